What follows belongs to an exercise in optimizing a design on an open flow for small area; a production flow would make more cautious choices.
Where RTL was checked, it was by simulation tests only, not by an equivalence proof against the original.
The runs stand in the order in which they began. Some may have run side by side, so a run need not build on the results above it, and the first need not be the original design.
The series may have gaps, and a smaller design here may also do less where the tests do not look.
No functional check of the RTL was part of run 3.
Power and IR drop assume default switching activity.

===== flow/design.v =====
module valu_slice (
    input  wire         clk,
    input  wire [127:0] a,
    input  wire [127:0] b,
    input  wire [4:0]   func,
    input  wire         l,
    input  wire [4:0]   n,
    output reg  [127:0] y,
    output reg          sat
);
    wire [127:0] y32, y16;
    wire [3:0]   sat32;
    wire [7:0]   sat16;
    genvar i;
    generate
        for (i = 0; i < 4; i = i + 1) begin : g32
            valu_lane #(.W(32)) u_lane (
                .a(a[32*i +: 32]), .b(b[32*i +: 32]), .func(func), .n(n),
                .y(y32[32*i +: 32]), .sat(sat32[i])
            );
        end
        for (i = 0; i < 8; i = i + 1) begin : g16
            valu_lane #(.W(16)) u_lane (
                .a(a[16*i +: 16]), .b(b[16*i +: 16]), .func(func), .n(n),
                .y(y16[16*i +: 16]), .sat(sat16[i])
            );
        end
    endgenerate
    always @(posedge clk) begin
        y   <= l ? y16 : y32;
        sat <= l ? |sat16 : |sat32;
    end
endmodule
module valu_lane #(
    parameter W = 32
) (
    input  wire [W-1:0] a,
    input  wire [W-1:0] b,
    input  wire [4:0]   func,
    input  wire [4:0]   n,
    output reg  [W-1:0] y,
    output reg          sat
);
    localparam [4:0] F_ADD  = 5'h00, F_SUB  = 5'h01, F_ADDS = 5'h02, F_SUBS = 5'h03,
                     F_MIN  = 5'h04, F_MAX  = 5'h05, F_ABS  = 5'h06, F_NEG  = 5'h07,
                     F_AND  = 5'h08, F_OR   = 5'h09, F_XOR  = 5'h0A,
                     F_SLLI = 5'h10, F_SRLI = 5'h11, F_SRAI = 5'h12, F_SLSI = 5'h13,
                     F_NORM = 5'h18;
    localparam signed [W:0] MAXV = (1 <<< (W - 1)) - 1;
    localparam signed [W:0] MINV = -(1 <<< (W - 1));
    wire signed [W-1:0] sa = a;
    wire signed [W-1:0] sb = b;
    wire [3:0] sh = n[3:0];
    wire [4:0] shamt = (W == 16) ? {1'b0, sh} : n;
    wire signed [W:0] sum  = sa + sb;
    wire signed [W:0] diff = sa - sb;
    wire signed [W:0] neg  = -sa;
    wire signed [W:0] absv = sa[W-1] ? -sa : sa;
    wire signed [2*W-1:0] wide  = sa;
    wire signed [2*W-1:0] slsi  = wide <<< shamt;
    wire slsi_hi = slsi > MAXV;
    wire slsi_lo = slsi < MINV;
    reg [4:0] norm;
    integer k;
    always @* begin
        norm = W - 1;
        for (k = 0; k <= W - 2; k = k + 1)
            if (a[k] != a[W-1])
                norm = W - 2 - k;
    end
    always @* begin
        y   = {W{1'b0}};
        sat = 1'b0;
        case (func)
            F_ADD:  y = sum[W-1:0];
            F_SUB:  y = diff[W-1:0];
            F_ADDS: begin
                if (sum > MAXV)      begin y = MAXV[W-1:0]; sat = 1'b1; end
                else if (sum < MINV) begin y = MINV[W-1:0]; sat = 1'b1; end
                else                 y = sum[W-1:0];
            end
            F_SUBS: begin
                if (diff > MAXV)      begin y = MAXV[W-1:0]; sat = 1'b1; end
                else if (diff < MINV) begin y = MINV[W-1:0]; sat = 1'b1; end
                else                  y = diff[W-1:0];
            end
            F_MIN:  y = (sa < sb) ? a : b;
            F_MAX:  y = (sa > sb) ? a : b;
            F_ABS: begin
                if (absv > MAXV) begin y = MAXV[W-1:0]; sat = 1'b1; end
                else             y = absv[W-1:0];
            end
            F_NEG: begin
                if (neg > MAXV) begin y = MAXV[W-1:0]; sat = 1'b1; end
                else            y = neg[W-1:0];
            end
            F_AND:  y = a & b;
            F_OR:   y = a | b;
            F_XOR:  y = a ^ b;
            F_SLLI: y = a << shamt;
            F_SRLI: y = a >> shamt;
            F_SRAI: y = sa >>> shamt;
            F_SLSI: begin
                if (slsi_hi)      begin y = MAXV[W-1:0]; sat = 1'b1; end
                else if (slsi_lo) begin y = MINV[W-1:0]; sat = 1'b1; end
                else              y = slsi[W-1:0];
            end
            F_NORM: y = {{(W-5){1'b0}}, norm};
            default: y = {W{1'b0}};
        endcase
    end
endmodule

===== flow/run.sh =====
#!/bin/bash
# synth_recipe.tcl (not shown) runs the flow's synth.tcl, then flattens the netlist and writes it again
# the make line also repeats each setting of config.mk as NAME=value (left out here)
make -C /OpenROAD-flow-scripts/flow DESIGN_CONFIG=/design/flow/config.mk WORK_HOME=/design/flow/orfs CLKGATE_MAP_FILE= SYNTH_SCRIPT=/design/flow/synth_recipe.tcl finish

===== flow/config.mk =====
export PLATFORM = sky130hd
export DESIGN_NAME = valu_slice
export DESIGN_NICKNAME = valu_slice
export VERILOG_FILES = /design/flow/design.v
export SDC_FILE = /design/flow/constraint.sdc
export NUM_CORES = 8
export LEC_CHECK = 0
export CAP_MARGIN = 20
export CORE_MARGIN = 2
export CORE_UTILIZATION = 25
export SLEW_MARGIN = 20

===== flow/constraint.sdc =====
create_clock -name core_clock -period 10.0 [get_ports {clk}]
set_input_delay 2.0000 -clock core_clock [delete_from_list [all_inputs] [get_ports {clk}]]
set_output_delay 2.0000 -clock core_clock [all_outputs]
set_load 0.01 [all_outputs]

==> impl_metrics.yaml, run 1 <==
floorplanning:
  ios: 397
  die_area_um2: 317000
  fp-row-count: 205
  die_y_um: 563
  die_w_um: 563
  core-area_um2: 311000
  initial_utilization: 0.251
route:
  vias: 112007
  via_per_inst: 7.09
  ant_nets: 0
  wl_per_cell_um: 38.8
  drcViolationCount: 0
  initialDrtViolationCount: 23372
  wl_um: 612000
  dr.pass1.iters: 13
synthesis:
  synth_simple_gate_area_frac: 0.234
  synth_compound_area_frac: 0.392
  synth_mux_area_frac: 0.127
  synthCells: 11835
  synth_comb_area_leader: "compound AO/OA/AOI/OAI gates"
  synth.net_count: 12555
  ys_seq_area_frac: 0.0331
  yosysWarningCount: 3
  synth_edf_count: 0
  synthFlopType: "dfxtp_1"
  netlist_area_um2: 78000
  synth_most_common_cell: "nor2_1"
  synthTopCellsByArea: "a21oi_1 (7.1%), ha_1 (7.0%), mux2i_1 (5.7%)"
  synth_cell_types: 127
  synth_largest_area_cell: "a21oi_1"
  ys_seq_elements: 129
  synth_common_cells: "nor2_1 (1171), nand2_1 (1113), a21oi_1 (1111)"
  synthArstFlopShare: 0
  syn_avg_cell_area_um2: 6.59
  synthXorXnorAreaFrac: 0.0539
  synthAdderAreaFrac: 0.0740
  synth_top_area_frac: 0.0713
clock_network:
  cts_buffers: 25
  postCtsSetupBuffers: 0
  post_cts_resized: 0
  clockBufferDepth: 3
  cts_tree: "built"
  cts_root_buffer: "clkbuf_16"
  clock_sinks: 129
  ctsHoldBuffers: 0
  clk_pin_slew_worst_paths_ps: 80
  cts_max_level: 4
worst_hold_path:
  hold_class: "in2reg"
timing:
  relSlewSlack: 0.0940
  max_freq_mhz: 124
  rsz0062_at_grt: "false"
  slew_viol_final: 0
  hold_viol_final: 0
  finalSetupTns_ps: 0
  post-route-period-util: 0.809
  setup_viol: 0
  period_needed_ps: 8090
  worstMarginPinSlew_ps: 1350
place:
  placedCellCount: 15717
  dp_hpwl_um: 461000
  io_buffer_count: 396
  placed_area_um2: 86400
  place_congestion: 1.09
critical_path:
  worstSetupPathType: "in2reg"
  crit_fanout: 17
  worst_ep_arrival_time_ps: 8630
  worstPathRequired_ps: 10540
  cp-start-kind: "input port"
  cp-end-kind: "flop"
layout:
  final_cells: 15797
  final_cell_area_um2: 87300
  num-nets-final: 12325
  drive_gt1_frac: 0.0935
  area.growth.synth_to_final_pct: 11.8
power:
  power.leakage_nw: 31.8
  ir_drop_mv: 0.129
  power_density_nw_per_um2: 83.6
  total_power_w: 0.00729
status:
  status: "timing/DRC/antenna clean"
global_routing:
  overflow: 0
  track_usage: 0.364
  grt_pass1_vias: 99885
  antenna_found_initial: 62
  grt_max_degree: 144
  grt_pass1_wl_um: 832000
run:
  maxCapViolations: 0
[placed cells by master (no fill, tap or decap), types with 80 or more instances in the layout]
master | synthesis | final
nand3_1 | 284 | 281
o211ai_1 | 147 | 147
o22ai_1 | 189 | 187
nand4_1 | 118 | 118
xnor2_1 | 442 | 440
o21a_1 | 80 | 80
o21bai_1 | 84 | 84
inv_1 | 388 | 386
mux2_2 | 93 | 93
nor2b_1 | 95 | 91
dfxtp_1 | 129 | 129
nor4_1 | 165 | 165
a31oi_1 | 186 | 184
o21ai_0 | 888 | 884
mux2i_1 | 448 | 447
a2111oi_0 | 104 | 102
or3_1 | 84 | 84
nand2_1 | 1113 | 1101
a21o_1 | 119 | 119
a221oi_1 | 215 | 215
clkdlybuf4s50_1 | 0 | 382
a22oi_1 | 138 | 138
a211oi_1 | 182 | 181
nand2b_1 | 93 | 93
buf_4 | 55 | 485
a21oi_1 | 1111 | 1110
o2111ai_1 | 86 | 86
o31ai_1 | 120 | 119
and2_1 | 88 | 87
mux4_2 | 181 | 181
nor3_1 | 342 | 336
ha_1 | 436 | 436
nor2_1 | 1171 | 1147
o221ai_1 | 160 | 160
[layer usage]
metal,vias up,global-route usage,part of all wire
met2,11377,0.487,0.38
met3,2466,0.152,0.17
met5,-,0.0110,0.0014
met1,53488,0.472,0.38
met4,52,0.230,0.078
li1,44624,-,-
[kinds of logic (layout without fill, tap and decap cells)]
group	count (synthesis)	count (layout)
fa+ha+maj	452	452
other cells	0	48
compound gates	4547	4547
flops	129	129
buf+inv	1602	1376
simple gates	3888	3888
xor+xnor	480	480
mux	737	737
[final timing paths]
kind | startpoint | end | slack [ps] | depth (start not counted)
setup / recovery | a[51] | sat | 1910 | 15
hold / removal | a[15] | y[15] | 2020 | 3
[area by class of cell]
cell class / instances / area [µm²]
Sequential cell: 129 / 2580
Inverter: 453 / 1720
Timing Repair Buffer: 892 / 7800
Antenna cell: 48 / 120
Tap cell: 4140 / 5180
Multi-Input combinational cell: 10104 / 69200
Fill cell: 34772 / 224000
Clock inverter: 3 / 42.5
Clock buffer: 28 / 657
[flip-flops by register name, indices dropped and copies added (netlist names)]
register / cells
y: 128
sat: 1
[stage by stage]
stage | utilization | setup WS [ps] | hold WS, ps
3_5_place_dp | 0.278 | 1710 | 2630
5_1_grt | 0.280 | 1880 | 2020
2_1_floorplan | - | 3590 | 2140
4_1_cts | 0.280 | 2330 | 1960
6_report | 0.280 | 1910 | 2020
3_3_place_gp | 0.278 | 1380 | 2590
[critical path, cell delays in order]
cell and delay [ps]:
clkdlybuf4s50_1 490, clkinv_1 640, ha_1 970, and2_1 310, a221o_1 280, o311ai_0 180, and3_1 230, nor2_1 440
xnor2_1 210, buf_4 260, a211oi_1 910, o2111ai_1 790, o31ai_1 440, a31oi_1 200, o41a_1 200
[report_power, final]
group / switching [W] / internal, W / total, W
combinational: 0.00399 / 0.00174 / 0.00573
sequential: 0.0000637 / 0.000577 / 0.000640
clock: 0.000430 / 0.000488 / 0.000917
==> run 2: changes to the inputs <==
==> flow/design.v (replaced) <==
module valu_slice (
    input  wire         clk,
    input  wire [127:0] a,
    input  wire [127:0] b,
    input  wire [4:0]   func,
    input  wire         l,
    input  wire [4:0]   n,
    output reg  [127:0] y,
    output reg          sat
);
    wire g_ar = ~func[4] & ~func[3];             
    wire g_lg = ~func[4] &  func[3];             
    wire g_sh =  func[4] & ~func[3];             
    wire g_nm =  func[4] &  func[3];             
    wire sh_left  = ~(func[1] ^ func[0]);        
    wire sh_arith = func[1] & ~func[0];          
    wire sh_sat   = g_sh & func[1] & func[0];    
    wire [4:0] rot = sh_left ? (5'd0 - n) : n;
    reg [31:0] keep;
    integer i;
    always @* begin
        for (i = 0; i < 32; i = i + 1) begin
            if (l) begin
                if (sh_left) keep[i] = (i % 16) >= n[3:0];
                else         keep[i] = (i % 16) + n[3:0] <= 15;
            end else begin
                if (sh_left) keep[i] = i >= n;
                else         keep[i] = i + n <= 31;
            end
        end
    end
    wire [127:0] yl;
    wire [3:0]   sl;
    genvar j;
    generate
        for (j = 0; j < 4; j = j + 1) begin : g_lane
            valu_lane u_lane (
                .a(a[32*j +: 32]), .b(b[32*j +: 32]), .func(func), .l(l), .n(n),
                .g_ar(g_ar), .g_lg(g_lg), .g_sh(g_sh), .g_nm(g_nm),
                .sh_arith(sh_arith), .sh_sat(sh_sat), .rot(rot), .keep(keep),
                .y(yl[32*j +: 32]), .sat(sl[j])
            );
        end
    endgenerate
    always @(posedge clk) begin
        y   <= yl;
        sat <= |sl;
    end
endmodule
module valu_lane (
    input  wire [31:0] a,
    input  wire [31:0] b,
    input  wire [4:0]  func,
    input  wire        l,
    input  wire [4:0]  n,
    input  wire        g_ar,
    input  wire        g_lg,
    input  wire        g_sh,
    input  wire        g_nm,
    input  wire        sh_arith,
    input  wire        sh_sat,
    input  wire [4:0]  rot,
    input  wire [31:0] keep,
    output wire [31:0] y,
    output wire        sat
);
    wire s_hi = a[31];
    wire s_lo = l ? a[15] : a[31];
    wire neg_abs = func[2] & func[1];
    wire inv_b   = func[2] | func[0];
    wire inv_ahi = neg_abs & (func[0] | s_hi);
    wire inv_alo = neg_abs & (func[0] | s_lo);
    wire [31:0] xa = a ^ {{16{inv_ahi}}, {16{inv_alo}}};
    wire [31:0] ya = neg_abs ? 32'd0 : (b ^ {32{inv_b}});
    wire cin_lo = neg_abs ? inv_alo : inv_b;
    wire cin_hi = neg_abs ? inv_ahi : inv_b;
    wire [16:0] sum_lo = {1'b0, xa[15:0]} + {1'b0, ya[15:0]} + {16'd0, cin_lo};
    wire c16 = l ? cin_hi : sum_lo[16];
    wire [15:0] sum_hi = xa[31:16] + ya[31:16] + {15'd0, c16};
    wire [31:0] sum = {sum_hi, sum_lo[15:0]};
    wire ovf_hi = (xa[31] == ya[31]) & (sum[31] != xa[31]);
    wire ovf_lo = (xa[15] == ya[15]) & (sum[15] != xa[15]);
    wire lt_hi = sum[31] ^ ovf_hi;
    wire lt_lo = l ? (sum[15] ^ ovf_lo) : lt_hi;
    wire [30:0] d = a[31:1] ^ a[30:0];
    reg [3:0] clz_hi, clz_lo;
    integer k;
    always @* begin
        clz_hi = 4'd15;
        for (k = 16; k <= 30; k = k + 1)
            if (d[k]) clz_hi = 30 - k;
        clz_lo = 4'd15;
        for (k = 0; k <= 14; k = k + 1)
            if (d[k]) clz_lo = 14 - k;
    end
    wire hiz = ~|d[30:16];
    wire [4:0] norm32 = ~hiz ? {1'b0, clz_hi} : d[15] ? 5'd15 : {1'b1, clz_lo};
    wire lt4_hi = clz_hi < n[3:0];
    wire lt4_lo = clz_lo < n[3:0];
    wire sov32 = (hiz & ~d[15]) ? (n[4] & lt4_lo) : (n[4] | lt4_hi);
    wire sov_hi = l ? lt4_hi : sov32;
    wire sov_lo = l ? lt4_lo : sov32;
    wire sat_ar = g_ar & func[1];    
    wire st_hi = (sat_ar & ovf_hi) | (sh_sat & sov_hi);
    wire st_lo = l ? ((sat_ar & ovf_lo) | (sh_sat & sov_lo)) : st_hi;
    assign sat = st_hi | st_lo;
    wire na = g_ar & neg_abs;
    wire ss_hi = s_hi ^ na;
    wire ss_lo = s_lo ^ na;
    wire [31:0] sv = {ss_hi, {15{~ss_hi}}, l ? ss_lo : ~ss_hi, {15{~ss_lo}}};
    wire [31:0] r0 = rot[0] ? {a[0], a[31:1]}    : a;
    wire [31:0] r1 = rot[1] ? {r0[1:0], r0[31:2]} : r0;
    wire [31:0] r2 = rot[2] ? {r1[3:0], r1[31:4]} : r1;
    wire [31:0] r3 = rot[3] ? {r2[7:0], r2[31:8]} : r2;
    wire [31:0] r4 = rot[4] ? {r3[15:0], r3[31:16]} : r3;
    wire f_hi = sh_arith & s_hi;
    wire f_lo = sh_arith & s_lo;
    wire [31:0] shv = (r4 & keep) | (~keep & {{16{f_hi}}, {16{f_lo}}});
    wire mm   = g_ar & func[2] & ~func[1];               
    wire e_sum = g_ar & ~mm;
    wire pa_hi = lt_hi ^ func[0];                        
    wire pa_lo = lt_lo ^ func[0];
    wire lg_and = g_lg & ~func[1] & ~func[0];
    wire lg_or  = g_lg & func[0];
    wire lg_xor = g_lg & func[1];
    wire c11    = lg_and | lg_or | mm;
    wire c10_hi = lg_or | lg_xor | (mm & pa_hi);
    wire c10_lo = lg_or | lg_xor | (mm & pa_lo);
    wire c01_hi = lg_or | lg_xor | (mm & ~pa_hi);
    wire c01_lo = lg_or | lg_xor | (mm & ~pa_lo);
    wire [31:0] c10 = {{16{c10_hi}}, {16{c10_lo}}};
    wire [31:0] c01 = {{16{c01_hi}}, {16{c01_lo}}};
    wire [31:0] lgv = (a & b & {32{c11}}) | (a & ~b & c10) | (~a & b & c01);
    wire [31:0] nmv = l ? {12'd0, clz_hi, 12'd0, clz_lo} : {27'd0, norm32};
    wire [31:0] pre = ({32{e_sum}} & sum) | lgv | ({32{g_sh}} & shv) | ({32{g_nm}} & nmv);
    wire [31:0] stm = {{16{st_hi}}, {16{st_lo}}};
    assign y = (stm & sv) | (~stm & pre);
endmodule
--- a/flow/config.mk
+++ b/flow/config.mk
@@ -5,7 +5,8 @@
 export SDC_FILE = /design/flow/constraint.sdc
 export NUM_CORES = 8
 export LEC_CHECK = 0
+export ABC_AREA = 1
 export CAP_MARGIN = 20
 export CORE_MARGIN = 2
-export CORE_UTILIZATION = 25
+export CORE_UTILIZATION = 55
 export SLEW_MARGIN = 20
==> run 2 against run 1 <==
Net effect:
- clock-buffer cell count is 8 lower
- final cell count is 58% lower
- core utilization is 36 points higher
- sequential power is 6.2% higher
- highest routed layer unchanged
==> impl_metrics.yaml, run 2 <==
route:
  via_per_inst: 6.37
  ant_nets: 0
  wl_per_cell_um: 23.5
  drcViolationCount: 0
  initialDrtViolationCount: 7283
  wl_um: 156000
  vias: 42246
  dr.pass1.iters: 11
worst_hold_path:
  hold_class: "in2reg"
clock_network:
  cts_buffers: 17
  cts_max_level: 4
  cts_root_buffer: "clkbuf_16"
  ctsHoldBuffers: 0
  clk_pin_slew_worst_paths_ps: 70
  clockBufferDepth: 2
  cts_tree: "built"
  clock_sinks: 129
layout:
  drive_gt1_frac: 0.0359
  area.growth.synth_to_final_pct: 15.1
  num-nets-final: 6307
  final_common_cell: "nand2_1"
  max_flop_register: "y"
  final_cell_area_um2: 35500
  largest_reg_flops: 128
  top_regs: "y x128, sat x1"
  layout_common_cells: "nand2_1 (1590), o21ai_0 (729), inv_1 (682), a21oi_1 (440), nor2_1 (396)"
global_routing:
  grt_pass1_vias: 36818
  grt_pass1_wl_um: 224000
  grt_max_degree: 257
  track_usage: 0.514
  overflow: 0
  antenna_found_initial: 16
status:
  status: "timing/DRC/antenna clean"
synthesis:
  synth_common_cells: "nand2_1 (1590), o21ai_0 (729), inv_1 (685)"
  synth_most_common_cell: "nand2_1"
  syn_avg_cell_area_um2: 5.39
  synth_top_area_frac: 0.194
  synth_edf_count: 0
  synth.net_count: 6169
  synthArstFlopShare: 0
  netlist_area_um2: 30800
  ys_seq_elements: 129
  yosysWarningCount: 2
  synth_cell_types: 67
  synthTopCellsByArea: "nand2_1 (19%), o21ai_0 (12%), dfxtp_1 (8.4%)"
  synthFlopType: "dfxtp_1"
  synth_largest_area_cell: "nand2_1"
  ys_seq_area_frac: 0.0838
  synthCells: 5722
place:
  dp_slack_ps: 309
  placed_area_um2: 34800
  io_buffer_count: 396
  dp_hpwl_um: 118000
  place_congestion: 1.17
floorplanning:
  fp-row-count: 86
  ios: 397
  core-area_um2: 55200
  die_y_um: 241
  die_area_um2: 57900
  initial_utilization: 0.558
  die_w_um: 241
power:
  total_power_w: 0.00448
  ir_drop_mv: 0.159
  power_density_nw_per_um2: 126
  power.leakage_nw: 17.1
critical_path:
  worst_ep_arrival_time_ps: 10170
  worstSetupPathType: "in2reg"
  worst_path_dominant_cell_family: "compound AO/OA/AOI/OAI gates"
  cp-start-kind: "input port"
  cp-end-kind: "flop"
  crit_path_max_incr_delay_ps: 890
  slowest_stage: "clkdlybuf4s50_1"
  crit_fanout: 14
  crit_top_cell: "nand2_1"
  worstPathRequired_ps: 10450
  worst-path-buf-inv: 4
timing:
  worstMarginPinSlew_ps: 1300
  hold_viol_final: 0
  fin_ws_ps: 277
  max_freq_mhz: 103
  post-route-period-util: 0.972
  relSlewSlack: 0.131
  slew_viol_final: 0
  finalSetupTns_ps: 0
  period_needed_ps: 9720
  setup_viol: 0
  rsz0062_at_grt: "false"
  hold_slack_ps: 2160
run:
  maxCapViolations: 0
run 2: cell count changes after synthesis, moves of 332 or more:
| cell | delta |
|---|---|
| nand2_1 | +477 |
| xnor2_1 | -332 |
| mux2i_1 | -444 |
| a21oi_1 | -668 |
| clkbuf_1 | -611 |
| nor2_1 | -773 |
run 2: cell families (layout without fill, tap and decap cells):
| group | after synthesis | in the layout | synth area share |
|---|---|---|---|
| DFF | 129 | 129 | 0.0838 |
| AOI/OAI and AO/OA | 1620 | 1620 | 0.297 |
| other | 0 | 9 | 0 |
| adders and majority gates | 179 | 179 | 0.0775 |
| buffers and inverters | 1054 | 1205 | 0.138 |
| xor gates and xnor gates | 266 | 266 | 0.0763 |
| muxes | 4 | 4 | 0.00130 |
| and+or+nand+nor | 2470 | 2470 | 0.326 |
run 2: layout make-up:
type | count | area [µm²]
Antenna cell | 9 | 22.5
Clock buffer | 20 | 457
Clock inverter | 12 | 159
Fill cell | 5414 | 19700
Inverter | 700 | 2630
Multi-Input combinational cell | 4539 | 24100
Sequential cell | 129 | 2580
Tap cell | 748 | 936
Timing Repair Buffer | 473 | 4580
run 2: worst min-delay path: stages:
cell	delay, ps
clkdlybuf4s50_1	430
a31oi_1	140
o21ai_1	60
run 2: where the power goes:
part / internal [W] / switching, W
Clock: 0.000405 / 0.000305
Sequential: 0.000632 / 0.0000472
Combinational: 0.00104 / 0.00205
Total: 0.00208 / 0.00241
run 2: path summary, 6_finish.rpt:
| check | slack [ps] | depth (start not counted) | start | end |
|---|---|---|---|---|
| setup / recovery | 280 | 34 | func[2] | y[6] |
| hold / removal | 2160 | 3 | b[28] | y[28] |
run 2: per-layer routing:
layer	GRT usage	routed length, µm	vias to the layer above
met5	0.0135	407	-
met4	0.331	12000	20
met3	0.229	27700	803
met2	0.697	58700	3526
met1	0.652	57000	18690
li1	-	-	19207
run 2: timing repair:
item                       4_1_cts  5_1_grt
setup endpoints to repair        0        5
setup buffers                    0        4
resized for setup                0        1
run 2: metrics by stage:
step,utilization,cells
CTS,0.641,6617
global route,0.642,6621
global placement,0.630,6585
floorplan,-,5722
finish,0.642,6630
detailed placement,0.630,6585
==> run 3: changes to the inputs <==
==> flow/design.v (replaced) <==
module valu_slice (
    input  wire         clk,
    input  wire [127:0] a,
    input  wire [127:0] b,
    input  wire [4:0]   func,
    input  wire         l,
    input  wire [4:0]   n,
    output reg  [127:0] y,
    output reg          sat
);
    wire g_ar = ~func[4] & ~func[3];             
    wire g_lg = ~func[4] &  func[3];             
    wire g_sh =  func[4] & ~func[3];             
    wire g_nm =  func[4] &  func[3];             
    wire sh_left = ~(func[1] ^ func[0]);         
    wire sh_ar   = g_sh & func[1] & ~func[0];    
    wire sh_sat  = g_sh & func[1] & func[0];     
    wire [4:0] rot = sh_left ? (5'd0 - n) : n;
    wire [15:0] t16;
    genvar k;
    generate
        for (k = 0; k < 16; k = k + 1) begin : g_t
            assign t16[k] = (n[3:0] <= k);
        end
    endgenerate
    wire q = ~n[4] & ~l;
    wire [31:0] keep;
    generate
        for (k = 0; k < 16; k = k + 1) begin : g_keep
            assign keep[k]      = sh_left ? (~n[4] & t16[k]) : (q | t16[15-k]);
            assign keep[k + 16] = sh_left ? (q | t16[k])      : (~n[4] & t16[15-k]);
        end
    endgenerate
    wire [31:0] kp  = {32{g_sh}} & keep;
    wire [31:0] s4a = kp & {32{rot[4]}};         
    wire [31:0] s4b = kp & {32{~rot[4]}};        
    wire [31:0] s4x = ~({32{sh_ar}} & keep);     
    wire [127:0] yl;
    wire [3:0]   sl;
    genvar j;
    generate
        for (j = 0; j < 4; j = j + 1) begin : g_lane
            valu_lane u_lane (
                .a(a[32*j +: 32]), .b(b[32*j +: 32]), .func(func), .l(l), .n(n),
                .g_ar(g_ar), .g_lg(g_lg), .g_nm(g_nm), .sh_ar(sh_ar), .sh_sat(sh_sat),
                .rot(rot[3:0]), .s4a(s4a), .s4b(s4b), .s4x(s4x),
                .y(yl[32*j +: 32]), .sat(sl[j])
            );
        end
    endgenerate
    always @(posedge clk) begin
        y   <= yl;
        sat <= |sl;
    end
endmodule
module valu_lzc15 (
    input  wire [14:0] x,
    output wire [3:0]  c
);
    wire [15:0] v = {x, 1'b1};
    wire [3:0] nz;
    wire [7:0] cg;
    genvar g;
    generate
        for (g = 0; g < 4; g = g + 1) begin : g_grp
            wire [3:0] q = v[4*g +: 4];
            assign nz[g] = |q;
            assign cg[2*g+1] = ~(q[3] | q[2]);
            assign cg[2*g]   = ~q[3] & (q[2] | ~q[1]);
        end
    endgenerate
    wire k1 = ~(nz[3] | nz[2]);
    wire k0 = ~nz[3] & (nz[2] | ~nz[1]);
    reg [1:0] cl;
    always @* begin
        case ({k1, k0})
            2'd0: cl = cg[7:6];
            2'd1: cl = cg[5:4];
            2'd2: cl = cg[3:2];
            default: cl = cg[1:0];
        endcase
    end
    assign c = {k1, k0, cl};
endmodule
module valu_lane (
    input  wire [31:0] a,
    input  wire [31:0] b,
    input  wire [4:0]  func,
    input  wire        l,
    input  wire [4:0]  n,
    input  wire        g_ar,
    input  wire        g_lg,
    input  wire        g_nm,
    input  wire        sh_ar,
    input  wire        sh_sat,
    input  wire [3:0]  rot,
    input  wire [31:0] s4a,
    input  wire [31:0] s4b,
    input  wire [31:0] s4x,
    output wire [31:0] y,
    output wire        sat
);
    genvar i;
    wire s_hi = a[31];
    wire s_lo = l ? a[15] : a[31];
    wire zy    = ~func[4] & func[2] & func[1];
    wire inv_b = func[2] | func[0];
    wire kill  = g_lg & func[1];
    wire ia_m  = func[4] | zy;
    wire ia_f  = func[0] & ~func[4];
    wire ia_hi = ia_m & (s_hi | ia_f);
    wire ia_lo = ia_m & (s_lo | ia_f);
    wire kb1   = ~inv_b & ~zy;                   
    wire kb0   =  inv_b & ~zy;                   
    wire cin_lo = zy ? ia_lo : inv_b;
    wire cin_hi = zy ? ia_hi : inv_b;
    wire [31:0] xn, yn, pp, g, s;                
    wire [32:0] c;                                
    wire c16;
    assign c[0] = cin_lo;
    generate
        for (i = 0; i < 32; i = i + 1) begin : g_add
            g_xnor2 u_x (.a(a[i]), .b(i < 16 ? ia_lo : ia_hi), .y(xn[i]));
            g_mux2i u_y (.a0(kb0), .a1(kb1), .s(b[i]), .y(yn[i]));
            g_nor3  u_g (.a(xn[i]), .b(yn[i]), .c(kill), .y(g[i]));
            if (i % 2 == 0) begin : g_ev
                wire ci = (i == 16) ? c16 : c[i];
                g_xor2  u_p (.a(xn[i]), .b(yn[i]), .y(pp[i]));
                g_a21oi u_c (.a1(pp[i]), .a2(ci), .b1(g[i]), .y(c[i+1]));
                g_xor2  u_s (.a(pp[i]), .b(ci), .y(s[i]));
            end else begin : g_od
                g_xnor2  u_p (.a(xn[i]), .b(yn[i]), .y(pp[i]));
                g_o21bai u_c (.a1(pp[i]), .a2(c[i]), .b1n(g[i]), .y(c[i+1]));
                g_xor2   u_s (.a(pp[i]), .b(c[i]), .y(s[i]));
            end
        end
    endgenerate
    assign c16 = l ? cin_hi : c[16];
    wire x15 = ~xn[15], x31 = ~xn[31];
    wire y15 = ~yn[15], y31 = ~yn[31];
    wire ovf_hi = ~(x31 ^ y31) & (s[31] ^ x31);
    wire ovf_lo = ~(x15 ^ y15) & (s[15] ^ x15);
    wire lt_hi = s[31] ^ ovf_hi;
    wire lt_lo = l ? (s[15] ^ ovf_lo) : lt_hi;
    wire [3:0] clz_hi, clz_lo;
    valu_lzc15 u_lzh (.x(~xn[30:16]), .c(clz_hi));
    valu_lzc15 u_lzl (.x(~xn[14:0]),  .c(clz_lo));
    wire lo_ext = &xn[30:15];                    
    wire [4:0] norm32 = {lo_ext, lo_ext ? clz_lo : clz_hi};
    wire lt4_hi = clz_hi < n[3:0];
    wire lt4_lo = clz_lo < n[3:0];
    wire sov32 = lo_ext ? (n[4] & lt4_lo) : (n[4] | lt4_hi);
    wire sov_hi = l ? lt4_hi : sov32;
    wire sov_lo = l ? lt4_lo : sov32;
    wire sat_ar = g_ar & func[1];                
    wire st_hi = (sat_ar & ovf_hi) | (sh_sat & sov_hi);
    wire st_lo = l ? ((sat_ar & ovf_lo) | (sh_sat & sov_lo)) : st_hi;
    assign sat = st_hi | st_lo;
    wire na = g_ar & zy;
    wire ss_hi = s_hi ^ na;
    wire ss_lo = s_lo ^ na;
    wire f1_hs = st_hi & ss_hi,  f0_hs = st_hi & ~ss_hi;
    wire f1_hb = st_hi & ~ss_hi, f0_hb = st_hi & ss_hi;
    wire f1_ls = st_lo & ss_lo,  f0_ls = st_lo & ~ss_lo;
    wire f1_lb = st_lo & ~ss_lo, f0_lb = st_lo & ss_lo;
    wire f1_15 = l ? f1_ls : f1_lb;
    wire f0_15 = l ? f0_ls : f0_lb;
    wire z_hs = (sh_ar & s_hi) | f1_hs;
    wire z_hb = (sh_ar & s_hi) | f1_hb;
    wire z_15 = (sh_ar & s_lo) | f1_15;
    wire z_lb = (sh_ar & s_lo) | f1_lb;
    wire mm    = g_ar & func[2] & ~func[1];      
    wire e_sum = (g_ar & ~mm) | kill;
    wire pa_hi = lt_hi ^ func[0];                
    wire pa_lo = lt_lo ^ func[0];
    wire eg     = g_lg & ~func[1] & ~func[0];    
    wire lg_or  = g_lg & func[0];
    wire c10_hi = lg_or | (mm & pa_hi);
    wire c10_lo = lg_or | (mm & pa_lo);
    wire c01_hi = lg_or | (mm & ~pa_hi);
    wire c01_lo = lg_or | (mm & ~pa_lo);
    wire [31:0] nmv = {12'd0, {4{g_nm & l}} & clz_hi, 11'd0,
                       g_nm & ~l & norm32[4], {4{g_nm}} & (l ? clz_lo : norm32[3:0])};
    wire [31:0] r0n, r1, r2n, r3, rr;
    wire [3:0] rotn = ~rot;
    generate
        for (i = 0; i < 32; i = i + 1) begin : g_rot
            g_o22ai u_0 (.a1(a[i]),   .a2(rot[0]), .b1(a[(i+1)%32]),   .b2(rotn[0]), .y(r0n[i]));
            g_o22ai u_1 (.a1(r0n[i]), .a2(rot[1]), .b1(r0n[(i+2)%32]), .b2(rotn[1]), .y(r1[i]));
            g_o22ai u_2 (.a1(r1[i]),  .a2(rot[2]), .b1(r1[(i+4)%32]),  .b2(rotn[2]), .y(r2n[i]));
            g_o22ai u_3 (.a1(r2n[i]), .a2(rot[3]), .b1(r2n[(i+8)%32]), .b2(rotn[3]), .y(r3[i]));
            g_a222oi u_4 (.a1(r3[i]), .a2(s4b[i]), .b1(r3[(i+16)%32]), .b2(s4a[i]),
                          .c1(s4x[i]),
                          .c2(i == 31 ? z_hs : i >= 16 ? z_hb : i == 15 ? z_15 : z_lb),
                          .y(rr[i]));
        end
    endgenerate
    generate
        for (i = 0; i < 32; i = i + 1) begin : g_out
            wire sn, ln;
            if (nmv_bit(i)) begin : g_nm
                g_a21oi u_s (.a1(s[i]), .a2(e_sum), .b1(nmv[i]), .y(sn));
            end else begin : g_sn
                g_nand2 u_s (.a(s[i]), .b(e_sum), .y(sn));
            end
            g_a222oi u_l (.a1(a[i]), .a2(i < 16 ? c10_lo : c10_hi),
                          .b1(b[i]), .b2(i < 16 ? c01_lo : c01_hi),
                          .c1(g[i]), .c2(eg), .y(ln));
            g_a31oi u_y (.a1(rr[i]), .a2(ln), .a3(sn),
                         .b1(i == 31 ? f0_hs : i >= 16 ? f0_hb : i == 15 ? f0_15 : f0_lb),
                         .y(y[i]));
        end
    endgenerate
    function nmv_bit(input integer bi);
        nmv_bit = (bi <= 4) || (bi >= 16 && bi <= 19);
    endfunction
endmodule
module g_xnor2 (input wire a, input wire b, output wire y);
    assign y = ~(a ^ b);
endmodule
module g_xor2 (input wire a, input wire b, output wire y);
    assign y = a ^ b;
endmodule
module g_nand2 (input wire a, input wire b, output wire y);
    assign y = ~(a & b);
endmodule
module g_nor3 (input wire a, input wire b, input wire c, output wire y);
    assign y = ~(a | b | c);
endmodule
module g_mux2i (input wire a0, input wire a1, input wire s, output wire y);
    assign y = ~(s ? a1 : a0);
endmodule
module g_a21oi (input wire a1, input wire a2, input wire b1, output wire y);
    assign y = ~((a1 & a2) | b1);
endmodule
module g_o21bai (input wire a1, input wire a2, input wire b1n, output wire y);
    assign y = ~((a1 | a2) & ~b1n);
endmodule
module g_o22ai (input wire a1, input wire a2, input wire b1, input wire b2, output wire y);
    assign y = ~((a1 | a2) & (b1 | b2));
endmodule
module g_a222oi (input wire a1, input wire a2, input wire b1, input wire b2,
                 input wire c1, input wire c2, output wire y);
    assign y = ~((a1 & a2) | (b1 & b2) | (c1 & c2));
endmodule
module g_a31oi (input wire a1, input wire a2, input wire a3, input wire b1, output wire y);
    assign y = ~((a1 & a2 & a3) | b1);
endmodule
==> flow/flow/run.sh (new file) <==
#!/bin/bash
# Layout flow: the standard ORFS flow, with three changes:
#  - synthesis keeps the design's module hierarchy through technology
#    mapping (SYNTH_HIERARCHICAL=1) and maps each module with an
#    area-oriented ABC script (flow/area.abc) instead of ORFS's
#    delay-oriented one; the netlist is flattened afterwards as usual;
#  - ports are buffered with sky130_fd_sc_hd__buf_1;
#  - everything else is standard.sh unchanged.
# Each tool's output goes to the ORFS logs under orfs/logs/ in this folder;
# this script's own output goes to flow.log.
set -uo pipefail
W=$(pwd)
F=$W/flow
exec > >(tee -a "$W/flow.log") 2>&1

{
  echo "proc abc {args} {"
  echo "  set i [lsearch -exact \$args -script]"
  echo "  if {\$i >= 0} { set args [lreplace \$args \$i [expr {\$i + 1}] -script $F/area.abc] }"
  echo "  yosys abc {*}\$args"
  echo "}"
  cat "$W/synth_recipe.tcl"
} > "$W/my_synth.tcl"

EXTRA="SYNTH_SCRIPT=$W/my_synth.tcl SYNTH_HIERARCHICAL=1"
if [ -f "$F/extra.mk" ]; then EXTRA="$EXTRA $(cat "$F/extra.mk")"; fi
sed -e "s|SYNTH_SCRIPT=[^ ]*|$EXTRA \"BUFFER_PORTS_ARGS=-buffer_cell sky130_fd_sc_hd__buf_1\"|" \
    "$W/standard.sh" > "$W/my_standard.sh"
echo "=== my_standard.sh"; cat "$W/my_standard.sh"
bash "$W/my_standard.sh" finish
rc=$?
echo "flow exit $rc"
exit $rc
==> flow/flow/area.abc (new file) <==
strash
dc2
dch -f
amap
topo
==> flow/standard.sh (new file) <==
#!/bin/bash
# synth_recipe.tcl (not shown) runs the flow's synth.tcl, then flattens the netlist and writes it again
# the make line also repeats each setting of config.mk as NAME=value (left out here)
make -C /OpenROAD-flow-scripts/flow DESIGN_CONFIG=/design/flow/config.mk WORK_HOME=/design/flow/orfs CLKGATE_MAP_FILE= SYNTH_SCRIPT=/design/flow/synth_recipe.tcl "${@:-finish}"
--- a/flow/config.mk
+++ b/flow/config.mk
@@ -5,8 +5,7 @@
 export SDC_FILE = /design/flow/constraint.sdc
 export NUM_CORES = 8
 export LEC_CHECK = 0
-export ABC_AREA = 1
 export CAP_MARGIN = 20
 export CORE_MARGIN = 2
-export CORE_UTILIZATION = 55
+export CORE_UTILIZATION = 25
 export SLEW_MARGIN = 20
removed: flow/run.sh
==> run 3 against run 2 <==
Net effect:
- the layout now fails its checks (setup timing)
- non-clock buffer count increased by 772
- worst hold slack got worse by 270 ps
- final cell count decreased by 12%
- synthesized cell count decreased by 39%
- sequential share of layout area increased by 0.47 points
- total power decreased by 2.1%
- first-iteration DRC count decreased by 21%
- combinational power decreased by 4%
- critical endpoint is now y[105]
- largest cell class unchanged
==> impl_metrics.yaml, run 3 <==
status:
  status: "failed layout checks"
  so_faults: "setup timing"
critical_path:
  worst_ep_arrival_time_ps: 10500
  slowest_stage: "o21ai_4"
  worstSetupPathType: "in2reg"
  endpoint: "y[105]"
  worst-path-stages: 68
  crit_top_cell: "buf_4"
  cp-start-kind: "input port"
  crit_path_max_incr_delay_ps: 270
  critPathLaunch: "l"
  worst_path_dominant_cell_family: "buffers and inverters"
  cp-end-kind: "flop"
  worstPathRequired_ps: 10360
  crit_fanout: 8
  worst-path-buf-inv: 49
layout:
  final_common_cell: "buf_4"
  largest_reg_flops: 128
  num-nets-final: 5020
  top_regs: "y x128, sat x1"
  post-route-util: 0.399
  layout_common_cells: "buf_4 (771), o22ai_1 (663), nor2_1 (412), buf_1 (390), clkinv_1 (353)"
  final_cell_area_um2: 33300
  drive_gt1_frac: 0.254
  fill_cells: 8737
  area.growth.synth_to_final_pct: 57.8
  max_flop_register: "y"
route:
  ant_nets: 0
  initialDrtViolationCount: 5782
  wl_per_cell_um: 25.2
  vias: 36017
  wl_um: 147000
  dr.pass1.iters: 13
  drcViolationCount: 0
  via_per_inst: 6.19
floorplanning:
  initial_utilization: 0.253
  ios: 397
  die_area_um2: 86800
  die_w_um: 295
  fp-row-count: 106
  core-area_um2: 83600
  die_y_um: 295
timing:
  max_freq_mhz: 98.6
  fin_ws_ps: -140
  relSlewSlack: 0.117
  worstMarginPinSlew_ps: 1320
  hold_viol_final: 0
  setup_viol: 9
  period_needed_ps: 10140
  slew_viol_final: 0
  rsz0062_at_grt: "true"
  post-route-period-util: 1.01
power:
  power.leakage_nw: 12.1
  p_sw_frac: 0.482
  p_int_w: 0.00227
  switchingPower_w: 0.00212
  p_clk_frac: 0.164
  total_power_w: 0.00439
  ir_drop_mv: 0.152
  seqPwrFrac: 0.160
  power_density_nw_per_um2: 132
  comb_power_share: 0.676
clock_network:
  ctsHoldBuffers: 0
  clockBufferDepth: 2
  clock_sinks: 129
  cts_root_buffer: "clkbuf_16"
  clk_pin_slew_worst_paths_ps: 60
  cts_tree: "built"
  cts_max_level: 4
  cts_buffers: 17
place:
  io_buffer_count: 396
  placed_area_um2: 28900
  place_congestion: 1.10
  dp_hpwl_um: 108000
synthesis:
  synth_top_area_frac: 0.202
  synthFlopType: "dfxtp_1"
  synth_common_cells: "o22ai_1 (683), nor2_1 (452), clkinv_1 (385)"
  synth_cell_types: 27
  syn_avg_cell_area_um2: 6.07
  netlist_area_um2: 21100
  synth_largest_area_cell: "o22ai_1"
  synthCells: 3476
  synthArstFlopShare: 0
  ys_seq_elements: 129
  synth_edf_count: 0
  ys_seq_area_frac: 0.122
  yosysWarningCount: 8
  synthTopCellsByArea: "o22ai_1 (20%), dfxtp_1 (12%), a222oi_1 (12%)"
  synth_most_common_cell: "o22ai_1"
  synth.net_count: 3772
worst_hold_path:
  hold_class: "in2reg"
run:
  maxCapViolations: 0
global_routing:
  grt_max_degree: 66
  overflow: 0
  grt_pass1_wl_um: 203000
  antenna_found_initial: 7
  track_usage: 0.315
  grt_pass1_vias: 31647
run 3: cell families after synthesis:
family,count (synthesis),share of synthesized area
simple gates,1121,0.230
compound gates,1797,0.557
flops,129,0.122
fa+ha+maj,28,0.0166
buf+inv,401,0.0742
run 3: layout make-up:
type                    count  area (µm²)  share of cell area
diodes                      5        12.5            0.000376
clock buffers              17         425              0.0128
clock inverters            15         184             0.00552
inverters                 385        1490              0.0446
multi-input cells        2946       18800               0.564
flip-flops and latches    129        2580              0.0775
well taps                1080        1350              0.0406
repair buffers           1245        8500               0.255
run 3: power groups by stage:
stage	Clock [W]	Sequential, W	Combinational, W
2_1_floorplan	0	0.000743	0.00128
3_3_place_gp	0	0.000713	0.00238
3_5_place_dp	0	0.000710	0.00239
4_1_cts	0.000734	0.000700	0.00263
5_1_grt	0.000752	0.000707	0.00315
6_report	0.000722	0.000702	0.00297
run 3: repair_timing:
| item | CTS | global route |
|---|---|---|
| cloned | 0 | 4 |
| resized for setup | 101 | 288 |
| pin swaps | 97 | 204 |
| setup buffers | 182 | 121 |
| setup endpoints to repair | 129 | 129 |
run 3: worst min-delay path by stage:
stage / from / endpoint / slack (ps) / depth (start not counted)
final: b[20] / y[20] / 1890 / 3
after global routing: b[20] / y[20] / 1900 / 3
after CTS: b[35] / y[35] / 1860 / 3
after detailed placement: y[31] / y[31] / 2380 / 1
after global placement: y[81] / y[81] / 2390 / 1
after floorplan: a[0] / y[0] / 2190 / 2
run 3: stage by stage:
stage               hold slack [ps]  instances  worst slack [ps]  TNS, ps
floorplan                      2190       3476              2.62        0
global placement               2390       5489             -1740  -138240
detailed placement             2380       5490             -1750  -148450
CTS                            1860       5704             -50.0    -50.0
global route                   1900       5820              -470   -24720
finish                         1890       5822              -140     -381
run 3: Yosys stat by module, one instance, submodules excluded, excerpt:
module	times used	cell area (µm²)
valu_lane	4	738
g_xnor2	192	8.76
valu_lzc15	8	148
g_xor2	192	8.76
g_mux2i	128	10.0
g_a31oi	128	6.26
g_o21bai	60	7.51
run 3: routing by layer:
metal	global-route usage	routed length [µm]	vias up	share of wire
met1	0.391	56700	16577	0.39
met5	0	47	-	0.00032
met3	0.0900	16800	486	0.11
li1	-	-	16557	-
met2	0.483	63400	2391	0.43
met4	0.181	9790	6	0.067
==> run 4: changes to the inputs <==
==> flow/design.v (replaced) <==
module valu_slice (
    input  wire         clk,
    input  wire [127:0] a,
    input  wire [127:0] b,
    input  wire [4:0]   func,
    input  wire         l,
    input  wire [4:0]   n,
    output reg  [127:0] y,
    output reg          sat
);
    wire g_ar = ~func[4] & ~func[3];             
    wire g_lg = ~func[4] &  func[3];             
    wire g_sh =  func[4] & ~func[3];             
    wire g_nm =  func[4] &  func[3];             
    wire sh_left = ~(func[1] ^ func[0]);         
    wire sh_ar   = g_sh & func[1] & ~func[0];    
    wire sh_sat  = g_sh & func[1] & func[0];     
    wire [4:0] rot = sh_left ? (5'd0 - n) : n;
    wire [15:0] t16 = 16'hFFFF << n[3:0];
    wire q = ~n[4] & ~l;
    wire [31:0] keep;
    genvar k;
    generate
        for (k = 0; k < 16; k = k + 1) begin : g_keep
            assign keep[k]      = sh_left ? (~n[4] & t16[k]) : (q | t16[15-k]);
            assign keep[k + 16] = sh_left ? (q | t16[k])      : (~n[4] & t16[15-k]);
        end
    endgenerate
    wire [31:0] kp  = {32{g_sh}} & keep;
    wire [31:0] s4a = kp & {32{rot[4]}};         
    wire [31:0] s4b = kp & {32{~rot[4]}};        
    wire [31:0] s4x = ~({32{sh_ar}} & keep);     
    wire [127:0] yl;
    wire [3:0]   sl;
    genvar j;
    generate
        for (j = 0; j < 4; j = j + 1) begin : g_lane
            valu_lane u_lane (
                .a(a[32*j +: 32]), .b(b[32*j +: 32]), .func(func), .l(l), .n(n),
                .g_ar(g_ar), .g_lg(g_lg), .g_nm(g_nm), .sh_ar(sh_ar), .sh_sat(sh_sat),
                .rot(rot[3:0]), .s4a(s4a), .s4b(s4b), .s4x(s4x),
                .y(yl[32*j +: 32]), .sat(sl[j])
            );
        end
    endgenerate
    always @(posedge clk) begin
        y   <= yl;
        sat <= |sl;
    end
endmodule
module valu_lsc (
    input  wire [30:0] xn,
    input  wire        l,
    input  wire [4:0]  n,
    input  wire        g_nm,
    output wire [8:0]  nm,       
    output wire        sov_hi,
    output wire        sov_lo
);
    function [3:0] clo15(input [14:0] x);
        reg [15:0] v;
        reg [3:0] al;
        reg [7:0] cg;
        reg k1, k0;
        integer g;
        begin
            v = {x, 1'b0};
            for (g = 0; g < 4; g = g + 1) begin
                al[g] = &v[4*g +: 4];
                cg[2*g+1] = v[4*g+3] & v[4*g+2];
                cg[2*g]   = v[4*g+3] & (~v[4*g+2] | v[4*g+1]);
            end
            k1 = al[3] & al[2];
            k0 = al[3] & (~al[2] | al[1]);
            case ({k1, k0})
                2'd0: clo15 = {k1, k0, cg[7:6]};
                2'd1: clo15 = {k1, k0, cg[5:4]};
                2'd2: clo15 = {k1, k0, cg[3:2]};
                default: clo15 = {k1, k0, cg[1:0]};
            endcase
        end
    endfunction
    function lt4(input [3:0] u, input [3:0] v);
        begin
            lt4 = (~u[3] & v[3]) |
                  (~(u[3] ^ v[3]) & ((~u[2] & v[2]) |
                  (~(u[2] ^ v[2]) & ((~u[1] & v[1]) |
                  (~(u[1] ^ v[1]) & (~u[0] & v[0]))))));
        end
    endfunction
    wire [3:0] c_hi = clo15(xn[30:16]);
    wire [3:0] c_lo = clo15(xn[14:0]);
    wire lo_ext = &xn[30:15];                    
    wire lt_hi = lt4(c_hi, n[3:0]);
    wire lt_lo = lt4(c_lo, n[3:0]);
    wire sov32 = lo_ext ? (n[4] & lt_lo) : (n[4] | lt_hi);
    assign sov_hi = l ? lt_hi : sov32;
    assign sov_lo = l ? lt_lo : sov32;
    assign nm[8:5] = {4{g_nm & l}} & c_hi;
    assign nm[4]   = g_nm & ~l & lo_ext;
    assign nm[3:0] = {4{g_nm}} & ((l | lo_ext) ? c_lo : c_hi);
endmodule
module valu_lane (
    input  wire [31:0] a,
    input  wire [31:0] b,
    input  wire [4:0]  func,
    input  wire        l,
    input  wire [4:0]  n,
    input  wire        g_ar,
    input  wire        g_lg,
    input  wire        g_nm,
    input  wire        sh_ar,
    input  wire        sh_sat,
    input  wire [3:0]  rot,
    input  wire [31:0] s4a,
    input  wire [31:0] s4b,
    input  wire [31:0] s4x,
    output wire [31:0] y,
    output wire        sat
);
    wire s_hi = a[31];
    wire s_lo = l ? a[15] : a[31];
    wire zy    = ~func[4] & func[2] & func[1];
    wire inv_b = func[2] | func[0];
    wire kill  = g_lg & func[1];
    wire ia_m  = func[4] | zy;
    wire ia_f  = func[0] & ~func[4];
    wire ia_hi = ia_m & (s_hi | ia_f);
    wire ia_lo = ia_m & (s_lo | ia_f);
    wire kb1   = ~inv_b & ~zy;                   
    wire kb0   =  inv_b & ~zy;                   
    wire cin_lo = zy ? ia_lo : inv_b;
    wire cin_hi = zy ? ia_hi : inv_b;
    wire [31:0] xn, yn, g, s;
    wire C1, C1n, C2, C2n;
    wire p0, pn1, p2, pn3, p4, pn5, p6, pn7, p8, pn9, p10, pn11, p12, pn13, p14, pn15, p16, p17, pn18, p19, pn20, p21, pn22, p23, p24, p25, pn26, p27, pn28, p29, pn30, p31, cn1, c2, cn3, c4, cn5, c6, cn7, c8, cn9, c10, cn11, c12, cn13, c14, cn15, c16, cn17, gcn16_2, ppn16_2, c18, gc16_3, pp16_3, cn19, gcn16_4, ppn16_4, c20, gc16_5, pp16_5, cn21, gcn16_6, ppn16_6, c22, gc16_7, pp16_7, cn23, gcn16_8, ppn16_8, c24, cn25, gcn24_2, ppn24_2, c26, gc24_3, pp24_3, cn27, gcn24_4, ppn24_4, c28, gc24_5, pp24_5, cn29, gcn24_6, ppn24_6, c30, gc24_7, pp24_7, cn31, gcn24_8, ppn24_8;
    g_xnor2 ux0 (.a(a[0]), .b(ia_lo), .y(xn[0]));
    g_mux2i uy0 (.a0(kb0), .a1(kb1), .s(b[0]), .y(yn[0]));
    g_nor3  ug0 (.a(xn[0]), .b(yn[0]), .c(kill), .y(g[0]));
    g_xnor2 ux1 (.a(a[1]), .b(ia_lo), .y(xn[1]));
    g_mux2i uy1 (.a0(kb0), .a1(kb1), .s(b[1]), .y(yn[1]));
    g_nor3  ug1 (.a(xn[1]), .b(yn[1]), .c(kill), .y(g[1]));
    g_xnor2 ux2 (.a(a[2]), .b(ia_lo), .y(xn[2]));
    g_mux2i uy2 (.a0(kb0), .a1(kb1), .s(b[2]), .y(yn[2]));
    g_nor3  ug2 (.a(xn[2]), .b(yn[2]), .c(kill), .y(g[2]));
    g_xnor2 ux3 (.a(a[3]), .b(ia_lo), .y(xn[3]));
    g_mux2i uy3 (.a0(kb0), .a1(kb1), .s(b[3]), .y(yn[3]));
    g_nor3  ug3 (.a(xn[3]), .b(yn[3]), .c(kill), .y(g[3]));
    g_xnor2 ux4 (.a(a[4]), .b(ia_lo), .y(xn[4]));
    g_mux2i uy4 (.a0(kb0), .a1(kb1), .s(b[4]), .y(yn[4]));
    g_nor3  ug4 (.a(xn[4]), .b(yn[4]), .c(kill), .y(g[4]));
    g_xnor2 ux5 (.a(a[5]), .b(ia_lo), .y(xn[5]));
    g_mux2i uy5 (.a0(kb0), .a1(kb1), .s(b[5]), .y(yn[5]));
    g_nor3  ug5 (.a(xn[5]), .b(yn[5]), .c(kill), .y(g[5]));
    g_xnor2 ux6 (.a(a[6]), .b(ia_lo), .y(xn[6]));
    g_mux2i uy6 (.a0(kb0), .a1(kb1), .s(b[6]), .y(yn[6]));
    g_nor3  ug6 (.a(xn[6]), .b(yn[6]), .c(kill), .y(g[6]));
    g_xnor2 ux7 (.a(a[7]), .b(ia_lo), .y(xn[7]));
    g_mux2i uy7 (.a0(kb0), .a1(kb1), .s(b[7]), .y(yn[7]));
    g_nor3  ug7 (.a(xn[7]), .b(yn[7]), .c(kill), .y(g[7]));
    g_xnor2 ux8 (.a(a[8]), .b(ia_lo), .y(xn[8]));
    g_mux2i uy8 (.a0(kb0), .a1(kb1), .s(b[8]), .y(yn[8]));
    g_nor3  ug8 (.a(xn[8]), .b(yn[8]), .c(kill), .y(g[8]));
    g_xnor2 ux9 (.a(a[9]), .b(ia_lo), .y(xn[9]));
    g_mux2i uy9 (.a0(kb0), .a1(kb1), .s(b[9]), .y(yn[9]));
    g_nor3  ug9 (.a(xn[9]), .b(yn[9]), .c(kill), .y(g[9]));
    g_xnor2 ux10 (.a(a[10]), .b(ia_lo), .y(xn[10]));
    g_mux2i uy10 (.a0(kb0), .a1(kb1), .s(b[10]), .y(yn[10]));
    g_nor3  ug10 (.a(xn[10]), .b(yn[10]), .c(kill), .y(g[10]));
    g_xnor2 ux11 (.a(a[11]), .b(ia_lo), .y(xn[11]));
    g_mux2i uy11 (.a0(kb0), .a1(kb1), .s(b[11]), .y(yn[11]));
    g_nor3  ug11 (.a(xn[11]), .b(yn[11]), .c(kill), .y(g[11]));
    g_xnor2 ux12 (.a(a[12]), .b(ia_lo), .y(xn[12]));
    g_mux2i uy12 (.a0(kb0), .a1(kb1), .s(b[12]), .y(yn[12]));
    g_nor3  ug12 (.a(xn[12]), .b(yn[12]), .c(kill), .y(g[12]));
    g_xnor2 ux13 (.a(a[13]), .b(ia_lo), .y(xn[13]));
    g_mux2i uy13 (.a0(kb0), .a1(kb1), .s(b[13]), .y(yn[13]));
    g_nor3  ug13 (.a(xn[13]), .b(yn[13]), .c(kill), .y(g[13]));
    g_xnor2 ux14 (.a(a[14]), .b(ia_lo), .y(xn[14]));
    g_mux2i uy14 (.a0(kb0), .a1(kb1), .s(b[14]), .y(yn[14]));
    g_nor3  ug14 (.a(xn[14]), .b(yn[14]), .c(kill), .y(g[14]));
    g_xnor2 ux15 (.a(a[15]), .b(ia_lo), .y(xn[15]));
    g_mux2i uy15 (.a0(kb0), .a1(kb1), .s(b[15]), .y(yn[15]));
    g_nor3  ug15 (.a(xn[15]), .b(yn[15]), .c(kill), .y(g[15]));
    g_xnor2 ux16 (.a(a[16]), .b(ia_hi), .y(xn[16]));
    g_mux2i uy16 (.a0(kb0), .a1(kb1), .s(b[16]), .y(yn[16]));
    g_nor3  ug16 (.a(xn[16]), .b(yn[16]), .c(kill), .y(g[16]));
    g_xnor2 ux17 (.a(a[17]), .b(ia_hi), .y(xn[17]));
    g_mux2i uy17 (.a0(kb0), .a1(kb1), .s(b[17]), .y(yn[17]));
    g_nor3  ug17 (.a(xn[17]), .b(yn[17]), .c(kill), .y(g[17]));
    g_xnor2 ux18 (.a(a[18]), .b(ia_hi), .y(xn[18]));
    g_mux2i uy18 (.a0(kb0), .a1(kb1), .s(b[18]), .y(yn[18]));
    g_nor3  ug18 (.a(xn[18]), .b(yn[18]), .c(kill), .y(g[18]));
    g_xnor2 ux19 (.a(a[19]), .b(ia_hi), .y(xn[19]));
    g_mux2i uy19 (.a0(kb0), .a1(kb1), .s(b[19]), .y(yn[19]));
    g_nor3  ug19 (.a(xn[19]), .b(yn[19]), .c(kill), .y(g[19]));
    g_xnor2 ux20 (.a(a[20]), .b(ia_hi), .y(xn[20]));
    g_mux2i uy20 (.a0(kb0), .a1(kb1), .s(b[20]), .y(yn[20]));
    g_nor3  ug20 (.a(xn[20]), .b(yn[20]), .c(kill), .y(g[20]));
    g_xnor2 ux21 (.a(a[21]), .b(ia_hi), .y(xn[21]));
    g_mux2i uy21 (.a0(kb0), .a1(kb1), .s(b[21]), .y(yn[21]));
    g_nor3  ug21 (.a(xn[21]), .b(yn[21]), .c(kill), .y(g[21]));
    g_xnor2 ux22 (.a(a[22]), .b(ia_hi), .y(xn[22]));
    g_mux2i uy22 (.a0(kb0), .a1(kb1), .s(b[22]), .y(yn[22]));
    g_nor3  ug22 (.a(xn[22]), .b(yn[22]), .c(kill), .y(g[22]));
    g_xnor2 ux23 (.a(a[23]), .b(ia_hi), .y(xn[23]));
    g_mux2i uy23 (.a0(kb0), .a1(kb1), .s(b[23]), .y(yn[23]));
    g_nor3  ug23 (.a(xn[23]), .b(yn[23]), .c(kill), .y(g[23]));
    g_xnor2 ux24 (.a(a[24]), .b(ia_hi), .y(xn[24]));
    g_mux2i uy24 (.a0(kb0), .a1(kb1), .s(b[24]), .y(yn[24]));
    g_nor3  ug24 (.a(xn[24]), .b(yn[24]), .c(kill), .y(g[24]));
    g_xnor2 ux25 (.a(a[25]), .b(ia_hi), .y(xn[25]));
    g_mux2i uy25 (.a0(kb0), .a1(kb1), .s(b[25]), .y(yn[25]));
    g_nor3  ug25 (.a(xn[25]), .b(yn[25]), .c(kill), .y(g[25]));
    g_xnor2 ux26 (.a(a[26]), .b(ia_hi), .y(xn[26]));
    g_mux2i uy26 (.a0(kb0), .a1(kb1), .s(b[26]), .y(yn[26]));
    g_nor3  ug26 (.a(xn[26]), .b(yn[26]), .c(kill), .y(g[26]));
    g_xnor2 ux27 (.a(a[27]), .b(ia_hi), .y(xn[27]));
    g_mux2i uy27 (.a0(kb0), .a1(kb1), .s(b[27]), .y(yn[27]));
    g_nor3  ug27 (.a(xn[27]), .b(yn[27]), .c(kill), .y(g[27]));
    g_xnor2 ux28 (.a(a[28]), .b(ia_hi), .y(xn[28]));
    g_mux2i uy28 (.a0(kb0), .a1(kb1), .s(b[28]), .y(yn[28]));
    g_nor3  ug28 (.a(xn[28]), .b(yn[28]), .c(kill), .y(g[28]));
    g_xnor2 ux29 (.a(a[29]), .b(ia_hi), .y(xn[29]));
    g_mux2i uy29 (.a0(kb0), .a1(kb1), .s(b[29]), .y(yn[29]));
    g_nor3  ug29 (.a(xn[29]), .b(yn[29]), .c(kill), .y(g[29]));
    g_xnor2 ux30 (.a(a[30]), .b(ia_hi), .y(xn[30]));
    g_mux2i uy30 (.a0(kb0), .a1(kb1), .s(b[30]), .y(yn[30]));
    g_nor3  ug30 (.a(xn[30]), .b(yn[30]), .c(kill), .y(g[30]));
    g_xnor2 ux31 (.a(a[31]), .b(ia_hi), .y(xn[31]));
    g_mux2i uy31 (.a0(kb0), .a1(kb1), .s(b[31]), .y(yn[31]));
    g_nor3  ug31 (.a(xn[31]), .b(yn[31]), .c(kill), .y(g[31]));
    g_xor2 up0 (.a(xn[0]), .b(yn[0]), .y(p0));
    g_xnor2 up1 (.a(xn[1]), .b(yn[1]), .y(pn1));
    g_xor2 up2 (.a(xn[2]), .b(yn[2]), .y(p2));
    g_xnor2 up3 (.a(xn[3]), .b(yn[3]), .y(pn3));
    g_xor2 up4 (.a(xn[4]), .b(yn[4]), .y(p4));
    g_xnor2 up5 (.a(xn[5]), .b(yn[5]), .y(pn5));
    g_xor2 up6 (.a(xn[6]), .b(yn[6]), .y(p6));
    g_xnor2 up7 (.a(xn[7]), .b(yn[7]), .y(pn7));
    g_xor2 up8 (.a(xn[8]), .b(yn[8]), .y(p8));
    g_xnor2 up9 (.a(xn[9]), .b(yn[9]), .y(pn9));
    g_xor2 up10 (.a(xn[10]), .b(yn[10]), .y(p10));
    g_xnor2 up11 (.a(xn[11]), .b(yn[11]), .y(pn11));
    g_xor2 up12 (.a(xn[12]), .b(yn[12]), .y(p12));
    g_xnor2 up13 (.a(xn[13]), .b(yn[13]), .y(pn13));
    g_xor2 up14 (.a(xn[14]), .b(yn[14]), .y(p14));
    g_xnor2 up15 (.a(xn[15]), .b(yn[15]), .y(pn15));
    g_xor2 up16 (.a(xn[16]), .b(yn[16]), .y(p16));
    g_xor2 up17 (.a(xn[17]), .b(yn[17]), .y(p17));
    g_xnor2 up18 (.a(xn[18]), .b(yn[18]), .y(pn18));
    g_xor2 up19 (.a(xn[19]), .b(yn[19]), .y(p19));
    g_xnor2 up20 (.a(xn[20]), .b(yn[20]), .y(pn20));
    g_xor2 up21 (.a(xn[21]), .b(yn[21]), .y(p21));
    g_xnor2 up22 (.a(xn[22]), .b(yn[22]), .y(pn22));
    g_xor2 up23 (.a(xn[23]), .b(yn[23]), .y(p23));
    g_xor2 up24 (.a(xn[24]), .b(yn[24]), .y(p24));
    g_xor2 up25 (.a(xn[25]), .b(yn[25]), .y(p25));
    g_xnor2 up26 (.a(xn[26]), .b(yn[26]), .y(pn26));
    g_xor2 up27 (.a(xn[27]), .b(yn[27]), .y(p27));
    g_xnor2 up28 (.a(xn[28]), .b(yn[28]), .y(pn28));
    g_xor2 up29 (.a(xn[29]), .b(yn[29]), .y(p29));
    g_xnor2 up30 (.a(xn[30]), .b(yn[30]), .y(pn30));
    g_xor2 up31 (.a(xn[31]), .b(yn[31]), .y(p31));
    g_a21oi uc0 (.a1(p0), .a2(cin_lo), .b1(g[0]), .y(cn1));
    g_xor2  us0 (.a(p0), .b(cin_lo), .y(s[0]));
    g_o21bai uc1 (.a1(pn1), .a2(cn1), .b1n(g[1]), .y(c2));
    g_xor2  us1 (.a(pn1), .b(cn1), .y(s[1]));
    g_a21oi uc2 (.a1(p2), .a2(c2), .b1(g[2]), .y(cn3));
    g_xor2  us2 (.a(p2), .b(c2), .y(s[2]));
    g_o21bai uc3 (.a1(pn3), .a2(cn3), .b1n(g[3]), .y(c4));
    g_xor2  us3 (.a(pn3), .b(cn3), .y(s[3]));
    g_a21oi uc4 (.a1(p4), .a2(c4), .b1(g[4]), .y(cn5));
    g_xor2  us4 (.a(p4), .b(c4), .y(s[4]));
    g_o21bai uc5 (.a1(pn5), .a2(cn5), .b1n(g[5]), .y(c6));
    g_xor2  us5 (.a(pn5), .b(cn5), .y(s[5]));
    g_a21oi uc6 (.a1(p6), .a2(c6), .b1(g[6]), .y(cn7));
    g_xor2  us6 (.a(p6), .b(c6), .y(s[6]));
    g_o21bai uc7 (.a1(pn7), .a2(cn7), .b1n(g[7]), .y(c8));
    g_xor2  us7 (.a(pn7), .b(cn7), .y(s[7]));
    g_a21oi uc8 (.a1(p8), .a2(c8), .b1(g[8]), .y(cn9));
    g_xor2  us8 (.a(p8), .b(c8), .y(s[8]));
    g_o21bai uc9 (.a1(pn9), .a2(cn9), .b1n(g[9]), .y(c10));
    g_xor2  us9 (.a(pn9), .b(cn9), .y(s[9]));
    g_a21oi uc10 (.a1(p10), .a2(c10), .b1(g[10]), .y(cn11));
    g_xor2  us10 (.a(p10), .b(c10), .y(s[10]));
    g_o21bai uc11 (.a1(pn11), .a2(cn11), .b1n(g[11]), .y(c12));
    g_xor2  us11 (.a(pn11), .b(cn11), .y(s[11]));
    g_a21oi uc12 (.a1(p12), .a2(c12), .b1(g[12]), .y(cn13));
    g_xor2  us12 (.a(p12), .b(c12), .y(s[12]));
    g_o21bai uc13 (.a1(pn13), .a2(cn13), .b1n(g[13]), .y(c14));
    g_xor2  us13 (.a(pn13), .b(cn13), .y(s[13]));
    g_a21oi uc14 (.a1(p14), .a2(c14), .b1(g[14]), .y(cn15));
    g_xor2  us14 (.a(p14), .b(c14), .y(s[14]));
    g_o21bai uc15 (.a1(pn15), .a2(cn15), .b1n(g[15]), .y(c16));
    g_xor2  us15 (.a(pn15), .b(cn15), .y(s[15]));
    g_xor2  us16 (.a(p16), .b(C1), .y(s[16]));
    g_a21oi uc17 (.a1(p16), .a2(C1), .b1(g[16]), .y(cn17));
    g_xnor2 us17 (.a(p17), .b(cn17), .y(s[17]));
    g_a21oi ugc16_1 (.a1(p17), .a2(g[16]), .b1(g[17]), .y(gcn16_2));
    g_nand2 upp16_1 (.a(p16), .b(p17), .y(ppn16_2));
    g_o21ai uc18 (.a1(ppn16_2), .a2(C1n), .b1(gcn16_2), .y(c18));
    g_xnor2 us18 (.a(pn18), .b(c18), .y(s[18]));
    g_o21bai ugc16_2 (.a1(pn18), .a2(gcn16_2), .b1n(g[18]), .y(gc16_3));
    g_nor2  upp16_2 (.a(ppn16_2), .b(pn18), .y(pp16_3));
    g_a21oi uc19 (.a1(pp16_3), .a2(C1), .b1(gc16_3), .y(cn19));
    g_xnor2 us19 (.a(p19), .b(cn19), .y(s[19]));
    g_a21oi ugc16_3 (.a1(p19), .a2(gc16_3), .b1(g[19]), .y(gcn16_4));
    g_nand2 upp16_3 (.a(pp16_3), .b(p19), .y(ppn16_4));
    g_o21ai uc20 (.a1(ppn16_4), .a2(C1n), .b1(gcn16_4), .y(c20));
    g_xnor2 us20 (.a(pn20), .b(c20), .y(s[20]));
    g_o21bai ugc16_4 (.a1(pn20), .a2(gcn16_4), .b1n(g[20]), .y(gc16_5));
    g_nor2  upp16_4 (.a(ppn16_4), .b(pn20), .y(pp16_5));
    g_a21oi uc21 (.a1(pp16_5), .a2(C1), .b1(gc16_5), .y(cn21));
    g_xnor2 us21 (.a(p21), .b(cn21), .y(s[21]));
    g_a21oi ugc16_5 (.a1(p21), .a2(gc16_5), .b1(g[21]), .y(gcn16_6));
    g_nand2 upp16_5 (.a(pp16_5), .b(p21), .y(ppn16_6));
    g_o21ai uc22 (.a1(ppn16_6), .a2(C1n), .b1(gcn16_6), .y(c22));
    g_xnor2 us22 (.a(pn22), .b(c22), .y(s[22]));
    g_o21bai ugc16_6 (.a1(pn22), .a2(gcn16_6), .b1n(g[22]), .y(gc16_7));
    g_nor2  upp16_6 (.a(ppn16_6), .b(pn22), .y(pp16_7));
    g_a21oi uc23 (.a1(pp16_7), .a2(C1), .b1(gc16_7), .y(cn23));
    g_xnor2 us23 (.a(p23), .b(cn23), .y(s[23]));
    g_a21oi ugc16_7 (.a1(p23), .a2(gc16_7), .b1(g[23]), .y(gcn16_8));
    g_nand2 upp16_7 (.a(pp16_7), .b(p23), .y(ppn16_8));
    g_o21ai ucb (.a1(ppn16_8), .a2(C1n), .b1(gcn16_8), .y(c24));
    g_xor2  us24 (.a(p24), .b(C2), .y(s[24]));
    g_a21oi uc25 (.a1(p24), .a2(C2), .b1(g[24]), .y(cn25));
    g_xnor2 us25 (.a(p25), .b(cn25), .y(s[25]));
    g_a21oi ugc24_1 (.a1(p25), .a2(g[24]), .b1(g[25]), .y(gcn24_2));
    g_nand2 upp24_1 (.a(p24), .b(p25), .y(ppn24_2));
    g_o21ai uc26 (.a1(ppn24_2), .a2(C2n), .b1(gcn24_2), .y(c26));
    g_xnor2 us26 (.a(pn26), .b(c26), .y(s[26]));
    g_o21bai ugc24_2 (.a1(pn26), .a2(gcn24_2), .b1n(g[26]), .y(gc24_3));
    g_nor2  upp24_2 (.a(ppn24_2), .b(pn26), .y(pp24_3));
    g_a21oi uc27 (.a1(pp24_3), .a2(C2), .b1(gc24_3), .y(cn27));
    g_xnor2 us27 (.a(p27), .b(cn27), .y(s[27]));
    g_a21oi ugc24_3 (.a1(p27), .a2(gc24_3), .b1(g[27]), .y(gcn24_4));
    g_nand2 upp24_3 (.a(pp24_3), .b(p27), .y(ppn24_4));
    g_o21ai uc28 (.a1(ppn24_4), .a2(C2n), .b1(gcn24_4), .y(c28));
    g_xnor2 us28 (.a(pn28), .b(c28), .y(s[28]));
    g_o21bai ugc24_4 (.a1(pn28), .a2(gcn24_4), .b1n(g[28]), .y(gc24_5));
    g_nor2  upp24_4 (.a(ppn24_4), .b(pn28), .y(pp24_5));
    g_a21oi uc29 (.a1(pp24_5), .a2(C2), .b1(gc24_5), .y(cn29));
    g_xnor2 us29 (.a(p29), .b(cn29), .y(s[29]));
    g_a21oi ugc24_5 (.a1(p29), .a2(gc24_5), .b1(g[29]), .y(gcn24_6));
    g_nand2 upp24_5 (.a(pp24_5), .b(p29), .y(ppn24_6));
    g_o21ai uc30 (.a1(ppn24_6), .a2(C2n), .b1(gcn24_6), .y(c30));
    g_xnor2 us30 (.a(pn30), .b(c30), .y(s[30]));
    g_o21bai ugc24_6 (.a1(pn30), .a2(gcn24_6), .b1n(g[30]), .y(gc24_7));
    g_nor2  upp24_6 (.a(ppn24_6), .b(pn30), .y(pp24_7));
    g_a21oi uc31 (.a1(pp24_7), .a2(C2), .b1(gc24_7), .y(cn31));
    g_xnor2 us31 (.a(p31), .b(cn31), .y(s[31]));
    g_a21oi ugc24_7 (.a1(p31), .a2(gc24_7), .b1(g[31]), .y(gcn24_8));
    g_nand2 upp24_7 (.a(pp24_7), .b(p31), .y(ppn24_8));
    assign C1  = l ? cin_hi : c16;               
    assign C1n = ~C1;
    assign C2  = c24;
    assign C2n = ~c24;
    wire x15 = ~xn[15], x31 = ~xn[31];
    wire y15 = ~yn[15], y31 = ~yn[31];
    wire ovf_hi = ~(x31 ^ y31) & (s[31] ^ x31);
    wire ovf_lo = ~(x15 ^ y15) & (s[15] ^ x15);
    wire lt_hi = s[31] ^ ovf_hi;
    wire lt_lo = l ? (s[15] ^ ovf_lo) : lt_hi;
    wire [8:0] nm;
    wire sov_hi, sov_lo;
    valu_lsc u_lsc (.xn(xn[30:0]), .l(l), .n(n), .g_nm(g_nm),
                    .nm(nm), .sov_hi(sov_hi), .sov_lo(sov_lo));
    wire sat_ar = g_ar & func[1];                
    wire st_hi = (sat_ar & ovf_hi) | (sh_sat & sov_hi);
    wire st_lo = l ? ((sat_ar & ovf_lo) | (sh_sat & sov_lo)) : st_hi;
    assign sat = st_hi | st_lo;
    wire na = g_ar & zy;
    wire ss_hi = s_hi ^ na;
    wire ss_lo = s_lo ^ na;
    wire f1_hs = st_hi & ss_hi,  f0_hs = st_hi & ~ss_hi;
    wire f1_hb = st_hi & ~ss_hi, f0_hb = st_hi & ss_hi;
    wire f1_ls = st_lo & ss_lo,  f0_ls = st_lo & ~ss_lo;
    wire f1_lb = st_lo & ~ss_lo, f0_lb = st_lo & ss_lo;
    wire f1_15 = l ? f1_ls : f1_lb;
    wire f0_15 = l ? f0_ls : f0_lb;
    wire z_hs = (sh_ar & s_hi) | f1_hs;
    wire z_hb = (sh_ar & s_hi) | f1_hb;
    wire z_15 = (sh_ar & s_lo) | f1_15;
    wire z_lb = (sh_ar & s_lo) | f1_lb;
    wire mm    = g_ar & func[2] & ~func[1];      
    wire e_sum = (g_ar & ~mm) | kill;
    wire pa_hi = lt_hi ^ func[0];                
    wire pa_lo = lt_lo ^ func[0];
    wire eg     = g_lg & ~func[1] & ~func[0];    
    wire lg_or  = g_lg & func[0];
    wire c10_hi = lg_or | (mm & pa_hi);
    wire c10_lo = lg_or | (mm & pa_lo);
    wire c01_hi = lg_or | (mm & ~pa_hi);
    wire c01_lo = lg_or | (mm & ~pa_lo);
    wire [31:0] r0n, r1, r2n, r3, rr;
    wire [3:0] rotn = ~rot;
    g_o22ai ur0_0 (.a1(a[0]),   .a2(rot[0]), .b1(a[1]),   .b2(rotn[0]), .y(r0n[0]));
    g_o22ai ur1_0 (.a1(r0n[0]), .a2(rot[1]), .b1(r0n[2]), .b2(rotn[1]), .y(r1[0]));
    g_o22ai ur2_0 (.a1(r1[0]),  .a2(rot[2]), .b1(r1[4]),  .b2(rotn[2]), .y(r2n[0]));
    g_o22ai ur3_0 (.a1(r2n[0]), .a2(rot[3]), .b1(r2n[8]), .b2(rotn[3]), .y(r3[0]));
    g_a222oi ur4_0 (.a1(r3[0]), .a2(s4b[0]), .b1(r3[16]), .b2(s4a[0]), .c1(s4x[0]), .c2(z_lb), .y(rr[0]));
    g_o22ai ur0_1 (.a1(a[1]),   .a2(rot[0]), .b1(a[2]),   .b2(rotn[0]), .y(r0n[1]));
    g_o22ai ur1_1 (.a1(r0n[1]), .a2(rot[1]), .b1(r0n[3]), .b2(rotn[1]), .y(r1[1]));
    g_o22ai ur2_1 (.a1(r1[1]),  .a2(rot[2]), .b1(r1[5]),  .b2(rotn[2]), .y(r2n[1]));
    g_o22ai ur3_1 (.a1(r2n[1]), .a2(rot[3]), .b1(r2n[9]), .b2(rotn[3]), .y(r3[1]));
    g_a222oi ur4_1 (.a1(r3[1]), .a2(s4b[1]), .b1(r3[17]), .b2(s4a[1]), .c1(s4x[1]), .c2(z_lb), .y(rr[1]));
    g_o22ai ur0_2 (.a1(a[2]),   .a2(rot[0]), .b1(a[3]),   .b2(rotn[0]), .y(r0n[2]));
    g_o22ai ur1_2 (.a1(r0n[2]), .a2(rot[1]), .b1(r0n[4]), .b2(rotn[1]), .y(r1[2]));
    g_o22ai ur2_2 (.a1(r1[2]),  .a2(rot[2]), .b1(r1[6]),  .b2(rotn[2]), .y(r2n[2]));
    g_o22ai ur3_2 (.a1(r2n[2]), .a2(rot[3]), .b1(r2n[10]), .b2(rotn[3]), .y(r3[2]));
    g_a222oi ur4_2 (.a1(r3[2]), .a2(s4b[2]), .b1(r3[18]), .b2(s4a[2]), .c1(s4x[2]), .c2(z_lb), .y(rr[2]));
    g_o22ai ur0_3 (.a1(a[3]),   .a2(rot[0]), .b1(a[4]),   .b2(rotn[0]), .y(r0n[3]));
    g_o22ai ur1_3 (.a1(r0n[3]), .a2(rot[1]), .b1(r0n[5]), .b2(rotn[1]), .y(r1[3]));
    g_o22ai ur2_3 (.a1(r1[3]),  .a2(rot[2]), .b1(r1[7]),  .b2(rotn[2]), .y(r2n[3]));
    g_o22ai ur3_3 (.a1(r2n[3]), .a2(rot[3]), .b1(r2n[11]), .b2(rotn[3]), .y(r3[3]));
    g_a222oi ur4_3 (.a1(r3[3]), .a2(s4b[3]), .b1(r3[19]), .b2(s4a[3]), .c1(s4x[3]), .c2(z_lb), .y(rr[3]));
    g_o22ai ur0_4 (.a1(a[4]),   .a2(rot[0]), .b1(a[5]),   .b2(rotn[0]), .y(r0n[4]));
    g_o22ai ur1_4 (.a1(r0n[4]), .a2(rot[1]), .b1(r0n[6]), .b2(rotn[1]), .y(r1[4]));
    g_o22ai ur2_4 (.a1(r1[4]),  .a2(rot[2]), .b1(r1[8]),  .b2(rotn[2]), .y(r2n[4]));
    g_o22ai ur3_4 (.a1(r2n[4]), .a2(rot[3]), .b1(r2n[12]), .b2(rotn[3]), .y(r3[4]));
    g_a222oi ur4_4 (.a1(r3[4]), .a2(s4b[4]), .b1(r3[20]), .b2(s4a[4]), .c1(s4x[4]), .c2(z_lb), .y(rr[4]));
    g_o22ai ur0_5 (.a1(a[5]),   .a2(rot[0]), .b1(a[6]),   .b2(rotn[0]), .y(r0n[5]));
    g_o22ai ur1_5 (.a1(r0n[5]), .a2(rot[1]), .b1(r0n[7]), .b2(rotn[1]), .y(r1[5]));
    g_o22ai ur2_5 (.a1(r1[5]),  .a2(rot[2]), .b1(r1[9]),  .b2(rotn[2]), .y(r2n[5]));
    g_o22ai ur3_5 (.a1(r2n[5]), .a2(rot[3]), .b1(r2n[13]), .b2(rotn[3]), .y(r3[5]));
    g_a222oi ur4_5 (.a1(r3[5]), .a2(s4b[5]), .b1(r3[21]), .b2(s4a[5]), .c1(s4x[5]), .c2(z_lb), .y(rr[5]));
    g_o22ai ur0_6 (.a1(a[6]),   .a2(rot[0]), .b1(a[7]),   .b2(rotn[0]), .y(r0n[6]));
    g_o22ai ur1_6 (.a1(r0n[6]), .a2(rot[1]), .b1(r0n[8]), .b2(rotn[1]), .y(r1[6]));
    g_o22ai ur2_6 (.a1(r1[6]),  .a2(rot[2]), .b1(r1[10]),  .b2(rotn[2]), .y(r2n[6]));
    g_o22ai ur3_6 (.a1(r2n[6]), .a2(rot[3]), .b1(r2n[14]), .b2(rotn[3]), .y(r3[6]));
    g_a222oi ur4_6 (.a1(r3[6]), .a2(s4b[6]), .b1(r3[22]), .b2(s4a[6]), .c1(s4x[6]), .c2(z_lb), .y(rr[6]));
    g_o22ai ur0_7 (.a1(a[7]),   .a2(rot[0]), .b1(a[8]),   .b2(rotn[0]), .y(r0n[7]));
    g_o22ai ur1_7 (.a1(r0n[7]), .a2(rot[1]), .b1(r0n[9]), .b2(rotn[1]), .y(r1[7]));
    g_o22ai ur2_7 (.a1(r1[7]),  .a2(rot[2]), .b1(r1[11]),  .b2(rotn[2]), .y(r2n[7]));
    g_o22ai ur3_7 (.a1(r2n[7]), .a2(rot[3]), .b1(r2n[15]), .b2(rotn[3]), .y(r3[7]));
    g_a222oi ur4_7 (.a1(r3[7]), .a2(s4b[7]), .b1(r3[23]), .b2(s4a[7]), .c1(s4x[7]), .c2(z_lb), .y(rr[7]));
    g_o22ai ur0_8 (.a1(a[8]),   .a2(rot[0]), .b1(a[9]),   .b2(rotn[0]), .y(r0n[8]));
    g_o22ai ur1_8 (.a1(r0n[8]), .a2(rot[1]), .b1(r0n[10]), .b2(rotn[1]), .y(r1[8]));
    g_o22ai ur2_8 (.a1(r1[8]),  .a2(rot[2]), .b1(r1[12]),  .b2(rotn[2]), .y(r2n[8]));
    g_o22ai ur3_8 (.a1(r2n[8]), .a2(rot[3]), .b1(r2n[16]), .b2(rotn[3]), .y(r3[8]));
    g_a222oi ur4_8 (.a1(r3[8]), .a2(s4b[8]), .b1(r3[24]), .b2(s4a[8]), .c1(s4x[8]), .c2(z_lb), .y(rr[8]));
    g_o22ai ur0_9 (.a1(a[9]),   .a2(rot[0]), .b1(a[10]),   .b2(rotn[0]), .y(r0n[9]));
    g_o22ai ur1_9 (.a1(r0n[9]), .a2(rot[1]), .b1(r0n[11]), .b2(rotn[1]), .y(r1[9]));
    g_o22ai ur2_9 (.a1(r1[9]),  .a2(rot[2]), .b1(r1[13]),  .b2(rotn[2]), .y(r2n[9]));
    g_o22ai ur3_9 (.a1(r2n[9]), .a2(rot[3]), .b1(r2n[17]), .b2(rotn[3]), .y(r3[9]));
    g_a222oi ur4_9 (.a1(r3[9]), .a2(s4b[9]), .b1(r3[25]), .b2(s4a[9]), .c1(s4x[9]), .c2(z_lb), .y(rr[9]));
    g_o22ai ur0_10 (.a1(a[10]),   .a2(rot[0]), .b1(a[11]),   .b2(rotn[0]), .y(r0n[10]));
    g_o22ai ur1_10 (.a1(r0n[10]), .a2(rot[1]), .b1(r0n[12]), .b2(rotn[1]), .y(r1[10]));
    g_o22ai ur2_10 (.a1(r1[10]),  .a2(rot[2]), .b1(r1[14]),  .b2(rotn[2]), .y(r2n[10]));
    g_o22ai ur3_10 (.a1(r2n[10]), .a2(rot[3]), .b1(r2n[18]), .b2(rotn[3]), .y(r3[10]));
    g_a222oi ur4_10 (.a1(r3[10]), .a2(s4b[10]), .b1(r3[26]), .b2(s4a[10]), .c1(s4x[10]), .c2(z_lb), .y(rr[10]));
    g_o22ai ur0_11 (.a1(a[11]),   .a2(rot[0]), .b1(a[12]),   .b2(rotn[0]), .y(r0n[11]));
    g_o22ai ur1_11 (.a1(r0n[11]), .a2(rot[1]), .b1(r0n[13]), .b2(rotn[1]), .y(r1[11]));
    g_o22ai ur2_11 (.a1(r1[11]),  .a2(rot[2]), .b1(r1[15]),  .b2(rotn[2]), .y(r2n[11]));
    g_o22ai ur3_11 (.a1(r2n[11]), .a2(rot[3]), .b1(r2n[19]), .b2(rotn[3]), .y(r3[11]));
    g_a222oi ur4_11 (.a1(r3[11]), .a2(s4b[11]), .b1(r3[27]), .b2(s4a[11]), .c1(s4x[11]), .c2(z_lb), .y(rr[11]));
    g_o22ai ur0_12 (.a1(a[12]),   .a2(rot[0]), .b1(a[13]),   .b2(rotn[0]), .y(r0n[12]));
    g_o22ai ur1_12 (.a1(r0n[12]), .a2(rot[1]), .b1(r0n[14]), .b2(rotn[1]), .y(r1[12]));
    g_o22ai ur2_12 (.a1(r1[12]),  .a2(rot[2]), .b1(r1[16]),  .b2(rotn[2]), .y(r2n[12]));
    g_o22ai ur3_12 (.a1(r2n[12]), .a2(rot[3]), .b1(r2n[20]), .b2(rotn[3]), .y(r3[12]));
    g_a222oi ur4_12 (.a1(r3[12]), .a2(s4b[12]), .b1(r3[28]), .b2(s4a[12]), .c1(s4x[12]), .c2(z_lb), .y(rr[12]));
    g_o22ai ur0_13 (.a1(a[13]),   .a2(rot[0]), .b1(a[14]),   .b2(rotn[0]), .y(r0n[13]));
    g_o22ai ur1_13 (.a1(r0n[13]), .a2(rot[1]), .b1(r0n[15]), .b2(rotn[1]), .y(r1[13]));
    g_o22ai ur2_13 (.a1(r1[13]),  .a2(rot[2]), .b1(r1[17]),  .b2(rotn[2]), .y(r2n[13]));
    g_o22ai ur3_13 (.a1(r2n[13]), .a2(rot[3]), .b1(r2n[21]), .b2(rotn[3]), .y(r3[13]));
    g_a222oi ur4_13 (.a1(r3[13]), .a2(s4b[13]), .b1(r3[29]), .b2(s4a[13]), .c1(s4x[13]), .c2(z_lb), .y(rr[13]));
    g_o22ai ur0_14 (.a1(a[14]),   .a2(rot[0]), .b1(a[15]),   .b2(rotn[0]), .y(r0n[14]));
    g_o22ai ur1_14 (.a1(r0n[14]), .a2(rot[1]), .b1(r0n[16]), .b2(rotn[1]), .y(r1[14]));
    g_o22ai ur2_14 (.a1(r1[14]),  .a2(rot[2]), .b1(r1[18]),  .b2(rotn[2]), .y(r2n[14]));
    g_o22ai ur3_14 (.a1(r2n[14]), .a2(rot[3]), .b1(r2n[22]), .b2(rotn[3]), .y(r3[14]));
    g_a222oi ur4_14 (.a1(r3[14]), .a2(s4b[14]), .b1(r3[30]), .b2(s4a[14]), .c1(s4x[14]), .c2(z_lb), .y(rr[14]));
    g_o22ai ur0_15 (.a1(a[15]),   .a2(rot[0]), .b1(a[16]),   .b2(rotn[0]), .y(r0n[15]));
    g_o22ai ur1_15 (.a1(r0n[15]), .a2(rot[1]), .b1(r0n[17]), .b2(rotn[1]), .y(r1[15]));
    g_o22ai ur2_15 (.a1(r1[15]),  .a2(rot[2]), .b1(r1[19]),  .b2(rotn[2]), .y(r2n[15]));
    g_o22ai ur3_15 (.a1(r2n[15]), .a2(rot[3]), .b1(r2n[23]), .b2(rotn[3]), .y(r3[15]));
    g_a222oi ur4_15 (.a1(r3[15]), .a2(s4b[15]), .b1(r3[31]), .b2(s4a[15]), .c1(s4x[15]), .c2(z_15), .y(rr[15]));
    g_o22ai ur0_16 (.a1(a[16]),   .a2(rot[0]), .b1(a[17]),   .b2(rotn[0]), .y(r0n[16]));
    g_o22ai ur1_16 (.a1(r0n[16]), .a2(rot[1]), .b1(r0n[18]), .b2(rotn[1]), .y(r1[16]));
    g_o22ai ur2_16 (.a1(r1[16]),  .a2(rot[2]), .b1(r1[20]),  .b2(rotn[2]), .y(r2n[16]));
    g_o22ai ur3_16 (.a1(r2n[16]), .a2(rot[3]), .b1(r2n[24]), .b2(rotn[3]), .y(r3[16]));
    g_a222oi ur4_16 (.a1(r3[16]), .a2(s4b[16]), .b1(r3[0]), .b2(s4a[16]), .c1(s4x[16]), .c2(z_hb), .y(rr[16]));
    g_o22ai ur0_17 (.a1(a[17]),   .a2(rot[0]), .b1(a[18]),   .b2(rotn[0]), .y(r0n[17]));
    g_o22ai ur1_17 (.a1(r0n[17]), .a2(rot[1]), .b1(r0n[19]), .b2(rotn[1]), .y(r1[17]));
    g_o22ai ur2_17 (.a1(r1[17]),  .a2(rot[2]), .b1(r1[21]),  .b2(rotn[2]), .y(r2n[17]));
    g_o22ai ur3_17 (.a1(r2n[17]), .a2(rot[3]), .b1(r2n[25]), .b2(rotn[3]), .y(r3[17]));
    g_a222oi ur4_17 (.a1(r3[17]), .a2(s4b[17]), .b1(r3[1]), .b2(s4a[17]), .c1(s4x[17]), .c2(z_hb), .y(rr[17]));
    g_o22ai ur0_18 (.a1(a[18]),   .a2(rot[0]), .b1(a[19]),   .b2(rotn[0]), .y(r0n[18]));
    g_o22ai ur1_18 (.a1(r0n[18]), .a2(rot[1]), .b1(r0n[20]), .b2(rotn[1]), .y(r1[18]));
    g_o22ai ur2_18 (.a1(r1[18]),  .a2(rot[2]), .b1(r1[22]),  .b2(rotn[2]), .y(r2n[18]));
    g_o22ai ur3_18 (.a1(r2n[18]), .a2(rot[3]), .b1(r2n[26]), .b2(rotn[3]), .y(r3[18]));
    g_a222oi ur4_18 (.a1(r3[18]), .a2(s4b[18]), .b1(r3[2]), .b2(s4a[18]), .c1(s4x[18]), .c2(z_hb), .y(rr[18]));
    g_o22ai ur0_19 (.a1(a[19]),   .a2(rot[0]), .b1(a[20]),   .b2(rotn[0]), .y(r0n[19]));
    g_o22ai ur1_19 (.a1(r0n[19]), .a2(rot[1]), .b1(r0n[21]), .b2(rotn[1]), .y(r1[19]));
    g_o22ai ur2_19 (.a1(r1[19]),  .a2(rot[2]), .b1(r1[23]),  .b2(rotn[2]), .y(r2n[19]));
    g_o22ai ur3_19 (.a1(r2n[19]), .a2(rot[3]), .b1(r2n[27]), .b2(rotn[3]), .y(r3[19]));
    g_a222oi ur4_19 (.a1(r3[19]), .a2(s4b[19]), .b1(r3[3]), .b2(s4a[19]), .c1(s4x[19]), .c2(z_hb), .y(rr[19]));
    g_o22ai ur0_20 (.a1(a[20]),   .a2(rot[0]), .b1(a[21]),   .b2(rotn[0]), .y(r0n[20]));
    g_o22ai ur1_20 (.a1(r0n[20]), .a2(rot[1]), .b1(r0n[22]), .b2(rotn[1]), .y(r1[20]));
    g_o22ai ur2_20 (.a1(r1[20]),  .a2(rot[2]), .b1(r1[24]),  .b2(rotn[2]), .y(r2n[20]));
    g_o22ai ur3_20 (.a1(r2n[20]), .a2(rot[3]), .b1(r2n[28]), .b2(rotn[3]), .y(r3[20]));
    g_a222oi ur4_20 (.a1(r3[20]), .a2(s4b[20]), .b1(r3[4]), .b2(s4a[20]), .c1(s4x[20]), .c2(z_hb), .y(rr[20]));
    g_o22ai ur0_21 (.a1(a[21]),   .a2(rot[0]), .b1(a[22]),   .b2(rotn[0]), .y(r0n[21]));
    g_o22ai ur1_21 (.a1(r0n[21]), .a2(rot[1]), .b1(r0n[23]), .b2(rotn[1]), .y(r1[21]));
    g_o22ai ur2_21 (.a1(r1[21]),  .a2(rot[2]), .b1(r1[25]),  .b2(rotn[2]), .y(r2n[21]));
    g_o22ai ur3_21 (.a1(r2n[21]), .a2(rot[3]), .b1(r2n[29]), .b2(rotn[3]), .y(r3[21]));
    g_a222oi ur4_21 (.a1(r3[21]), .a2(s4b[21]), .b1(r3[5]), .b2(s4a[21]), .c1(s4x[21]), .c2(z_hb), .y(rr[21]));
    g_o22ai ur0_22 (.a1(a[22]),   .a2(rot[0]), .b1(a[23]),   .b2(rotn[0]), .y(r0n[22]));
    g_o22ai ur1_22 (.a1(r0n[22]), .a2(rot[1]), .b1(r0n[24]), .b2(rotn[1]), .y(r1[22]));
    g_o22ai ur2_22 (.a1(r1[22]),  .a2(rot[2]), .b1(r1[26]),  .b2(rotn[2]), .y(r2n[22]));
    g_o22ai ur3_22 (.a1(r2n[22]), .a2(rot[3]), .b1(r2n[30]), .b2(rotn[3]), .y(r3[22]));
    g_a222oi ur4_22 (.a1(r3[22]), .a2(s4b[22]), .b1(r3[6]), .b2(s4a[22]), .c1(s4x[22]), .c2(z_hb), .y(rr[22]));
    g_o22ai ur0_23 (.a1(a[23]),   .a2(rot[0]), .b1(a[24]),   .b2(rotn[0]), .y(r0n[23]));
    g_o22ai ur1_23 (.a1(r0n[23]), .a2(rot[1]), .b1(r0n[25]), .b2(rotn[1]), .y(r1[23]));
    g_o22ai ur2_23 (.a1(r1[23]),  .a2(rot[2]), .b1(r1[27]),  .b2(rotn[2]), .y(r2n[23]));
    g_o22ai ur3_23 (.a1(r2n[23]), .a2(rot[3]), .b1(r2n[31]), .b2(rotn[3]), .y(r3[23]));
    g_a222oi ur4_23 (.a1(r3[23]), .a2(s4b[23]), .b1(r3[7]), .b2(s4a[23]), .c1(s4x[23]), .c2(z_hb), .y(rr[23]));
    g_o22ai ur0_24 (.a1(a[24]),   .a2(rot[0]), .b1(a[25]),   .b2(rotn[0]), .y(r0n[24]));
    g_o22ai ur1_24 (.a1(r0n[24]), .a2(rot[1]), .b1(r0n[26]), .b2(rotn[1]), .y(r1[24]));
    g_o22ai ur2_24 (.a1(r1[24]),  .a2(rot[2]), .b1(r1[28]),  .b2(rotn[2]), .y(r2n[24]));
    g_o22ai ur3_24 (.a1(r2n[24]), .a2(rot[3]), .b1(r2n[0]), .b2(rotn[3]), .y(r3[24]));
    g_a222oi ur4_24 (.a1(r3[24]), .a2(s4b[24]), .b1(r3[8]), .b2(s4a[24]), .c1(s4x[24]), .c2(z_hb), .y(rr[24]));
    g_o22ai ur0_25 (.a1(a[25]),   .a2(rot[0]), .b1(a[26]),   .b2(rotn[0]), .y(r0n[25]));
    g_o22ai ur1_25 (.a1(r0n[25]), .a2(rot[1]), .b1(r0n[27]), .b2(rotn[1]), .y(r1[25]));
    g_o22ai ur2_25 (.a1(r1[25]),  .a2(rot[2]), .b1(r1[29]),  .b2(rotn[2]), .y(r2n[25]));
    g_o22ai ur3_25 (.a1(r2n[25]), .a2(rot[3]), .b1(r2n[1]), .b2(rotn[3]), .y(r3[25]));
    g_a222oi ur4_25 (.a1(r3[25]), .a2(s4b[25]), .b1(r3[9]), .b2(s4a[25]), .c1(s4x[25]), .c2(z_hb), .y(rr[25]));
    g_o22ai ur0_26 (.a1(a[26]),   .a2(rot[0]), .b1(a[27]),   .b2(rotn[0]), .y(r0n[26]));
    g_o22ai ur1_26 (.a1(r0n[26]), .a2(rot[1]), .b1(r0n[28]), .b2(rotn[1]), .y(r1[26]));
    g_o22ai ur2_26 (.a1(r1[26]),  .a2(rot[2]), .b1(r1[30]),  .b2(rotn[2]), .y(r2n[26]));
    g_o22ai ur3_26 (.a1(r2n[26]), .a2(rot[3]), .b1(r2n[2]), .b2(rotn[3]), .y(r3[26]));
    g_a222oi ur4_26 (.a1(r3[26]), .a2(s4b[26]), .b1(r3[10]), .b2(s4a[26]), .c1(s4x[26]), .c2(z_hb), .y(rr[26]));
    g_o22ai ur0_27 (.a1(a[27]),   .a2(rot[0]), .b1(a[28]),   .b2(rotn[0]), .y(r0n[27]));
    g_o22ai ur1_27 (.a1(r0n[27]), .a2(rot[1]), .b1(r0n[29]), .b2(rotn[1]), .y(r1[27]));
    g_o22ai ur2_27 (.a1(r1[27]),  .a2(rot[2]), .b1(r1[31]),  .b2(rotn[2]), .y(r2n[27]));
    g_o22ai ur3_27 (.a1(r2n[27]), .a2(rot[3]), .b1(r2n[3]), .b2(rotn[3]), .y(r3[27]));
    g_a222oi ur4_27 (.a1(r3[27]), .a2(s4b[27]), .b1(r3[11]), .b2(s4a[27]), .c1(s4x[27]), .c2(z_hb), .y(rr[27]));
    g_o22ai ur0_28 (.a1(a[28]),   .a2(rot[0]), .b1(a[29]),   .b2(rotn[0]), .y(r0n[28]));
    g_o22ai ur1_28 (.a1(r0n[28]), .a2(rot[1]), .b1(r0n[30]), .b2(rotn[1]), .y(r1[28]));
    g_o22ai ur2_28 (.a1(r1[28]),  .a2(rot[2]), .b1(r1[0]),  .b2(rotn[2]), .y(r2n[28]));
    g_o22ai ur3_28 (.a1(r2n[28]), .a2(rot[3]), .b1(r2n[4]), .b2(rotn[3]), .y(r3[28]));
    g_a222oi ur4_28 (.a1(r3[28]), .a2(s4b[28]), .b1(r3[12]), .b2(s4a[28]), .c1(s4x[28]), .c2(z_hb), .y(rr[28]));
    g_o22ai ur0_29 (.a1(a[29]),   .a2(rot[0]), .b1(a[30]),   .b2(rotn[0]), .y(r0n[29]));
    g_o22ai ur1_29 (.a1(r0n[29]), .a2(rot[1]), .b1(r0n[31]), .b2(rotn[1]), .y(r1[29]));
    g_o22ai ur2_29 (.a1(r1[29]),  .a2(rot[2]), .b1(r1[1]),  .b2(rotn[2]), .y(r2n[29]));
    g_o22ai ur3_29 (.a1(r2n[29]), .a2(rot[3]), .b1(r2n[5]), .b2(rotn[3]), .y(r3[29]));
    g_a222oi ur4_29 (.a1(r3[29]), .a2(s4b[29]), .b1(r3[13]), .b2(s4a[29]), .c1(s4x[29]), .c2(z_hb), .y(rr[29]));
    g_o22ai ur0_30 (.a1(a[30]),   .a2(rot[0]), .b1(a[31]),   .b2(rotn[0]), .y(r0n[30]));
    g_o22ai ur1_30 (.a1(r0n[30]), .a2(rot[1]), .b1(r0n[0]), .b2(rotn[1]), .y(r1[30]));
    g_o22ai ur2_30 (.a1(r1[30]),  .a2(rot[2]), .b1(r1[2]),  .b2(rotn[2]), .y(r2n[30]));
    g_o22ai ur3_30 (.a1(r2n[30]), .a2(rot[3]), .b1(r2n[6]), .b2(rotn[3]), .y(r3[30]));
    g_a222oi ur4_30 (.a1(r3[30]), .a2(s4b[30]), .b1(r3[14]), .b2(s4a[30]), .c1(s4x[30]), .c2(z_hb), .y(rr[30]));
    g_o22ai ur0_31 (.a1(a[31]),   .a2(rot[0]), .b1(a[0]),   .b2(rotn[0]), .y(r0n[31]));
    g_o22ai ur1_31 (.a1(r0n[31]), .a2(rot[1]), .b1(r0n[1]), .b2(rotn[1]), .y(r1[31]));
    g_o22ai ur2_31 (.a1(r1[31]),  .a2(rot[2]), .b1(r1[3]),  .b2(rotn[2]), .y(r2n[31]));
    g_o22ai ur3_31 (.a1(r2n[31]), .a2(rot[3]), .b1(r2n[7]), .b2(rotn[3]), .y(r3[31]));
    g_a222oi ur4_31 (.a1(r3[31]), .a2(s4b[31]), .b1(r3[15]), .b2(s4a[31]), .c1(s4x[31]), .c2(z_hs), .y(rr[31]));
    wire [31:0] sn, ln;
    g_a21oi uo_s0 (.a1(s[0]), .a2(e_sum), .b1(nm[0]), .y(sn[0]));
    g_a222oi uo_l0 (.a1(a[0]), .a2(c10_lo), .b1(b[0]), .b2(c01_lo), .c1(g[0]), .c2(eg), .y(ln[0]));
    g_a31oi uo_y0 (.a1(rr[0]), .a2(ln[0]), .a3(sn[0]), .b1(f0_lb), .y(y[0]));
    g_a21oi uo_s1 (.a1(s[1]), .a2(e_sum), .b1(nm[1]), .y(sn[1]));
    g_a222oi uo_l1 (.a1(a[1]), .a2(c10_lo), .b1(b[1]), .b2(c01_lo), .c1(g[1]), .c2(eg), .y(ln[1]));
    g_a31oi uo_y1 (.a1(rr[1]), .a2(ln[1]), .a3(sn[1]), .b1(f0_lb), .y(y[1]));
    g_a21oi uo_s2 (.a1(s[2]), .a2(e_sum), .b1(nm[2]), .y(sn[2]));
    g_a222oi uo_l2 (.a1(a[2]), .a2(c10_lo), .b1(b[2]), .b2(c01_lo), .c1(g[2]), .c2(eg), .y(ln[2]));
    g_a31oi uo_y2 (.a1(rr[2]), .a2(ln[2]), .a3(sn[2]), .b1(f0_lb), .y(y[2]));
    g_a21oi uo_s3 (.a1(s[3]), .a2(e_sum), .b1(nm[3]), .y(sn[3]));
    g_a222oi uo_l3 (.a1(a[3]), .a2(c10_lo), .b1(b[3]), .b2(c01_lo), .c1(g[3]), .c2(eg), .y(ln[3]));
    g_a31oi uo_y3 (.a1(rr[3]), .a2(ln[3]), .a3(sn[3]), .b1(f0_lb), .y(y[3]));
    g_a21oi uo_s4 (.a1(s[4]), .a2(e_sum), .b1(nm[4]), .y(sn[4]));
    g_a222oi uo_l4 (.a1(a[4]), .a2(c10_lo), .b1(b[4]), .b2(c01_lo), .c1(g[4]), .c2(eg), .y(ln[4]));
    g_a31oi uo_y4 (.a1(rr[4]), .a2(ln[4]), .a3(sn[4]), .b1(f0_lb), .y(y[4]));
    g_nand2 uo_s5 (.a(s[5]), .b(e_sum), .y(sn[5]));
    g_a222oi uo_l5 (.a1(a[5]), .a2(c10_lo), .b1(b[5]), .b2(c01_lo), .c1(g[5]), .c2(eg), .y(ln[5]));
    g_a31oi uo_y5 (.a1(rr[5]), .a2(ln[5]), .a3(sn[5]), .b1(f0_lb), .y(y[5]));
    g_nand2 uo_s6 (.a(s[6]), .b(e_sum), .y(sn[6]));
    g_a222oi uo_l6 (.a1(a[6]), .a2(c10_lo), .b1(b[6]), .b2(c01_lo), .c1(g[6]), .c2(eg), .y(ln[6]));
    g_a31oi uo_y6 (.a1(rr[6]), .a2(ln[6]), .a3(sn[6]), .b1(f0_lb), .y(y[6]));
    g_nand2 uo_s7 (.a(s[7]), .b(e_sum), .y(sn[7]));
    g_a222oi uo_l7 (.a1(a[7]), .a2(c10_lo), .b1(b[7]), .b2(c01_lo), .c1(g[7]), .c2(eg), .y(ln[7]));
    g_a31oi uo_y7 (.a1(rr[7]), .a2(ln[7]), .a3(sn[7]), .b1(f0_lb), .y(y[7]));
    g_nand2 uo_s8 (.a(s[8]), .b(e_sum), .y(sn[8]));
    g_a222oi uo_l8 (.a1(a[8]), .a2(c10_lo), .b1(b[8]), .b2(c01_lo), .c1(g[8]), .c2(eg), .y(ln[8]));
    g_a31oi uo_y8 (.a1(rr[8]), .a2(ln[8]), .a3(sn[8]), .b1(f0_lb), .y(y[8]));
    g_nand2 uo_s9 (.a(s[9]), .b(e_sum), .y(sn[9]));
    g_a222oi uo_l9 (.a1(a[9]), .a2(c10_lo), .b1(b[9]), .b2(c01_lo), .c1(g[9]), .c2(eg), .y(ln[9]));
    g_a31oi uo_y9 (.a1(rr[9]), .a2(ln[9]), .a3(sn[9]), .b1(f0_lb), .y(y[9]));
    g_nand2 uo_s10 (.a(s[10]), .b(e_sum), .y(sn[10]));
    g_a222oi uo_l10 (.a1(a[10]), .a2(c10_lo), .b1(b[10]), .b2(c01_lo), .c1(g[10]), .c2(eg), .y(ln[10]));
    g_a31oi uo_y10 (.a1(rr[10]), .a2(ln[10]), .a3(sn[10]), .b1(f0_lb), .y(y[10]));
    g_nand2 uo_s11 (.a(s[11]), .b(e_sum), .y(sn[11]));
    g_a222oi uo_l11 (.a1(a[11]), .a2(c10_lo), .b1(b[11]), .b2(c01_lo), .c1(g[11]), .c2(eg), .y(ln[11]));
    g_a31oi uo_y11 (.a1(rr[11]), .a2(ln[11]), .a3(sn[11]), .b1(f0_lb), .y(y[11]));
    g_nand2 uo_s12 (.a(s[12]), .b(e_sum), .y(sn[12]));
    g_a222oi uo_l12 (.a1(a[12]), .a2(c10_lo), .b1(b[12]), .b2(c01_lo), .c1(g[12]), .c2(eg), .y(ln[12]));
    g_a31oi uo_y12 (.a1(rr[12]), .a2(ln[12]), .a3(sn[12]), .b1(f0_lb), .y(y[12]));
    g_nand2 uo_s13 (.a(s[13]), .b(e_sum), .y(sn[13]));
    g_a222oi uo_l13 (.a1(a[13]), .a2(c10_lo), .b1(b[13]), .b2(c01_lo), .c1(g[13]), .c2(eg), .y(ln[13]));
    g_a31oi uo_y13 (.a1(rr[13]), .a2(ln[13]), .a3(sn[13]), .b1(f0_lb), .y(y[13]));
    g_nand2 uo_s14 (.a(s[14]), .b(e_sum), .y(sn[14]));
    g_a222oi uo_l14 (.a1(a[14]), .a2(c10_lo), .b1(b[14]), .b2(c01_lo), .c1(g[14]), .c2(eg), .y(ln[14]));
    g_a31oi uo_y14 (.a1(rr[14]), .a2(ln[14]), .a3(sn[14]), .b1(f0_lb), .y(y[14]));
    g_nand2 uo_s15 (.a(s[15]), .b(e_sum), .y(sn[15]));
    g_a222oi uo_l15 (.a1(a[15]), .a2(c10_lo), .b1(b[15]), .b2(c01_lo), .c1(g[15]), .c2(eg), .y(ln[15]));
    g_a31oi uo_y15 (.a1(rr[15]), .a2(ln[15]), .a3(sn[15]), .b1(f0_15), .y(y[15]));
    g_a21oi uo_s16 (.a1(s[16]), .a2(e_sum), .b1(nm[5]), .y(sn[16]));
    g_a222oi uo_l16 (.a1(a[16]), .a2(c10_hi), .b1(b[16]), .b2(c01_hi), .c1(g[16]), .c2(eg), .y(ln[16]));
    g_a31oi uo_y16 (.a1(rr[16]), .a2(ln[16]), .a3(sn[16]), .b1(f0_hb), .y(y[16]));
    g_a21oi uo_s17 (.a1(s[17]), .a2(e_sum), .b1(nm[6]), .y(sn[17]));
    g_a222oi uo_l17 (.a1(a[17]), .a2(c10_hi), .b1(b[17]), .b2(c01_hi), .c1(g[17]), .c2(eg), .y(ln[17]));
    g_a31oi uo_y17 (.a1(rr[17]), .a2(ln[17]), .a3(sn[17]), .b1(f0_hb), .y(y[17]));
    g_a21oi uo_s18 (.a1(s[18]), .a2(e_sum), .b1(nm[7]), .y(sn[18]));
    g_a222oi uo_l18 (.a1(a[18]), .a2(c10_hi), .b1(b[18]), .b2(c01_hi), .c1(g[18]), .c2(eg), .y(ln[18]));
    g_a31oi uo_y18 (.a1(rr[18]), .a2(ln[18]), .a3(sn[18]), .b1(f0_hb), .y(y[18]));
    g_a21oi uo_s19 (.a1(s[19]), .a2(e_sum), .b1(nm[8]), .y(sn[19]));
    g_a222oi uo_l19 (.a1(a[19]), .a2(c10_hi), .b1(b[19]), .b2(c01_hi), .c1(g[19]), .c2(eg), .y(ln[19]));
    g_a31oi uo_y19 (.a1(rr[19]), .a2(ln[19]), .a3(sn[19]), .b1(f0_hb), .y(y[19]));
    g_nand2 uo_s20 (.a(s[20]), .b(e_sum), .y(sn[20]));
    g_a222oi uo_l20 (.a1(a[20]), .a2(c10_hi), .b1(b[20]), .b2(c01_hi), .c1(g[20]), .c2(eg), .y(ln[20]));
    g_a31oi uo_y20 (.a1(rr[20]), .a2(ln[20]), .a3(sn[20]), .b1(f0_hb), .y(y[20]));
    g_nand2 uo_s21 (.a(s[21]), .b(e_sum), .y(sn[21]));
    g_a222oi uo_l21 (.a1(a[21]), .a2(c10_hi), .b1(b[21]), .b2(c01_hi), .c1(g[21]), .c2(eg), .y(ln[21]));
    g_a31oi uo_y21 (.a1(rr[21]), .a2(ln[21]), .a3(sn[21]), .b1(f0_hb), .y(y[21]));
    g_nand2 uo_s22 (.a(s[22]), .b(e_sum), .y(sn[22]));
    g_a222oi uo_l22 (.a1(a[22]), .a2(c10_hi), .b1(b[22]), .b2(c01_hi), .c1(g[22]), .c2(eg), .y(ln[22]));
    g_a31oi uo_y22 (.a1(rr[22]), .a2(ln[22]), .a3(sn[22]), .b1(f0_hb), .y(y[22]));
    g_nand2 uo_s23 (.a(s[23]), .b(e_sum), .y(sn[23]));
    g_a222oi uo_l23 (.a1(a[23]), .a2(c10_hi), .b1(b[23]), .b2(c01_hi), .c1(g[23]), .c2(eg), .y(ln[23]));
    g_a31oi uo_y23 (.a1(rr[23]), .a2(ln[23]), .a3(sn[23]), .b1(f0_hb), .y(y[23]));
    g_nand2 uo_s24 (.a(s[24]), .b(e_sum), .y(sn[24]));
    g_a222oi uo_l24 (.a1(a[24]), .a2(c10_hi), .b1(b[24]), .b2(c01_hi), .c1(g[24]), .c2(eg), .y(ln[24]));
    g_a31oi uo_y24 (.a1(rr[24]), .a2(ln[24]), .a3(sn[24]), .b1(f0_hb), .y(y[24]));
    g_nand2 uo_s25 (.a(s[25]), .b(e_sum), .y(sn[25]));
    g_a222oi uo_l25 (.a1(a[25]), .a2(c10_hi), .b1(b[25]), .b2(c01_hi), .c1(g[25]), .c2(eg), .y(ln[25]));
    g_a31oi uo_y25 (.a1(rr[25]), .a2(ln[25]), .a3(sn[25]), .b1(f0_hb), .y(y[25]));
    g_nand2 uo_s26 (.a(s[26]), .b(e_sum), .y(sn[26]));
    g_a222oi uo_l26 (.a1(a[26]), .a2(c10_hi), .b1(b[26]), .b2(c01_hi), .c1(g[26]), .c2(eg), .y(ln[26]));
    g_a31oi uo_y26 (.a1(rr[26]), .a2(ln[26]), .a3(sn[26]), .b1(f0_hb), .y(y[26]));
    g_nand2 uo_s27 (.a(s[27]), .b(e_sum), .y(sn[27]));
    g_a222oi uo_l27 (.a1(a[27]), .a2(c10_hi), .b1(b[27]), .b2(c01_hi), .c1(g[27]), .c2(eg), .y(ln[27]));
    g_a31oi uo_y27 (.a1(rr[27]), .a2(ln[27]), .a3(sn[27]), .b1(f0_hb), .y(y[27]));
    g_nand2 uo_s28 (.a(s[28]), .b(e_sum), .y(sn[28]));
    g_a222oi uo_l28 (.a1(a[28]), .a2(c10_hi), .b1(b[28]), .b2(c01_hi), .c1(g[28]), .c2(eg), .y(ln[28]));
    g_a31oi uo_y28 (.a1(rr[28]), .a2(ln[28]), .a3(sn[28]), .b1(f0_hb), .y(y[28]));
    g_nand2 uo_s29 (.a(s[29]), .b(e_sum), .y(sn[29]));
    g_a222oi uo_l29 (.a1(a[29]), .a2(c10_hi), .b1(b[29]), .b2(c01_hi), .c1(g[29]), .c2(eg), .y(ln[29]));
    g_a31oi uo_y29 (.a1(rr[29]), .a2(ln[29]), .a3(sn[29]), .b1(f0_hb), .y(y[29]));
    g_nand2 uo_s30 (.a(s[30]), .b(e_sum), .y(sn[30]));
    g_a222oi uo_l30 (.a1(a[30]), .a2(c10_hi), .b1(b[30]), .b2(c01_hi), .c1(g[30]), .c2(eg), .y(ln[30]));
    g_a31oi uo_y30 (.a1(rr[30]), .a2(ln[30]), .a3(sn[30]), .b1(f0_hb), .y(y[30]));
    g_nand2 uo_s31 (.a(s[31]), .b(e_sum), .y(sn[31]));
    g_a222oi uo_l31 (.a1(a[31]), .a2(c10_hi), .b1(b[31]), .b2(c01_hi), .c1(g[31]), .c2(eg), .y(ln[31]));
    g_a31oi uo_y31 (.a1(rr[31]), .a2(ln[31]), .a3(sn[31]), .b1(f0_hs), .y(y[31]));
endmodule
module g_xnor2 (input wire a, input wire b, output wire y);
    assign y = ~(a ^ b);
endmodule
module g_xor2 (input wire a, input wire b, output wire y);
    assign y = a ^ b;
endmodule
module g_nand2 (input wire a, input wire b, output wire y);
    assign y = ~(a & b);
endmodule
module g_nor2 (input wire a, input wire b, output wire y);
    assign y = ~(a | b);
endmodule
module g_nor3 (input wire a, input wire b, input wire c, output wire y);
    assign y = ~(a | b | c);
endmodule
module g_mux2i (input wire a0, input wire a1, input wire s, output wire y);
    assign y = ~(s ? a1 : a0);
endmodule
module g_a21oi (input wire a1, input wire a2, input wire b1, output wire y);
    assign y = ~((a1 & a2) | b1);
endmodule
module g_o21ai (input wire a1, input wire a2, input wire b1, output wire y);
    assign y = ~((a1 | a2) & b1);
endmodule
module g_o21bai (input wire a1, input wire a2, input wire b1n, output wire y);
    assign y = ~((a1 | a2) & ~b1n);
endmodule
module g_o22ai (input wire a1, input wire a2, input wire b1, input wire b2, output wire y);
    assign y = ~((a1 | a2) & (b1 | b2));
endmodule
module g_a222oi (input wire a1, input wire a2, input wire b1, input wire b2,
                 input wire c1, input wire c2, output wire y);
    assign y = ~((a1 & a2) | (b1 & b2) | (c1 & c2));
endmodule
module g_a31oi (input wire a1, input wire a2, input wire a3, input wire b1, output wire y);
    assign y = ~((a1 & a2 & a3) | b1);
endmodule
--- a/flow/config.mk
+++ b/flow/config.mk
@@ -7,5 +7,6 @@
 export LEC_CHECK = 0
 export CAP_MARGIN = 20
 export CORE_MARGIN = 2
-export CORE_UTILIZATION = 25
+export CORE_UTILIZATION = 50
+export GPL_TIMING_DRIVEN = 0
 export SLEW_MARGIN = 20
==> run 4 against run 3 <==
Net effect:
- the layout still fails its checks (setup timing)
- highest routed layer unchanged
- global-route usage rose by 23 points
- die area down 50%
- routed wire length is 14% lower
- largest cell class unchanged
- first-iteration DRC count increased by 73%
==> impl_metrics.yaml, run 4 <==
status:
  status: "failed layout checks"
  so_faults: "setup timing"
synthesis:
  synth_top_area_frac: 0.205
  synthArstFlopShare: 0
  synthCells: 3429
  synthTopCellsByArea: "o22ai_1 (21%), dfxtp_1 (12%), a222oi_1 (12%)"
  synth_edf_count: 0
  synth_common_cells: "o22ai_1 (685), nand2_1 (441), o21ai_0 (355)"
  syn_avg_cell_area_um2: 6.10
  synth_largest_area_cell: "o22ai_1"
  yosysWarningCount: 8
  ys_seq_elements: 129
  netlist_area_um2: 20900
  synth_cell_types: 35
  synth.net_count: 3726
  synth_most_common_cell: "o22ai_1"
  ys_seq_area_frac: 0.124
  synthFlopType: "dfxtp_1"
layout:
  max_flop_register: "y"
  layout_common_cells: "o22ai_1 (676), nand2_1 (441), buf_1 (386), nor2_1 (313), o21ai_0 (310)"
  top_regs: "y x128, sat x1"
  final_common_cell: "o22ai_1"
  final_cells: 4473
  num-nets-final: 4224
  drive_gt1_frac: 0.0693
  largest_reg_flops: 128
  area.growth.synth_to_final_pct: 23.6
timing:
  setup_viol: 1
  relSlewSlack: 0.204
  hold_viol_final: 0
  fin_ws_ps: -31.7
  max_freq_mhz: 99.7
  worstMarginPinSlew_ps: 1190
  period_needed_ps: 10030
  finalSetupTns_ps: -31.7
  post-route-period-util: 1.00
  hold_slack_ps: 1870
  slew_viol_final: 0
worst_hold_path:
  hp-start: "b[113]"
  hold_class: "in2reg"
  min_path_cells: 3
critical_path:
  worst_ep_arrival_time_ps: 10450
  crit_fanout: 18
  slowest_stage: "nor2_4"
  critPathLaunch: "func[4]"
  crit_path_max_incr_delay_ps: 490
  cp-start-kind: "input port"
  worstSetupPathType: "in2reg"
  cp-end-kind: "flop"
  worstPathRequired_ps: 10420
place:
  dp_hpwl_um: 90200
  dp_slack_ps: -1790
  placedCellCount: 4423
  io_buffer_count: 396
  place_congestion: 1.25
floorplanning:
  initial_utilization: 0.510
  die_area_um2: 43500
  die_y_um: 208
  die_w_um: 208
  core-area_um2: 41000
  fp-row-count: 74
  ios: 397
route:
  wl_per_cell_um: 28.2
  via_per_inst: 7.96
  initialDrtViolationCount: 9980
  wl_um: 126000
  vias: 35606
  ant_nets: 0
  dr.pass1.iters: 28
  drcViolationCount: 0
clock_network:
  ctsHoldBuffers: 0
  clockBufferDepth: 2
  cts_buffers: 17
  clk_pin_slew_worst_paths_ps: 70
  cts_max_level: 4
  clock_sinks: 129
  cts_root_buffer: "clkbuf_16"
  cts_tree: "built"
power:
  power_density_nw_per_um2: 142
  ir_drop_mv: 0.137
  total_power_w: 0.00368
  power.leakage_nw: 8.06
global_routing:
  antenna_found_initial: 9
  overflow: 0
  grt_pass1_wl_um: 182000
  grt_max_degree: 49
  track_usage: 0.540
  grt_pass1_vias: 31326
run:
  maxCapViolations: 0
## run 4: cell types whose count changed in the layout (fill, tap and decap cells not counted), sizes merged, moves of 20 or more
cell,previous run,this run
o21ai,250,355
nor2,452,342
nand2,332,441
inv,25,5
and3,24,4
buf,1239,478
clkinv,363,306
nor4,20,0
a21oi,333,305
## run 4: Yosys stat by module (local to each module, per instance), a selection
module / cells inside / area (µm²) / times used
g_nor2: 1 / 3.75 / 24
g_a222oi: 1 / 10.0 / 256
g_a21oi: 1 / 5.00 / 128
g_a31oi: 1 / 6.26 / 128
g_o21bai: 1 / 7.51 / 56
g_xnor2: 2 / 8.76 / 240
g_o21ai: 1 / 5.00 / 28
g_mux2i: 2 / 10.0 / 128
## run 4: cell type report
class,count,area [µm²]
well taps,532,666
inverters,310,1190
clock buffers,18,429
fillers,3538,15200
multi-input cells,2991,18000
flip-flops and latches,129,2580
diodes,1,2.50
repair buffers,478,2790
clock inverters,14,204
## run 4: worst paths after layout
check                    end
worst max-delay path  y[110]
worst min-delay path  y[113]
## run 4: report_power, final
group | switching (W) | internal [W] | total (W)
sequential | 0.0000380 | 0.000637 | 0.000675
combinational | 0.00156 | 0.000725 | 0.00228
clock | 0.000303 | 0.000419 | 0.000722
## run 4: kinds of logic after synthesis
group           synth area share
compound gates             0.589
simple gates               0.214
buf+inv                   0.0557
flops                      0.124
fa+ha+maj                 0.0174
## run 4: per-stage QoR
stage / utilization / cell area, µm²
floorplan: - / 20900
global placement: 0.563 / 23100
detailed placement: 0.598 / 24500
CTS: 0.617 / 25300
global route: 0.630 / 25800
finish: 0.630 / 25800
## run 4: per-layer routing
metal,share of wire,wire length (µm),global-route usage
met5,0.00092,116,0.0156
met1,0.33,41600,0.635
met4,0.10,12800,0.399
met2,0.39,48800,0.773
met3,0.18,22800,0.237
## run 4: what timing repair did
| item | in CTS | in global routing |
|---|---|---|
| endpoints found under the setup margin | 129 | 129 |
| setup buffers | 1 | 14 |
| gates resized for setup | 39 | 91 |
| gates cloned | 0 | 1 |
| pin swaps | 3 | 14 |
## run 4: critical path: cells and delay by family
| kind | cells | cell delay (ps) |
|---|---|---|
| AO/OA/AOI/OAI | 25 | 4950 |
| buffers and inverters | 8 | 1810 |
| AND/OR/NAND/NOR | 6 | 1640 |
==> run 5: changes to the inputs <==
==> flow/design.v (replaced) <==
module valu_slice (
    input  wire         clk,
    input  wire [127:0] a,
    input  wire [127:0] b,
    input  wire [4:0]   func,
    input  wire         l,
    input  wire [4:0]   n,
    output reg  [127:0] y,
    output reg          sat
);
    wire g_ar = ~func[4] & ~func[3];             
    wire g_lg = ~func[4] &  func[3];             
    wire g_sh =  func[4] & ~func[3];             
    wire g_nm =  func[4] &  func[3];             
    wire sh_left = ~(func[1] ^ func[0]);         
    wire sh_ar   = g_sh & func[1] & ~func[0];    
    wire sh_sat  = g_sh & func[1] & func[0];     
    wire [4:0] nlow = {|n[3:0], |n[2:0], |n[1:0], n[0], 1'b0};
    wire [4:0] rot = {5{g_sh}} & (n ^ ({5{sh_left}} & nlow));
    wire pass = (g_ar & func[2] & ~func[1]) | (g_lg & func[0]);
    wire [15:0] t16 = 16'hFFFF << n[3:0];
    wire q = ~n[4] & ~l;
    wire [31:0] kl, kr;
    genvar k;
    generate
        for (k = 0; k < 16; k = k + 1) begin : g_keep
            assign kl[k]      = ~n[4] & t16[k];
            assign kl[k + 16] = q | t16[k];
        end
        for (k = 0; k < 32; k = k + 1) begin : g_keepr
            assign kr[k] = kl[31 - k];
        end
    endgenerate
    wire sa = g_sh & rot[4], sb = g_sh & ~rot[4];
    wire sal = sa & sh_left, sar = sa & ~sh_left;
    wire sbl = sb & sh_left, sbr = sb & ~sh_left;
    wire [31:0] s4a = (kl & {32{sal}}) | (kr & {32{sar}});
    wire [31:0] s4b = (kl & {32{sbl}}) | (kr & {32{sbr}}) | {32{pass}};
    wire [31:0] s4x = ~({32{sh_ar}} & kr);       
    wire [127:0] yl;
    wire [3:0]   sl;
    genvar j;
    generate
        for (j = 0; j < 4; j = j + 1) begin : g_lane
            valu_lane u_lane (
                .a(a[32*j +: 32]), .b(b[32*j +: 32]), .func(func), .l(l), .n(n),
                .g_ar(g_ar), .g_lg(g_lg), .g_nm(g_nm), .sh_ar(sh_ar), .sh_sat(sh_sat),
                .rot(rot[3:0]), .s4a(s4a), .s4b(s4b), .s4x(s4x),
                .y(yl[32*j +: 32]), .sat(sl[j])
            );
        end
    endgenerate
    always @(posedge clk) begin
        y   <= yl;
        sat <= |sl;
    end
endmodule
module valu_lsc (
    input  wire [30:0] pv,
    input  wire        l,
    input  wire [4:0]  n,
    output wire [3:0]  c_hi,     
    output wire [3:0]  c_lo,     
    output wire        lo_ext,   
    output wire        sov_hi,
    output wire        sov_lo
);
    wire [30:0] xn = pv ^ 31'h2babab55;
    function [3:0] clo15(input [14:0] x);
        reg [15:0] v;
        reg [3:0] al;
        reg [7:0] cg;
        reg k1, k0;
        integer g;
        begin
            v = {x, 1'b0};
            for (g = 0; g < 4; g = g + 1) begin
                al[g] = &v[4*g +: 4];
                cg[2*g+1] = v[4*g+3] & v[4*g+2];
                cg[2*g]   = v[4*g+3] & (~v[4*g+2] | v[4*g+1]);
            end
            k1 = al[3] & al[2];
            k0 = al[3] & (~al[2] | al[1]);
            case ({k1, k0})
                2'd0: clo15 = {k1, k0, cg[7:6]};
                2'd1: clo15 = {k1, k0, cg[5:4]};
                2'd2: clo15 = {k1, k0, cg[3:2]};
                default: clo15 = {k1, k0, cg[1:0]};
            endcase
        end
    endfunction
    function lt4(input [3:0] u, input [3:0] v);
        begin
            lt4 = ~u[0] & v[0];
            lt4 = (~u[1] & v[1]) | (~u[1] & lt4) | (v[1] & lt4);
            lt4 = (~u[2] & v[2]) | (~u[2] & lt4) | (v[2] & lt4);
            lt4 = (~u[3] & v[3]) | (~u[3] & lt4) | (v[3] & lt4);
        end
    endfunction
    assign c_hi = clo15(xn[30:16]);
    assign c_lo = clo15(xn[14:0]);
    assign lo_ext = &xn[30:15];
    wire lt_hi = lt4(c_hi, n[3:0]);
    wire lt_lo = lt4(c_lo, n[3:0]);
    wire sov32 = lo_ext ? (n[4] & lt_lo) : (n[4] | lt_hi);
    assign sov_hi = l ? lt_hi : sov32;
    assign sov_lo = l ? lt_lo : sov32;
endmodule
module valu_lane (
    input  wire [31:0] a,
    input  wire [31:0] b,
    input  wire [4:0]  func,
    input  wire        l,
    input  wire [4:0]  n,
    input  wire        g_ar,
    input  wire        g_lg,
    input  wire        g_nm,
    input  wire        sh_ar,
    input  wire        sh_sat,
    input  wire [3:0]  rot,
    input  wire [31:0] s4a,
    input  wire [31:0] s4b,
    input  wire [31:0] s4x,
    output wire [31:0] y,
    output wire        sat
);
    wire s_hi = a[31];
    wire s_lo = l ? a[15] : a[31];
    wire zy    = ~func[4] & func[2] & func[1];
    wire zyw   = zy | func[4];                   
    wire inv_b = func[2] | func[0];
    wire kill  = g_lg & func[1];
    wire ia_m  = func[4] | zy;
    wire ia_f  = func[0] & ~func[4];
    wire ia_hi = ia_m & (s_hi | ia_f);
    wire ia_lo = ia_m & (s_lo | ia_f);
    wire w1n_hi = ~((~inv_b & ~zyw) ^ ia_hi), w0n_hi = ~((inv_b & ~zyw) ^ ia_hi);
    wire w1n_lo = ~((~inv_b & ~zyw) ^ ia_lo), w0n_lo = ~((inv_b & ~zyw) ^ ia_lo);
    wire kz_hi = ~(kill | ia_hi), kz_lo = ~(kill | ia_lo);
    wire cin_lo = zy ? ia_lo : inv_b;
    wire cin_hi = zy ? ia_hi : inv_b;
    wire [31:0] w, g, s;
    wire C1, C1n, C2, C2n, c8n;
    wire p0, pn1, p2, pn3, p4, pn5, p6, pn7, p8, p9, pn10, p11, pn12, p13, pn14, p15, p16, p17, pn18, p19, pn20, p21, pn22, p23, p24, p25, pn26, p27, pn28, p29, pn30, p31, cn1, c2, cn3, c4, cn5, c6, cn7, c8, cn9, gcn8_2, ppn8_2, c10, gc8_3, pp8_3, cn11, gcn8_4, ppn8_4, c12, gc8_5, pp8_5, cn13, gcn8_6, ppn8_6, c14, gc8_7, pp8_7, cn15, gcn8_8, ppn8_8, c16, cn17, gcn16_2, ppn16_2, c18, gc16_3, pp16_3, cn19, gcn16_4, ppn16_4, c20, gc16_5, pp16_5, cn21, gcn16_6, ppn16_6, c22, gc16_7, pp16_7, cn23, gcn16_8, ppn16_8, c24, cn25, gcn24_2, ppn24_2, c26, gc24_3, pp24_3, cn27, gcn24_4, ppn24_4, c28, gc24_5, pp24_5, cn29, gcn24_6, ppn24_6, c30, gc24_7, pp24_7, cn31, gcn24_8, ppn24_8;
    g_mux2i uy0 (.a0(w0n_lo), .a1(w1n_lo), .s(b[0]), .y(w[0]));
    g_and3  ug0 (.a(a[0]), .b(w[0]), .c(kz_lo), .y(g[0]));
    g_mux2i uy1 (.a0(w0n_lo), .a1(w1n_lo), .s(b[1]), .y(w[1]));
    g_and3  ug1 (.a(a[1]), .b(w[1]), .c(kz_lo), .y(g[1]));
    g_mux2i uy2 (.a0(w0n_lo), .a1(w1n_lo), .s(b[2]), .y(w[2]));
    g_and3  ug2 (.a(a[2]), .b(w[2]), .c(kz_lo), .y(g[2]));
    g_mux2i uy3 (.a0(w0n_lo), .a1(w1n_lo), .s(b[3]), .y(w[3]));
    g_and3  ug3 (.a(a[3]), .b(w[3]), .c(kz_lo), .y(g[3]));
    g_mux2i uy4 (.a0(w0n_lo), .a1(w1n_lo), .s(b[4]), .y(w[4]));
    g_and3  ug4 (.a(a[4]), .b(w[4]), .c(kz_lo), .y(g[4]));
    g_mux2i uy5 (.a0(w0n_lo), .a1(w1n_lo), .s(b[5]), .y(w[5]));
    g_and3  ug5 (.a(a[5]), .b(w[5]), .c(kz_lo), .y(g[5]));
    g_mux2i uy6 (.a0(w0n_lo), .a1(w1n_lo), .s(b[6]), .y(w[6]));
    g_and3  ug6 (.a(a[6]), .b(w[6]), .c(kz_lo), .y(g[6]));
    g_mux2i uy7 (.a0(w0n_lo), .a1(w1n_lo), .s(b[7]), .y(w[7]));
    g_and3  ug7 (.a(a[7]), .b(w[7]), .c(kz_lo), .y(g[7]));
    g_mux2i uy8 (.a0(w0n_lo), .a1(w1n_lo), .s(b[8]), .y(w[8]));
    g_and3  ug8 (.a(a[8]), .b(w[8]), .c(kz_lo), .y(g[8]));
    g_mux2i uy9 (.a0(w0n_lo), .a1(w1n_lo), .s(b[9]), .y(w[9]));
    g_and3  ug9 (.a(a[9]), .b(w[9]), .c(kz_lo), .y(g[9]));
    g_mux2i uy10 (.a0(w0n_lo), .a1(w1n_lo), .s(b[10]), .y(w[10]));
    g_and3  ug10 (.a(a[10]), .b(w[10]), .c(kz_lo), .y(g[10]));
    g_mux2i uy11 (.a0(w0n_lo), .a1(w1n_lo), .s(b[11]), .y(w[11]));
    g_and3  ug11 (.a(a[11]), .b(w[11]), .c(kz_lo), .y(g[11]));
    g_mux2i uy12 (.a0(w0n_lo), .a1(w1n_lo), .s(b[12]), .y(w[12]));
    g_and3  ug12 (.a(a[12]), .b(w[12]), .c(kz_lo), .y(g[12]));
    g_mux2i uy13 (.a0(w0n_lo), .a1(w1n_lo), .s(b[13]), .y(w[13]));
    g_and3  ug13 (.a(a[13]), .b(w[13]), .c(kz_lo), .y(g[13]));
    g_mux2i uy14 (.a0(w0n_lo), .a1(w1n_lo), .s(b[14]), .y(w[14]));
    g_and3  ug14 (.a(a[14]), .b(w[14]), .c(kz_lo), .y(g[14]));
    g_mux2i uy15 (.a0(w0n_lo), .a1(w1n_lo), .s(b[15]), .y(w[15]));
    g_and3  ug15 (.a(a[15]), .b(w[15]), .c(kz_lo), .y(g[15]));
    g_mux2i uy16 (.a0(w0n_hi), .a1(w1n_hi), .s(b[16]), .y(w[16]));
    g_and3  ug16 (.a(a[16]), .b(w[16]), .c(kz_hi), .y(g[16]));
    g_mux2i uy17 (.a0(w0n_hi), .a1(w1n_hi), .s(b[17]), .y(w[17]));
    g_and3  ug17 (.a(a[17]), .b(w[17]), .c(kz_hi), .y(g[17]));
    g_mux2i uy18 (.a0(w0n_hi), .a1(w1n_hi), .s(b[18]), .y(w[18]));
    g_and3  ug18 (.a(a[18]), .b(w[18]), .c(kz_hi), .y(g[18]));
    g_mux2i uy19 (.a0(w0n_hi), .a1(w1n_hi), .s(b[19]), .y(w[19]));
    g_and3  ug19 (.a(a[19]), .b(w[19]), .c(kz_hi), .y(g[19]));
    g_mux2i uy20 (.a0(w0n_hi), .a1(w1n_hi), .s(b[20]), .y(w[20]));
    g_and3  ug20 (.a(a[20]), .b(w[20]), .c(kz_hi), .y(g[20]));
    g_mux2i uy21 (.a0(w0n_hi), .a1(w1n_hi), .s(b[21]), .y(w[21]));
    g_and3  ug21 (.a(a[21]), .b(w[21]), .c(kz_hi), .y(g[21]));
    g_mux2i uy22 (.a0(w0n_hi), .a1(w1n_hi), .s(b[22]), .y(w[22]));
    g_and3  ug22 (.a(a[22]), .b(w[22]), .c(kz_hi), .y(g[22]));
    g_mux2i uy23 (.a0(w0n_hi), .a1(w1n_hi), .s(b[23]), .y(w[23]));
    g_and3  ug23 (.a(a[23]), .b(w[23]), .c(kz_hi), .y(g[23]));
    g_mux2i uy24 (.a0(w0n_hi), .a1(w1n_hi), .s(b[24]), .y(w[24]));
    g_and3  ug24 (.a(a[24]), .b(w[24]), .c(kz_hi), .y(g[24]));
    g_mux2i uy25 (.a0(w0n_hi), .a1(w1n_hi), .s(b[25]), .y(w[25]));
    g_and3  ug25 (.a(a[25]), .b(w[25]), .c(kz_hi), .y(g[25]));
    g_mux2i uy26 (.a0(w0n_hi), .a1(w1n_hi), .s(b[26]), .y(w[26]));
    g_and3  ug26 (.a(a[26]), .b(w[26]), .c(kz_hi), .y(g[26]));
    g_mux2i uy27 (.a0(w0n_hi), .a1(w1n_hi), .s(b[27]), .y(w[27]));
    g_and3  ug27 (.a(a[27]), .b(w[27]), .c(kz_hi), .y(g[27]));
    g_mux2i uy28 (.a0(w0n_hi), .a1(w1n_hi), .s(b[28]), .y(w[28]));
    g_and3  ug28 (.a(a[28]), .b(w[28]), .c(kz_hi), .y(g[28]));
    g_mux2i uy29 (.a0(w0n_hi), .a1(w1n_hi), .s(b[29]), .y(w[29]));
    g_and3  ug29 (.a(a[29]), .b(w[29]), .c(kz_hi), .y(g[29]));
    g_mux2i uy30 (.a0(w0n_hi), .a1(w1n_hi), .s(b[30]), .y(w[30]));
    g_and3  ug30 (.a(a[30]), .b(w[30]), .c(kz_hi), .y(g[30]));
    g_mux2i uy31 (.a0(w0n_hi), .a1(w1n_hi), .s(b[31]), .y(w[31]));
    g_and3  ug31 (.a(a[31]), .b(w[31]), .c(kz_hi), .y(g[31]));
    g_xor2 up0 (.a(a[0]), .b(w[0]), .y(p0));
    g_xnor2 up1 (.a(a[1]), .b(w[1]), .y(pn1));
    g_xor2 up2 (.a(a[2]), .b(w[2]), .y(p2));
    g_xnor2 up3 (.a(a[3]), .b(w[3]), .y(pn3));
    g_xor2 up4 (.a(a[4]), .b(w[4]), .y(p4));
    g_xnor2 up5 (.a(a[5]), .b(w[5]), .y(pn5));
    g_xor2 up6 (.a(a[6]), .b(w[6]), .y(p6));
    g_xnor2 up7 (.a(a[7]), .b(w[7]), .y(pn7));
    g_xor2 up8 (.a(a[8]), .b(w[8]), .y(p8));
    g_xor2 up9 (.a(a[9]), .b(w[9]), .y(p9));
    g_xnor2 up10 (.a(a[10]), .b(w[10]), .y(pn10));
    g_xor2 up11 (.a(a[11]), .b(w[11]), .y(p11));
    g_xnor2 up12 (.a(a[12]), .b(w[12]), .y(pn12));
    g_xor2 up13 (.a(a[13]), .b(w[13]), .y(p13));
    g_xnor2 up14 (.a(a[14]), .b(w[14]), .y(pn14));
    g_xor2 up15 (.a(a[15]), .b(w[15]), .y(p15));
    g_xor2 up16 (.a(a[16]), .b(w[16]), .y(p16));
    g_xor2 up17 (.a(a[17]), .b(w[17]), .y(p17));
    g_xnor2 up18 (.a(a[18]), .b(w[18]), .y(pn18));
    g_xor2 up19 (.a(a[19]), .b(w[19]), .y(p19));
    g_xnor2 up20 (.a(a[20]), .b(w[20]), .y(pn20));
    g_xor2 up21 (.a(a[21]), .b(w[21]), .y(p21));
    g_xnor2 up22 (.a(a[22]), .b(w[22]), .y(pn22));
    g_xor2 up23 (.a(a[23]), .b(w[23]), .y(p23));
    g_xor2 up24 (.a(a[24]), .b(w[24]), .y(p24));
    g_xor2 up25 (.a(a[25]), .b(w[25]), .y(p25));
    g_xnor2 up26 (.a(a[26]), .b(w[26]), .y(pn26));
    g_xor2 up27 (.a(a[27]), .b(w[27]), .y(p27));
    g_xnor2 up28 (.a(a[28]), .b(w[28]), .y(pn28));
    g_xor2 up29 (.a(a[29]), .b(w[29]), .y(p29));
    g_xnor2 up30 (.a(a[30]), .b(w[30]), .y(pn30));
    g_xor2 up31 (.a(a[31]), .b(w[31]), .y(p31));
    g_a21oi uc0 (.a1(p0), .a2(cin_lo), .b1(g[0]), .y(cn1));
    g_xor2  us0 (.a(p0), .b(cin_lo), .y(s[0]));
    g_o21bai uc1 (.a1(pn1), .a2(cn1), .b1n(g[1]), .y(c2));
    g_xor2  us1 (.a(pn1), .b(cn1), .y(s[1]));
    g_a21oi uc2 (.a1(p2), .a2(c2), .b1(g[2]), .y(cn3));
    g_xor2  us2 (.a(p2), .b(c2), .y(s[2]));
    g_o21bai uc3 (.a1(pn3), .a2(cn3), .b1n(g[3]), .y(c4));
    g_xor2  us3 (.a(pn3), .b(cn3), .y(s[3]));
    g_a21oi uc4 (.a1(p4), .a2(c4), .b1(g[4]), .y(cn5));
    g_xor2  us4 (.a(p4), .b(c4), .y(s[4]));
    g_o21bai uc5 (.a1(pn5), .a2(cn5), .b1n(g[5]), .y(c6));
    g_xor2  us5 (.a(pn5), .b(cn5), .y(s[5]));
    g_a21oi uc6 (.a1(p6), .a2(c6), .b1(g[6]), .y(cn7));
    g_xor2  us6 (.a(p6), .b(c6), .y(s[6]));
    g_o21bai uc7 (.a1(pn7), .a2(cn7), .b1n(g[7]), .y(c8));
    g_xor2  us7 (.a(pn7), .b(cn7), .y(s[7]));
    g_xor2  us8 (.a(p8), .b(c8), .y(s[8]));
    g_a21oi uc9 (.a1(p8), .a2(c8), .b1(g[8]), .y(cn9));
    g_xnor2 us9 (.a(p9), .b(cn9), .y(s[9]));
    g_a21oi ugc8_1 (.a1(p9), .a2(g[8]), .b1(g[9]), .y(gcn8_2));
    g_nand2 upp8_1 (.a(p8), .b(p9), .y(ppn8_2));
    g_o21ai uc10 (.a1(ppn8_2), .a2(c8n), .b1(gcn8_2), .y(c10));
    g_xnor2 us10 (.a(pn10), .b(c10), .y(s[10]));
    g_o21bai ugc8_2 (.a1(pn10), .a2(gcn8_2), .b1n(g[10]), .y(gc8_3));
    g_nor2  upp8_2 (.a(ppn8_2), .b(pn10), .y(pp8_3));
    g_a21oi uc11 (.a1(pp8_3), .a2(c8), .b1(gc8_3), .y(cn11));
    g_xnor2 us11 (.a(p11), .b(cn11), .y(s[11]));
    g_a21oi ugc8_3 (.a1(p11), .a2(gc8_3), .b1(g[11]), .y(gcn8_4));
    g_nand2 upp8_3 (.a(pp8_3), .b(p11), .y(ppn8_4));
    g_o21ai uc12 (.a1(ppn8_4), .a2(c8n), .b1(gcn8_4), .y(c12));
    g_xnor2 us12 (.a(pn12), .b(c12), .y(s[12]));
    g_o21bai ugc8_4 (.a1(pn12), .a2(gcn8_4), .b1n(g[12]), .y(gc8_5));
    g_nor2  upp8_4 (.a(ppn8_4), .b(pn12), .y(pp8_5));
    g_a21oi uc13 (.a1(pp8_5), .a2(c8), .b1(gc8_5), .y(cn13));
    g_xnor2 us13 (.a(p13), .b(cn13), .y(s[13]));
    g_a21oi ugc8_5 (.a1(p13), .a2(gc8_5), .b1(g[13]), .y(gcn8_6));
    g_nand2 upp8_5 (.a(pp8_5), .b(p13), .y(ppn8_6));
    g_o21ai uc14 (.a1(ppn8_6), .a2(c8n), .b1(gcn8_6), .y(c14));
    g_xnor2 us14 (.a(pn14), .b(c14), .y(s[14]));
    g_o21bai ugc8_6 (.a1(pn14), .a2(gcn8_6), .b1n(g[14]), .y(gc8_7));
    g_nor2  upp8_6 (.a(ppn8_6), .b(pn14), .y(pp8_7));
    g_a21oi uc15 (.a1(pp8_7), .a2(c8), .b1(gc8_7), .y(cn15));
    g_xnor2 us15 (.a(p15), .b(cn15), .y(s[15]));
    g_a21oi ugc8_7 (.a1(p15), .a2(gc8_7), .b1(g[15]), .y(gcn8_8));
    g_nand2 upp8_7 (.a(pp8_7), .b(p15), .y(ppn8_8));
    g_o21ai ucb8 (.a1(ppn8_8), .a2(c8n), .b1(gcn8_8), .y(c16));
    g_xor2  us16 (.a(p16), .b(C1), .y(s[16]));
    g_a21oi uc17 (.a1(p16), .a2(C1), .b1(g[16]), .y(cn17));
    g_xnor2 us17 (.a(p17), .b(cn17), .y(s[17]));
    g_a21oi ugc16_1 (.a1(p17), .a2(g[16]), .b1(g[17]), .y(gcn16_2));
    g_nand2 upp16_1 (.a(p16), .b(p17), .y(ppn16_2));
    g_o21ai uc18 (.a1(ppn16_2), .a2(C1n), .b1(gcn16_2), .y(c18));
    g_xnor2 us18 (.a(pn18), .b(c18), .y(s[18]));
    g_o21bai ugc16_2 (.a1(pn18), .a2(gcn16_2), .b1n(g[18]), .y(gc16_3));
    g_nor2  upp16_2 (.a(ppn16_2), .b(pn18), .y(pp16_3));
    g_a21oi uc19 (.a1(pp16_3), .a2(C1), .b1(gc16_3), .y(cn19));
    g_xnor2 us19 (.a(p19), .b(cn19), .y(s[19]));
    g_a21oi ugc16_3 (.a1(p19), .a2(gc16_3), .b1(g[19]), .y(gcn16_4));
    g_nand2 upp16_3 (.a(pp16_3), .b(p19), .y(ppn16_4));
    g_o21ai uc20 (.a1(ppn16_4), .a2(C1n), .b1(gcn16_4), .y(c20));
    g_xnor2 us20 (.a(pn20), .b(c20), .y(s[20]));
    g_o21bai ugc16_4 (.a1(pn20), .a2(gcn16_4), .b1n(g[20]), .y(gc16_5));
    g_nor2  upp16_4 (.a(ppn16_4), .b(pn20), .y(pp16_5));
    g_a21oi uc21 (.a1(pp16_5), .a2(C1), .b1(gc16_5), .y(cn21));
    g_xnor2 us21 (.a(p21), .b(cn21), .y(s[21]));
    g_a21oi ugc16_5 (.a1(p21), .a2(gc16_5), .b1(g[21]), .y(gcn16_6));
    g_nand2 upp16_5 (.a(pp16_5), .b(p21), .y(ppn16_6));
    g_o21ai uc22 (.a1(ppn16_6), .a2(C1n), .b1(gcn16_6), .y(c22));
    g_xnor2 us22 (.a(pn22), .b(c22), .y(s[22]));
    g_o21bai ugc16_6 (.a1(pn22), .a2(gcn16_6), .b1n(g[22]), .y(gc16_7));
    g_nor2  upp16_6 (.a(ppn16_6), .b(pn22), .y(pp16_7));
    g_a21oi uc23 (.a1(pp16_7), .a2(C1), .b1(gc16_7), .y(cn23));
    g_xnor2 us23 (.a(p23), .b(cn23), .y(s[23]));
    g_a21oi ugc16_7 (.a1(p23), .a2(gc16_7), .b1(g[23]), .y(gcn16_8));
    g_nand2 upp16_7 (.a(pp16_7), .b(p23), .y(ppn16_8));
    g_o21ai ucb16 (.a1(ppn16_8), .a2(C1n), .b1(gcn16_8), .y(c24));
    g_xor2  us24 (.a(p24), .b(C2), .y(s[24]));
    g_a21oi uc25 (.a1(p24), .a2(C2), .b1(g[24]), .y(cn25));
    g_xnor2 us25 (.a(p25), .b(cn25), .y(s[25]));
    g_a21oi ugc24_1 (.a1(p25), .a2(g[24]), .b1(g[25]), .y(gcn24_2));
    g_nand2 upp24_1 (.a(p24), .b(p25), .y(ppn24_2));
    g_o21ai uc26 (.a1(ppn24_2), .a2(C2n), .b1(gcn24_2), .y(c26));
    g_xnor2 us26 (.a(pn26), .b(c26), .y(s[26]));
    g_o21bai ugc24_2 (.a1(pn26), .a2(gcn24_2), .b1n(g[26]), .y(gc24_3));
    g_nor2  upp24_2 (.a(ppn24_2), .b(pn26), .y(pp24_3));
    g_a21oi uc27 (.a1(pp24_3), .a2(C2), .b1(gc24_3), .y(cn27));
    g_xnor2 us27 (.a(p27), .b(cn27), .y(s[27]));
    g_a21oi ugc24_3 (.a1(p27), .a2(gc24_3), .b1(g[27]), .y(gcn24_4));
    g_nand2 upp24_3 (.a(pp24_3), .b(p27), .y(ppn24_4));
    g_o21ai uc28 (.a1(ppn24_4), .a2(C2n), .b1(gcn24_4), .y(c28));
    g_xnor2 us28 (.a(pn28), .b(c28), .y(s[28]));
    g_o21bai ugc24_4 (.a1(pn28), .a2(gcn24_4), .b1n(g[28]), .y(gc24_5));
    g_nor2  upp24_4 (.a(ppn24_4), .b(pn28), .y(pp24_5));
    g_a21oi uc29 (.a1(pp24_5), .a2(C2), .b1(gc24_5), .y(cn29));
    g_xnor2 us29 (.a(p29), .b(cn29), .y(s[29]));
    g_a21oi ugc24_5 (.a1(p29), .a2(gc24_5), .b1(g[29]), .y(gcn24_6));
    g_nand2 upp24_5 (.a(pp24_5), .b(p29), .y(ppn24_6));
    g_o21ai uc30 (.a1(ppn24_6), .a2(C2n), .b1(gcn24_6), .y(c30));
    g_xnor2 us30 (.a(pn30), .b(c30), .y(s[30]));
    g_o21bai ugc24_6 (.a1(pn30), .a2(gcn24_6), .b1n(g[30]), .y(gc24_7));
    g_nor2  upp24_6 (.a(ppn24_6), .b(pn30), .y(pp24_7));
    g_a21oi uc31 (.a1(pp24_7), .a2(C2), .b1(gc24_7), .y(cn31));
    g_xnor2 us31 (.a(p31), .b(cn31), .y(s[31]));
    g_a21oi ugc24_7 (.a1(p31), .a2(gc24_7), .b1(g[31]), .y(gcn24_8));
    g_nand2 upp24_7 (.a(pp24_7), .b(p31), .y(ppn24_8));
    wire [30:0] pv = {pn30, p29, pn28, p27, pn26, p25, p24, p23, pn22, p21, pn20, p19, pn18, p17, p16, p15, pn14, p13, pn12, p11, pn10, p9, p8, pn7, p6, pn5, p4, pn3, p2, pn1, p0};
    assign c8n = ~c8;
    assign C1  = l ? cin_hi : c16;               
    assign C1n = ~C1;
    assign C2  = c24;
    assign C2n = ~c24;
    wire x15 = a[15] ^ ia_lo, x31 = a[31] ^ ia_hi;
    wire y15 = w[15] ^ ia_lo, y31 = w[31] ^ ia_hi;
    wire ovf_hi = ~(x31 ^ y31) & (s[31] ^ x31);
    wire ovf_lo = ~(x15 ^ y15) & (s[15] ^ x15);
    wire lt_hi = s[31] ^ ovf_hi;
    wire lt_lo = l ? (s[15] ^ ovf_lo) : lt_hi;
    wire [3:0] c_hi, c_lo;
    wire lo_ext, sov_hi, sov_lo;
    valu_lsc u_lsc (.pv(pv), .l(l), .n(n),
                    .c_hi(c_hi), .c_lo(c_lo), .lo_ext(lo_ext),
                    .sov_hi(sov_hi), .sov_lo(sov_lo));
    wire nsel_l  = g_nm & (l | lo_ext);
    wire nsel_h  = g_nm & ~l & ~lo_ext;
    wire nsel_4  = g_nm & ~l;
    wire nsel_h2 = g_nm & l;
    wire sat_ar = g_ar & func[1];                
    wire st_hi = (sat_ar & ovf_hi) | (sh_sat & sov_hi);
    wire st_lo = l ? ((sat_ar & ovf_lo) | (sh_sat & sov_lo)) : st_hi;
    assign sat = st_hi | st_lo;
    wire na = g_ar & zy;
    wire ss_hi = s_hi ^ na;
    wire ss_lo = s_lo ^ na;
    wire f1_hs = st_hi & ss_hi,  f0_hs = st_hi & ~ss_hi;
    wire f1_hb = st_hi & ~ss_hi, f0_hb = st_hi & ss_hi;
    wire f1_ls = st_lo & ss_lo,  f0_ls = st_lo & ~ss_lo;
    wire f1_lb = st_lo & ~ss_lo, f0_lb = st_lo & ss_lo;
    wire f1_15 = l ? f1_ls : f1_lb;
    wire f0_15 = l ? f0_ls : f0_lb;
    wire z_hs = (sh_ar & s_hi) | f1_hs;
    wire z_hb = (sh_ar & s_hi) | f1_hb;
    wire z_15 = (sh_ar & s_lo) | f1_15;
    wire z_lb = (sh_ar & s_lo) | f1_lb;
    wire mm    = g_ar & func[2] & ~func[1];      
    wire e_sum = (g_ar & ~mm) | kill;
    wire pa_hi = lt_hi ^ func[0];                
    wire pa_lo = lt_lo ^ func[0];
    wire eg     = g_lg & ~func[1] & ~func[0];    
    wire lg_or  = g_lg & func[0];
    wire c01_hi = lg_or | (mm & ~pa_hi);
    wire c01_lo = lg_or | (mm & ~pa_lo);
    wire blk_hi = mm & ~pa_hi;
    wire blk_lo = mm & ~pa_lo;
    wire r3s_hi = rot[3] | blk_hi, r3n_hi = ~rot[3] | blk_hi;
    wire r3s_lo = rot[3] | blk_lo, r3n_lo = ~rot[3] | blk_lo;
    wire [31:0] r0n, r1, r2n, r3, rr;
    wire nmn0, nmn1, nmn2, nmn3, nmn4, nmn16, nmn17, nmn18, nmn19;
    wire [3:0] rotn = ~rot;
    g_o22ai ur0_0 (.a1(a[0]),   .a2(rot[0]), .b1(a[1]),   .b2(rotn[0]), .y(r0n[0]));
    g_o22ai ur1_0 (.a1(r0n[0]), .a2(rot[1]), .b1(r0n[2]), .b2(rotn[1]), .y(r1[0]));
    g_o22ai ur2_0 (.a1(r1[0]),  .a2(rot[2]), .b1(r1[4]),  .b2(rotn[2]), .y(r2n[0]));
    g_o22ai ur3_0 (.a1(r2n[0]), .a2(r3s_lo), .b1(r2n[8]), .b2(r3n_lo), .y(r3[0]));
    g_a222oi ur4_0 (.a1(r3[0]), .a2(s4b[0]), .b1(r3[16]), .b2(s4a[0]), .c1(s4x[0]), .c2(z_lb), .y(rr[0]));
    g_o22ai ur0_1 (.a1(a[1]),   .a2(rot[0]), .b1(a[2]),   .b2(rotn[0]), .y(r0n[1]));
    g_o22ai ur1_1 (.a1(r0n[1]), .a2(rot[1]), .b1(r0n[3]), .b2(rotn[1]), .y(r1[1]));
    g_o22ai ur2_1 (.a1(r1[1]),  .a2(rot[2]), .b1(r1[5]),  .b2(rotn[2]), .y(r2n[1]));
    g_o22ai ur3_1 (.a1(r2n[1]), .a2(r3s_lo), .b1(r2n[9]), .b2(r3n_lo), .y(r3[1]));
    g_a222oi ur4_1 (.a1(r3[1]), .a2(s4b[1]), .b1(r3[17]), .b2(s4a[1]), .c1(s4x[1]), .c2(z_lb), .y(rr[1]));
    g_o22ai ur0_2 (.a1(a[2]),   .a2(rot[0]), .b1(a[3]),   .b2(rotn[0]), .y(r0n[2]));
    g_o22ai ur1_2 (.a1(r0n[2]), .a2(rot[1]), .b1(r0n[4]), .b2(rotn[1]), .y(r1[2]));
    g_o22ai ur2_2 (.a1(r1[2]),  .a2(rot[2]), .b1(r1[6]),  .b2(rotn[2]), .y(r2n[2]));
    g_o22ai ur3_2 (.a1(r2n[2]), .a2(r3s_lo), .b1(r2n[10]), .b2(r3n_lo), .y(r3[2]));
    g_a222oi ur4_2 (.a1(r3[2]), .a2(s4b[2]), .b1(r3[18]), .b2(s4a[2]), .c1(s4x[2]), .c2(z_lb), .y(rr[2]));
    g_o22ai ur0_3 (.a1(a[3]),   .a2(rot[0]), .b1(a[4]),   .b2(rotn[0]), .y(r0n[3]));
    g_o22ai ur1_3 (.a1(r0n[3]), .a2(rot[1]), .b1(r0n[5]), .b2(rotn[1]), .y(r1[3]));
    g_o22ai ur2_3 (.a1(r1[3]),  .a2(rot[2]), .b1(r1[7]),  .b2(rotn[2]), .y(r2n[3]));
    g_o22ai ur3_3 (.a1(r2n[3]), .a2(r3s_lo), .b1(r2n[11]), .b2(r3n_lo), .y(r3[3]));
    g_a222oi ur4_3 (.a1(r3[3]), .a2(s4b[3]), .b1(r3[19]), .b2(s4a[3]), .c1(s4x[3]), .c2(z_lb), .y(rr[3]));
    g_o22ai ur0_4 (.a1(a[4]),   .a2(rot[0]), .b1(a[5]),   .b2(rotn[0]), .y(r0n[4]));
    g_o22ai ur1_4 (.a1(r0n[4]), .a2(rot[1]), .b1(r0n[6]), .b2(rotn[1]), .y(r1[4]));
    g_o22ai ur2_4 (.a1(r1[4]),  .a2(rot[2]), .b1(r1[8]),  .b2(rotn[2]), .y(r2n[4]));
    g_o22ai ur3_4 (.a1(r2n[4]), .a2(r3s_lo), .b1(r2n[12]), .b2(r3n_lo), .y(r3[4]));
    g_a222oi ur4_4 (.a1(r3[4]), .a2(s4b[4]), .b1(r3[20]), .b2(s4a[4]), .c1(s4x[4]), .c2(z_lb), .y(rr[4]));
    g_o22ai ur0_5 (.a1(a[5]),   .a2(rot[0]), .b1(a[6]),   .b2(rotn[0]), .y(r0n[5]));
    g_o22ai ur1_5 (.a1(r0n[5]), .a2(rot[1]), .b1(r0n[7]), .b2(rotn[1]), .y(r1[5]));
    g_o22ai ur2_5 (.a1(r1[5]),  .a2(rot[2]), .b1(r1[9]),  .b2(rotn[2]), .y(r2n[5]));
    g_o22ai ur3_5 (.a1(r2n[5]), .a2(r3s_lo), .b1(r2n[13]), .b2(r3n_lo), .y(r3[5]));
    g_a222oi ur4_5 (.a1(r3[5]), .a2(s4b[5]), .b1(r3[21]), .b2(s4a[5]), .c1(s4x[5]), .c2(z_lb), .y(rr[5]));
    g_o22ai ur0_6 (.a1(a[6]),   .a2(rot[0]), .b1(a[7]),   .b2(rotn[0]), .y(r0n[6]));
    g_o22ai ur1_6 (.a1(r0n[6]), .a2(rot[1]), .b1(r0n[8]), .b2(rotn[1]), .y(r1[6]));
    g_o22ai ur2_6 (.a1(r1[6]),  .a2(rot[2]), .b1(r1[10]),  .b2(rotn[2]), .y(r2n[6]));
    g_o22ai ur3_6 (.a1(r2n[6]), .a2(r3s_lo), .b1(r2n[14]), .b2(r3n_lo), .y(r3[6]));
    g_a222oi ur4_6 (.a1(r3[6]), .a2(s4b[6]), .b1(r3[22]), .b2(s4a[6]), .c1(s4x[6]), .c2(z_lb), .y(rr[6]));
    g_o22ai ur0_7 (.a1(a[7]),   .a2(rot[0]), .b1(a[8]),   .b2(rotn[0]), .y(r0n[7]));
    g_o22ai ur1_7 (.a1(r0n[7]), .a2(rot[1]), .b1(r0n[9]), .b2(rotn[1]), .y(r1[7]));
    g_o22ai ur2_7 (.a1(r1[7]),  .a2(rot[2]), .b1(r1[11]),  .b2(rotn[2]), .y(r2n[7]));
    g_o22ai ur3_7 (.a1(r2n[7]), .a2(r3s_lo), .b1(r2n[15]), .b2(r3n_lo), .y(r3[7]));
    g_a222oi ur4_7 (.a1(r3[7]), .a2(s4b[7]), .b1(r3[23]), .b2(s4a[7]), .c1(s4x[7]), .c2(z_lb), .y(rr[7]));
    g_o22ai ur0_8 (.a1(a[8]),   .a2(rot[0]), .b1(a[9]),   .b2(rotn[0]), .y(r0n[8]));
    g_o22ai ur1_8 (.a1(r0n[8]), .a2(rot[1]), .b1(r0n[10]), .b2(rotn[1]), .y(r1[8]));
    g_o22ai ur2_8 (.a1(r1[8]),  .a2(rot[2]), .b1(r1[12]),  .b2(rotn[2]), .y(r2n[8]));
    g_o22ai ur3_8 (.a1(r2n[8]), .a2(r3s_lo), .b1(r2n[16]), .b2(r3n_lo), .y(r3[8]));
    g_a222oi ur4_8 (.a1(r3[8]), .a2(s4b[8]), .b1(r3[24]), .b2(s4a[8]), .c1(s4x[8]), .c2(z_lb), .y(rr[8]));
    g_o22ai ur0_9 (.a1(a[9]),   .a2(rot[0]), .b1(a[10]),   .b2(rotn[0]), .y(r0n[9]));
    g_o22ai ur1_9 (.a1(r0n[9]), .a2(rot[1]), .b1(r0n[11]), .b2(rotn[1]), .y(r1[9]));
    g_o22ai ur2_9 (.a1(r1[9]),  .a2(rot[2]), .b1(r1[13]),  .b2(rotn[2]), .y(r2n[9]));
    g_o22ai ur3_9 (.a1(r2n[9]), .a2(r3s_lo), .b1(r2n[17]), .b2(r3n_lo), .y(r3[9]));
    g_a222oi ur4_9 (.a1(r3[9]), .a2(s4b[9]), .b1(r3[25]), .b2(s4a[9]), .c1(s4x[9]), .c2(z_lb), .y(rr[9]));
    g_o22ai ur0_10 (.a1(a[10]),   .a2(rot[0]), .b1(a[11]),   .b2(rotn[0]), .y(r0n[10]));
    g_o22ai ur1_10 (.a1(r0n[10]), .a2(rot[1]), .b1(r0n[12]), .b2(rotn[1]), .y(r1[10]));
    g_o22ai ur2_10 (.a1(r1[10]),  .a2(rot[2]), .b1(r1[14]),  .b2(rotn[2]), .y(r2n[10]));
    g_o22ai ur3_10 (.a1(r2n[10]), .a2(r3s_lo), .b1(r2n[18]), .b2(r3n_lo), .y(r3[10]));
    g_a222oi ur4_10 (.a1(r3[10]), .a2(s4b[10]), .b1(r3[26]), .b2(s4a[10]), .c1(s4x[10]), .c2(z_lb), .y(rr[10]));
    g_o22ai ur0_11 (.a1(a[11]),   .a2(rot[0]), .b1(a[12]),   .b2(rotn[0]), .y(r0n[11]));
    g_o22ai ur1_11 (.a1(r0n[11]), .a2(rot[1]), .b1(r0n[13]), .b2(rotn[1]), .y(r1[11]));
    g_o22ai ur2_11 (.a1(r1[11]),  .a2(rot[2]), .b1(r1[15]),  .b2(rotn[2]), .y(r2n[11]));
    g_o22ai ur3_11 (.a1(r2n[11]), .a2(r3s_lo), .b1(r2n[19]), .b2(r3n_lo), .y(r3[11]));
    g_a222oi ur4_11 (.a1(r3[11]), .a2(s4b[11]), .b1(r3[27]), .b2(s4a[11]), .c1(s4x[11]), .c2(z_lb), .y(rr[11]));
    g_o22ai ur0_12 (.a1(a[12]),   .a2(rot[0]), .b1(a[13]),   .b2(rotn[0]), .y(r0n[12]));
    g_o22ai ur1_12 (.a1(r0n[12]), .a2(rot[1]), .b1(r0n[14]), .b2(rotn[1]), .y(r1[12]));
    g_o22ai ur2_12 (.a1(r1[12]),  .a2(rot[2]), .b1(r1[16]),  .b2(rotn[2]), .y(r2n[12]));
    g_o22ai ur3_12 (.a1(r2n[12]), .a2(r3s_lo), .b1(r2n[20]), .b2(r3n_lo), .y(r3[12]));
    g_a222oi ur4_12 (.a1(r3[12]), .a2(s4b[12]), .b1(r3[28]), .b2(s4a[12]), .c1(s4x[12]), .c2(z_lb), .y(rr[12]));
    g_o22ai ur0_13 (.a1(a[13]),   .a2(rot[0]), .b1(a[14]),   .b2(rotn[0]), .y(r0n[13]));
    g_o22ai ur1_13 (.a1(r0n[13]), .a2(rot[1]), .b1(r0n[15]), .b2(rotn[1]), .y(r1[13]));
    g_o22ai ur2_13 (.a1(r1[13]),  .a2(rot[2]), .b1(r1[17]),  .b2(rotn[2]), .y(r2n[13]));
    g_o22ai ur3_13 (.a1(r2n[13]), .a2(r3s_lo), .b1(r2n[21]), .b2(r3n_lo), .y(r3[13]));
    g_a222oi ur4_13 (.a1(r3[13]), .a2(s4b[13]), .b1(r3[29]), .b2(s4a[13]), .c1(s4x[13]), .c2(z_lb), .y(rr[13]));
    g_o22ai ur0_14 (.a1(a[14]),   .a2(rot[0]), .b1(a[15]),   .b2(rotn[0]), .y(r0n[14]));
    g_o22ai ur1_14 (.a1(r0n[14]), .a2(rot[1]), .b1(r0n[16]), .b2(rotn[1]), .y(r1[14]));
    g_o22ai ur2_14 (.a1(r1[14]),  .a2(rot[2]), .b1(r1[18]),  .b2(rotn[2]), .y(r2n[14]));
    g_o22ai ur3_14 (.a1(r2n[14]), .a2(r3s_lo), .b1(r2n[22]), .b2(r3n_lo), .y(r3[14]));
    g_a222oi ur4_14 (.a1(r3[14]), .a2(s4b[14]), .b1(r3[30]), .b2(s4a[14]), .c1(s4x[14]), .c2(z_lb), .y(rr[14]));
    g_o22ai ur0_15 (.a1(a[15]),   .a2(rot[0]), .b1(a[16]),   .b2(rotn[0]), .y(r0n[15]));
    g_o22ai ur1_15 (.a1(r0n[15]), .a2(rot[1]), .b1(r0n[17]), .b2(rotn[1]), .y(r1[15]));
    g_o22ai ur2_15 (.a1(r1[15]),  .a2(rot[2]), .b1(r1[19]),  .b2(rotn[2]), .y(r2n[15]));
    g_o22ai ur3_15 (.a1(r2n[15]), .a2(r3s_lo), .b1(r2n[23]), .b2(r3n_lo), .y(r3[15]));
    g_a222oi ur4_15 (.a1(r3[15]), .a2(s4b[15]), .b1(r3[31]), .b2(s4a[15]), .c1(s4x[15]), .c2(z_15), .y(rr[15]));
    g_o22ai ur0_16 (.a1(a[16]),   .a2(rot[0]), .b1(a[17]),   .b2(rotn[0]), .y(r0n[16]));
    g_o22ai ur1_16 (.a1(r0n[16]), .a2(rot[1]), .b1(r0n[18]), .b2(rotn[1]), .y(r1[16]));
    g_o22ai ur2_16 (.a1(r1[16]),  .a2(rot[2]), .b1(r1[20]),  .b2(rotn[2]), .y(r2n[16]));
    g_o22ai ur3_16 (.a1(r2n[16]), .a2(r3s_hi), .b1(r2n[24]), .b2(r3n_hi), .y(r3[16]));
    g_a222oi ur4_16 (.a1(r3[16]), .a2(s4b[16]), .b1(r3[0]), .b2(s4a[16]), .c1(s4x[16]), .c2(z_hb), .y(rr[16]));
    g_o22ai ur0_17 (.a1(a[17]),   .a2(rot[0]), .b1(a[18]),   .b2(rotn[0]), .y(r0n[17]));
    g_o22ai ur1_17 (.a1(r0n[17]), .a2(rot[1]), .b1(r0n[19]), .b2(rotn[1]), .y(r1[17]));
    g_o22ai ur2_17 (.a1(r1[17]),  .a2(rot[2]), .b1(r1[21]),  .b2(rotn[2]), .y(r2n[17]));
    g_o22ai ur3_17 (.a1(r2n[17]), .a2(r3s_hi), .b1(r2n[25]), .b2(r3n_hi), .y(r3[17]));
    g_a222oi ur4_17 (.a1(r3[17]), .a2(s4b[17]), .b1(r3[1]), .b2(s4a[17]), .c1(s4x[17]), .c2(z_hb), .y(rr[17]));
    g_o22ai ur0_18 (.a1(a[18]),   .a2(rot[0]), .b1(a[19]),   .b2(rotn[0]), .y(r0n[18]));
    g_o22ai ur1_18 (.a1(r0n[18]), .a2(rot[1]), .b1(r0n[20]), .b2(rotn[1]), .y(r1[18]));
    g_o22ai ur2_18 (.a1(r1[18]),  .a2(rot[2]), .b1(r1[22]),  .b2(rotn[2]), .y(r2n[18]));
    g_o22ai ur3_18 (.a1(r2n[18]), .a2(r3s_hi), .b1(r2n[26]), .b2(r3n_hi), .y(r3[18]));
    g_a222oi ur4_18 (.a1(r3[18]), .a2(s4b[18]), .b1(r3[2]), .b2(s4a[18]), .c1(s4x[18]), .c2(z_hb), .y(rr[18]));
    g_o22ai ur0_19 (.a1(a[19]),   .a2(rot[0]), .b1(a[20]),   .b2(rotn[0]), .y(r0n[19]));
    g_o22ai ur1_19 (.a1(r0n[19]), .a2(rot[1]), .b1(r0n[21]), .b2(rotn[1]), .y(r1[19]));
    g_o22ai ur2_19 (.a1(r1[19]),  .a2(rot[2]), .b1(r1[23]),  .b2(rotn[2]), .y(r2n[19]));
    g_o22ai ur3_19 (.a1(r2n[19]), .a2(r3s_hi), .b1(r2n[27]), .b2(r3n_hi), .y(r3[19]));
    g_a222oi ur4_19 (.a1(r3[19]), .a2(s4b[19]), .b1(r3[3]), .b2(s4a[19]), .c1(s4x[19]), .c2(z_hb), .y(rr[19]));
    g_o22ai ur0_20 (.a1(a[20]),   .a2(rot[0]), .b1(a[21]),   .b2(rotn[0]), .y(r0n[20]));
    g_o22ai ur1_20 (.a1(r0n[20]), .a2(rot[1]), .b1(r0n[22]), .b2(rotn[1]), .y(r1[20]));
    g_o22ai ur2_20 (.a1(r1[20]),  .a2(rot[2]), .b1(r1[24]),  .b2(rotn[2]), .y(r2n[20]));
    g_o22ai ur3_20 (.a1(r2n[20]), .a2(r3s_hi), .b1(r2n[28]), .b2(r3n_hi), .y(r3[20]));
    g_a222oi ur4_20 (.a1(r3[20]), .a2(s4b[20]), .b1(r3[4]), .b2(s4a[20]), .c1(s4x[20]), .c2(z_hb), .y(rr[20]));
    g_o22ai ur0_21 (.a1(a[21]),   .a2(rot[0]), .b1(a[22]),   .b2(rotn[0]), .y(r0n[21]));
    g_o22ai ur1_21 (.a1(r0n[21]), .a2(rot[1]), .b1(r0n[23]), .b2(rotn[1]), .y(r1[21]));
    g_o22ai ur2_21 (.a1(r1[21]),  .a2(rot[2]), .b1(r1[25]),  .b2(rotn[2]), .y(r2n[21]));
    g_o22ai ur3_21 (.a1(r2n[21]), .a2(r3s_hi), .b1(r2n[29]), .b2(r3n_hi), .y(r3[21]));
    g_a222oi ur4_21 (.a1(r3[21]), .a2(s4b[21]), .b1(r3[5]), .b2(s4a[21]), .c1(s4x[21]), .c2(z_hb), .y(rr[21]));
    g_o22ai ur0_22 (.a1(a[22]),   .a2(rot[0]), .b1(a[23]),   .b2(rotn[0]), .y(r0n[22]));
    g_o22ai ur1_22 (.a1(r0n[22]), .a2(rot[1]), .b1(r0n[24]), .b2(rotn[1]), .y(r1[22]));
    g_o22ai ur2_22 (.a1(r1[22]),  .a2(rot[2]), .b1(r1[26]),  .b2(rotn[2]), .y(r2n[22]));
    g_o22ai ur3_22 (.a1(r2n[22]), .a2(r3s_hi), .b1(r2n[30]), .b2(r3n_hi), .y(r3[22]));
    g_a222oi ur4_22 (.a1(r3[22]), .a2(s4b[22]), .b1(r3[6]), .b2(s4a[22]), .c1(s4x[22]), .c2(z_hb), .y(rr[22]));
    g_o22ai ur0_23 (.a1(a[23]),   .a2(rot[0]), .b1(a[24]),   .b2(rotn[0]), .y(r0n[23]));
    g_o22ai ur1_23 (.a1(r0n[23]), .a2(rot[1]), .b1(r0n[25]), .b2(rotn[1]), .y(r1[23]));
    g_o22ai ur2_23 (.a1(r1[23]),  .a2(rot[2]), .b1(r1[27]),  .b2(rotn[2]), .y(r2n[23]));
    g_o22ai ur3_23 (.a1(r2n[23]), .a2(r3s_hi), .b1(r2n[31]), .b2(r3n_hi), .y(r3[23]));
    g_a222oi ur4_23 (.a1(r3[23]), .a2(s4b[23]), .b1(r3[7]), .b2(s4a[23]), .c1(s4x[23]), .c2(z_hb), .y(rr[23]));
    g_o22ai ur0_24 (.a1(a[24]),   .a2(rot[0]), .b1(a[25]),   .b2(rotn[0]), .y(r0n[24]));
    g_o22ai ur1_24 (.a1(r0n[24]), .a2(rot[1]), .b1(r0n[26]), .b2(rotn[1]), .y(r1[24]));
    g_o22ai ur2_24 (.a1(r1[24]),  .a2(rot[2]), .b1(r1[28]),  .b2(rotn[2]), .y(r2n[24]));
    g_o22ai ur3_24 (.a1(r2n[24]), .a2(r3s_hi), .b1(r2n[0]), .b2(r3n_hi), .y(r3[24]));
    g_a222oi ur4_24 (.a1(r3[24]), .a2(s4b[24]), .b1(r3[8]), .b2(s4a[24]), .c1(s4x[24]), .c2(z_hb), .y(rr[24]));
    g_o22ai ur0_25 (.a1(a[25]),   .a2(rot[0]), .b1(a[26]),   .b2(rotn[0]), .y(r0n[25]));
    g_o22ai ur1_25 (.a1(r0n[25]), .a2(rot[1]), .b1(r0n[27]), .b2(rotn[1]), .y(r1[25]));
    g_o22ai ur2_25 (.a1(r1[25]),  .a2(rot[2]), .b1(r1[29]),  .b2(rotn[2]), .y(r2n[25]));
    g_o22ai ur3_25 (.a1(r2n[25]), .a2(r3s_hi), .b1(r2n[1]), .b2(r3n_hi), .y(r3[25]));
    g_a222oi ur4_25 (.a1(r3[25]), .a2(s4b[25]), .b1(r3[9]), .b2(s4a[25]), .c1(s4x[25]), .c2(z_hb), .y(rr[25]));
    g_o22ai ur0_26 (.a1(a[26]),   .a2(rot[0]), .b1(a[27]),   .b2(rotn[0]), .y(r0n[26]));
    g_o22ai ur1_26 (.a1(r0n[26]), .a2(rot[1]), .b1(r0n[28]), .b2(rotn[1]), .y(r1[26]));
    g_o22ai ur2_26 (.a1(r1[26]),  .a2(rot[2]), .b1(r1[30]),  .b2(rotn[2]), .y(r2n[26]));
    g_o22ai ur3_26 (.a1(r2n[26]), .a2(r3s_hi), .b1(r2n[2]), .b2(r3n_hi), .y(r3[26]));
    g_a222oi ur4_26 (.a1(r3[26]), .a2(s4b[26]), .b1(r3[10]), .b2(s4a[26]), .c1(s4x[26]), .c2(z_hb), .y(rr[26]));
    g_o22ai ur0_27 (.a1(a[27]),   .a2(rot[0]), .b1(a[28]),   .b2(rotn[0]), .y(r0n[27]));
    g_o22ai ur1_27 (.a1(r0n[27]), .a2(rot[1]), .b1(r0n[29]), .b2(rotn[1]), .y(r1[27]));
    g_o22ai ur2_27 (.a1(r1[27]),  .a2(rot[2]), .b1(r1[31]),  .b2(rotn[2]), .y(r2n[27]));
    g_o22ai ur3_27 (.a1(r2n[27]), .a2(r3s_hi), .b1(r2n[3]), .b2(r3n_hi), .y(r3[27]));
    g_a222oi ur4_27 (.a1(r3[27]), .a2(s4b[27]), .b1(r3[11]), .b2(s4a[27]), .c1(s4x[27]), .c2(z_hb), .y(rr[27]));
    g_o22ai ur0_28 (.a1(a[28]),   .a2(rot[0]), .b1(a[29]),   .b2(rotn[0]), .y(r0n[28]));
    g_o22ai ur1_28 (.a1(r0n[28]), .a2(rot[1]), .b1(r0n[30]), .b2(rotn[1]), .y(r1[28]));
    g_o22ai ur2_28 (.a1(r1[28]),  .a2(rot[2]), .b1(r1[0]),  .b2(rotn[2]), .y(r2n[28]));
    g_o22ai ur3_28 (.a1(r2n[28]), .a2(r3s_hi), .b1(r2n[4]), .b2(r3n_hi), .y(r3[28]));
    g_a222oi ur4_28 (.a1(r3[28]), .a2(s4b[28]), .b1(r3[12]), .b2(s4a[28]), .c1(s4x[28]), .c2(z_hb), .y(rr[28]));
    g_o22ai ur0_29 (.a1(a[29]),   .a2(rot[0]), .b1(a[30]),   .b2(rotn[0]), .y(r0n[29]));
    g_o22ai ur1_29 (.a1(r0n[29]), .a2(rot[1]), .b1(r0n[31]), .b2(rotn[1]), .y(r1[29]));
    g_o22ai ur2_29 (.a1(r1[29]),  .a2(rot[2]), .b1(r1[1]),  .b2(rotn[2]), .y(r2n[29]));
    g_o22ai ur3_29 (.a1(r2n[29]), .a2(r3s_hi), .b1(r2n[5]), .b2(r3n_hi), .y(r3[29]));
    g_a222oi ur4_29 (.a1(r3[29]), .a2(s4b[29]), .b1(r3[13]), .b2(s4a[29]), .c1(s4x[29]), .c2(z_hb), .y(rr[29]));
    g_o22ai ur0_30 (.a1(a[30]),   .a2(rot[0]), .b1(a[31]),   .b2(rotn[0]), .y(r0n[30]));
    g_o22ai ur1_30 (.a1(r0n[30]), .a2(rot[1]), .b1(r0n[0]), .b2(rotn[1]), .y(r1[30]));
    g_o22ai ur2_30 (.a1(r1[30]),  .a2(rot[2]), .b1(r1[2]),  .b2(rotn[2]), .y(r2n[30]));
    g_o22ai ur3_30 (.a1(r2n[30]), .a2(r3s_hi), .b1(r2n[6]), .b2(r3n_hi), .y(r3[30]));
    g_a222oi ur4_30 (.a1(r3[30]), .a2(s4b[30]), .b1(r3[14]), .b2(s4a[30]), .c1(s4x[30]), .c2(z_hb), .y(rr[30]));
    g_o22ai ur0_31 (.a1(a[31]),   .a2(rot[0]), .b1(a[0]),   .b2(rotn[0]), .y(r0n[31]));
    g_o22ai ur1_31 (.a1(r0n[31]), .a2(rot[1]), .b1(r0n[1]), .b2(rotn[1]), .y(r1[31]));
    g_o22ai ur2_31 (.a1(r1[31]),  .a2(rot[2]), .b1(r1[3]),  .b2(rotn[2]), .y(r2n[31]));
    g_o22ai ur3_31 (.a1(r2n[31]), .a2(r3s_hi), .b1(r2n[7]), .b2(r3n_hi), .y(r3[31]));
    g_a222oi ur4_31 (.a1(r3[31]), .a2(s4b[31]), .b1(r3[15]), .b2(s4a[31]), .c1(s4x[31]), .c2(z_hs), .y(rr[31]));
    wire [31:0] sn;
    g_a222oi uo_s0 (.a1(s[0]), .a2(e_sum), .b1(b[0]), .b2(c01_lo), .c1(g[0]), .c2(eg), .y(sn[0]));
    g_a22oi uo_n0 (.a1(c_lo[0]), .a2(nsel_l), .b1(c_hi[0]), .b2(nsel_h), .y(nmn0));
    g_a31oi uo_y0 (.a1(rr[0]), .a2(sn[0]), .a3(nmn0), .b1(f0_lb), .y(y[0]));
    g_a222oi uo_s1 (.a1(s[1]), .a2(e_sum), .b1(b[1]), .b2(c01_lo), .c1(g[1]), .c2(eg), .y(sn[1]));
    g_a22oi uo_n1 (.a1(c_lo[1]), .a2(nsel_l), .b1(c_hi[1]), .b2(nsel_h), .y(nmn1));
    g_a31oi uo_y1 (.a1(rr[1]), .a2(sn[1]), .a3(nmn1), .b1(f0_lb), .y(y[1]));
    g_a222oi uo_s2 (.a1(s[2]), .a2(e_sum), .b1(b[2]), .b2(c01_lo), .c1(g[2]), .c2(eg), .y(sn[2]));
    g_a22oi uo_n2 (.a1(c_lo[2]), .a2(nsel_l), .b1(c_hi[2]), .b2(nsel_h), .y(nmn2));
    g_a31oi uo_y2 (.a1(rr[2]), .a2(sn[2]), .a3(nmn2), .b1(f0_lb), .y(y[2]));
    g_a222oi uo_s3 (.a1(s[3]), .a2(e_sum), .b1(b[3]), .b2(c01_lo), .c1(g[3]), .c2(eg), .y(sn[3]));
    g_a22oi uo_n3 (.a1(c_lo[3]), .a2(nsel_l), .b1(c_hi[3]), .b2(nsel_h), .y(nmn3));
    g_a31oi uo_y3 (.a1(rr[3]), .a2(sn[3]), .a3(nmn3), .b1(f0_lb), .y(y[3]));
    g_a222oi uo_s4 (.a1(s[4]), .a2(e_sum), .b1(b[4]), .b2(c01_lo), .c1(g[4]), .c2(eg), .y(sn[4]));
    g_nand2 uo_n4 (.a(lo_ext), .b(nsel_4), .y(nmn4));
    g_a31oi uo_y4 (.a1(rr[4]), .a2(sn[4]), .a3(nmn4), .b1(f0_lb), .y(y[4]));
    g_a222oi uo_s5 (.a1(s[5]), .a2(e_sum), .b1(b[5]), .b2(c01_lo), .c1(g[5]), .c2(eg), .y(sn[5]));
    g_a21oi uo_y5 (.a1(rr[5]), .a2(sn[5]), .b1(f0_lb), .y(y[5]));
    g_a222oi uo_s6 (.a1(s[6]), .a2(e_sum), .b1(b[6]), .b2(c01_lo), .c1(g[6]), .c2(eg), .y(sn[6]));
    g_a21oi uo_y6 (.a1(rr[6]), .a2(sn[6]), .b1(f0_lb), .y(y[6]));
    g_a222oi uo_s7 (.a1(s[7]), .a2(e_sum), .b1(b[7]), .b2(c01_lo), .c1(g[7]), .c2(eg), .y(sn[7]));
    g_a21oi uo_y7 (.a1(rr[7]), .a2(sn[7]), .b1(f0_lb), .y(y[7]));
    g_a222oi uo_s8 (.a1(s[8]), .a2(e_sum), .b1(b[8]), .b2(c01_lo), .c1(g[8]), .c2(eg), .y(sn[8]));
    g_a21oi uo_y8 (.a1(rr[8]), .a2(sn[8]), .b1(f0_lb), .y(y[8]));
    g_a222oi uo_s9 (.a1(s[9]), .a2(e_sum), .b1(b[9]), .b2(c01_lo), .c1(g[9]), .c2(eg), .y(sn[9]));
    g_a21oi uo_y9 (.a1(rr[9]), .a2(sn[9]), .b1(f0_lb), .y(y[9]));
    g_a222oi uo_s10 (.a1(s[10]), .a2(e_sum), .b1(b[10]), .b2(c01_lo), .c1(g[10]), .c2(eg), .y(sn[10]));
    g_a21oi uo_y10 (.a1(rr[10]), .a2(sn[10]), .b1(f0_lb), .y(y[10]));
    g_a222oi uo_s11 (.a1(s[11]), .a2(e_sum), .b1(b[11]), .b2(c01_lo), .c1(g[11]), .c2(eg), .y(sn[11]));
    g_a21oi uo_y11 (.a1(rr[11]), .a2(sn[11]), .b1(f0_lb), .y(y[11]));
    g_a222oi uo_s12 (.a1(s[12]), .a2(e_sum), .b1(b[12]), .b2(c01_lo), .c1(g[12]), .c2(eg), .y(sn[12]));
    g_a21oi uo_y12 (.a1(rr[12]), .a2(sn[12]), .b1(f0_lb), .y(y[12]));
    g_a222oi uo_s13 (.a1(s[13]), .a2(e_sum), .b1(b[13]), .b2(c01_lo), .c1(g[13]), .c2(eg), .y(sn[13]));
    g_a21oi uo_y13 (.a1(rr[13]), .a2(sn[13]), .b1(f0_lb), .y(y[13]));
    g_a222oi uo_s14 (.a1(s[14]), .a2(e_sum), .b1(b[14]), .b2(c01_lo), .c1(g[14]), .c2(eg), .y(sn[14]));
    g_a21oi uo_y14 (.a1(rr[14]), .a2(sn[14]), .b1(f0_lb), .y(y[14]));
    g_a222oi uo_s15 (.a1(s[15]), .a2(e_sum), .b1(b[15]), .b2(c01_lo), .c1(g[15]), .c2(eg), .y(sn[15]));
    g_a21oi uo_y15 (.a1(rr[15]), .a2(sn[15]), .b1(f0_15), .y(y[15]));
    g_a222oi uo_s16 (.a1(s[16]), .a2(e_sum), .b1(b[16]), .b2(c01_hi), .c1(g[16]), .c2(eg), .y(sn[16]));
    g_nand2 uo_n16 (.a(c_hi[0]), .b(nsel_h2), .y(nmn16));
    g_a31oi uo_y16 (.a1(rr[16]), .a2(sn[16]), .a3(nmn16), .b1(f0_hb), .y(y[16]));
    g_a222oi uo_s17 (.a1(s[17]), .a2(e_sum), .b1(b[17]), .b2(c01_hi), .c1(g[17]), .c2(eg), .y(sn[17]));
    g_nand2 uo_n17 (.a(c_hi[1]), .b(nsel_h2), .y(nmn17));
    g_a31oi uo_y17 (.a1(rr[17]), .a2(sn[17]), .a3(nmn17), .b1(f0_hb), .y(y[17]));
    g_a222oi uo_s18 (.a1(s[18]), .a2(e_sum), .b1(b[18]), .b2(c01_hi), .c1(g[18]), .c2(eg), .y(sn[18]));
    g_nand2 uo_n18 (.a(c_hi[2]), .b(nsel_h2), .y(nmn18));
    g_a31oi uo_y18 (.a1(rr[18]), .a2(sn[18]), .a3(nmn18), .b1(f0_hb), .y(y[18]));
    g_a222oi uo_s19 (.a1(s[19]), .a2(e_sum), .b1(b[19]), .b2(c01_hi), .c1(g[19]), .c2(eg), .y(sn[19]));
    g_nand2 uo_n19 (.a(c_hi[3]), .b(nsel_h2), .y(nmn19));
    g_a31oi uo_y19 (.a1(rr[19]), .a2(sn[19]), .a3(nmn19), .b1(f0_hb), .y(y[19]));
    g_a222oi uo_s20 (.a1(s[20]), .a2(e_sum), .b1(b[20]), .b2(c01_hi), .c1(g[20]), .c2(eg), .y(sn[20]));
    g_a21oi uo_y20 (.a1(rr[20]), .a2(sn[20]), .b1(f0_hb), .y(y[20]));
    g_a222oi uo_s21 (.a1(s[21]), .a2(e_sum), .b1(b[21]), .b2(c01_hi), .c1(g[21]), .c2(eg), .y(sn[21]));
    g_a21oi uo_y21 (.a1(rr[21]), .a2(sn[21]), .b1(f0_hb), .y(y[21]));
    g_a222oi uo_s22 (.a1(s[22]), .a2(e_sum), .b1(b[22]), .b2(c01_hi), .c1(g[22]), .c2(eg), .y(sn[22]));
    g_a21oi uo_y22 (.a1(rr[22]), .a2(sn[22]), .b1(f0_hb), .y(y[22]));
    g_a222oi uo_s23 (.a1(s[23]), .a2(e_sum), .b1(b[23]), .b2(c01_hi), .c1(g[23]), .c2(eg), .y(sn[23]));
    g_a21oi uo_y23 (.a1(rr[23]), .a2(sn[23]), .b1(f0_hb), .y(y[23]));
    g_a222oi uo_s24 (.a1(s[24]), .a2(e_sum), .b1(b[24]), .b2(c01_hi), .c1(g[24]), .c2(eg), .y(sn[24]));
    g_a21oi uo_y24 (.a1(rr[24]), .a2(sn[24]), .b1(f0_hb), .y(y[24]));
    g_a222oi uo_s25 (.a1(s[25]), .a2(e_sum), .b1(b[25]), .b2(c01_hi), .c1(g[25]), .c2(eg), .y(sn[25]));
    g_a21oi uo_y25 (.a1(rr[25]), .a2(sn[25]), .b1(f0_hb), .y(y[25]));
    g_a222oi uo_s26 (.a1(s[26]), .a2(e_sum), .b1(b[26]), .b2(c01_hi), .c1(g[26]), .c2(eg), .y(sn[26]));
    g_a21oi uo_y26 (.a1(rr[26]), .a2(sn[26]), .b1(f0_hb), .y(y[26]));
    g_a222oi uo_s27 (.a1(s[27]), .a2(e_sum), .b1(b[27]), .b2(c01_hi), .c1(g[27]), .c2(eg), .y(sn[27]));
    g_a21oi uo_y27 (.a1(rr[27]), .a2(sn[27]), .b1(f0_hb), .y(y[27]));
    g_a222oi uo_s28 (.a1(s[28]), .a2(e_sum), .b1(b[28]), .b2(c01_hi), .c1(g[28]), .c2(eg), .y(sn[28]));
    g_a21oi uo_y28 (.a1(rr[28]), .a2(sn[28]), .b1(f0_hb), .y(y[28]));
    g_a222oi uo_s29 (.a1(s[29]), .a2(e_sum), .b1(b[29]), .b2(c01_hi), .c1(g[29]), .c2(eg), .y(sn[29]));
    g_a21oi uo_y29 (.a1(rr[29]), .a2(sn[29]), .b1(f0_hb), .y(y[29]));
    g_a222oi uo_s30 (.a1(s[30]), .a2(e_sum), .b1(b[30]), .b2(c01_hi), .c1(g[30]), .c2(eg), .y(sn[30]));
    g_a21oi uo_y30 (.a1(rr[30]), .a2(sn[30]), .b1(f0_hb), .y(y[30]));
    g_a222oi uo_s31 (.a1(s[31]), .a2(e_sum), .b1(b[31]), .b2(c01_hi), .c1(g[31]), .c2(eg), .y(sn[31]));
    g_a21oi uo_y31 (.a1(rr[31]), .a2(sn[31]), .b1(f0_hs), .y(y[31]));
endmodule
module g_xnor2 (input wire a, input wire b, output wire y);
    assign y = ~(a ^ b);
endmodule
module g_xor2 (input wire a, input wire b, output wire y);
    assign y = a ^ b;
endmodule
module g_and3 (input wire a, input wire b, input wire c, output wire y);
    assign y = a & b & c;
endmodule
module g_nand2 (input wire a, input wire b, output wire y);
    assign y = ~(a & b);
endmodule
module g_nor2 (input wire a, input wire b, output wire y);
    assign y = ~(a | b);
endmodule
module g_nor3 (input wire a, input wire b, input wire c, output wire y);
    assign y = ~(a | b | c);
endmodule
module g_mux2i (input wire a0, input wire a1, input wire s, output wire y);
    assign y = ~(s ? a1 : a0);
endmodule
module g_a21oi (input wire a1, input wire a2, input wire b1, output wire y);
    assign y = ~((a1 & a2) | b1);
endmodule
module g_o21ai (input wire a1, input wire a2, input wire b1, output wire y);
    assign y = ~((a1 | a2) & b1);
endmodule
module g_o21bai (input wire a1, input wire a2, input wire b1n, output wire y);
    assign y = ~((a1 | a2) & ~b1n);
endmodule
module g_a22oi (input wire a1, input wire a2, input wire b1, input wire b2, output wire y);
    assign y = ~((a1 & a2) | (b1 & b2));
endmodule
module g_o22ai (input wire a1, input wire a2, input wire b1, input wire b2, output wire y);
    assign y = ~((a1 | a2) & (b1 | b2));
endmodule
module g_a222oi (input wire a1, input wire a2, input wire b1, input wire b2,
                 input wire c1, input wire c2, output wire y);
    assign y = ~((a1 & a2) | (b1 & b2) | (c1 & c2));
endmodule
module g_a31oi (input wire a1, input wire a2, input wire a3, input wire b1, output wire y);
    assign y = ~((a1 & a2 & a3) | b1);
endmodule
==> flow/flow/run.sh (replaced) <==
#!/bin/bash
# Layout flow: the standard ORFS flow, with three changes:
#  - synthesis keeps the design's bit-level gate modules (g_*) through
#    technology mapping (SYNTH_HIERARCHICAL=1, with ORFS's keep_hierarchy
#    step limited to the g_* modules), flattens the rest, and maps each
#    module with an area-oriented ABC script (flow/area.abc) instead of
#    ORFS's delay-oriented one; the netlist is flattened afterwards as usual;
#  - ports are buffered with sky130_fd_sc_hd__buf_1;
#  - everything else is standard.sh unchanged.
# Each tool's output goes to the ORFS logs under orfs/logs/ in this folder;
# this script's own output goes to flow.log.
set -uo pipefail
W=$(pwd)
F=$W/flow
exec > >(tee -a "$W/flow.log") 2>&1

{
  echo "proc keep_hierarchy {args} { yosys setattr -mod -set keep_hierarchy 1 g_* }"
  echo "proc abc {args} {"
  echo "  set i [lsearch -exact \$args -script]"
  echo "  if {\$i >= 0} { set args [lreplace \$args \$i [expr {\$i + 1}] -script $F/area.abc] }"
  echo "  yosys abc {*}\$args"
  echo "}"
  cat "$W/synth_recipe.tcl"
} > "$W/my_synth.tcl"

EXTRA="SYNTH_SCRIPT=$W/my_synth.tcl SYNTH_HIERARCHICAL=1"
if [ -f "$F/extra.mk" ]; then EXTRA="$EXTRA $(cat "$F/extra.mk")"; fi
# optional extra don't-use cells (flow/dont_use.txt), added to the platform's list
DU=""
if [ -f "$F/dont_use.txt" ]; then
  PDU=$(make -s -C "$FLOW_HOME" DESIGN_CONFIG="$W/config.mk" WORK_HOME=/nonexistent print-DONT_USE_CELLS | sed -n 's/^DONT_USE_CELLS: //p')
  DU="\"DONT_USE_CELLS=$PDU $(tr '\n' ' ' < "$F/dont_use.txt")\""
fi
sed -e "s|SYNTH_SCRIPT=[^ ]*|$EXTRA \"BUFFER_PORTS_ARGS=-buffer_cell sky130_fd_sc_hd__buf_1\" $DU|" \
    "$W/standard.sh" > "$W/my_standard.sh"
echo "=== my_standard.sh"; cat "$W/my_standard.sh"
bash "$W/my_standard.sh" finish
rc=$?
echo "flow exit $rc"
exit $rc
==> flow/flow/dont_use.txt (new file) <==
sky130_fd_sc_hd__buf_8
sky130_fd_sc_hd__buf_12
sky130_fd_sc_hd__buf_16
==> flow/flow/extra.mk (new file) <==
GPL_KEEP_OVERFLOW=0 "CTS_ARGS=-sink_clustering_enable -repair_clock_nets -root_buf sky130_fd_sc_hd__clkbuf_16 -buf_list sky130_fd_sc_hd__clkbuf_8 -dont_use_dummy_load"
--- a/flow/config.mk
+++ b/flow/config.mk
@@ -7,6 +7,8 @@
 export LEC_CHECK = 0
 export CAP_MARGIN = 20
 export CORE_MARGIN = 2
-export CORE_UTILIZATION = 50
-export GPL_TIMING_DRIVEN = 0
+export CORE_UTILIZATION = 35
+export GPL_TIMING_DRIVEN = 1
+export PLACE_DENSITY = 0.45
+export SETUP_SLACK_MARGIN = 0.4
 export SLEW_MARGIN = 20
==> run 5 against run 4 <==
Net effect:
- core utilization down 20 points
- worst hold slack improved by 66 ps
- sequential share of layout area increased by 1.2 points
- die area is 29% higher
- the run now finishes clean
- critical path type unchanged
- synthesized area down 9.3%
==> impl_metrics.yaml, run 5 <==
global_routing:
  track_usage: 0.450
  grt_use_met3: 0.181
  grt_pass1_vias: 26995
  met1_usage: 0.559
  busiest_layer: "met2"
  met2_usage: 0.656
  grt_max_degree: 66
  overflow: 0
  grt_pass1_wl_um: 186000
  antenna_found_initial: 6
synthesis:
  synth_top_area_frac: 0.229
  synthTopCellsByArea: "o22ai_1 (23%), dfxtp_1 (14%), a222oi_1 (14%)"
  synth_common_cells: "o22ai_1 (693), a21oi_1 (356), nor2_1 (311)"
  ys_seq_area_frac: 0.136
  synthArstFlopShare: 0
  synthFlopType: "dfxtp_1"
  synth_most_common_cell: "o22ai_1"
  netlist_area_um2: 19000
  synth_edf_count: 0
  ys_seq_elements: 129
  synth_cell_types: 37
  synthCells: 3011
  synth_largest_area_cell: "o22ai_1"
  syn_avg_cell_area_um2: 6.30
  yosysWarningCount: 8
  synth.net_count: 3279
timing:
  relSlewSlack: 0.109
  worstMarginPinSlew_ps: 1340
  finalSetupTns_ps: 0
  hold_viol_final: 0
  max_freq_mhz: 105
  post-route-period-util: 0.948
  setup_viol: 0
  slew_viol_final: 0
  rsz0062_at_grt: "true"
  period_needed_ps: 9480
critical_path:
  worst_ep_arrival_time_ps: 9800
  worstSetupPathType: "in2reg"
  cp-start-kind: "input port"
  worst_path_dominant_cell_family: "compound AO/OA/AOI/OAI gates"
  crit_fanout: 25
  cp-end-kind: "flop"
  crit_path_max_incr_delay_ps: 600
  crit_top_cell: "clkinv_1"
  worstPathRequired_ps: 10310
  slowest_stage: "a222oi_1"
  worst-path-buf-inv: 8
layout:
  largest_reg_flops: 128
  final_common_cell: "o22ai_1"
  final_cell_area_um2: 23100
  final_cells: 4234
  layout_common_cells: "o22ai_1 (684), buf_1 (388), a21oi_1 (349), nor2_1 (287), a222oi_1 (257)"
  drive_gt1_frac: 0.0723
  top_regs: "y x128, sat x1"
  max_flop_register: "y"
  num-nets-final: 3798
  area.growth.synth_to_final_pct: 21.8
  fill_cells: 5845
  post-route-util: 0.430
run:
  maxCapViolations: 0
clock_network:
  clockBufferDepth: 2
  cts_max_level: 4
  cts_root_buffer: "clkbuf_16"
  cts_tree: "built"
  clock_sinks: 129
  cts_buffers: 17
  clk_pin_slew_worst_paths_ps: 80
  ctsHoldBuffers: 0
route:
  via_per_inst: 7.40
  dr.pass1.iters: 14
  ant_nets: 0
  vias: 31315
  drcViolationCount: 0
  wl_um: 135000
  wl_per_cell_um: 31.9
  initialDrtViolationCount: 6565
floorplanning:
  die_w_um: 237
  core-area_um2: 53700
  initial_utilization: 0.353
  die_y_um: 237
  fp-row-count: 85
  die_area_um2: 56000
  ios: 397
power:
  power.leakage_nw: 7.68
  power_density_nw_per_um2: 129
  ir_drop_mv: 0.119
  total_power_w: 0.00298
place:
  io_buffer_count: 396
  placed_area_um2: 22100
  placedCellCount: 4141
  place_congestion: 1.16
  dp_hpwl_um: 99600
status:
  status: "timing/DRC/antenna clean"
worst_hold_path:
  hp-start: "b[31]"
  hold_class: "in2reg"
  whs_endpoint: "y[31]"
  min_path_cells: 3
## run 5: cell count changes in the layout (fill, tap and decap cells not counted), moves of 26 or more
cell	previous run	this run
a31oi_1	134	50
o21ai_0	310	214
nand2_1	441	250
buf_2	8	66
and3_1	4	128
nor3_1	150	32
ha_1	29	0
nor2_1	313	287
or2_0	64	30
clkinv_1	300	232
a21oi_1	277	349
## run 5: metrics by stage
step | hold slack [ps] | worst slack (ps)
2_1_floorplan | 2170 | 714
3_3_place_gp | 2390 | -8290
3_5_place_dp | 2390 | -3950
4_1_cts | 1910 | 372
5_1_grt | 1960 | 289
6_report | 1930 | 517
## run 5: layout make-up
type | instances | area (µm²) | area share
Multi-Input combinational cell | 2633 | 16000 | 0.693
Tap cell | 696 | 871 | 0.0377
Inverter | 242 | 953 | 0.0413
Timing Repair Buffer | 507 | 2400 | 0.104
Antenna cell | 10 | 25.0 | 0.00108
Clock buffer | 17 | 245 | 0.0106
Sequential cell | 129 | 2580 | 0.112
## run 5: report_power, final
group          leakage [nW]  switching [W]  internal [W]
Combinational          6.47        0.00131      0.000569
Sequential             1.08      0.0000666      0.000634
Clock                 0.127       0.000237      0.000159
## run 5: worst max-delay path by stage
stage,depth (start not counted),slack (ps),start,end
floorplan,33,710,l,y[112]
global placement,12,-8290,n[2],y[83]
detailed placement,34,-3950,func[0],y[117]
CTS,37,370,l,y[117]
global route,35,290,l,y[11]
finish,30,520,l,y[68]
## run 5: cells by family after synthesis
group                  synth area share
buffers and inverters            0.0495
AOI/OAI and AO/OA                 0.605
DFF                               0.136
and+or+nand+nor                   0.209
## run 5: routing by layer
layer / vias to the layer above / share of wire
met5: - / 0.0015
met1: 14616 / 0.38
li1: 13626 / -
met2: 2577 / 0.41
met4: 14 / 0.063
met3: 482 / 0.15
## run 5: timing repair
action / in CTS / in global routing
setup buffers: 8 / 53
cloned: 0 / 1
pin swaps: 12 / 28
setup endpoints to repair: 129 / 129
gates resized for setup: 94 / 65
## run 5: modules after synthesis, one instance, submodules excluded
module / flip-flops and latches / times used
g_nor2: 0 / 36
g_mux2i: 0 / 128
g_and3: 0 / 128
g_nand2: 0 / 64
g_xor2: 0 / 120
g_a21oi: 0 / 200
g_a222oi: 0 / 256
g_o21ai: 0 / 44
g_o21bai: 0 / 52
g_a22oi: 0 / 16
g_o22ai: 0 / 512
g_a31oi: 0 / 36
g_xnor2: 0 / 136
valu_slice: 129 / 1
==> run 6: changes to the inputs <==
--- a/flow/flow/run.sh
+++ b/flow/flow/run.sh
@@ -6,6 +6,9 @@
 #    module with an area-oriented ABC script (flow/area.abc) instead of
 #    ORFS's delay-oriented one; the netlist is flattened afterwards as usual;
 #  - ports are buffered with sky130_fd_sc_hd__buf_1;
+#  - optional: extra make settings (flow/extra.mk), extra don't-use cells
+#    (flow/dont_use.txt) and the layer RC for parasitic estimates
+#    (flow/layer_rc.tcl, used through ORFS's LAYER_PARASITICS_FILE);
 #  - everything else is standard.sh unchanged.
 # Each tool's output goes to the ORFS logs under orfs/logs/ in this folder;
 # this script's own output goes to flow.log.
@@ -25,6 +28,8 @@
 } > "$W/my_synth.tcl"
 
 EXTRA="SYNTH_SCRIPT=$W/my_synth.tcl SYNTH_HIERARCHICAL=1"
+# optional layer RC for the flow's parasitic estimates (flow/layer_rc.tcl)
+if [ -f "$F/layer_rc.tcl" ]; then EXTRA="$EXTRA LAYER_PARASITICS_FILE=$F/layer_rc.tcl"; fi
 if [ -f "$F/extra.mk" ]; then EXTRA="$EXTRA $(cat "$F/extra.mk")"; fi
 # optional extra don't-use cells (flow/dont_use.txt), added to the platform's list
 DU=""
==> flow/flow/dont_use.txt (replaced) <==
sky130_fd_sc_hd__buf_8
sky130_fd_sc_hd__buf_12
sky130_fd_sc_hd__buf_16
sky130_fd_sc_hd__bufbuf_8
sky130_fd_sc_hd__bufbuf_16
--- a/flow/config.mk
+++ b/flow/config.mk
@@ -10,5 +10,5 @@
 export CORE_UTILIZATION = 35
 export GPL_TIMING_DRIVEN = 1
 export PLACE_DENSITY = 0.45
-export SETUP_SLACK_MARGIN = 0.4
+export SETUP_SLACK_MARGIN = 0.3
 export SLEW_MARGIN = 20
==> run 6 against run 5 <==
Net effect:
- sequential power shrank 0.7%
- critical path depth shrank 3
- final cell count shrank 0.52%
- largest power group unchanged
- sequential share of layout area grew 0.10 points
- combinational power is essentially flat
- global-route usage shrank 0.52 points
- via count shrank 0.88%
- first-iteration DRC count shrank 4.1%
- worst hold slack is essentially flat
- clock-buffer cell count is the same
- critical endpoint is now y[109]
- core utilization shrank 0.38 points
- non-clock buffer count shrank 16
==> impl_metrics.yaml, run 6 <==
synthesis:
  synthCells: 3011
  synth_largest_area_cell: "o22ai_1"
  ys_seq_elements: 129
  synthTopCellsByArea: "o22ai_1 (23%), dfxtp_1 (14%), a222oi_1 (14%)"
  synthFlopType: "dfxtp_1"
  yosysWarningCount: 8
  synth_edf_count: 0
  synth_common_cells: "o22ai_1 (693), a21oi_1 (356), nor2_1 (311)"
  ys_seq_area_frac: 0.136
  netlist_area_um2: 19000
  synth_top_area_frac: 0.229
  synth_cell_types: 37
  synthArstFlopShare: 0
  syn_avg_cell_area_um2: 6.30
  synth.net_count: 3279
  synth_most_common_cell: "o22ai_1"
route:
  ant_nets: 0
  initialDrtViolationCount: 6297
  dr.pass1.iters: 13
  vias: 31040
  via_per_inst: 7.37
  drcViolationCount: 0
  wl_per_cell_um: 31.6
  wl_um: 133000
timing:
  hold_slack_ps: 1930
  slew_viol_final: 0
  hold_viol_final: 0
  rsz0062_at_grt: "true"
  post-route-period-util: 0.961
  worstMarginPinSlew_ps: 1390
  max_freq_mhz: 104
  relSlewSlack: 0.0738
  period_needed_ps: 9610
  setup_viol: 0
floorplanning:
  initial_utilization: 0.353
  fp-row-count: 85
  core-area_um2: 53700
  die_w_um: 237
  die_area_um2: 56000
  ios: 397
  die_y_um: 237
clock_network:
  clockBufferDepth: 2
  cts_max_level: 4
  clock_sinks: 129
  cts_root_buffer: "clkbuf_16"
  cts_tree: "built"
  ctsHoldBuffers: 0
  cts_buffers: 17
  clk_pin_slew_worst_paths_ps: 100
layout:
  max_flop_register: "y"
  area.growth.synth_to_final_pct: 20.7
  num-nets-final: 3781
  fill_cells: 5879
  largest_reg_flops: 128
  top_regs: "y x128, sat x1"
  layout_common_cells: "o22ai_1 (684), buf_1 (389), a21oi_1 (349), nor2_1 (288), a222oi_1 (257)"
  final_common_cell: "o22ai_1"
  drive_gt1_frac: 0.0675
  multiInputGateArea_um2: 16000
  final-seq-area_um2: 2580
critical_path:
  worst_ep_arrival_time_ps: 9990
  worstPathRequired_ps: 10370
  endpoint: "y[109]"
  slowest_stage: "o21ai_0"
  worstSetupPathType: "in2reg"
  crit_top_cell: "o21ai_0"
  cp-end-kind: "flop"
  critPathLaunch: "func[0]"
  cp-start-kind: "input port"
  crit_path_max_incr_delay_ps: 770
  crit_fanout: 16
global_routing:
  overflow: 0
  track_usage: 0.445
  grt_pass1_wl_um: 184000
  antenna_found_initial: 4
  grt_pass1_vias: 27102
  grt_max_degree: 66
place:
  io_buffer_count: 396
  place_congestion: 1.14
  dp_hpwl_um: 98500
power:
  p_sw_frac: 0.544
  p_clk_frac: 0.136
  total_power_w: 0.00297
  power_density_nw_per_um2: 130
  p_int_w: 0.00136
  power.leakage_nw: 7.56
  seqPwrFrac: 0.234
  ir_drop_mv: 0.124
  switchingPower_w: 0.00162
  comb_power_share: 0.630
status:
  status: "timing/DRC/antenna clean"
run:
  maxCapViolations: 0
worst_hold_path:
  hold_class: "in2reg"
-- run 6: critical path, delay by kind of cell --
kind	cells	cell delay [ps]
AOI/OAI and AO/OA	14	4110
buffers and inverters	5	1100
and+or+nand+nor	8	2740
-- run 6: power by group through the flow --
| stage | clock network, W | logic (W) | registers (W) |
|---|---|---|---|
| 4_1_cts | 0.000411 | 0.00174 | 0.000694 |
| 2_1_floorplan | 0 | 0.00100 | 0.000737 |
| 5_1_grt | 0.000422 | 0.00197 | 0.000698 |
| 6_report | 0.000404 | 0.00187 | 0.000695 |
| 3_3_place_gp | 0 | 0.00169 | 0.000705 |
| 3_5_place_dp | 0 | 0.00172 | 0.000703 |
-- run 6: cell families after synthesis --
kind of cell           synth area share
and+or+nand+nor                   0.209
buffers and inverters            0.0495
AOI/OAI and AO/OA                 0.605
DFF                               0.136
-- run 6: Yosys stat by module, one instance, submodules excluded, excerpt --
module	times used	cells	cell area (µm²)
g_nor2	36	1	3.75
g_o21bai	52	1	7.51
g_xor2	120	2	8.76
g_mux2i	128	2	10.0
g_a222oi	256	1	10.0
g_nand2	64	1	3.75
valu_slice	1	899	6540
-- run 6: routing by layer --
metal	routed length, µm	track usage
met5	8	0
met4	9190	0.274
met3	18100	0.155
met2	54600	0.647
met1	51300	0.561
-- run 6: worst min-delay path by stage --
stage | start | endpoint | slack [ps] | cells past startpoint
3_3_place_gp | y[105] | y[105] | 2390 | 1
4_1_cts | b[90] | y[90] | 1910 | 3
6_report | b[90] | y[90] | 1930 | 3
3_5_place_dp | y[13] | y[13] | 2380 | 1
2_1_floorplan | l | y[111] | 2170 | 2
5_1_grt | b[90] | y[90] | 1940 | 3
-- run 6: through the flow --
stage | worst slack (ps) | setup TNS [ps] | utilization | cells | area (µm²)
6_report | 388 | 0 | 0.426 | 4212 | 22900
3_5_place_dp | -3830 | -408980 | 0.409 | 4139 | 22000
5_1_grt | 222 | 0 | 0.426 | 4207 | 22900
4_1_cts | 230 | 0 | 0.417 | 4158 | 22400
3_3_place_gp | -8070 | -1010000 | 0.397 | 4095 | 21300
2_1_floorplan | 714 | 0 | - | 3011 | 19000
-- run 6: cell type report --
type                            instances  share of cell area
Tap cell                              696              0.0381
Clock buffer                           17              0.0107
Multi-Input combinational cell       2632               0.699
Inverter                              242              0.0417
Timing Repair Buffer                  491              0.0967
Antenna cell                            5            0.000547
Sequential cell                       129               0.113
-- run 6: what timing repair did --
action,4_1_cts,5_1_grt
setup buffers,2,48
setup endpoints to repair,129,129
resized for setup,93,56
pin swaps,12,21
==> run 7: changes to the inputs <==
--- a/flow/config.mk
+++ b/flow/config.mk
@@ -10,5 +10,5 @@
 export CORE_UTILIZATION = 35
 export GPL_TIMING_DRIVEN = 1
 export PLACE_DENSITY = 0.45
-export SETUP_SLACK_MARGIN = 0.3
+export SETUP_SLACK_MARGIN = 0.2
 export SLEW_MARGIN = 20
==> run 7 against run 6 <==
Net effect:
- still clean
- global-route usage unchanged
- critical path depth increased by 3
- fmax increased by 0.34%
- routed wire length decreased by 0.27%
- die area unchanged
- clock power about the same
- first-iteration DRC count decreased by 1.4%
- final area decreased by 0.20%
- flip-flop and latch count unchanged
- non-clock buffer count decreased by 3
- critical endpoint is now y[68]
- highest routed layer unchanged
==> impl_metrics.yaml, run 7 <==
status:
  status: "timing/DRC/antenna clean"
route:
  wl_per_cell_um: 31.6
  vias: 30876
  drcViolationCount: 0
  initialDrtViolationCount: 6209
  dr.pass1.iters: 11
  wl_um: 133000
  via_per_inst: 7.34
  ant_nets: 0
floorplanning:
  die_w_um: 237
  die_area_um2: 56000
  core-area_um2: 53700
  die_y_um: 237
  ios: 397
  initial_utilization: 0.353
  fp-row-count: 85
synthesis:
  synth_cell_types: 37
  synth_most_common_cell: "o22ai_1"
  synthArstFlopShare: 0
  yosysWarningCount: 8
  ys_seq_elements: 129
  synthTopCellsByArea: "o22ai_1 (23%), dfxtp_1 (14%), a222oi_1 (14%)"
  synthFlopType: "dfxtp_1"
  ys_seq_area_frac: 0.136
  synth_edf_count: 0
  synth_common_cells: "o22ai_1 (693), a21oi_1 (356), nor2_1 (311)"
  synthCells: 3011
  syn_avg_cell_area_um2: 6.30
  synth_largest_area_cell: "o22ai_1"
  netlist_area_um2: 19000
  synth.net_count: 3279
  synth_top_area_frac: 0.229
clock_network:
  cts_tree: "built"
  ctsHoldBuffers: 0
  cts_buffers: 17
  clock_sinks: 129
  cts_max_level: 4
  cts_root_buffer: "clkbuf_16"
  clockBufferDepth: 2
  clk_pin_slew_worst_paths_ps: 100
timing:
  setup_viol: 0
  hold_viol_final: 0
  fin_ws_ps: 420
  hold_slack_ps: 1940
  worstMarginPinSlew_ps: 1420
  post-route-period-util: 0.958
  max_freq_mhz: 104
  relSlewSlack: 0.0564
  rsz0062_at_grt: "false"
  slew_viol_final: 0
  period_needed_ps: 9580
critical_path:
  worst_path_dominant_cell_family: "compound AO/OA/AOI/OAI gates"
  worst-path-buf-inv: 8
  worstPathRequired_ps: 10280
  worst_ep_arrival_time_ps: 9860
  crit_path_max_incr_delay_ps: 730
  crit_top_cell: "clkinv_1"
  worst-path-stages: 30
  worstSetupPathType: "in2reg"
  cp-end-kind: "flop"
  cp-start-kind: "input port"
  crit_fanout: 29
  slowest_stage: "a222oi_1"
layout:
  area.growth.synth_to_final_pct: 20.5
  drive_gt1_frac: 0.0658
  final_cells: 4208
  layout_common_cells: "o22ai_1 (684), buf_1 (389), a21oi_1 (351), nor2_1 (288), a222oi_1 (257)"
  max_flop_register: "y"
  largest_reg_flops: 128
  final_common_cell: "o22ai_1"
  fill_cells: 5881
  top_regs: "y x128, sat x1"
  num-nets-final: 3778
global_routing:
  track_usage: 0.445
  overflow: 0
  antenna_found_initial: 4
  grt_max_degree: 66
  grt_pass1_vias: 27102
  grt_pass1_wl_um: 184000
place:
  io_buffer_count: 396
  place_congestion: 1.14
  dp_hpwl_um: 98500
  placedCellCount: 4139
  dp_slack_ps: -3830
power:
  power_density_nw_per_um2: 130
  ir_drop_mv: 0.123
  power.leakage_nw: 7.54
worst_hold_path:
  hp-start: "b[90]"
  min_path_cells: 3
  whs_endpoint: "y[90]"
  hold_class: "in2reg"
run:
  maxCapViolations: 0
==> run 7: cell counts after synthesis <==
Identical to the previous run, type by type.
==> run 7: routing by layer <==
layer | wire, µm | GRT usage | up-vias
met5 | 14 | 0 | -
met4 | 8930 | 0.274 | 2
met3 | 17900 | 0.155 | 449
met2 | 54600 | 0.647 | 2422
met1 | 51400 | 0.561 | 14440
li1 | - | - | 13563
==> run 7: logic make-up after synthesis <==
group	synth area share
AOI/OAI and AO/OA	0.605
DFF	0.136
buffers and inverters	0.0495
and+or+nand+nor	0.209
==> run 7: how the worst max path moves through the flow <==
stage,startpoint,to
floorplan,l,y[112]
global placement,n[2],y[23]
detailed placement,func[0],y[23]
CTS,func[1],y[23]
global route,l,y[52]
finish,l,y[68]
==> run 7: repair_timing <==
action | 4_1_cts | 5_1_grt
setup endpoints to repair | 129 | 129
gates cloned | 0 | 0
resized for setup | 90 | 52
setup buffers | 2 | 45
pin swaps | 10 | 19
==> run 7: final cells by class <==
type,instances,area [µm²],share of cell area
diodes,4,10.0,0.000438
clock buffers,17,245,0.0107
inverters,242,952,0.0417
multi-input cells,2632,16000,0.700
flip-flops and latches,129,2580,0.113
well taps,696,871,0.0381
repair buffers,488,2200,0.0963
==> run 7: metrics by stage <==
step                      TNS (ps)  utilization  total power, W  cell area (µm²)
after floorplan                  0            -         0.00174            19000
after global placement    -1010000        0.397         0.00240            21300
after detailed placement   -408980        0.409         0.00242            22000
after CTS                        0        0.416         0.00284            22400
after global routing             0        0.425         0.00309            22800
final                            0        0.425         0.00296            22800
==> run 7: tightest hold or removal path: cells and delay by family <==
| kind | cells | cell delay [ps] |
|---|---|---|
| AOI/OAI and AO/OA | 2 | 230 |
| buffers and inverters | 1 | 140 |
==> run 7: per-module statistics from Yosys (local to each module, per instance), a selection <==
module / copies in the design / cell area [µm²] / flops+latches
g_o21bai: 52 / 7.51 / 0
valu_slice: 1 / 6540 / 129
g_a21oi: 200 / 5.00 / 0
g_o22ai: 512 / 6.26 / 0
g_o21ai: 44 / 5.00 / 0
g_a22oi: 16 / 7.51 / 0
g_xnor2: 136 / 8.76 / 0
g_nor2: 36 / 3.75 / 0
==> run 7: power breakdown <==
group / internal (W) / switching (W) / total, W
logic: 0.000560 / 0.00130 / 0.00186
clock network: 0.000160 / 0.000244 / 0.000404
registers: 0.000634 / 0.0000603 / 0.000694
==> run 8: changes to the inputs <==
--- a/flow/flow/run.sh
+++ b/flow/flow/run.sh
@@ -6,6 +6,8 @@
 #    module with an area-oriented ABC script (flow/area.abc) instead of
 #    ORFS's delay-oriented one; the netlist is flattened afterwards as usual;
 #  - ports are buffered with sky130_fd_sc_hd__buf_1;
+#  - optional: single-cell versions of some gate modules swapped in after
+#    mapping (flow/cells.v);
 #  - optional: extra make settings (flow/extra.mk), extra don't-use cells
 #    (flow/dont_use.txt) and the layer RC for parasitic estimates
 #    (flow/layer_rc.tcl, used through ORFS's LAYER_PARASITICS_FILE);
@@ -24,7 +26,12 @@
   echo "  if {\$i >= 0} { set args [lreplace \$args \$i [expr {\$i + 1}] -script $F/area.abc] }"
   echo "  yosys abc {*}\$args"
   echo "}"
-  cat "$W/synth_recipe.tcl"
+  if [ -f "$F/cells.v" ]; then
+    # after mapping, swap in single-cell versions of some gate modules
+    sed -e "s|^\(source .*synth.tcl\)\$|\1\nyosys read_verilog -overwrite $F/cells.v\nyosys hierarchy -top \$::env(DESIGN_NAME)|" "$W/synth_recipe.tcl"
+  else
+    cat "$W/synth_recipe.tcl"
+  fi
 } > "$W/my_synth.tcl"
 
 EXTRA="SYNTH_SCRIPT=$W/my_synth.tcl SYNTH_HIERARCHICAL=1"
==> flow/flow/cells.v (new file) <==
// Single-cell versions of some of the design's bit-level gate modules,
// swapped in after technology mapping (ABC maps these functions to
// two-cell equivalents of the same area).
module g_xor2 (input wire a, input wire b, output wire y);
    sky130_fd_sc_hd__xor2_1 u (.A(a), .B(b), .X(y));
endmodule
module g_xnor2 (input wire a, input wire b, output wire y);
    sky130_fd_sc_hd__xnor2_1 u (.A(a), .B(b), .Y(y));
endmodule
module g_mux2i (input wire a0, input wire a1, input wire s, output wire y);
    sky130_fd_sc_hd__mux2i_1 u (.A0(a0), .A1(a1), .S(s), .Y(y));
endmodule
==> flow/flow/dont_use.txt (replaced) <==
sky130_fd_sc_hd__buf_8
sky130_fd_sc_hd__buf_12
sky130_fd_sc_hd__buf_16
sky130_fd_sc_hd__bufbuf_8
sky130_fd_sc_hd__bufbuf_16
sky130_fd_sc_hd__buf_6
==> run 8 against run 7 <==
Net effect:
- non-clock buffer count down 10
- via count shrank 7.4%
- still clean
- global-route usage decreased by 1.1 points
- combinational power up 14%
- total power rose by 9.2%
- critical path type unchanged
- fmax is 0.77% lower
- synthesized area did not move
- final area down 1.1%
==> impl_metrics.yaml, run 8 <==
route:
  wl_per_cell_um: 33.8
  initialDrtViolationCount: 6169
  ant_nets: 0
  via_per_inst: 7.50
  vias: 28599
  wl_um: 129000
  dr.pass1.iters: 14
  drcViolationCount: 0
floorplanning:
  die_w_um: 237
  core-area_um2: 53700
  ios: 397
  fp-row-count: 85
  die_y_um: 237
  die_area_um2: 56000
  initial_utilization: 0.353
layout:
  top_regs: "y x128, sat x1"
  area.growth.synth_to_final_pct: 19.2
  post-route-util: 0.421
  num-nets-final: 3384
  final_cell_area_um2: 22600
  max_flop_register: "y"
  layout_common_cells: "o22ai_1 (557), buf_1 (405), a222oi_1 (257), a21oi_1 (235), nor2_1 (168)"
  largest_reg_flops: 128
  final_common_cell: "o22ai_1"
  drive_gt1_frac: 0.0642
global_routing:
  grt_pass1_wl_um: 179000
  grt_pass1_vias: 25778
  antenna_found_initial: 5
  grt_max_degree: 97
  overflow: 0
  track_usage: 0.434
critical_path:
  slowest_stage: "a222oi_1"
  crit_path_max_incr_delay_ps: 620
  worstPathRequired_ps: 10310
  critPathLaunch: "func[4]"
  cp-start-kind: "input port"
  worstSetupPathType: "in2reg"
  cp-end-kind: "flop"
  crit_top_cell: "a21oi_1"
  endpoint: "y[13]"
  worst_ep_arrival_time_ps: 9960
  crit_fanout: 9
timing:
  max_freq_mhz: 104
  setup_viol: 0
  hold_viol_final: 0
  relSlewSlack: 0.0817
  post-route-period-util: 0.965
  rsz0062_at_grt: "true"
  worstMarginPinSlew_ps: 1360
  period_needed_ps: 9650
  slew_viol_final: 0
  fin_ws_ps: 346
clock_network:
  cts_tree: "built"
  cts_buffers: 17
  clk_pin_slew_worst_paths_ps: 90
  cts_root_buffer: "clkbuf_16"
  cts_max_level: 4
  clock_sinks: 129
  clockBufferDepth: 2
synthesis:
  yosysWarningCount: 8
  synthCells: 2627
  syn_avg_cell_area_um2: 7.22
  synth.net_count: 2895
  netlist_area_um2: 19000
power:
  power_density_nw_per_um2: 143
  ir_drop_mv: 0.113
  power.leakage_nw: 7.64
place:
  placed_area_um2: 21800
  dp_slack_ps: -3960
  io_buffer_count: 396
  dp_hpwl_um: 95700
  place_congestion: 1.15
run:
  maxCapViolations: 0
status:
  status: "timing/DRC/antenna clean"
worst_hold_path:
  hold_class: "in2reg"
## run 8: worst max-delay path: cells and delay by family
family	cells	cell delay (ps)
compound gates	22	5400
buf+inv	6	1380
simple gates	5	880
xor+xnor	1	250
## run 8: per-layer routing
layer  share of wire  track usage  vias up
met3            0.14        0.169      414
met1            0.38        0.547    13702
met2            0.41        0.632     2353
met5         0.00067      0.00519        -
met4           0.063        0.232        4
li1                -            -    12126
## run 8: timing repair
item                                   CTS  global route
pin swaps                               10            23
gates cloned                             1             0
setup buffers                            1            41
gates resized for setup                 85            40
endpoints found under the hold margin    0             0
hold buffers                             0             0
setup endpoints to repair              129           128
## run 8: report_power, final
part	switching [W]	internal, W	leakage [nW]
logic	0.00143	0.000686	6.43
registers	0.0000665	0.000653	1.08
clock network	0.000240	0.000160	0.127
## run 8: how the worst min path moves through the flow
stage | depth (start not counted) | endpoint | slack [ps] | from
after CTS | 3 | y[72] | 1900 | b[72]
after floorplan | 2 | y[111] | 2170 | l
after detailed placement | 3 | y[117] | 2380 | b[117]
after global routing | 3 | y[117] | 1930 | b[117]
after global placement | 3 | y[117] | 2380 | b[117]
final | 3 | y[11] | 1920 | b[11]
## run 8: metrics by stage
step	cells	hold slack [ps]	total power, W	setup TNS (ps)
2_1_floorplan	2627	2170	0.00196	0
4_1_cts	3768	1900	0.00312	0
5_1_grt	3811	1930	0.00338	0
3_5_place_dp	3749	2380	0.00269	-417490
3_3_place_gp	3711	2380	0.00268	-967470
6_report	3812	1920	0.00324	0
## run 8: area by class of cell
type	count	area [µm²]
Tap cell	696	871
Clock buffer	17	245
Multi-Input combinational cell	2376	16400
Antenna cell	2	5.00
Timing Repair Buffer	478	1970
Inverter	114	475
Sequential cell	129	2580
Fill cell	5737	31100
==> run 9: changes to the inputs <==
--- a/flow/config.mk
+++ b/flow/config.mk
@@ -8,6 +8,7 @@
 export CAP_MARGIN = 20
 export CORE_MARGIN = 2
 export CORE_UTILIZATION = 35
+export GPL_ROUTABILITY_DRIVEN = 0
 export GPL_TIMING_DRIVEN = 1
 export PLACE_DENSITY = 0.45
 export SETUP_SLACK_MARGIN = 0.2
==> run 9 against run 8 <==
Net effect:
- still clean
- final area fell by 0.56%
- critical path depth fell by 3
- setup slack improved by 200 ps
- sequential power rose by 0.8%
- worst hold slack got worse by 3.0 ps
- critical path type unchanged
- critical endpoint is now y[109]
- largest cell class unchanged
- largest power group unchanged
==> impl_metrics.yaml, run 9 <==
status:
  status: "timing/DRC/antenna clean"
global_routing:
  overflow: 0
  grt_max_degree: 67
  track_usage: 0.415
  grt_pass1_wl_um: 172000
  met2_usage: 0.601
  met1_usage: 0.530
  busiest_layer: "met2"
  grt_use_met3: 0.148
  antenna_found_initial: 5
  grt_pass1_vias: 25624
critical_path:
  crit_fanout: 12
  cp-start-kind: "input port"
  cp-end-kind: "flop"
  crit_path_max_incr_delay_ps: 890
  slowest_stage: "a222oi_1"
  worstSetupPathType: "in2reg"
  worstPathRequired_ps: 10290
  worst_ep_arrival_time_ps: 9750
power:
  comb_power_share: 0.647
  p_int_w: 0.00149
  seqPwrFrac: 0.227
  switchingPower_w: 0.00171
  power_density_nw_per_um2: 142
  p_clk_frac: 0.126
  ir_drop_mv: 0.126
  p_sw_frac: 0.533
  power.leakage_nw: 7.61
synthesis:
  synthCells: 2627
  syn_avg_cell_area_um2: 7.22
  netlist_area_um2: 19000
  synth.net_count: 2895
  yosysWarningCount: 8
floorplanning:
  die_area_um2: 56000
  ios: 397
  initial_utilization: 0.353
  die_w_um: 237
  core-area_um2: 53700
  die_y_um: 237
  fp-row-count: 85
layout:
  multiInputGateArea_um2: 16300
  final_common_cell: "o22ai_1"
  max_flop_register: "y"
  fill_cells: 5861
  drive_gt1_frac: 0.0588
  top_regs: "y x128, sat x1"
  final-seq-area_um2: 2580
  num-nets-final: 3380
  largest_reg_flops: 128
  area.growth.synth_to_final_pct: 18.5
  layout_common_cells: "o22ai_1 (558), buf_1 (396), a222oi_1 (257), a21oi_1 (236), nor2_1 (172)"
timing:
  max_freq_mhz: 106
  fin_ws_ps: 547
  slew_viol_final: 0
  relSlewSlack: 0.0785
  rsz0062_at_grt: "true"
  setup_viol: 0
  post-route-period-util: 0.945
  period_needed_ps: 9450
  hold_viol_final: 0
  hold_slack_ps: 1920
  worstMarginPinSlew_ps: 1370
clock_network:
  cts_tree: "built"
  clk_pin_slew_worst_paths_ps: 100
  clockBufferDepth: 2
  cts_root_buffer: "clkbuf_16"
  ctsHoldBuffers: 0
  cts_max_level: 4
  clock_sinks: 129
  cts_buffers: 17
place:
  dp_hpwl_um: 91600
  dp_slack_ps: -3580
  io_buffer_count: 396
worst_hold_path:
  min_path_cells: 3
  whs_endpoint: "y[61]"
  hp-start: "b[61]"
  hold_class: "in2reg"
route:
  dr.pass1.iters: 15
  drcViolationCount: 0
  ant_nets: 0
  via_per_inst: 7.37
  wl_um: 122000
  vias: 28052
  initialDrtViolationCount: 5484
  wl_per_cell_um: 32.1
run:
  maxCapViolations: 0
==> run 9: cell count changes in the layout (fill, tap and decap cells not counted), moves of 4 or more <==
cell     delta
buf_4       +6
or2_2       -5
nor2_1      +4
o21ai_0    +11
o21ai_1     -9
buf_1       -9
or2_4       +4
==> run 9: through the flow <==
step / power (W) / utilization / area [µm²] / std cells / setup TNS, ps
floorplan: 0.00196 / - / 19000 / 2627 / 0
CTS: 0.00311 / 0.413 / 22200 / 3782 / 0
global route: 0.00335 / 0.418 / 22500 / 3807 / 0
finish: 0.00320 / 0.418 / 22500 / 3807 / 0
detailed placement: 0.00267 / 0.406 / 21800 / 3758 / -378600
global placement: 0.00267 / 0.397 / 21300 / 3711 / -893250
==> run 9: worst max path at each step <==
stage | startpoint | end | slack (ps)
after global routing | l | y[109] | 170
after global placement | func[0] | y[50] | -8320
final | l | y[109] | 550
after detailed placement | func[0] | y[17] | -3580
after CTS | func[1] | y[17] | 140
after floorplan | l | y[112] | 880
==> run 9: power groups by stage <==
| stage | Combinational, W | Sequential, W | Clock (W) |
|---|---|---|---|
| global placement | 0.00193 | 0.000740 | 0 |
| CTS | 0.00196 | 0.000725 | 0.000417 |
| floorplan | 0.00119 | 0.000772 | 0 |
| finish | 0.00207 | 0.000726 | 0.000405 |
| detailed placement | 0.00194 | 0.000733 | 0 |
| global route | 0.00219 | 0.000731 | 0.000425 |
==> run 9: repair_timing <==
item	in CTS	in global routing
cloned	1	0
pin swaps	11	13
endpoints found under the setup margin	129	129
resized for setup	78	39
setup buffers	6	23
==> run 9: routing by layer <==
metal | vias up | wire length, µm
li1 | 12104 | -
met1 | 13393 | 46900
met2 | 2123 | 50000
met3 | 426 | 17000
met4 | 6 | 8190
met5 | - | 41
==> run 9: critical path: cells and delay by family <==
family | cells | cell delay [ps]
mux | 1 | 110
xor+xnor | 1 | 340
buf+inv | 9 | 1640
simple gates | 7 | 2270
compound gates | 13 | 3370
==> run 9: layout make-up <==
cell class,count,share of cell area
diodes,1,0.000111
repair buffers,474,0.0877
multi-input cells,2376,0.727
flip-flops and latches,129,0.115
clock buffers,17,0.0109
inverters,114,0.0207
well taps,696,0.0388
==> run 10: changes to the inputs <==
--- a/flow/flow/run.sh
+++ b/flow/flow/run.sh
@@ -1,5 +1,5 @@
 #!/bin/bash
-# Layout flow: the standard ORFS flow, with three changes:
+# Layout flow: the standard ORFS flow (standard.sh), with these changes:
 #  - synthesis keeps the design's bit-level gate modules (g_*) through
 #    technology mapping (SYNTH_HIERARCHICAL=1, with ORFS's keep_hierarchy
 #    step limited to the g_* modules), flattens the rest, and maps each
@@ -11,7 +11,8 @@
 #  - optional: extra make settings (flow/extra.mk), extra don't-use cells
 #    (flow/dont_use.txt) and the layer RC for parasitic estimates
 #    (flow/layer_rc.tcl, used through ORFS's LAYER_PARASITICS_FILE);
-#  - everything else is standard.sh unchanged.
+#  - everything else is standard.sh unchanged (register names and cell
+#    types are those of the standard synthesis).
 # Each tool's output goes to the ORFS logs under orfs/logs/ in this folder;
 # this script's own output goes to flow.log.
 set -uo pipefail
==> flow/flow/extra.mk (replaced) <==
GPL_KEEP_OVERFLOW=0 SETUP_MOVE_SEQUENCE=unbuffer,sizeup,swap "CTS_ARGS=-sink_clustering_enable -repair_clock_nets -root_buf sky130_fd_sc_hd__clkbuf_16 -buf_list sky130_fd_sc_hd__clkbuf_8 -dont_use_dummy_load"
--- a/flow/config.mk
+++ b/flow/config.mk
@@ -10,6 +10,6 @@
 export CORE_UTILIZATION = 35
 export GPL_ROUTABILITY_DRIVEN = 0
 export GPL_TIMING_DRIVEN = 1
-export PLACE_DENSITY = 0.45
+export PLACE_DENSITY = 0.5
 export SETUP_SLACK_MARGIN = 0.2
 export SLEW_MARGIN = 20
==> run 10 against run 9 <==
Net effect:
- still clean on timing, DRC and antenna
- core utilization is 0.13 points lower
- synthesized area is the same
- combinational power hardly changed
- non-clock buffer count shrank 32
- clock power decreased by 3%
- global-route usage is 0.97 points lower
- final cell count down 0.66%
- critical path type unchanged
- critical endpoint is now y[49]
==> impl_metrics.yaml, run 10 <==
status:
  status: "timing/DRC/antenna clean"
place:
  io_buffer_count: 396
  placed_area_um2: 21700
  dp_hpwl_um: 87900
  placedCellCount: 3752
layout:
  max_flop_register: "y"
  final_common_cell: "o22ai_1"
  num-nets-final: 3348
  final_cell_area_um2: 22400
  final_cells: 3782
  area.growth.synth_to_final_pct: 18.1
  top_regs: "y x128, sat x1"
  drive_gt1_frac: 0.0536
  largest_reg_flops: 128
  layout_common_cells: "o22ai_1 (556), buf_1 (387), a222oi_1 (257), a21oi_1 (235), nor2_1 (170)"
timing:
  relSlewSlack: 0.0595
  max_freq_mhz: 104
  worstMarginPinSlew_ps: 1400
  setup_viol: 0
  hold_viol_final: 0
  rsz0062_at_grt: "false"
  slew_viol_final: 0
  period_needed_ps: 9580
  hold_slack_ps: 1940
  post-route-period-util: 0.958
  finalSetupTns_ps: 0
clock_network:
  clock_sinks: 129
  cts_tree: "built"
  clk_pin_slew_worst_paths_ps: 90
  cts_max_level: 4
  ctsHoldBuffers: 0
  cts_root_buffer: "clkbuf_16"
  clockBufferDepth: 2
  postCtsSetupBuffers: 0
  cts_buffers: 17
global_routing:
  grt_max_degree: 66
  antenna_found_initial: 5
  track_usage: 0.406
  overflow: 0
  grt_pass1_vias: 25801
  grt_pass1_wl_um: 170000
synthesis:
  syn_avg_cell_area_um2: 7.22
  synthCells: 2627
  netlist_area_um2: 19000
  yosysWarningCount: 8
  synth.net_count: 2895
run:
  maxCapViolations: 0
critical_path:
  worst_ep_arrival_time_ps: 9850
  worst-path-buf-inv: 3
  cp-start-kind: "input port"
  slowest_stage: "a222oi_1"
  crit_fanout: 16
  worstSetupPathType: "in2reg"
  worstPathRequired_ps: 10270
  crit_top_cell: "a21oi_1"
  worst_path_dominant_cell_family: "compound AO/OA/AOI/OAI gates"
  crit_path_max_incr_delay_ps: 820
  cp-end-kind: "flop"
floorplanning:
  die_w_um: 237
  fp-row-count: 85
  ios: 397
  core-area_um2: 53700
  initial_utilization: 0.353
  die_area_um2: 56000
  die_y_um: 237
power:
  p_int_w: 0.00149
  comb_power_share: 0.647
  ir_drop_mv: 0.127
  p_clk_frac: 0.124
  power_density_nw_per_um2: 142
  p_sw_frac: 0.532
  seqPwrFrac: 0.230
  switchingPower_w: 0.00169
  total_power_w: 0.00318
  power.leakage_nw: 7.50
worst_hold_path:
  hp-start: "b[105]"
  hold_class: "in2reg"
  whs_endpoint: "y[105]"
  min_path_cells: 3
route:
  drcViolationCount: 0
  wl_per_cell_um: 31.6
  via_per_inst: 7.51
  dr.pass1.iters: 20
  wl_um: 119000
  initialDrtViolationCount: 5928
  vias: 28389
  ant_nets: 0
==> run 10: worst min-delay path, stage by stage <==
cell	delay, ps
buf_1	120
a222oi_1	120
a21oi_1	120
==> run 10: final cells by class <==
type	count	area (µm²)
diodes	8	20.0
clock buffers	17	245
fillers	5779	31300
inverters	114	459
multi-input cells	2376	16400
flip-flops and latches	129	2580
well taps	696	871
repair buffers	442	1820
==> run 10: routing by layer <==
metal	up-vias	routed length, µm	GRT usage
li1	12045	-	-
met1	13356	44600	0.503
met2	2418	48000	0.584
met3	558	17800	0.173
met4	12	8910	0.230
met5	-	177	0.00519
==> run 10: power by group through the flow <==
stage / Sequential (W) / Clock [W] / Combinational [W]
finish: 0.000731 / 0.000393 / 0.00206
global route: 0.000734 / 0.000421 / 0.00217
CTS: 0.000728 / 0.000403 / 0.00194
detailed placement: 0.000738 / 0 / 0.00192
global placement: 0.000742 / 0 / 0.00190
floorplan: 0.000772 / 0 / 0.00119
==> run 10: metrics by stage <==
stage / setup slack, ps / util
floorplan: 881 / -
global placement: -6940 / 0.397
detailed placement: -2920 / 0.405
CTS: 180 / 0.411
global route: 193 / 0.417
finish: 423 / 0.417
==> run 10: worst max-delay path by stage <==
stage	startpoint	to	slack, ps	depth (start not counted)
6_report	func[2]	y[49]	420	32
5_1_grt	l	y[51]	190	34
4_1_cts	func[1]	y[117]	180	35
3_5_place_dp	func[0]	y[117]	-2920	34
3_3_place_gp	func[0]	y[21]	-6940	4
2_1_floorplan	l	y[112]	880	35
==> run 10: repair_timing <==
action | in CTS | in global routing
setup endpoints to repair | 129 | 128
endpoints found under the hold margin | 0 | 0
gates resized for setup | 73 | 55
pin swaps | 8 | 20
==> run 11: changes to the inputs <==
--- a/flow/config.mk
+++ b/flow/config.mk
@@ -11,5 +11,5 @@
 export GPL_ROUTABILITY_DRIVEN = 0
 export GPL_TIMING_DRIVEN = 1
 export PLACE_DENSITY = 0.5
-export SETUP_SLACK_MARGIN = 0.2
+export SETUP_SLACK_MARGIN = 0.1
 export SLEW_MARGIN = 20
==> run 11 against run 10 <==
Net effect:
- still clean
- setup slack worse by 39 ps
- die area unchanged
- non-clock buffer count unchanged
- worst hold slack worse by 12 ps
- via count up 0.30%
- synthesized area unchanged
- first-iteration DRC count up 6.4%
- final cell count about the same
- critical path depth unchanged
- combinational power about the same
- flip-flop and latch count unchanged
- global-route usage about the same
- largest cell class unchanged
==> impl_metrics.yaml, run 11 <==
status:
  status: "timing/DRC/antenna clean"
power:
  comb_power_share: 0.645
  power_density_nw_per_um2: 142
  seqPwrFrac: 0.230
  p_clk_frac: 0.125
  p_sw_frac: 0.533
  switchingPower_w: 0.00170
  p_int_w: 0.00149
  total_power_w: 0.00318
  power.leakage_nw: 7.50
  ir_drop_mv: 0.127
layout:
  area.growth.synth_to_final_pct: 17.9
  final_common_cell: "o22ai_1"
  top_regs: "y x128, sat x1"
  drive_gt1_frac: 0.0530
  largest_reg_flops: 128
  layout_common_cells: "o22ai_1 (558), buf_1 (387), a222oi_1 (257), a21oi_1 (235), nor2_1 (170)"
  final_cell_area_um2: 22300
  num-nets-final: 3348
  max_flop_register: "y"
timing:
  hold_viol_final: 0
  max_freq_mhz: 104
  period_needed_ps: 9620
  setup_viol: 0
  post-route-period-util: 0.962
  rsz0062_at_grt: "true"
  slew_viol_final: 0
  hold_slack_ps: 1930
  relSlewSlack: 0.0896
  fin_ws_ps: 385
  worstMarginPinSlew_ps: 1350
critical_path:
  slowest_stage: "a222oi_1"
  worstPathRequired_ps: 10270
  worst_path_dominant_cell_family: "compound AO/OA/AOI/OAI gates"
  worstSetupPathType: "in2reg"
  cp-start-kind: "input port"
  crit_fanout: 16
  cp-end-kind: "flop"
  worst-path-buf-inv: 3
  crit_path_max_incr_delay_ps: 820
  crit_top_cell: "a21oi_1"
  worst_ep_arrival_time_ps: 9890
global_routing:
  antenna_found_initial: 5
  track_usage: 0.406
  grt_max_degree: 66
  grt_pass1_wl_um: 170000
  overflow: 0
  grt_pass1_vias: 25787
route:
  wl_per_cell_um: 31.6
  initialDrtViolationCount: 6309
  ant_nets: 0
  vias: 28474
  drcViolationCount: 0
  wl_um: 120000
  dr.pass1.iters: 19
  via_per_inst: 7.53
clock_network:
  cts_max_level: 4
  clock_sinks: 129
  clk_pin_slew_worst_paths_ps: 90
  ctsHoldBuffers: 0
  cts_root_buffer: "clkbuf_16"
  cts_buffers: 17
  clockBufferDepth: 2
  postCtsSetupBuffers: 0
  cts_tree: "built"
floorplanning:
  core-area_um2: 53700
  die_y_um: 237
  initial_utilization: 0.353
  ios: 397
  die_area_um2: 56000
  die_w_um: 237
  fp-row-count: 85
worst_hold_path:
  hold_class: "in2reg"
place:
  dp_hpwl_um: 87900
  placed_area_um2: 21700
  dp_slack_ps: -2920
  io_buffer_count: 396
synthesis:
  yosysWarningCount: 8
  syn_avg_cell_area_um2: 7.22
  synthCells: 2627
  netlist_area_um2: 19000
  synth.net_count: 2895
run:
  maxCapViolations: 0
[run 11: cell count changes in the layout (fill, tap and decap cells not counted), moves of 2 or more]
cell     change
diode_2      -2
o21ai_0      +3
o21ai_1      -3
o21ai_2      +2
o21ai_4      -2
o22ai_1      +2
[run 11: worst paths after layout]
| path | startpoint | end | cells after the start |
|---|---|---|---|
| setup / recovery | func[2] | y[49] | 32 |
| hold / removal | b[105] | y[105] | 3 |
[run 11: per-layer routing]
metal,routed length [µm],vias to the layer above,GRT usage
li1,-,12068,-
met1,44800,13421,0.503
met2,48000,2435,0.584
met3,17800,541,0.173
met4,8790,9,0.230
met5,169,-,0.00519
[run 11: area by class of cell]
class	instances	area [µm²]
timing repair buffer	442	1820
tap	696	871
multi-input combinational	2376	16400
fill	5778	31400
inverter	114	459
clock buffer	17	245
antenna	6	15.0
sequential	129	2580
[run 11: worst min-delay path, stage by stage]
cell      delay [ps]
buf_1            120
a222oi_1         110
a21oi_1          120
[run 11: power by group through the flow]
stage	combinational, W	clock (W)	sequential [W]
after floorplan	0.00119	0	0.000772
after global placement	0.00190	0	0.000742
after detailed placement	0.00192	0	0.000738
after CTS	0.00194	0.000403	0.000728
after global routing	0.00216	0.000421	0.000734
final	0.00205	0.000397	0.000731
[run 11: timing repair]
item / CTS / global route
endpoints found under the setup margin: 129 / 128
gates resized for setup: 70 / 49
pin swaps: 8 / 19
[run 11: per-stage QoR]
| step | setup TNS (ps) | instances | util |
|---|---|---|---|
| floorplan | 0 | 2627 | - |
| global placement | -815230 | 3711 | 0.397 |
| detailed placement | -326020 | 3752 | 0.405 |
| CTS | 0 | 3769 | 0.411 |
| global route | 0 | 3775 | 0.416 |
| finish | 0 | 3780 | 0.416 |

## afterwards: timing with drivers on the ports
No port has a modelled driver above. Below, the same layouts with a new extraction and two added sets of constraints. Step 1 sets driving cells, clkbuf_16 on the clock port and buf_2 on the other inputs (assumed; they add their load-dependent delay and slew). Step 2 also shifts input and output timing later by t, the mid clock arrival at the registers, as if the neighbouring blocks saw the same clock. a / b / c = no drivers / after step 1 / after step 2; a / b = the first two.
run	t, ns	setup slack, ns	clock arrival spread, ns
run 1	0.740	1.910 / 1.996 / 1.256	0.035 / 0.035
run 2	0.575	0.277 / 0.320 / -0.256	0.017 / 0.017
run 3	0.587	-0.140 / -0.130 / -0.716	0.027 / 0.027
run 4	0.582	-0.032 / -0.006 / -0.588	0.016 / 0.016
run 5	0.517	0.517 / 0.538 / 0.021	0.036 / 0.036
run 6	0.520	0.388 / 0.415 / -0.106	0.040 / 0.039
run 7	0.519	0.420 / 0.455 / -0.064	0.043 / 0.042
run 8	0.514	0.346 / 0.374 / -0.140	0.022 / 0.022
run 9	0.522	0.547 / 0.584 / 0.061	0.036 / 0.037
run 10	0.508	0.423 / 0.423 / -0.086	0.027 / 0.027
run 11	0.510	0.385 / 0.383 / -0.128	0.027 / 0.027
Met with ideal ports but missed after step 2: setup timing in 6 of these runs. For run 1, which loses most, drivers alone change the setup slack by +0.086 ns; drivers and shift together by -0.654 ns.
